This is an optimization exercise on Yosys and OpenROAD, whose aim is small area, a short achievable clock period and few clock cycles per item, not a production implementation.
The RTL was checked by simulation tests, not by an equivalence proof against the original design.
The runs stand in the order in which they began. Some may have run side by side, so a run need not build on the results above it, and the first need not be the original design.
The series may have gaps, and a smaller design here may also do less where the tests do not look.

--- design/flow/run.sh ---
#!/bin/bash
# synth_recipe.tcl (not shown) runs the flow's synth.tcl, then flattens the netlist and writes it again
# the make line also repeats each setting of config.mk as NAME=value (left out here)
make -C /OpenROAD-flow-scripts/flow DESIGN_CONFIG=/design/flow/config.mk WORK_HOME=/design/flow/orfs CLKGATE_MAP_FILE= SYNTH_SCRIPT=/design/flow/synth_recipe.tcl finish
--- design/flow/config.mk ---
export PLATFORM = sky130hd
export DESIGN_NAME = seal_engine
export DESIGN_NICKNAME = seal_engine
export VERILOG_FILES = /design/flow/design.v
export SDC_FILE = /design/flow/constraint.sdc
export NUM_CORES = 4
export LEC_CHECK = 0
export CAP_MARGIN = 20
export CORE_MARGIN = 2
export CORE_UTILIZATION = 40
export SLEW_MARGIN = 20
--- design/flow/constraint.sdc ---
create_clock -name core_clock -period 11.0 [get_ports {clk}]
set_input_delay 2.2000 -clock core_clock [delete_from_list [all_inputs] [get_ports {clk}]]
set_output_delay 2.2000 -clock core_clock [all_outputs]
set_load 0.01 [all_outputs]
--- design/flow/design.v ---
module seal_sbox (
    input  wire [7:0] a,
    output wire [7:0] y
);
    function [3:0] gf16_mul;
        input [3:0] p;
        input [3:0] q;
        reg [6:0] r;
        begin
            r = ({3'b0, p} & {7{q[0]}}) ^ ({2'b0, p, 1'b0} & {7{q[1]}})
              ^ ({1'b0, p, 2'b0} & {7{q[2]}}) ^ ({p, 3'b0} & {7{q[3]}});
            if (r[6]) r = r ^ 7'b1001100;
            if (r[5]) r = r ^ 7'b0100110;
            if (r[4]) r = r ^ 7'b0010011;
            gf16_mul = r[3:0];
        end
    endfunction
    function [3:0] gf16_inv;
        input [3:0] p;
        begin
            case (p)
                4'd0: gf16_inv = 4'd0;
                4'd1: gf16_inv = 4'd1;
                4'd2: gf16_inv = 4'd9;
                4'd3: gf16_inv = 4'd14;
                4'd4: gf16_inv = 4'd13;
                4'd5: gf16_inv = 4'd11;
                4'd6: gf16_inv = 4'd7;
                4'd7: gf16_inv = 4'd6;
                4'd8: gf16_inv = 4'd15;
                4'd9: gf16_inv = 4'd2;
                4'd10: gf16_inv = 4'd12;
                4'd11: gf16_inv = 4'd5;
                4'd12: gf16_inv = 4'd10;
                4'd13: gf16_inv = 4'd4;
                4'd14: gf16_inv = 4'd3;
                4'd15: gf16_inv = 4'd8;
                default: gf16_inv = 4'd0;
            endcase
        end
    endfunction
    wire [7:0] m;
    assign m[0] = a[0] ^ a[5] ^ a[7];
    assign m[1] = a[2];
    assign m[2] = a[2] ^ a[3] ^ a[4] ^ a[5] ^ a[6] ^ a[7];
    assign m[3] = a[3] ^ a[4];
    assign m[4] = a[4] ^ a[5] ^ a[6];
    assign m[5] = a[1] ^ a[4] ^ a[6] ^ a[7];
    assign m[6] = a[2] ^ a[3] ^ a[5] ^ a[7];
    assign m[7] = a[5] ^ a[7];
    wire [3:0] ah = m[7:4];
    wire [3:0] al = m[3:0];
    wire [3:0] d  = gf16_mul(gf16_mul(ah, ah), 4'd8) ^ gf16_mul(ah, al) ^ gf16_mul(al, al);
    wire [3:0] di = gf16_inv(d);
    wire [7:0] t  = {gf16_mul(ah, di), gf16_mul(ah ^ al, di)};
    assign y[0] = t[0] ^ t[2] ^ t[6] ^ 1'b1;
    assign y[1] = t[0] ^ t[1] ^ t[2] ^ t[3] ^ t[4] ^ t[5] ^ 1'b1;
    assign y[2] = t[0] ^ t[3] ^ t[5] ^ t[6];
    assign y[3] = t[0] ^ t[2] ^ t[5];
    assign y[4] = t[0] ^ t[1] ^ t[3] ^ t[4] ^ t[5];
    assign y[5] = t[1] ^ t[2] ^ t[3] ^ t[5] ^ t[6] ^ t[7] ^ 1'b1;
    assign y[6] = t[4] ^ t[6] ^ t[7] ^ 1'b1;
    assign y[7] = t[1] ^ t[2];
endmodule
module seal_engine (
    input  wire         clk,
    input  wire         rst,
    input  wire         in_valid,
    output wire         in_ready,
    input  wire [127:0] in_key,
    input  wire [16:0]  in_line,
    input  wire [255:0] in_data,
    output reg          out_valid,
    output reg  [255:0] out_data
);
    reg         busy;
    reg [1:0]   phase;       
    reg [3:0]   round;       
    reg [127:0] key_r;
    reg [16:0]  line_r;
    reg [255:0] data_r;
    reg [127:0] tw0, tw1;
    reg [127:0] state;
    reg [127:0] rk;
    reg [7:0]   rcon;
    assign in_ready = !busy;
    reg [127:0] blk_in;
    always @(*) begin
        case (phase)
            2'd0:    blk_in = {110'b0, 1'b0, line_r};
            2'd1:    blk_in = {110'b0, 1'b1, line_r};
            2'd2:    blk_in = data_r[255:128] ^ tw0;
            default: blk_in = data_r[127:0] ^ tw1;
        endcase
    end
    wire [31:0] w0 = rk[127:96];
    wire [31:0] w1 = rk[95:64];
    wire [31:0] w2 = rk[63:32];
    wire [31:0] w3 = rk[31:0];
    wire [31:0] rot = {w3[23:0], w3[31:24]};
    wire [31:0] sub_rot;
    genvar gi;
    generate
        for (gi = 0; gi < 4; gi = gi + 1) begin : g_ksbox
            seal_sbox u_sbox (.a(rot[8*gi +: 8]), .y(sub_rot[8*gi +: 8]));
        end
    endgenerate
    wire [31:0] n0 = w0 ^ sub_rot ^ {rcon, 24'h0};
    wire [31:0] n1 = w1 ^ n0;
    wire [31:0] n2 = w2 ^ n1;
    wire [31:0] n3 = w3 ^ n2;
    wire [127:0] rk_next = {n0, n1, n2, n3};
    wire [127:0] sb;
    generate
        for (gi = 0; gi < 16; gi = gi + 1) begin : g_sbox
            seal_sbox u_sbox (.a(state[127-8*gi -: 8]), .y(sb[127-8*gi -: 8]));
        end
    endgenerate
    wire [127:0] sr;
    generate
        for (gi = 0; gi < 16; gi = gi + 1) begin : g_shift
            localparam integer R = gi % 4;
            localparam integer C = gi / 4;
            localparam integer SRC = R + 4 * ((C + R) % 4);
            assign sr[127-8*gi -: 8] = sb[127-8*SRC -: 8];
        end
    endgenerate
    function [7:0] xtime;
        input [7:0] a;
        xtime = {a[6:0], 1'b0} ^ (a[7] ? 8'h1b : 8'h00);
    endfunction
    wire [127:0] mc;
    generate
        for (gi = 0; gi < 4; gi = gi + 1) begin : g_mix
            wire [7:0] a0 = sr[127-32*gi -: 8];
            wire [7:0] a1 = sr[119-32*gi -: 8];
            wire [7:0] a2 = sr[111-32*gi -: 8];
            wire [7:0] a3 = sr[103-32*gi -: 8];
            wire [7:0] x0 = xtime(a0);
            wire [7:0] x1 = xtime(a1);
            wire [7:0] x2 = xtime(a2);
            wire [7:0] x3 = xtime(a3);
            assign mc[127-32*gi -: 8] = x0 ^ x1 ^ a1 ^ a2 ^ a3;
            assign mc[119-32*gi -: 8] = a0 ^ x1 ^ x2 ^ a2 ^ a3;
            assign mc[111-32*gi -: 8] = a0 ^ a1 ^ x2 ^ x3 ^ a3;
            assign mc[103-32*gi -: 8] = x0 ^ a0 ^ a1 ^ a2 ^ x3;
        end
    endgenerate
    wire         last_round = (round == 4'd10);
    wire [127:0] round_out  = (last_round ? sr : mc) ^ rk_next;
    always @(posedge clk) begin
        if (rst) begin
            busy      <= 1'b0;
            phase     <= 2'd0;
            round     <= 4'd0;
            out_valid <= 1'b0;
        end else begin
            out_valid <= 1'b0;
            if (!busy) begin
                if (in_valid) begin
                    busy   <= 1'b1;
                    phase  <= 2'd0;
                    round  <= 4'd0;
                    key_r  <= in_key;
                    line_r <= in_line;
                    data_r <= in_data;
                end
            end else if (round == 4'd0) begin
                state <= blk_in ^ key_r;
                rk    <= key_r;
                rcon  <= 8'h01;
                round <= 4'd1;
            end else begin
                state <= round_out;
                rk    <= rk_next;
                rcon  <= xtime(rcon);
                if (last_round) begin
                    round <= 4'd0;
                    phase <= phase + 2'd1;
                    case (phase)
                        2'd0: tw0 <= round_out;
                        2'd1: tw1 <= round_out;
                        2'd2: out_data[255:128] <= round_out ^ tw0;
                        default: begin
                            out_data[127:0] <= round_out ^ tw1;
                            out_valid       <= 1'b1;
                            busy            <= 1'b0;
                        end
                    endcase
                end else begin
                    round <= round + 4'd1;
                end
            end
        end
    end
endmodule
==> metrics.md, run 1 <==
| Metric | Value |
|---|---|
| Critical-path cell list | `xnor2_1, inv_2, xnor2_1, xor2_1, ha_1, xnor2_1, xnor3_1, xor2_1, xor2_1, ha_1, mux2_2, mux2i_1, nand2_1, xnor2_1, xnor3_1, xnor3_1, xnor2_1, xnor2_1, xor2_1, xnor2_1, xor2_1, xor2_1, o21ai_0` |
| Vias | `61,610` |
| Commonest non-fill, non-tap cells in the layout | `1,330 x xnor2_1, 1,177 x edfxtp_1, 933 x xor2_1, 684 x nand2_1, 661 x clkdlybuf4s50_1` |
| Initial DRC Count | `5,834` |
| Final period utilization | `0.8745` |
| Crit end category | `flop` |
| Clock-pin slew on the worst setup and hold paths | `60 ps` |
| Clock Tree Buf Depth | `3` |
| Netlist Area Pre-Place | `88,440 um2` |
| Initial DRT Pass Iterations | `6` |
| Sequential area share after synthesis | `0.4014` |
| Run status | `timing/DRC/antenna clean` |
| FF-to-FF End | `state[4]$_DFFE_PP_` |
| WHS Endpoint | `rk[125]$_DFFE_PP_` |
| Yosys reg bits | `around 1,200` |
| Post-synth EDFFs | `1,177` |
| Vias in the first global route | `between 60,000 and 70,000` |
| Post-route DRC | `0` |
| WL final | `291.4 mm` |
| Net count after synthesis | `8,431` |
| DR WL/cell | `25.48 um` |
| Area Growth Syn to Fin | `16.20%` |
| TritonCTS Buffers | `140` |
| Sinks on Clock Net | `1,185` |
| H-tree depth | `4` |
| Max-slew headroom | `0.1544` |
| Slowest Stage Delay on Critical Path | `870 ps` |
| Hold_sp | `key_r[125]$_DFFE_PP_` |
| Total Nets Final | `8,974` |
| Ys async rst share | `0` |
| Commonest non-fill, non-tap cell in the layout | `xnor2_1` |
| Synth Warn # | `2` |
| CTS tree | `done` |
| Drt via density | `5.387` |
| CORE AREA | `219,700 um2` |
| Main flop type after synthesis | `edfxtp_1` |
| Worst r2r path cells | `23` |
| Hold_ws | `573.2 ps` |
| RSZ-0062 raised after global routing | `no` |
| First-pass GRT wire length | `416.8 mm` |
| GRT Util Overall | `0.2520` |
| Placer Congestion | `0.9400` |
| Fin crit period | `9620 ps` |
| Share of layout cells above drive strength 1 | `0.06926` |
| Final Hold Viols | `0` |
| Hold Crit Depth | `2` |
| Port buffer count | `661` |
| Crit path max fanout | `12` |
| Worst setup SP type | `flop` |
| Chip Height | `between 400 and 500 um` |
| Post-CTS Setup Repair Bufs | `0` |
| Hold Crit Class | `flop to flop` |
| Setup Viol. Count Final | `0` |
| Worst-Skew Late Latency | `840 ps` |
| Die Wd | `474.2 um` |
| Worst setup startpoint | `rk[31]$_DFFE_PP_` |
| Worst Skew | `55.87 ps` |
| Pin count of the biggest net entering global routing | `between 100 and 150` |
| Post-CTS Hold Fix Bufs | `0` |
| Initial Utilization | `0.4025` |
| GRT overflow | `0` |
| Setup CP Type | `flop to flop` |
| Die footprint | `224,900 um2` |
| Fillcell total | `20,120` |
| Initial antenna violation count | `34` |
| I/O pin cnt | `662` |
| Crit Reg-Reg Startpoint | `rk[31]$_DFFE_PP_` |
| Critical path data required time | `11,520 ps` |
| Final ANT Viol Nets | `0` |
| Row count | `about 170` |
| Unique masters post-synth | `109` |
| Synth Area per Inst | `roughly 11 um2` |
| Clk root buf | `clkbuf_16` |
| Max Fclk | `104.0 MHz` |
| Slew Viols, Final | `0` |
| Maximum Capacitance Violations | `0` |
| Worst R2R Setup Slack | `1380 ps` |
| Most frequent CP cell | `xnor2_1` |
| CP arrival | `10,140 ps` |
| DP Wirelength | `221.9 mm` |
| Worst-margin pin slew | `1264 ps` |
| CP max-delay cell | `xnor2_1` |
| Cells after synthesis | `7,807` |
| Resize count post-CTS | `0` |
final cells by class:
type,instances,area [um2],share of cell area
antenna,18,45.04,0.0004383
clock buffer,168,3630,0.03532
clock inverter,85,1022,0.009947
inverter,261,979.7,0.009533
multi-input combinational,6030,50670,0.4931
sequential,1185,35500,0.3455
tap,2958,3701,0.03601
timing repair buffer,732,7212,0.07018
per-layer routing:
layer,global-route usage,vias up,share of wire
li1,-,28310,-
met1,0.3522,30750,0.45
met2,0.3966,2195,0.45
met3,0.04081,334,0.068
met4,0.08335,26,0.032
met5,0,-,0.00061
metrics by stage:
step	TNS, ps	cell area [um2]	util	setup WS, ps	std cells
floorplan	-753910	88470	-	-1877	7807
detailed placement	0	98040	0.4462	1360	11170
finish	0	102800	0.4677	1380	11440
CTS	0	102700	0.4674	1323	11420
global route	0	102800	0.4676	625.8	11430
global placement	0	98030	0.4462	1427	11170
logic make-up after synthesis:
kind of cell | synth area share
buffers and inverters | 0.02738
adder cells (fa/ha/maj) | 0.03476
XOR/XNOR | 0.3332
AO/OA/AOI/OAI | 0.07948
multiplexers | 0.03513
flip-flops | 0.4014
AND/OR/NAND/NOR | 0.08861
worst max-delay path by stage:
stage / end / slack [ps]
2_1_floorplan: data_r[0]$_DFFE_PP_ / -1880
3_3_place_gp: state[4]$_DFFE_PP_ / 1430
3_5_place_dp: state[4]$_DFFE_PP_ / 1360
4_1_cts: state[4]$_DFFE_PP_ / 1320
5_1_grt: state[4]$_DFFE_PP_ / 630
6_report: state[4]$_DFFE_PP_ / 1380
cells in the mapped netlist (42+ instances only):
| cell type | n | area [um2] |
|---|---|---|
| o21ai_0 | 218 | 1091 |
| mux2_2 | 82 | 923.4 |
| xnor2_1 | 1341 | 11750 |
| edfxtp_1 | 1177 | 35340 |
| mux2i_1 | 178 | 1782 |
| nand3_1 | 113 | 565.5 |
| xor2_1 | 933 | 8172 |
| buf_2 | 109 | 545.5 |
| and3_1 | 42 | 262.8 |
| o211ai_1 | 65 | 488.0 |
| xnor2_2 | 48 | 780.8 |
| ha_1 | 220 | 2753 |
| a21oi_1 | 262 | 1311 |
| clkbuf_1 | 191 | 716.9 |
| nor3_1 | 63 | 315.3 |
| and2_1 | 55 | 344.1 |
| nand2b_1 | 68 | 425.4 |
| xnor3_1 | 280 | 6306 |
| a22oi_1 | 139 | 1044 |
| nor2_1 | 463 | 1738 |
| xor3_1 | 65 | 1545 |
| nand2_1 | 684 | 2567 |
| inv_1 | 243 | 912.1 |
flip-flops by register name, indices dropped and copies added (netlist names):
name and flops:
data_r 256, out_data 256, key_r 128, rk 128, state 128, tw0 128, tw1 128, line_r 17
rcon 8, round 4, phase 2, busy 1, out_valid 1
critical path: cells and delay by family (launching register included):
kind                       cells  cell delay, ps
AOI/OAI and AO/OA              1             270
and+or+nand+nor                1             150
adders and majority gates      2             600
muxes                          2            1000
xor gates and xnor gates      16            6470
DFF                            1             600
buffers and inverters          1             230
Testbench counts, summed over its fixed seeds: cycles 17,280, lines 384.
Power of run 1 is left out: the tool's default activity adds up to more than one toggle a clock period on the data nets, which glitch-free logic cannot reach.
==> run 2: changes to the inputs <==
==> design/flow/design.v (replaced) <==
module seal_sbox_top (
    input  wire [7:0] a,
    output wire [3:0] n
);
    wire U0 = a[7], U1 = a[6], U2 = a[5], U3 = a[4], U4 = a[3], U5 = a[2], U6 = a[1], U7 = a[0];
    wire T1, T2, T3, T4, T5, T6, T7, T8, T9, T10, T11, T12, T13, T14, T15, T16, T17, T18, T19, T20, T21, T22, T23, T24, T25, T26, T27, M1, M2, M3, M4, M5, M6, M7, M8, M9, M10, M11, M12, M13, M14, M15, M16, M17, M18, M19, M20, M21, M22, M23, M24, M25, M26, M27, M28, M29, M30, M31, M32, M33, M34, M35, M36, M37, M38, M39, M40;
    assign T1 = U0 ^ U3;
    assign T2 = U0 ^ U5;
    assign T3 = U0 ^ U6;
    assign T4 = U3 ^ U5;
    assign T5 = U4 ^ U6;
    assign T6 = T1 ^ T5;
    assign T7 = U1 ^ U2;
    assign T8 = U7 ^ T6;
    assign T9 = U7 ^ T7;
    assign T10 = T6 ^ T7;
    assign T11 = U1 ^ U5;
    assign T12 = U2 ^ U5;
    assign T13 = T3 ^ T4;
    assign T14 = T6 ^ T11;
    assign T15 = T5 ^ T11;
    assign T16 = T5 ^ T12;
    assign T17 = T9 ^ T16;
    assign T18 = U3 ^ U7;
    assign T19 = T7 ^ T18;
    assign T20 = T1 ^ T19;
    assign T21 = U6 ^ U7;
    assign T22 = T7 ^ T21;
    assign T23 = T2 ^ T22;
    assign T24 = T2 ^ T10;
    assign T25 = T20 ^ T17;
    assign T26 = T3 ^ T16;
    assign T27 = T1 ^ T12;
    assign M1 = T13 & T6;
    assign M2 = T23 & T8;
    assign M3 = T14 ^ M1;
    assign M4 = T19 & U7;
    assign M5 = M4 ^ M1;
    assign M6 = T3 & T16;
    assign M7 = T22 & T9;
    assign M8 = T26 ^ M6;
    assign M9 = T20 & T17;
    assign M10 = M9 ^ M6;
    assign M11 = T1 & T15;
    assign M12 = T4 & T27;
    assign M13 = M12 ^ M11;
    assign M14 = T2 & T10;
    assign M15 = M14 ^ M11;
    assign M16 = M3 ^ M2;
    assign M17 = M5 ^ T24;
    assign M18 = M8 ^ M7;
    assign M19 = M10 ^ M15;
    assign M20 = M16 ^ M13;
    assign M21 = M17 ^ M15;
    assign M22 = M18 ^ M13;
    assign M23 = M19 ^ T25;
    assign M24 = M22 ^ M23;
    assign M25 = M22 & M20;
    assign M26 = M21 ^ M25;
    assign M27 = M20 ^ M21;
    assign M28 = M23 ^ M25;
    assign M29 = M28 & M27;
    assign M30 = M26 & M24;
    assign M31 = M20 & M23;
    assign M32 = M27 & M31;
    assign M33 = M27 ^ M25;
    assign M34 = M21 & M22;
    assign M35 = M24 & M34;
    assign M36 = M24 ^ M25;
    assign M37 = M21 ^ M29;
    assign M38 = M32 ^ M33;
    assign M39 = M23 ^ M30;
    assign M40 = M35 ^ M36;
    assign n = {M37, M38, M39, M40};
endmodule
module seal_sbox_bot (
    input  wire [7:0] a,
    input  wire [3:0] n,
    output wire [7:0] y
);
    wire U0 = a[7], U1 = a[6], U2 = a[5], U3 = a[4], U4 = a[3], U5 = a[2], U6 = a[1], U7 = a[0];
    wire M37 = n[3], M38 = n[2], M39 = n[1], M40 = n[0];
    wire T1, T2, T3, T4, T5, T6, T7, T8, T9, T10, T11, T12, T13, T15, T16, T17, T18, T19, T20, T21, T22, T23, T27, M41, M42, M43, M44, M45, M46, M47, M48, M49, M50, M51, M52, M53, M54, M55, M56, M57, M58, M59, M60, M61, M62, M63, L0, L1, L2, L3, L4, L5, L6, L7, L8, L9, L10, L11, L12, L13, L14, L15, L16, L17, L18, L19, L20, L21, L22, L23, L24, L25, L26, L27, L28, L29, S0, S1, S2, S3, S4, S5, S6, S7;
    assign T1 = U0 ^ U3;
    assign T2 = U0 ^ U5;
    assign T3 = U0 ^ U6;
    assign T4 = U3 ^ U5;
    assign T5 = U4 ^ U6;
    assign T6 = T1 ^ T5;
    assign T7 = U1 ^ U2;
    assign T8 = U7 ^ T6;
    assign T9 = U7 ^ T7;
    assign T10 = T6 ^ T7;
    assign T11 = U1 ^ U5;
    assign T12 = U2 ^ U5;
    assign T13 = T3 ^ T4;
    assign T15 = T5 ^ T11;
    assign T16 = T5 ^ T12;
    assign T17 = T9 ^ T16;
    assign T18 = U3 ^ U7;
    assign T19 = T7 ^ T18;
    assign T20 = T1 ^ T19;
    assign T21 = U6 ^ U7;
    assign T22 = T7 ^ T21;
    assign T23 = T2 ^ T22;
    assign T27 = T1 ^ T12;
    assign M41 = M38 ^ M40;
    assign M42 = M37 ^ M39;
    assign M43 = M37 ^ M38;
    assign M44 = M39 ^ M40;
    assign M45 = M42 ^ M41;
    assign M46 = M44 & T6;
    assign M47 = M40 & T8;
    assign M48 = M39 & U7;
    assign M49 = M43 & T16;
    assign M50 = M38 & T9;
    assign M51 = M37 & T17;
    assign M52 = M42 & T15;
    assign M53 = M45 & T27;
    assign M54 = M41 & T10;
    assign M55 = M44 & T13;
    assign M56 = M40 & T23;
    assign M57 = M39 & T19;
    assign M58 = M43 & T3;
    assign M59 = M38 & T22;
    assign M60 = M37 & T20;
    assign M61 = M42 & T1;
    assign M62 = M45 & T4;
    assign M63 = M41 & T2;
    assign L0 = M61 ^ M62;
    assign L1 = M50 ^ M56;
    assign L2 = M46 ^ M48;
    assign L3 = M47 ^ M55;
    assign L4 = M54 ^ M58;
    assign L5 = M49 ^ M61;
    assign L6 = M62 ^ L5;
    assign L7 = M46 ^ L3;
    assign L8 = M51 ^ M59;
    assign L9 = M52 ^ M53;
    assign L10 = M53 ^ L4;
    assign L11 = M60 ^ L2;
    assign L12 = M48 ^ M51;
    assign L13 = M50 ^ L0;
    assign L14 = M52 ^ M61;
    assign L15 = M55 ^ L1;
    assign L16 = M56 ^ L0;
    assign L17 = M57 ^ L1;
    assign L18 = M58 ^ L8;
    assign L19 = M63 ^ L4;
    assign L20 = L0 ^ L1;
    assign L21 = L1 ^ L7;
    assign L22 = L3 ^ L12;
    assign L23 = L18 ^ L2;
    assign L24 = L15 ^ L9;
    assign L25 = L6 ^ L10;
    assign L26 = L7 ^ L9;
    assign L27 = L8 ^ L10;
    assign L28 = L11 ^ L14;
    assign L29 = L11 ^ L17;
    assign S0 = L6 ^ L24;
    assign S1 = ~(L16 ^ L26);
    assign S2 = ~(L19 ^ L28);
    assign S3 = L6 ^ L21;
    assign S4 = L20 ^ L22;
    assign S5 = L25 ^ L29;
    assign S6 = ~(L13 ^ L27);
    assign S7 = ~(L6 ^ L23);
    assign y = {S0, S1, S2, S3, S4, S5, S6, S7};
endmodule
module seal_engine (
    input  wire         clk,
    input  wire         rst,
    input  wire         in_valid,
    output wire         in_ready,
    input  wire [127:0] in_key,
    input  wire [16:0]  in_line,
    input  wire [255:0] in_data,
    output reg          out_valid,
    output wire [255:0] out_data
);
    reg         run;         
    reg [5:0]   cnt;         
    reg         fin1;        
    reg         pv;          
    reg [127:0] state;       
    reg [127:0] mu;          
    reg [63:0]  mi;          
    reg [127:0] t0, t1;      
    reg [127:0] rk;          
    reg [15:0]  km;          
    reg [31:0]  kw3;         
    wire start = pv && (!run || (cnt == 6'd39));
    wire load1 = run && (cnt == 6'd0);           
    wire mid0  = run && (cnt == 6'd19);          
    wire mid1  = run && (cnt == 6'd20);          
    wire fin0  = run && (cnt == 6'd39);          
    wire last  = mid0 || mid1 || fin0 || fin1;   
    assign in_ready = mid1;
    assign out_data = {t0, t1};
    wire        kfirst = run && ((cnt == 6'd0) || (cnt == 6'd20));
    wire        kstep  = run && !cnt[0] && (cnt <= 6'd38);
    wire [31:0] k1w3   = (start || mid0) ? kw3 : rk[31:0];
    wire [31:0] k2w3   = kfirst ? kw3 : rk[31:0];
    wire [127:0] kin   = kfirst ? in_key : rk;
    wire [31:0] k1rot = {k1w3[23:0], k1w3[31:24]};
    wire [31:0] k2rot = {k2w3[23:0], k2w3[31:24]};
    wire [15:0] km_next;
    wire [31:0] sub_rot;
    genvar gi;
    generate
        for (gi = 0; gi < 4; gi = gi + 1) begin : g_ksbox
            seal_sbox_top u_top (.a(k1rot[8*gi +: 8]), .n(km_next[4*gi +: 4]));
            seal_sbox_bot u_bot (.a(k2rot[8*gi +: 8]), .n(km[4*gi +: 4]),
                                 .y(sub_rot[8*gi +: 8]));
        end
    endgenerate
    reg [7:0] rcon;
    always @(*) begin
        case (cnt)
            6'd0,  6'd20: rcon = 8'h01;
            6'd2,  6'd22: rcon = 8'h02;
            6'd4,  6'd24: rcon = 8'h04;
            6'd6,  6'd26: rcon = 8'h08;
            6'd8,  6'd28: rcon = 8'h10;
            6'd10, 6'd30: rcon = 8'h20;
            6'd12, 6'd32: rcon = 8'h40;
            6'd14, 6'd34: rcon = 8'h80;
            6'd16, 6'd36: rcon = 8'h1b;
            default:      rcon = 8'h36;
        endcase
    end
    wire [31:0] w0 = kin[127:96];
    wire [31:0] w1 = kin[95:64];
    wire [31:0] w2 = kin[63:32];
    wire [31:0] w3 = kin[31:0];
    wire [31:0] f  = sub_rot ^ {rcon, 24'h0};
    wire [127:0] rkn = {w0 ^ f, (w0 ^ w1) ^ f, (w0 ^ w1 ^ w2) ^ f, (w0 ^ w1 ^ w2 ^ w3) ^ f};
    wire [63:0] mi_next;
    generate
        for (gi = 0; gi < 16; gi = gi + 1) begin : g_top
            seal_sbox_top u_top (.a(state[8*gi +: 8]), .n(mi_next[4*gi +: 4]));
        end
    endgenerate
    wire [127:0] sb;
    generate
        for (gi = 0; gi < 16; gi = gi + 1) begin : g_bot
            seal_sbox_bot u_bot (.a(mu[8*gi +: 8]), .n(mi[4*gi +: 4]), .y(sb[8*gi +: 8]));
        end
    endgenerate
    wire [127:0] sr;
    generate
        for (gi = 0; gi < 16; gi = gi + 1) begin : g_shift
            localparam integer R = gi % 4;
            localparam integer C = gi / 4;
            localparam integer SRC = R + 4 * ((C + R) % 4);
            assign sr[127-8*gi -: 8] = sb[127-8*SRC -: 8];
        end
    endgenerate
    function [7:0] xtime;
        input [7:0] a;
        xtime = {a[6:0], 1'b0} ^ (a[7] ? 8'h1b : 8'h00);
    endfunction
    wire [127:0] mc;
    generate
        for (gi = 0; gi < 4; gi = gi + 1) begin : g_mix
            wire [7:0] a0 = sr[127-32*gi -: 8];
            wire [7:0] a1 = sr[119-32*gi -: 8];
            wire [7:0] a2 = sr[111-32*gi -: 8];
            wire [7:0] a3 = sr[103-32*gi -: 8];
            assign mc[127-32*gi -: 8] = xtime(a0 ^ a1) ^ a1 ^ a2 ^ a3;
            assign mc[119-32*gi -: 8] = xtime(a1 ^ a2) ^ a0 ^ a2 ^ a3;
            assign mc[111-32*gi -: 8] = xtime(a2 ^ a3) ^ a0 ^ a1 ^ a3;
            assign mc[103-32*gi -: 8] = xtime(a3 ^ a0) ^ a0 ^ a1 ^ a2;
        end
    endgenerate
    wire [127:0] out = (last ? sr : mc) ^ rk;
    wire [127:0] xk = {110'b0, load1, in_line} ^ in_key;
    wire [127:0] pk = (mid0 ? in_data[255:128] : in_data[127:0]) ^ in_key;
    always @(posedge clk) begin
        kw3 <= in_key[31:0];
        km  <= km_next;
        mu  <= state;
        mi  <= mi_next;
        if (start || load1)
            state <= xk;
        else if (mid0 || mid1)
            state <= out ^ pk;
        else
            state <= out;
        if (kstep)
            rk <= rkn;
        if (mid0)
            t0 <= out;
        else if (fin0)
            t0 <= out ^ t0;
        if (mid1)
            t1 <= out;
        else if (fin1)
            t1 <= out ^ t1;
    end
    always @(posedge clk) begin
        if (rst) begin
            run       <= 1'b0;
            cnt       <= 6'd0;
            fin1      <= 1'b0;
            pv        <= 1'b0;
            out_valid <= 1'b0;
        end else begin
            pv        <= in_valid && !in_ready;
            fin1      <= fin0;
            out_valid <= fin1;
            if (start) begin
                run <= 1'b1;
                cnt <= 6'd0;
            end else if (fin0) begin
                run <= 1'b0;
                cnt <= 6'd0;
            end else if (run) begin
                cnt <= cnt + 6'd1;
            end
        end
    end
endmodule
==> metrics.md, run 2 <==
| Metric | Value |
|---|---|
| Hold Crit Depth | `0 (was 2)` |
| Die footprint | `189,200 um2 (was 224,900 um2)` |
| I/O pin cnt | `662 (unchanged)` |
| Maximum Capacitance Violations | `0 (unchanged)` |
| Vias in the first global route | `58,240 (was 60,260)` |
| Worst-margin pin slew | `1244 ps (was 1264 ps)` |
| Crit end category | `output pin (was flop)` |
| Setup CP Type | `flop to output pin (was flop to flop)` |
| Synth area leader | `xnor2_1 (was edfxtp_1)` |
| Cells after synthesis | `8,263 (was 7,807)` |
| Netlist Area Pre-Place | `74,290 um2 (was 88,440 um2)` |
| Clock-pin slew on the worst setup and hold paths | `60 ps (about the same)` |
| Clk root buf | `clkbuf_16 (unchanged)` |
| TritonCTS Buffers | `98 (was 140)` |
| Final period utilization | `0.5415 (was 0.8745)` |
| Hold_sp | `state[0]$_DFF_P_ (was key_r[125]$_DFFE_PP_)` |
| DP Wirelength | `228.5 mm (was 221.9 mm)` |
| Placer Congestion | `0.9891 (was 0.9400)` |
| Total Nets Final | `9,101 (was 8,974)` |
| Post-synth EDFFs | `384 (was 1,177)` |
| Register Area | `19,260 um2 (was 35,500 um2)` |
| CTS tree | `done (unchanged)` |
| Clock Tree Buf Depth | `3 (unchanged)` |
| Final ANT Viol Nets | `0 (unchanged)` |
| Drt via density | `5.561 (was 5.387)` |
| Post-CTS Setup Repair Bufs | `0 (unchanged)` |
| Port buffer count | `661 (unchanged)` |
| Yosys reg bits | `770 (was 1,185)` |
| Sequential area share after synthesis | `0.2592 (was 0.4014)` |
| Run status | `timing/DRC/antenna clean (unchanged)` |
| Chip Height | `435.0 um (was 474.2 um)` |
| First-pass GRT wire length | `407.8 mm (was 416.8 mm)` |
| Resize count post-CTS | `0 (unchanged)` |
| Sinks on Clock Net | `770 (was 1,185)` |
| Hold_ws | `412.7 ps (was 573.2 ps)` |
| Initial antenna violation count | `35 (was 34)` |
| Die Wd | `435.0 um (was 474.2 um)` |
| Initial Utilization | `0.4015 (was 0.4025)` |
| Worst-Skew Late Latency | `760 ps (was 840 ps)` |
| Commonest non-fill, non-tap cells in the layout | `1,738 x xnor2_1, 903 x nand2_1, 759 x xor2_1, 661 x clkdlybuf4s50_1, 643 x nor2_1 (was 1,330 x xnor2_1, 1,177 x edfxtp_1, 933 x xor2_1, 684 x nand2_1, 661 x clkdlybuf4s50_1)` |
| Fillcell total | `17,710 (was 20,120)` |
| CORE AREA | `185,000 um2 (was 219,700 um2)` |
| Share of layout cells above drive strength 1 | `0.05436 (was 0.06926)` |
| Post-CTS Hold Fix Bufs | `0 (unchanged)` |
| Pin count of the biggest net entering global routing | `130 (was 146)` |
| Worst slack, placed | `5358 ps (was 1360 ps)` |
| WHS Endpoint | `mu[0]$_DFF_P_ (was rk[125]$_DFFE_PP_)` |
| Final worst slack | `5044 ps (was 1380 ps)` |
| Max-slew headroom | `0.1649 (was 0.1544)` |
| Worst setup SP type | `flop (unchanged)` |
| Slew Viols, Final | `0 (unchanged)` |
| Crit path max fanout | `47 (was 12)` |
| Synth Warn # | `1 (was 2)` |
| H-tree depth | `3 (was 4)` |
| Setup TNS | `0 ps (unchanged)` |
| Count leader, synth | `xnor2_1 (unchanged)` |
| Commonest cells in the netlist | `1,740 x xnor2_1, 906 x nand2_1, 760 x xor2_1, 646 x nor2_1, 418 x a21oi_1 (was 1,341 x xnor2_1, 1,177 x edfxtp_1, 933 x xor2_1, 684 x nand2_1, 463 x nor2_1)` |
| Main flop type after synthesis | `dfxtp_1 (was edfxtp_1)` |
| DR WL/cell | `25.50 um (was 25.48 um)` |
| Setup Viol. Count Final | `0 (unchanged)` |
| Net count after synthesis | `8,711 (was 8,431)` |
| CP arrival | `3760 ps (was 10,140 ps)` |
| Post-synth top area share | `0.2051 (was 0.3996)` |
| Vias | `62,530 (was 61,610)` |
| Commonest non-fill, non-tap cell in the layout | `xnor2_1 (unchanged)` |
| GRT overflow | `0 (unchanged)` |
| Hold Crit Class | `flop to flop (unchanged)` |
| Ys async rst share | `0 (unchanged)` |
| RSZ-0062 raised after global routing | `no (unchanged)` |
| Critical path data required time | `8800 ps (was 11,520 ps)` |
| Fin crit period | `5956 ps (was 9620 ps)` |
| Worst R2R Setup Slack | `5150 ps (was 1380 ps)` |
| Final Hold Viols | `0 (unchanged)` |
| FF-to-FF End | `rk[2]$_DFFE_PP_ (was state[4]$_DFFE_PP_)` |
| Initial DRT Pass Iterations | `6 (unchanged)` |
| GRT Util Overall | `0.2897 (was 0.2520)` |
| Initial DRC Count | `5,872 (was 5,834)` |
| Area Growth Syn to Fin | `16.24% (was 16.20%)` |
| WL final | `286.7 mm (was 291.4 mm)` |
| Worst r2r path cells | `12 (was 23)` |
| Post-route DRC | `0 (unchanged)` |
| Worst Skew | `38.66 ps (was 55.87 ps)` |
| Max Fclk | `167.9 MHz (was 104.0 MHz)` |
| Unique masters post-synth | `108 (was 109)` |
| Row count | `158 (was 172)` |
| Synth Area per Inst | `8.990 um2 (was 11.33 um2)` |
| Top post-synthesis cells by area | `xnor2_1 21%, edfxtp_1 16%, dfxtp_1 10% (was edfxtp_1 40%, xnor2_1 13%, xor2_1 9.2%)` |
| Multi-input gate area | `52,750 um2 (was 50,670 um2)` |
| Crit Reg-Reg Startpoint | `run$_SDFFE_PP0P_ (was rk[31]$_DFFE_PP_)` |
-- run 2: cell types whose count changed after synthesis, sizes merged, moves of 176 or more --
cell	change
edfxtp	-793
xnor2	+420
dfxtp	+378
nand2	+222
nor2	+183
ha	-176
-- run 2: per-layer routing --
metal / track usage / wire [um] / vias up
li1: - / - / 29140
met4: 0.1688 / 18730 / 6
met3: 0.03591 / 16970 / 508
met5: 0 / 41 / -
met1: 0.3640 / 116600 / 30550
met2: 0.4778 / 134400 / 2327
-- run 2: kinds of logic (layout without fill, tap and decap cells) --
family                     after synthesis  after routing  share of synthesized area
DFF                                    770            770                     0.2592
AOI/OAI and AO/OA                     1490           1490                     0.1306
xor gates and xnor gates              2827           2827                     0.3890
other                                    0             27                          0
muxes                                  371            371                    0.05049
buffers and inverters                  587           1062                    0.03237
and+or+nand+nor                       2174           2174                     0.1308
adders and majority gates               44             44                   0.007411
-- run 2: area by class of cell --
type                    instances  share of cell area
diodes                         27           0.0007825
clock buffers                 129             0.03288
clock inverters                56            0.006854
inverters                     139            0.006042
multi-input cells            6906              0.6109
flip-flops and latches        770              0.2230
well taps                    2480             0.03594
repair buffers                738             0.08361
-- run 2: worst max-delay path, stage by stage (launching register included) --
cell             delay (ps)
dfxtp_1                 550
nor3b_1                 760
nand4_1                 170
buf_4                   350
inv_1                   500
clkdlybuf4s50_1         640
-- run 2: worst max-delay path by stage --
stage,startpoint,to,slack (ps)
after floorplan,cnt[2]$_SDFFE_PP0P_,rk[0]$_DFFE_PP_,240
after global placement,run$_SDFFE_PP0P_,km[15]$_DFF_P_,5570
after detailed placement,run$_SDFFE_PP0P_,rk[10]$_DFFE_PP_,5360
after CTS,run$_SDFFE_PP0P_,in_ready,5040
after global routing,run$_SDFFE_PP0P_,km[15]$_DFF_P_,4850
final,run$_SDFFE_PP0P_,in_ready,5040
-- run 2: through the flow --
step | instance area (um2) | util | std cells
after global placement | 82840 | 0.4477 | 11030
after CTS | 86280 | 0.4663 | 11220
final | 86350 | 0.4667 | 11250
after global routing | 86340 | 0.4666 | 11240
after detailed placement | 82850 | 0.4478 | 11030
after floorplan | 74290 | - | 8263
Testbench counts for the RTL of run 2, summed over its fixed seeds: cycles 15,384, lines 384.
Power of run 2 is left out for the same reason.
==> run 3: changes to the inputs <==
--- a/design/flow/config.mk
+++ b/design/flow/config.mk
@@ -6,4 +6,5 @@
 export NUM_CORES = 4
 export LEC_CHECK = 0
+export ABC_AREA = 1
 export CAP_MARGIN = 20
 export CORE_MARGIN = 2
==> metrics.md, run 3 <==
| Metric | Value |
|---|---|
| CP arrival | `5760 ps (was 3760 ps)` |
| Final Util | `0.4650 (was 0.4667)` |
| Worst Skew | `43.59 ps (was 38.66 ps)` |
| Clk root buf | `clkbuf_16 (unchanged)` |
| Net count after synthesis | `13,140 (was 8,711)` |
| Crit Reg-Reg Startpoint | `cnt[0]$_SDFFE_PP0P_ (was run$_SDFFE_PP0P_)` |
| Main flop type after synthesis | `dfxtp_1 (unchanged)` |
| H-tree depth | `3 (unchanged)` |
| Sinks on Clock Net | `770 (unchanged)` |
| Clock-pin slew on the worst setup and hold paths | `60 ps (about the same)` |
| Die footprint | `198,500 um2 (was 189,200 um2)` |
| Initial DRC Count | `8,121 (was 5,872)` |
| Share of layout cells above drive strength 1 | `0.02752 (was 0.05436)` |
| Commonest non-fill, non-tap cell in the layout | `nand2_1 (was xnor2_1)` |
| First-pass GRT wire length | `502.8 mm (was 407.8 mm)` |
| WL final | `350.9 mm (was 286.7 mm)` |
| FF-to-FF End | `rk[109]$_DFFE_PP_ (was rk[2]$_DFFE_PP_)` |
| Maximum Capacitance Violations | `0 (unchanged)` |
| Vias in the first global route | `76,690 (was 58,240)` |
| Crit end category | `flop (was output pin)` |
| Final ANT Viol Nets | `0 (unchanged)` |
| Hold Crit Depth | `0 (unchanged)` |
| Setup Viol. Count Final | `0 (unchanged)` |
| Post-synth top area share | `0.2770 (was 0.2051)` |
| Ys async rst share | `0 (unchanged)` |
| Finished Layout Cells | `15,850 (was 11,250)` |
| Count leader, synth | `nand2_1 (was xnor2_1)` |
| Slew Viols, Final | `0 (unchanged)` |
| Die Wd | `445.5 um (was 435.0 um)` |
| Setup TNS | `0 ps (unchanged)` |
| Synth Area per Inst | `6.145 um2 (was 8.990 um2)` |
| Run status | `timing/DRC/antenna clean (unchanged)` |
| Row count | `162 (was 158)` |
| Commonest non-fill, non-tap cells in the layout | `5,750 x nand2_1, 1,564 x nand3_1, 1,254 x inv_1, 1,089 x xor2_1, 681 x xnor2_1 (was 1,738 x xnor2_1, 903 x nand2_1, 759 x xor2_1, 661 x clkdlybuf4s50_1, 643 x nor2_1)` |
| Netlist Area Pre-Place | `77,970 um2 (was 74,290 um2)` |
| Post-synth EDFFs | `384 (unchanged)` |
| Post-CTS Hold Fix Bufs | `0 (unchanged)` |
| CTS tree | `done (unchanged)` |
| Worst-margin pin slew | `1227 ps (was 1244 ps)` |
| Placed Cells | `15,660 (was 11,030)` |
| GRT Util Overall | `0.3415 (was 0.2897)` |
| TritonCTS Buffers | `95 (was 98)` |
| Initial antenna violation count | `20 (was 35)` |
| Drt via density | `5.276 (was 5.561)` |
| Pin count of the biggest net entering global routing | `129 (was 130)` |
| Worst setup SP type | `flop (unchanged)` |
| Max-slew headroom | `0.1731 (was 0.1649)` |
| Total Nets Final | `13,670 (was 9,101)` |
| DP Wirelength | `291.5 mm (was 228.5 mm)` |
| Vias | `83,620 (was 62,530)` |
| I/O pin cnt | `662 (unchanged)` |
| RSZ-0062 raised after global routing | `no (unchanged)` |
| Worst R2R Setup Slack | `5720 ps (was 5150 ps)` |
| Top post-synthesis cells by area | `nand2_1 28%, edfxtp_1 15%, xor2_1 12% (was xnor2_1 21%, edfxtp_1 16%, dfxtp_1 10%)` |
| Area Growth Syn to Fin | `15.94% (was 16.24%)` |
| Hold_sp | `state[19]$_DFF_P_ (was state[0]$_DFF_P_)` |
| CORE AREA | `194,400 um2 (was 185,000 um2)` |
| Initial DRT Pass Iterations | `9 (was 6)` |
| WHS Endpoint | `mu[19]$_DFF_P_ (was mu[0]$_DFF_P_)` |
| Final period utilization | `0.4799 (was 0.5415)` |
| Worst-Skew Late Latency | `760 ps (about the same)` |
| Sequential area share after synthesis | `0.2470 (was 0.2592)` |
| Commonest cells in the netlist | `5,753 x nand2_1, 1,565 x nand3_1, 1,257 x inv_1, 1,089 x xor2_1, 681 x xnor2_1 (was 1,740 x xnor2_1, 906 x nand2_1, 760 x xor2_1, 646 x nor2_1, 418 x a21oi_1)` |
| Worst r2r path cells | `22 (was 12)` |
| Setup CP Type | `flop to flop (was flop to output pin)` |
| Cells after synthesis | `12,690 (was 8,263)` |
| Synth area leader | `nand2_1 (was xnor2_1)` |
| Hold Crit Class | `flop to flop (unchanged)` |
| Synth Warn # | `1 (unchanged)` |
| Hold_ws | `357.0 ps (was 412.7 ps)` |
| Initial Utilization | `0.4011 (was 0.4015)` |
| Critical path data required time | `11,480 ps (was 8800 ps)` |
| Final Hold Viols | `0 (unchanged)` |
| Fin crit period | `5279 ps (was 5956 ps)` |
| Placer Congestion | `1.044 (was 0.9891)` |
| GRT overflow | `0 (unchanged)` |
| Post-route DRC | `0 (unchanged)` |
| Unique masters post-synth | `53 (was 108)` |
| DR WL/cell | `22.14 um (was 25.50 um)` |
| Chip Height | `445.5 um (was 435.0 um)` |
| Yosys reg bits | `770 (unchanged)` |
| Clock Tree Buf Depth | `3 (unchanged)` |
| Port buffer count | `661 (unchanged)` |
| Resize count post-CTS | `0 (unchanged)` |
| Max Fclk | `189.4 MHz (was 167.9 MHz)` |
| Post-CTS Setup Repair Bufs | `0 (unchanged)` |
| Crit path max fanout | `54 (was 47)` |
run 3: cell type report:
class	instances	area (um2)
Timing Repair Buffer	709	7014
Multi-Input combinational cell	10370	52910
Clock inverter	52	488.0
Tap cell	2542	3181
Sequential cell	770	19260
Fill cell	20210	104000
Clock buffer	126	2743
Inverter	1267	4781
Antenna cell	9	22.52
run 3: worst max path at each step:
stage | startpoint | end | slack (ps) | cells after the start
floorplan | cnt[2]$_SDFFE_PP0P_ | rk[0]$_DFFE_PP_ | 280 | 6
global placement | cnt[0]$_SDFFE_PP0P_ | rk[109]$_DFFE_PP_ | 5930 | 22
detailed placement | cnt[0]$_SDFFE_PP0P_ | rk[109]$_DFFE_PP_ | 5860 | 22
CTS | cnt[0]$_SDFFE_PP0P_ | rk[109]$_DFFE_PP_ | 5870 | 22
global route | cnt[1]$_SDFFE_PP0P_ | rk[109]$_DFFE_PP_ | 5410 | 22
finish | cnt[0]$_SDFFE_PP0P_ | rk[109]$_DFFE_PP_ | 5720 | 22
run 3: routing by layer:
| metal | track usage | wire length, um | vias to the layer above | part of all wire |
|---|---|---|---|---|
| met1 | 0.4311 | 144000 | 39090 | 0.41 |
| li1 | - | - | 40720 | - |
| met3 | 0.06120 | 27320 | 618 | 0.078 |
| met5 | 0 | 46 | - | 0.00013 |
| met4 | 0.1764 | 21300 | 8 | 0.061 |
| met2 | 0.5557 | 158300 | 3183 | 0.45 |
run 3: kinds of logic after synthesis:
group                    synth area share
AND/OR/NAND/NOR                    0.4258
adder cells (fa/ha/maj)          0.007061
multiplexers                      0.01066
AO/OA/AOI/OAI                     0.02730
flip-flops                         0.2470
buffers and inverters             0.07506
XOR/XNOR                           0.2071
run 3: through the flow:
step                      area [um2]  setup slack, ps
after floorplan                77970            283.5
after global placement         87140             5932
after detailed placement       87140             5864
after CTS                      90380             5867
after global routing           90380             5410
final                          90400             5721
run 3: worst max-delay path: stages (launching register included):
cell and delay (ps):
dfxtp_1 350, inv_1 90, ha_1 220, nand3_1 100, nor2_2 90, nor2_4 100
buf_4 420, buf_4 620, buf_4 580, nand2_1 150, nand2_1 270, xnor2_1 240
nand2_1 120, nand2_1 140, or2_2 120, nand3_1 80, or2_2 320, nand2_1 120
xor2_1 200, inv_1 60, nand2_1 50, nand2_1 280, xor2_1 250
Power of run 3 is left out for the same reason.
==> run 4: changes to the inputs <==
--- a/design/flow/design.v
+++ b/design/flow/design.v
@@ -190,14 +190,15 @@
     reg [15:0]  km;          
     reg [31:0]  kw3;         
-    wire start = pv && (!run || (cnt == 6'd39));
-    wire load1 = run && (cnt == 6'd0);           
-    wire mid0  = run && (cnt == 6'd19);          
-    wire mid1  = run && (cnt == 6'd20);          
-    wire fin0  = run && (cnt == 6'd39);          
-    wire last  = mid0 || mid1 || fin0 || fin1;   
+    reg  stok;                   
+    reg  load1;                  
+    reg  mid0;                   
+    reg  mid1;                   
+    reg  fin0;                   
+    reg  last;                   
+    reg  kfirst;                 
+    reg  kstep;                  
+    wire start = pv && stok;
     assign in_ready = mid1;
     assign out_data = {t0, t1};
-    wire        kfirst = run && ((cnt == 6'd0) || (cnt == 6'd20));
-    wire        kstep  = run && !cnt[0] && (cnt <= 6'd38);
     wire [31:0] k1w3   = (start || mid0) ? kw3 : rk[31:0];
     wire [31:0] k2w3   = kfirst ? kw3 : rk[31:0];
@@ -299,8 +300,35 @@
             t1 <= out ^ t1;
     end
+    reg       run_n;
+    reg [5:0] cnt_n;
+    always @(*) begin
+        run_n = run;
+        cnt_n = cnt;
+        if (rst) begin
+            run_n = 1'b0;
+            cnt_n = 6'd0;
+        end else if (start) begin
+            run_n = 1'b1;
+            cnt_n = 6'd0;
+        end else if (fin0) begin
+            run_n = 1'b0;
+            cnt_n = 6'd0;
+        end else if (run) begin
+            cnt_n = cnt + 6'd1;
+        end
+    end
     always @(posedge clk) begin
+        run    <= run_n;
+        cnt    <= cnt_n;
+        stok   <= !run_n || (cnt_n == 6'd39);
+        load1  <= run_n && (cnt_n == 6'd0);
+        mid0   <= run_n && (cnt_n == 6'd19);
+        mid1   <= run_n && (cnt_n == 6'd20);
+        fin0   <= run_n && (cnt_n == 6'd39);
+        last   <= run_n && ((cnt_n == 6'd19) || (cnt_n == 6'd20) || (cnt_n == 6'd39))
+                  || (fin0 && !rst);
+        kfirst <= run_n && ((cnt_n == 6'd0) || (cnt_n == 6'd20));
+        kstep  <= run_n && !cnt_n[0] && (cnt_n <= 6'd38);
         if (rst) begin
-            run       <= 1'b0;
-            cnt       <= 6'd0;
             fin1      <= 1'b0;
             pv        <= 1'b0;
@@ -310,13 +338,4 @@
             fin1      <= fin0;
             out_valid <= fin1;
-            if (start) begin
-                run <= 1'b1;
-                cnt <= 6'd0;
-            end else if (fin0) begin
-                run <= 1'b0;
-                cnt <= 6'd0;
-            end else if (run) begin
-                cnt <= cnt + 6'd1;
-            end
         end
     end
==> metrics.md, run 4 <==
| Metric | Value |
|---|---|
| CP max-delay cell | `dfxtp_4 (was buf_4)` |
| Yosys reg bits | `778 (was 770)` |
| Setup CP Type | `flop to flop (unchanged)` |
| Post-route DRC | `0 (unchanged)` |
| Synth Warn # | `1 (unchanged)` |
| Unique masters post-synth | `55 (was 53)` |
| Ys async rst share | `0 (unchanged)` |
| Final period utilization | `0.4214 (was 0.4799)` |
| Share of layout cells above drive strength 1 | `0.02841 (was 0.02752)` |
| Commonest cells in the netlist | `5,446 x nand2_1, 1,435 x nand3_1, 1,176 x inv_1, 1,044 x xor2_1, 788 x xnor2_1 (was 5,753 x nand2_1, 1,565 x nand3_1, 1,257 x inv_1, 1,089 x xor2_1, 681 x xnor2_1)` |
| Row count | `160 (was 162)` |
| Main flop type after synthesis | `dfxtp_1 (unchanged)` |
| DR WL/cell | `21.43 um (was 22.14 um)` |
| Fin crit period | `4635 ps (was 5279 ps)` |
| I/O pin cnt | `662 (unchanged)` |
| Clk root buf | `clkbuf_16 (unchanged)` |
| Cells after synthesis | `12,120 (was 12,690)` |
| Slew Viols, Final | `0 (unchanged)` |
| Pin count of the biggest net entering global routing | `121 (was 129)` |
| Critical-path cell list | `inv_6, nand2_4, o21ai_0, xnor2_1, xor2_1, xor2_1, xnor2_1, ha_1, xnor2_1, xor2_1, xnor2_1, inv_1, nand2_1, a21oi_1, a21oi_1, inv_1 (was inv_1, ha_1, nand3_1, nor2_2, nor2_4, buf_4, buf_4, buf_4, nand2_1, nand2_1, xnor2_1, nand2_1, nand2_1, or2_2, nand3_1, or2_2, nand2_1, xor2_1, inv_1, nand2_1, nand2_1, xor2_1)` |
| Post-synth top area share | `0.2676 (was 0.2770)` |
| Final Hold Viols | `0 (unchanged)` |
| Synth area leader | `nand2_1 (unchanged)` |
| Sinks on Clock Net | `778 (was 770)` |
| Critical path data required time | `11,650 ps (was 11,480 ps)` |
| Setup Viol. Count Final | `0 (unchanged)` |
| Run status | `timing/DRC/antenna clean (unchanged)` |
| Die Wd | `441 um (was 445.5 um)` |
| H-tree depth | `3 (unchanged)` |
| TritonCTS Buffers | `96 (was 95)` |
| Most frequent CP cell | `xnor2_1 (was nand2_1)` |
| Placer Congestion | `0.9976 (was 1.044)` |
| Max-slew headroom | `0.1708 (was 0.1731)` |
| Hold Crit Class | `flop to flop (unchanged)` |
| Final ANT Viol Nets | `0 (unchanged)` |
| Post-CTS Hold Fix Bufs | `0 (unchanged)` |
| Initial Utilization | `0.4021 (was 0.4011)` |
| CORE AREA | `190,000 um2 (was 194,400 um2)` |
| Worst Skew | `44.47 ps (was 43.59 ps)` |
| Setup TNS | `0 ps (unchanged)` |
| CTS tree | `done (unchanged)` |
| Netlist Area Pre-Place | `76,390 um2 (was 77,970 um2)` |
| Commonest non-fill, non-tap cells in the layout | `5,444 x nand2_1, 1,435 x nand3_1, 1,172 x inv_1, 1,043 x xor2_1, 788 x xnor2_1 (was 5,750 x nand2_1, 1,564 x nand3_1, 1,254 x inv_1, 1,089 x xor2_1, 681 x xnor2_1)` |
| Chip Height | `441 um (was 445.5 um)` |
| Worst-Skew Late Latency | `760 ps (about the same)` |
| Max Fclk | `215.8 MHz (was 189.4 MHz)` |
| Multi-input gate area | `51,380 um2 (was 52,910 um2)` |
| Crit end category | `flop (unchanged)` |
| Count leader, synth | `nand2_1 (unchanged)` |
| WL final | `327.2 mm (was 350.9 mm)` |
| Top post-synthesis cells by area | `nand2_1 27%, edfxtp_1 15%, xor2_1 12% (was nand2_1 28%, edfxtp_1 15%, xor2_1 12%)` |
| Total Nets Final | `13,110 (was 13,670)` |
| Slowest Stage Delay on Critical Path | `730 ps (was 620 ps)` |
| Synth Area per Inst | `6.301 um2 (was 6.145 um2)` |
| Vias | `79,640 (was 83,620)` |
| Area Growth Syn to Fin | `16.20% (was 15.94%)` |
| Worst-margin pin slew | `1231 ps (was 1227 ps)` |
| Maximum Capacitance Violations | `0 (unchanged)` |
| CP arrival | `5280 ps (was 5760 ps)` |
| DP Wirelength | `271.1 mm (was 291.5 mm)` |
| Worst setup SP type | `flop (unchanged)` |
| GRT Util Overall | `0.3259 (was 0.3415)` |
| Initial DRC Count | `7,322 (was 8,121)` |
| Post-CTS Setup Repair Bufs | `0 (unchanged)` |
| Sequential area share after synthesis | `0.2542 (was 0.2470)` |
| Clock-pin slew on the worst setup and hold paths | `60 ps (about the same)` |
| Post-synth EDFFs | `384 (unchanged)` |
| Port buffer count | `661 (unchanged)` |
| Hold Crit Depth | `0 (unchanged)` |
| Drt via density | `5.216 (was 5.276)` |
| Crit path max fanout | `64 (was 54)` |
| RSZ-0062 raised after global routing | `no (unchanged)` |
| Initial DRT Pass Iterations | `6 (was 9)` |
| Clock Tree Buf Depth | `3 (unchanged)` |
| Vias in the first global route | `73,680 (was 76,690)` |
| Net count after synthesis | `12,570 (was 13,140)` |
| Fillcell total | `19,600 (was 20,210)` |
| Resize count post-CTS | `0 (unchanged)` |
| Initial antenna violation count | `35 (was 20)` |
| First-pass GRT wire length | `472.3 mm (was 502.8 mm)` |
| GRT overflow | `0 (unchanged)` |
| Worst r2r path cells | `16 (was 22)` |
| Die footprint | `194,500 um2 (was 198,500 um2)` |
| Register Area | `19,430 um2 (was 19,260 um2)` |
| Commonest non-fill, non-tap cell in the layout | `nand2_1 (unchanged)` |
-- run 4: cell count changes after synthesis, moves of 58 or more --
cell and change:
inv_1 -81, nand2_1 -307, xnor2_1 +107, nor2_1 -103
nand3_1 -130, clkbuf_1 -58
-- run 4: cell families after synthesis --
| family | share of synthesized area |
|---|---|
| fa+ha+maj | 0.006716 |
| xor+xnor | 0.2224 |
| compound gates | 0.02785 |
| buf+inv | 0.07351 |
| mux | 0.01522 |
| flops | 0.2542 |
| simple gates | 0.4001 |
-- run 4: critical path: cells and delay by family (launching register included) --
family | cells | cell delay [ps]
compound gates | 3 | 560
xor+xnor | 7 | 1740
fa+ha+maj | 1 | 260
buf+inv | 3 | 480
flops | 1 | 730
simple gates | 2 | 710
-- run 4: layer usage --
layer | part of all wire | up-vias | track usage
li1 | - | 38980 | -
met1 | 0.42 | 37120 | 0.4145
met2 | 0.45 | 2938 | 0.5245
met3 | 0.073 | 590 | 0.05465
met4 | 0.062 | 14 | 0.1778
met5 | 0.00034 | - | 0
-- run 4: area by class of cell --
cell class / count / area share
well taps: 2511 / 0.03540
diodes: 15 / 0.0004229
clock buffers: 130 / 0.03124
clock inverters: 50 / 0.005681
inverters: 1186 / 0.05044
multi-input cells: 9886 / 0.5789
repair buffers: 712 / 0.07900
flip-flops and latches: 778 / 0.2189
-- run 4: worst paths after layout --
| kind | start | endpoint | slack, ps |
|---|---|---|---|
| worst max-delay path | mid0$_DFF_P_ | km[7]$_DFF_P_ | 6370 |
| worst min-delay path | state[51]$_DFF_P_ | mu[51]$_DFF_P_ | 360 |
| worst max register to register | mid0$_DFF_P_ | km[7]$_DFF_P_ | 6370 |
| worst min register to register | state[51]$_DFF_P_ | mu[51]$_DFF_P_ | 360 |
-- run 4: stage by stage --
stage	cells	hold slack, ps	setup WS, ps	area [um2]	utilization
global placement	15070	360.3	5996	85440	0.4497
floorplan	12120	329.0	6400	76390	-
detailed placement	15070	358.5	6007	85450	0.4498
global route	15260	369.6	5948	88750	0.4671
CTS	15250	364.3	6376	88720	0.4670
finish	15270	362.9	6365	88760	0.4672
Testbench counts for the RTL of run 4, summed over its fixed seeds: cycles 15,384, lines 384.
Power of run 4 is left out for the same reason.
==> run 5: changes to the inputs <==
--- a/design/flow/config.mk
+++ b/design/flow/config.mk
@@ -9,4 +9,4 @@
 export CAP_MARGIN = 20
 export CORE_MARGIN = 2
-export CORE_UTILIZATION = 40
+export CORE_UTILIZATION = 60
 export SLEW_MARGIN = 20
==> metrics.md, run 5 <==
| Metric | Value |
|---|---|
| Post-CTS Setup Repair Bufs | `0 (unchanged)` |
| Final ANT Viol Nets | `0 (unchanged)` |
| Netlist Area Pre-Place | `76,390 um2 (unchanged)` |
| Commonest cells in the netlist | `5,446 x nand2_1, 1,435 x nand3_1, 1,176 x inv_1, 1,044 x xor2_1, 788 x xnor2_1 (unchanged)` |
| CTS tree | `done (unchanged)` |
| Final Hold Viols | `0 (unchanged)` |
| Total Nets Final | `13,070 (was 13,110)` |
| Post-synth top area share | `0.2676 (unchanged)` |
| Post-synth EDFFs | `384 (unchanged)` |
| Hold Crit Class | `flop to flop (unchanged)` |
| Die Wd | `360.8 um (was 441 um)` |
| Post-CTS Hold Fix Bufs | `0 (unchanged)` |
| Main flop type after synthesis | `dfxtp_1 (unchanged)` |
| Area Growth Syn to Fin | `14.24% (was 16.20%)` |
| Vias in the first global route | `77,560 (was 73,680)` |
| Clk root buf | `clkbuf_16 (unchanged)` |
| TritonCTS Buffers | `88 (was 96)` |
| Die footprint | `130,200 um2 (was 194,500 um2)` |
| Placer Congestion | `1.111 (was 0.9976)` |
| Cells after synthesis | `12,120 (unchanged)` |
| Vias | `84,230 (was 79,640)` |
| Top post-synthesis cells by area | `nand2_1 27%, edfxtp_1 15%, xor2_1 12% (unchanged)` |
| Placed Cells | `14,190 (was 15,070)` |
| Sinks on Clock Net | `778 (unchanged)` |
| Finished Layout Cells | `14,370 (was 15,270)` |
| Slowest Stage Delay on Critical Path | `660 ps (was 730 ps)` |
| Setup CP Type | `flop to flop (unchanged)` |
| Yosys reg bits | `778 (unchanged)` |
| RSZ-0062 raised after global routing | `no (unchanged)` |
| Setup Viol. Count Final | `0 (unchanged)` |
| Final period utilization | `0.4657 (was 0.4214)` |
| Fillcell total | `10,520 (was 19,600)` |
| Met1 Use GR | `0.5612 (was 0.4145)` |
| Worst-margin pin slew | `1093 ps (was 1231 ps)` |
| WL final | `309.0 mm (was 327.2 mm)` |
| Sequential area share after synthesis | `0.2542 (unchanged)` |
| Max-slew headroom | `0.2638 (was 0.1708)` |
| Xor/xnor share of the synthesized area | `0.2224 (unchanged)` |
| Drt via density | `5.861 (was 5.216)` |
| Crit end category | `flop (unchanged)` |
| Mux contribution to synthesized area | `0.01522 (unchanged)` |
| Clock-pin slew on the worst setup and hold paths | `70 ps (was 60 ps)` |
| Post-route DRC | `0 (unchanged)` |
| Count leader, synth | `nand2_1 (unchanged)` |
| CP arrival | `5570 ps (was 5280 ps)` |
| Post-synthesis adder-cell area fraction | `0.006716 (unchanged)` |
| GRT Util Overall | `0.4533 (was 0.3259)` |
| Most frequent CP cell | `xor2_1 (was xnor2_1)` |
| Ys async rst share | `0 (unchanged)` |
| Chip Height | `360.8 um (was 441 um)` |
| Setup TNS | `0 ps (unchanged)` |
| Max Fclk | `195.2 MHz (was 215.8 MHz)` |
| GR Util met2 | `0.6987 (was 0.5245)` |
| Port buffer count | `661 (unchanged)` |
| Initial Utilization | `0.6060 (was 0.4021)` |
| Fin crit period | `5123 ps (was 4635 ps)` |
| Synth Warn # | `1 (unchanged)` |
| Run status | `timing/DRC/antenna clean (unchanged)` |
| Initial antenna violation count | `26 (was 35)` |
| Maximum Capacitance Violations | `0 (unchanged)` |
| I/O pin cnt | `662 (unchanged)` |
| Worst-Skew Late Latency | `740 ps (was 760 ps)` |
| CP max-delay cell | `buf_4 (was dfxtp_4)` |
| Commonest non-fill, non-tap cells in the layout | `5,444 x nand2_1, 1,435 x nand3_1, 1,172 x inv_1, 1,043 x xor2_1, 788 x xnor2_1 (unchanged)` |
| Net count after synthesis | `12,570 (unchanged)` |
| Worst Skew | `41.24 ps (was 44.47 ps)` |
| Simple-gate share of the synthesized area | `0.4001 (unchanged)` |
| CP delay by family, top | `XOR/XNOR gates (unchanged)` |
| Unique masters post-synth | `55 (unchanged)` |
| Buf/Inv on CP | `2 (was 3)` |
| Initial DRT Pass Iterations | `12 (was 6)` |
| Resize count post-CTS | `0 (unchanged)` |
| Share of layout cells above drive strength 1 | `0.02550 (was 0.02841)` |
| Clock Tree Buf Depth | `3 (unchanged)` |
| Critical-path cell list | `buf_4, buf_4, nor2_1, a21oi_2, xor2_2, xor2_1, nand2_1, xor2_1, xnor2_1, xor2_1, xnor2_1, xor2_2, xor2_1 (was inv_6, nand2_4, o21ai_0, xnor2_1, xor2_1, xor2_1, xnor2_1, ha_1, xnor2_1, xor2_1, xnor2_1, inv_1, nand2_1, a21oi_1, a21oi_1, inv_1)` |
| Synth area leader | `nand2_1 (unchanged)` |
| Largest family of logic cells by synthesized area | `simple AND/OR/NAND/NOR gates (unchanged)` |
| Pin count of the biggest net entering global routing | `93 (was 121)` |
| DR WL/cell | `21.50 um (was 21.43 um)` |
| Met3 Use GR | `0.1127 (was 0.05465)` |
| Post-synthesis compound-gate area fraction | `0.02785 (unchanged)` |
| H-tree depth | `3 (unchanged)` |
| Row count | `130 (was 160)` |
| Synth Area per Inst | `6.301 um2 (unchanged)` |
| Slew Viols, Final | `0 (unchanged)` |
| Worst setup SP type | `flop (unchanged)` |
| GRT overflow | `0 (unchanged)` |
| DP Wirelength | `248.6 mm (was 271.1 mm)` |
| Commonest non-fill, non-tap cell in the layout | `nand2_1 (unchanged)` |
| Critical path data required time | `11,450 ps (was 11,650 ps)` |
| CORE AREA | `126,100 um2 (was 190,000 um2)` |
| First-pass GRT wire length | `453.7 mm (was 472.3 mm)` |
| Crit path max fanout | `63 (was 64)` |
| GRT busiest layer | `met2 (unchanged)` |
| Initial DRC Count | `11,580 (was 7,322)` |
-- run 5: worst register-to-register path: cells and delay by family, from the launching register on --
family,cells,cell delay [ps]
and+or+nand+nor,2,380
DFF,1,630
AOI/OAI and AO/OA,1,280
buffers and inverters,2,1360
xor gates and xnor gates,8,2190
-- run 5: per-stage QoR --
step	hold slack [ps]	setup slack, ps	area [um2]	utilization
floorplan	329.0	6400	76390	-
global placement	362.7	5866	84160	0.6676
detailed placement	364.6	5966	84160	0.6676
CTS	365.6	6053	87220	0.6919
global route	386.2	5625	87250	0.6921
finish	369.7	5877	87270	0.6923
-- run 5: cell type report --
class	count	area, um2	area share
antenna	16	40.04	0.0004588
tap	1650	2064	0.02366
inverter	1186	4469	0.05121
timing repair buffer	688	6819	0.07814
clock buffer	124	2544	0.02915
sequential	778	19430	0.2227
clock inverter	42	513.0	0.005878
multi-input combinational	9886	51380	0.5888
-- run 5: logic make-up after synthesis --
group	count (synthesis)
adder cells (fa/ha/maj)	41
AO/OA/AOI/OAI	385
buffers and inverters	1459
XOR/XNOR	1888
multiplexers	116
AND/OR/NAND/NOR	7456
flip-flops	778
-- run 5: per-layer routing --
layer / wire length (um) / vias up
li1: - / 38930
met1: 114400 / 38490
met2: 130800 / 5570
met3: 38600 / 1236
met4: 25080 / 8
met5: 65 / -
-- run 5: path summary, 6_finish.rpt --
path | startpoint | endpoint | slack (ps) | depth (start not counted)
worst max register to register | kfirst$_DFF_P_ | rk[50]$_DFFE_PP_ | 5880 | 13
worst min-delay path | state[3]$_DFF_P_ | mu[3]$_DFF_P_ | 370 | 0
worst max-delay path | kfirst$_DFF_P_ | rk[50]$_DFFE_PP_ | 5880 | 13
worst min register to register | state[3]$_DFF_P_ | mu[3]$_DFF_P_ | 370 | 0
Power of run 5 is left out for the same reason.
==> run 6: changes to the inputs <==
==> design/flow/flow/run.sh (new file) <==
#!/bin/bash
# Own layout flow: the standard synthesis, then the combinational logic of
# its netlist is mapped again to the standard cells with flow/remap.abc (the
# registers stay the standard synthesis's cells, with their names), then the standard flow's
# standard layout from floorplan to finish on that netlist.
set -euo pipefail
W=$(pwd)
R=$W/orfs/results/$FLOW_PLATFORM/seal_engine/base
LIB=$FLOW_HOME/platforms/$FLOW_PLATFORM/lib/sky130_fd_sc_hd__tt_025C_1v80.lib
YOSYS=$(command -v yosys || echo /OpenROAD-flow-scripts/tools/install/yosys/bin/yosys)

bash standard.sh synth > std_synth.log 2>&1

cp $R/1_2_yosys.v $W/std_1_2_yosys.v
# registers and tie cells stay as they are: blackbox stubs for their types
SEQ=$(grep -oE 'sky130_fd_sc_hd__[a-z0-9_]+' $W/std_1_2_yosys.v | sort -u \
      | grep -E '__(df|edf|sdf|sedf|dl|conb)' | sed 's/^/=/' | tr '\n' ' ')
cat > $W/remap.ys <<EOT
read_liberty -lib $LIB
select $SEQ
write_verilog -blackboxes -selected $W/remap_stubs.v
design -reset
read_liberty -wb -ignore_miss_func $LIB
read_verilog -lib -overwrite $W/remap_stubs.v
read_verilog $W/std_1_2_yosys.v
hierarchy -check -top $FLOW_TOP
flatten -wb
opt_clean -purge
tee -o $W/remap_before.txt stat
abc -script $W/flow/remap.abc -liberty $LIB -dont_use *lpflow* -dont_use *probe* -constr $W/remap.constr -D 11000
opt_clean -purge
hilomap -singleton -hicell sky130_fd_sc_hd__conb_1 HI -locell sky130_fd_sc_hd__conb_1 LO
splitnets
opt_clean -purge
rename -hide w:* i:* %d o:* %d
tee -o $W/remap_stat.txt stat -liberty $LIB
write_verilog -noattr -noexpr -nohex -nodec $R/1_2_yosys.v
EOT
printf 'set_driving_cell sky130_fd_sc_hd__buf_1\nset_load 5\n' > $W/remap.constr
$YOSYS -l $W/remap_yosys.log -q -s $W/remap.ys > /dev/null 2>&1
$YOSYS -l $W/remap_check.log -q -p "read_liberty -lib $LIB; read_verilog $R/1_2_yosys.v; hierarchy -check -top $FLOW_TOP; check -assert" > /dev/null 2>&1
rm -f $R/1_synth.odb $R/1_synth.sdc

bash standard.sh > std_finish.log 2>&1
==> design/flow/flow/remap.abc (new file) <==
strash
dc2
&get -n
&st
&dch -f
&nf
&put
buffer -c
upsize -c
dnsize -c
==> design/flow/standard.sh (new file) <==
#!/bin/bash
# synth_recipe.tcl (not shown) runs the flow's synth.tcl, then flattens the netlist and writes it again
# the make line also repeats each setting of config.mk as NAME=value (left out here)
make -C /OpenROAD-flow-scripts/flow DESIGN_CONFIG=/design/flow/config.mk WORK_HOME=/design/flow/orfs CLKGATE_MAP_FILE= SYNTH_SCRIPT=/design/flow/synth_recipe.tcl "${@:-finish}"
--- a/design/flow/config.mk
+++ b/design/flow/config.mk
@@ -9,4 +9,4 @@
 export CAP_MARGIN = 20
 export CORE_MARGIN = 2
-export CORE_UTILIZATION = 60
+export CORE_UTILIZATION = 40
 export SLEW_MARGIN = 20
removed: design/flow/run.sh
==> metrics.md, run 6 <==
| Metric | Value |
|---|---|
| Run status | `timing/DRC/antenna clean (unchanged)` |
| CTS tree | `done (unchanged)` |
| Area Growth Syn to Fin | `19.15% (was 14.24%)` |
| Worst-margin pin slew | `1134 ps (was 1093 ps)` |
| Worst setup startpoint | `kfirst$_DFF_P_ (unchanged)` |
| Post-route DRC | `0 (unchanged)` |
| Slew Viols, Final | `0 (unchanged)` |
| Die Wd | `398.1 um (was 360.8 um)` |
| I/O pin cnt | `662 (unchanged)` |
| Commonest non-fill, non-tap cells in the layout | `1,738 x xnor2_1, 874 x xor2_1, 661 x clkdlybuf4s50_1, 520 x nor2_1 (was 5,444 x nand2_1, 1,435 x nand3_1, 1,172 x inv_1, 1,043 x xor2_1, 788 x xnor2_1)` |
| Commonest non-fill, non-tap cell in the layout | `xnor2_1 (was nand2_1)` |
| Max Fclk | `178.4 MHz (was 195.2 MHz)` |
| Row count | `144 (was 130)` |
| Fin crit period | `5606 ps (was 5123 ps)` |
| GRT overflow | `0 (unchanged)` |
| Worst R2R Setup Slack | `5390 ps (was 5880 ps)` |
| Cells after synthesis | `6,169 (was 12,120)` |
| Met1 Use GR | `0.3536 (was 0.5612)` |
| Initial Utilization | `0.4028 (was 0.6060)` |
| Met3 Use GR | `0.03629 (was 0.1127)` |
| Crit end category | `flop (unchanged)` |
| FF-to-FF End | `rk[31]$_DFFE_PP_ (was rk[50]$_DFFE_PP_)` |
| Initial antenna violation count | `14 (was 26)` |
| Maximum Capacitance Violations | `0 (unchanged)` |
| Initial DRC Count | `3,424 (was 11,580)` |
| Vias | `44,360 (was 84,230)` |
| Resize count post-CTS | `0 (unchanged)` |
| Critical path data required time | `11,470 ps (was 11,450 ps)` |
| Vias in the first global route | `43,870 (was 77,560)` |
| Register Area | `19,440 um2 (was 19,430 um2)` |
| Setup TNS | `0 ps (unchanged)` |
| GRT busiest layer | `met2 (unchanged)` |
| Crit Reg-Reg Startpoint | `kfirst$_DFF_P_ (unchanged)` |
| Clock Tree Buf Depth | `3 (unchanged)` |
| Multi-input gate area | `41,850 um2 (was 51,380 um2)` |
| Final Hold Viols | `0 (unchanged)` |
| Sinks on Clock Net | `778 (unchanged)` |
| Drt via density | `4.984 (was 5.861)` |
| Netlist Area Pre-Place | `62,130 um2 (was 76,390 um2)` |
| Setup CP Type | `flop to flop (unchanged)` |
| Synth Warn # | `1 (unchanged)` |
| Post-CTS Hold Fix Bufs | `0 (unchanged)` |
| CP Capture Point | `rk[31]$_DFFE_PP_ (was rk[50]$_DFFE_PP_)` |
| Net count after synthesis | `6,573 (was 12,570)` |
| Total Nets Final | `7,177 (was 13,070)` |
| Clk root buf | `clkbuf_16 (unchanged)` |
| Fillcell total | `14,500 (was 10,520)` |
| Share of layout cells above drive strength 1 | `0.04612 (was 0.02550)` |
| Setup Viol. Count Final | `0 (unchanged)` |
| Post-CTS Setup Repair Bufs | `0 (unchanged)` |
| Pin count of the biggest net entering global routing | `88 (was 93)` |
| WL final | `210.9 mm (was 309.0 mm)` |
| Clock-pin slew on the worst setup and hold paths | `60 ps (was 70 ps)` |
| Worst r2r path cells | `14 (was 13)` |
| First-pass GRT wire length | `301.6 mm (was 453.7 mm)` |
| Worst-Skew Late Latency | `750 ps (was 740 ps)` |
| Chip Height | `398.1 um (was 360.8 um)` |
| CORE AREA | `154,200 um2 (was 126,100 um2)` |
| GR Util met2 | `0.4231 (was 0.6987)` |
| Hold Crit Class | `flop to flop (unchanged)` |
| CP arrival | `6070 ps (was 5570 ps)` |
| Max-slew headroom | `0.2385 (was 0.2638)` |
| Placer Congestion | `0.9416 (was 1.111)` |
| DP Wirelength | `171.5 mm (was 248.6 mm)` |
| Die footprint | `158,500 um2 (was 130,200 um2)` |
| RSZ-0062 raised after global routing | `no (unchanged)` |
| Port buffer count | `661 (unchanged)` |
| Hold_ws | `364.1 ps (was 369.7 ps)` |
| GRT Util Overall | `0.2601 (was 0.4533)` |
| DR WL/cell | `23.69 um (was 21.50 um)` |
| Crit path max fanout | `57 (was 63)` |
| Synth Area per Inst | `10.07 um2 (was 6.301 um2)` |
| H-tree depth | `3 (unchanged)` |
| Worst setup SP type | `flop (unchanged)` |
| Final period utilization | `0.5096 (was 0.4657)` |
| Worst Skew | `49.59 ps (was 41.24 ps)` |
| TritonCTS Buffers | `92 (was 88)` |
| Final ANT Viol Nets | `0 (unchanged)` |
| Initial DRT Pass Iterations | `7 (was 12)` |
## run 6: final cells by class
type | count | share of cell area
clock inverters | 43 | 0.006626
flip-flops and latches | 778 | 0.2626
diodes | 4 | 0.0001352
repair buffers | 691 | 0.09259
well taps | 2044 | 0.03455
inverters | 52 | 0.002637
clock buffers | 130 | 0.03553
multi-input cells | 5158 | 0.5653
## run 6: layer usage
layer | share of wire | routed length [um]
met3 | 0.064 | 13420
met1 | 0.44 | 92790
met5 | 0.00020 | 43
met4 | 0.035 | 7427
met2 | 0.46 | 97170
## run 6: worst min-delay path by stage
stage,from,endpoint,slack (ps),cells after the start
global placement,state[43]$_DFF_P_,mu[43]$_DFF_P_,350,0
global route,state[59]$_DFF_P_,mu[59]$_DFF_P_,370,0
detailed placement,state[107]$_DFF_P_,mu[107]$_DFF_P_,360,0
CTS,state[59]$_DFF_P_,mu[59]$_DFF_P_,370,0
finish,state[59]$_DFF_P_,mu[59]$_DFF_P_,360,0
floorplan,state[103]$_DFF_P_,mu[103]$_DFF_P_,330,0
## run 6: critical path, stage by stage, from the launching register on
cell	delay, ps
dfxtp_4	500
buf_4	650
buf_4	800
nor2b_1	130
a21oi_1	430
xor2_1	380
nand2_1	140
xor2_1	360
xnor2_1	190
xor2_1	180
xnor2_1	400
xnor2_1	230
xor2_1	520
xor2_1	290
xnor2_1	100
## run 6: metrics by stage
step	instances	setup WS, ps	util	area (um2)
after global routing	8896	5014	0.4799	74010
after CTS	8896	5451	0.4799	74010
final	8900	5394	0.4800	74020
after global placement	8723	5618	0.4596	70890
after detailed placement	8723	5499	0.4597	70890
after floorplan	6169	7032	-	62130
Power of run 6 is left out for the same reason.
==> run 7: changes to the inputs <==
--- a/design/flow/design.v
+++ b/design/flow/design.v
@@ -182,5 +182,4 @@
     reg [5:0]   cnt;         
     reg         fin1;        
-    reg         pv;          
     reg [127:0] state;       
     reg [127:0] mu;          
@@ -190,5 +189,4 @@
     reg [15:0]  km;          
     reg [31:0]  kw3;         
-    reg  stok;                   
     reg  load1;                  
     reg  mid0;                   
@@ -198,8 +196,9 @@
     reg  kfirst;                 
     reg  kstep;                  
-    wire start = pv && stok;
+    reg  start;                  
+    reg  ksel;                   
     assign in_ready = mid1;
     assign out_data = {t0, t1};
-    wire [31:0] k1w3   = (start || mid0) ? kw3 : rk[31:0];
+    wire [31:0] k1w3   = ksel ? kw3 : rk[31:0];
     wire [31:0] k2w3   = kfirst ? kw3 : rk[31:0];
     wire [127:0] kin   = kfirst ? in_key : rk;
@@ -275,7 +274,9 @@
         end
     endgenerate
-    wire [127:0] out = (last ? sr : mc) ^ rk;
+    wire [127:0] pk;
+    wire [127:0] kx  = mid0 || mid1 ? rk ^ pk : rk;
+    wire [127:0] out = (last ? sr : mc) ^ kx;
     wire [127:0] xk = {110'b0, load1, in_line} ^ in_key;
-    wire [127:0] pk = (mid0 ? in_data[255:128] : in_data[127:0]) ^ in_key;
+    assign pk = (mid0 ? in_data[255:128] : in_data[127:0]) ^ in_key;
     always @(posedge clk) begin
         kw3 <= in_key[31:0];
@@ -285,18 +286,12 @@
         if (start || load1)
             state <= xk;
-        else if (mid0 || mid1)
-            state <= out ^ pk;
         else
             state <= out;
         if (kstep)
             rk <= rkn;
-        if (mid0)
-            t0 <= out;
-        else if (fin0)
-            t0 <= out ^ t0;
-        if (mid1)
-            t1 <= out;
-        else if (fin1)
-            t1 <= out ^ t1;
+        if (mid0 || fin0)
+            t0 <= out ^ (mid0 ? pk : t0);
+        if (mid1 || fin1)
+            t1 <= out ^ (mid1 ? pk : t1);
     end
     reg       run_n;
@@ -321,5 +316,4 @@
         run    <= run_n;
         cnt    <= cnt_n;
-        stok   <= !run_n || (cnt_n == 6'd39);
         load1  <= run_n && (cnt_n == 6'd0);
         mid0   <= run_n && (cnt_n == 6'd19);
@@ -330,10 +324,11 @@
         kfirst <= run_n && ((cnt_n == 6'd0) || (cnt_n == 6'd20));
         kstep  <= run_n && !cnt_n[0] && (cnt_n <= 6'd38);
+        start  <= !rst && in_valid && !in_ready && (!run_n || (cnt_n == 6'd39));
+        ksel   <= !rst && in_valid && !in_ready && (!run_n || (cnt_n == 6'd39))
+                  || run_n && (cnt_n == 6'd19);
         if (rst) begin
             fin1      <= 1'b0;
-            pv        <= 1'b0;
             out_valid <= 1'b0;
         end else begin
-            pv        <= in_valid && !in_ready;
             fin1      <= fin0;
             out_valid <= fin1;
==> design/flow/run.sh (new file) <==
#!/bin/bash
# synth_recipe.tcl (not shown) runs the flow's synth.tcl, then flattens the netlist and writes it again
# the make line also repeats each setting of config.mk as NAME=value (left out here)
make -C /OpenROAD-flow-scripts/flow DESIGN_CONFIG=/design/flow/config.mk WORK_HOME=/design/flow/orfs CLKGATE_MAP_FILE= SYNTH_SCRIPT=/design/flow/synth_recipe.tcl finish
removed: design/flow/flow/run.sh
removed: design/flow/flow/remap.abc
removed: design/flow/standard.sh
==> metrics.md, run 7 <==
| Metric | Value |
|---|---|
| Synth area leader | `nand2_1` |
| Crit path max fanout | `72 (was 57)` |
| Fin crit period | `4674 ps (was 5606 ps)` |
| I/O pin cnt | `662 (unchanged)` |
| Final period utilization | `0.4250 (was 0.5096)` |
| H-tree depth | `3 (unchanged)` |
| Die footprint | `207,700 um2 (was 158,500 um2)` |
| Pin count of the biggest net entering global routing | `89 (was 88)` |
| Setup TNS | `0 ps (unchanged)` |
| Worst R2R Setup Slack | `6330 ps (was 5390 ps)` |
| Run status | `timing/DRC/antenna clean (unchanged)` |
| DP Wirelength | `282.3 mm (was 171.5 mm)` |
| Post-synth EDFFs | `approximately 380` |
| Sinks on Clock Net | `778 (unchanged)` |
| Initial antenna violation count | `40 (was 14)` |
| Worst Skew | `36.41 ps (was 49.59 ps)` |
| Met1 Use GR | `0.4116 (was 0.3536)` |
| GRT overflow | `0 (unchanged)` |
| Synth Area per Inst | `6.150 um2 (was 10.07 um2)` |
| Commonest cells in the netlist | `5,410 x nand2_1, 2,017 x nand3_1, 1,355 x inv_1, 950 x xor2_1, 681 x xnor2_1` |
| Clock Tree Buf Depth | `3 (unchanged)` |
| CP max-delay cell | `buf_4 (unchanged)` |
| DR WL/cell | `20.85 um (was 23.69 um)` |
| Initial DRT Pass Iterations | `9 (was 7)` |
| Cells after synthesis | `13,270 (was 6,169)` |
| Setup Viol. Count Final | `0 (unchanged)` |
| GRT Util Overall | `0.3197 (was 0.2601)` |
| Chip Height | `455.7 um (was 398.1 um)` |
| Net count after synthesis | `13,720 (was 6,573)` |
| CP arrival | `5130 ps (was 6070 ps)` |
| Max-slew headroom | `0.1965 (was 0.2385)` |
| Worst-Skew Late Latency | `780 ps (was 750 ps)` |
| Slew Viols, Final | `0 (unchanged)` |
| Final Hold Viols | `0 (unchanged)` |
| Post-CTS Hold Fix Bufs | `0 (unchanged)` |
| Yosys reg bits | `778` |
| Crit end category | `flop (unchanged)` |
| RSZ-0062 raised after global routing | `no (unchanged)` |
| Netlist Area Pre-Place | `81,630 um2 (was 62,130 um2)` |
| Finished Layout Cells | `16,540 (was 8,900)` |
| Sequential area share after synthesis | `0.2379` |
| Top post-synthesis cells by area | `nand2_1 25%, edfxtp_1 14%, nand3_1 12%` |
| Placer Congestion | `1.020 (was 0.9416)` |
| Worst setup SP type | `flop (unchanged)` |
| Total Nets Final | `14,200 (was 7,177)` |
| Initial DRC Count | `9,168 (was 3,424)` |
| Vias | `86,760 (was 44,360)` |
| Row count | `165 (was 144)` |
| TritonCTS Buffers | `100 (was 92)` |
| CTS tree | `done (unchanged)` |
| Clk root buf | `clkbuf_16 (unchanged)` |
| Post-synth top area share | `0.2488` |
| Max Fclk | `213.9 MHz (was 178.4 MHz)` |
| Setup CP Type | `flop to flop (unchanged)` |
| Maximum Capacitance Violations | `0 (unchanged)` |
| Initial Utilization | `0.4031 (was 0.4028)` |
| Ys async rst share | `0` |
| WL final | `344.9 mm (was 210.9 mm)` |
| Count leader, synth | `nand2_1` |
| Synth Warn # | `1 (unchanged)` |
| Final ANT Viol Nets | `0 (unchanged)` |
| First-pass GRT wire length | `502.4 mm (was 301.6 mm)` |
| Worst-margin pin slew | `1197 ps (was 1134 ps)` |
| Die Wd | `455.7 um (was 398.1 um)` |
| Most frequent CP cell | `xor2_2 (was xor2_1)` |
| Vias in the first global route | `78,770 (was 43,870)` |
| Critical path data required time | `11,460 ps (was 11,470 ps)` |
| Drt via density | `5.244 (was 4.984)` |
| Slowest Stage Delay on Critical Path | `730 ps (was 800 ps)` |
| Commonest non-fill, non-tap cells in the layout | `5,407 x nand2_1, 2,017 x nand3_1, 1,353 x inv_1, 950 x xor2_1, 681 x xnor2_1 (was 1,738 x xnor2_1, 874 x xor2_1, 661 x clkdlybuf4s50_1, 520 x nor2_1)` |
| Critical-path cell list | `buf_4, nor2_1, a21oi_2, xor2_2, nor2_2, xor2_2, xor2_1, xnor2_1, xnor2_4, xor2_2, xnor2_1 (was buf_4, buf_4, nor2b_1, a21oi_1, xor2_1, nand2_1, xor2_1, xnor2_1, xor2_1, xnor2_1, xnor2_1, xor2_1, xor2_1, xnor2_1)` |
| Resize count post-CTS | `0 (unchanged)` |
| Placed Cells | `16,320 (was 8,723)` |
| Unique masters post-synth | `62` |
| Main flop type after synthesis | `dfxtp_1` |
| CORE AREA | `202,500 um2 (was 154,200 um2)` |
| Met3 Use GR | `0.04384 (was 0.03629)` |
| Commonest non-fill, non-tap cell in the layout | `nand2_1 (was xnor2_1)` |
| Post-CTS Setup Repair Bufs | `0 (unchanged)` |
| Clock-pin slew on the worst setup and hold paths | `70 ps (was 60 ps)` |
| Share of layout cells above drive strength 1 | `0.04017 (was 0.04612)` |
| Post-route DRC | `0 (unchanged)` |
| GRT busiest layer | `met2 (unchanged)` |
| Hold Crit Class | `flop to flop (unchanged)` |
| Area Growth Syn to Fin | `15.42% (was 19.15%)` |
| GR Util met2 | `0.4987 (was 0.4231)` |
| Port buffer count | `661 (unchanged)` |
-- run 7: cells by family (layout without fill, tap and decap cells) --
family	Yosys count	in the layout	synth area share
AOI/OAI and AO/OA	712	712	0.04693
xor gates and xnor gates	1699	1699	0.1901
adders and majority gates	41	41	0.006284
buffers and inverters	1687	2257	0.07876
DFF	778	778	0.2379
muxes	79	79	0.009703
other	0	29	0
and+or+nand+nor	8276	8276	0.4303
-- run 7: layout make-up --
class                           instances  area (um2)
Clock inverter                         46       450.4
Clock buffer                          144        2988
Tap cell                             2672        3343
Multi-Input combinational cell      10810       55810
Antenna cell                           29       72.57
Sequential cell                       778       19430
Inverter                             1362        5140
Fill cell                           21320      108300
Timing Repair Buffer                  705        6972
-- run 7: stage by stage --
step	utilization	instance area [um2]	worst slack, ps	hold slack, ps
2_1_floorplan	-	81630	5986	329.0
3_5_place_dp	0.4478	90700	6074	357.2
5_1_grt	0.4650	94180	6168	366.2
4_1_cts	0.4648	94140	6483	364.6
6_report	0.4652	94210	6326	362.9
3_3_place_gp	0.4478	90700	5989	364.6
-- run 7: per-layer routing --
metal	share of wire	vias to the layer above	wire length (um)
met4	0.077	12	26390
met3	0.074	657	25430
met5	0.00022	-	76
met1	0.42	39600	144100
met2	0.43	3317	148900
li1	-	43170	-
-- run 7: path summary, 6_finish.rpt --
kind	to	cells after the start	start
max	rk[84]$_DFFE_PP_	11	kfirst$_DFF_P_
max reg2reg	rk[84]$_DFFE_PP_	11	kfirst$_DFF_P_
min reg2reg	mu[99]$_DFF_P_	0	state[99]$_DFF_P_
min	mu[99]$_DFF_P_	0	state[99]$_DFF_P_
-- run 7: worst max-delay path: cells and delay by family (launching register included) --
kind	cells	cell delay, ps
xor+xnor	7	2340
buf+inv	1	730
compound gates	1	310
simple gates	2	270
flops	1	690
Testbench counts for the RTL of run 7, summed over its fixed seeds: cycles 15,384, lines 384.
Power of run 7 is left out for the same reason.
==> run 8: changes to the inputs <==
==> design/flow/flow/run.sh (new file) <==
#!/bin/bash
# Own layout flow: the standard synthesis, then the combinational logic of
# its netlist is mapped again to the standard cells with flow/remap.abc (the
# registers stay the standard synthesis's cells, with their names), then the standard flow's
# standard layout from floorplan to finish on that netlist.
set -euo pipefail
W=$(pwd)
R=$W/orfs/results/$FLOW_PLATFORM/seal_engine/base
LIB=$FLOW_HOME/platforms/$FLOW_PLATFORM/lib/sky130_fd_sc_hd__tt_025C_1v80.lib
YOSYS=$(command -v yosys || echo /OpenROAD-flow-scripts/tools/install/yosys/bin/yosys)

bash standard.sh synth > std_synth.log 2>&1

cp $R/1_2_yosys.v $W/std_1_2_yosys.v
# registers and tie cells stay as they are: blackbox stubs for their types
SEQ=$(grep -oE 'sky130_fd_sc_hd__[a-z0-9_]+' $W/std_1_2_yosys.v | sort -u \
      | grep -E '__(df|edf|sdf|sedf|dl|conb)' | sed 's/^/=/' | tr '\n' ' ')
cat > $W/remap.ys <<EOT
read_liberty -lib $LIB
select $SEQ
write_verilog -blackboxes -selected $W/remap_stubs.v
design -reset
read_liberty -wb -ignore_miss_func $LIB
read_verilog -lib -overwrite $W/remap_stubs.v
read_verilog $W/std_1_2_yosys.v
hierarchy -check -top $FLOW_TOP
flatten -wb
opt_clean -purge
tee -o $W/remap_before.txt stat
abc -script $W/flow/remap.abc -liberty $LIB -dont_use *lpflow* -dont_use *probe* -constr $W/remap.constr -D 11000
opt_clean -purge
hilomap -singleton -hicell sky130_fd_sc_hd__conb_1 HI -locell sky130_fd_sc_hd__conb_1 LO
splitnets
opt_clean -purge
rename -hide w:* i:* %d o:* %d
tee -o $W/remap_stat.txt stat -liberty $LIB
write_verilog -noattr -noexpr -nohex -nodec $R/1_2_yosys.v
EOT
printf 'set_driving_cell sky130_fd_sc_hd__buf_1\nset_load 5\n' > $W/remap.constr
$YOSYS -l $W/remap_yosys.log -q -s $W/remap.ys > /dev/null 2>&1
$YOSYS -l $W/remap_check.log -q -p "read_liberty -lib $LIB; read_verilog $R/1_2_yosys.v; hierarchy -check -top $FLOW_TOP; check -assert" > /dev/null 2>&1
rm -f $R/1_synth.odb $R/1_synth.sdc

bash standard.sh SETUP_SLACK_MARGIN=6.5 finish > std_finish.log 2>&1
==> design/flow/flow/remap.abc (new file) <==
strash
dc2
&get -n
&st
&dch -f
&nf
&put
buffer -c
upsize -c
dnsize -c
==> design/flow/standard.sh (new file) <==
#!/bin/bash
# synth_recipe.tcl (not shown) runs the flow's synth.tcl, then flattens the netlist and writes it again
# the make line also repeats each setting of config.mk as NAME=value (left out here)
make -C /OpenROAD-flow-scripts/flow DESIGN_CONFIG=/design/flow/config.mk WORK_HOME=/design/flow/orfs CLKGATE_MAP_FILE= SYNTH_SCRIPT=/design/flow/synth_recipe.tcl "${@:-finish}"
removed: design/flow/run.sh
==> metrics.md, run 8 <==
| Metric | Value |
|---|---|
| Setup TNS | `0 ps (unchanged)` |
| TritonCTS Buffers | `96 (was 100)` |
| Netlist Area Pre-Place | `63,330 um2 (was 81,630 um2)` |
| Row count | `146 (was 165)` |
| Maximum Capacitance Violations | `0 (unchanged)` |
| CP arrival | `4870 ps (was 5130 ps)` |
| GRT Util Overall | `0.2623 (was 0.3197)` |
| Setup Viol. Count Final | `0 (unchanged)` |
| Max Fclk | `226.2 MHz (was 213.9 MHz)` |
| Crit Reg-Reg Startpoint | `mu[8]$_DFF_P_ (was kfirst$_DFF_P_)` |
| Fin crit period | `4422 ps (was 4674 ps)` |
| First-pass GRT wire length | `313.9 mm (was 502.4 mm)` |
| Clock-pin slew on the worst setup and hold paths | `60 ps (was 70 ps)` |
| Clock Tree Buf Depth | `3 (unchanged)` |
| Sinks on Clock Net | `778 (unchanged)` |
| Initial DRT Pass Iterations | `5 (was 9)` |
| Final period utilization | `0.4020 (was 0.4250)` |
| Worst setup SP type | `flop (unchanged)` |
| CTS tree | `done (unchanged)` |
| CORE AREA | `157,800 um2 (was 202,500 um2)` |
| Initial DRC Count | `4,060 (was 9,168)` |
| Commonest non-fill, non-tap cells in the layout | `1,714 x xnor2_1, 822 x xor2_1, 661 x clkdlybuf4s50_1, 552 x nand2_1, 487 x nor2_1 (was 5,407 x nand2_1, 2,017 x nand3_1, 1,353 x inv_1, 950 x xor2_1, 681 x xnor2_1)` |
| Worst setup startpoint | `mu[8]$_DFF_P_ (was kfirst$_DFF_P_)` |
| Total Nets Final | `7,330 (was 14,200)` |
| Die Wd | `401.9 um (was 455.7 um)` |
| Hold_sp | `state[123]$_DFF_P_ (was state[99]$_DFF_P_)` |
| Cells after synthesis | `6,319 (was 13,270)` |
| Setup CP Type | `flop to flop (unchanged)` |
| Area Growth Syn to Fin | `20.66% (was 15.42%)` |
| Worst Skew | `32.17 ps (was 36.41 ps)` |
| DR WL/cell | `23.93 um (was 20.85 um)` |
| Crit end category | `flop (unchanged)` |
| Worst r2r path cells | `12 (was 11)` |
| Critical path data required time | `11,450 ps (was 11,460 ps)` |
| Worst-Skew Late Latency | `720 ps (was 780 ps)` |
| Commonest non-fill, non-tap cell in the layout | `xnor2_1 (was nand2_1)` |
| Worst-margin pin slew | `1154 ps (was 1197 ps)` |
| H-tree depth | `3 (unchanged)` |
| Placer Congestion | `0.9412 (was 1.020)` |
| Pin count of the biggest net entering global routing | `122 (was 89)` |
| Fillcell total | `14,820 (was 21,320)` |
| Max-slew headroom | `0.2308 (was 0.1965)` |
| Share of layout cells above drive strength 1 | `0.07646 (was 0.04017)` |
| Synth Warn # | `1 (unchanged)` |
| Vias in the first global route | `45,670 (was 78,770)` |
| CP Capture Point | `t0[95]$_DFFE_PP_ (was rk[84]$_DFFE_PP_)` |
| Post-CTS Hold Fix Bufs | `0 (unchanged)` |
| GRT overflow | `0 (unchanged)` |
| Slew Viols, Final | `0 (unchanged)` |
| Crit path max fanout | `8 (was 72)` |
| Vias | `45,960 (was 86,760)` |
| Final ANT Viol Nets | `0 (unchanged)` |
| Drt via density | `5.059 (was 5.244)` |
| Run status | `timing/DRC/antenna clean (unchanged)` |
| Synth Area per Inst | `10.02 um2 (was 6.150 um2)` |
| WL final | `217.4 mm (was 344.9 mm)` |
| Final Hold Viols | `0 (unchanged)` |
| Initial Utilization | `0.4013 (was 0.4031)` |
| Hold Crit Class | `flop to flop (unchanged)` |
| I/O pin cnt | `662 (unchanged)` |
| Die footprint | `161,500 um2 (was 207,700 um2)` |
| Hold Crit Depth | `0 (unchanged)` |
| RSZ-0062 raised after global routing | `yes (was no)` |
| Net count after synthesis | `6,723 (was 13,720)` |
| Chip Height | `401.9 um (was 455.7 um)` |
| Worst R2R Setup Slack | `6580 ps (was 6330 ps)` |
| Clk root buf | `clkbuf_16 (unchanged)` |
| Post-route DRC | `0 (unchanged)` |
| Port buffer count | `661 (unchanged)` |
| DP Wirelength | `175.9 mm (was 282.3 mm)` |
| FF-to-FF End | `t0[95]$_DFFE_PP_ (was rk[84]$_DFFE_PP_)` |
| Initial antenna violation count | `15 (was 40)` |
==> run 8: stage by stage <==
step | cells | hold WS [ps] | setup WS, ps | util | area [um2]
finish | 9085 | 366.9 | 6578 | 0.4842 | 76420
global route | 9083 | 373.4 | 6354 | 0.4841 | 76410
CTS | 9074 | 368.4 | 6464 | 0.4792 | 75630
detailed placement | 8891 | 359.2 | 5645 | 0.4567 | 72090
global placement | 8891 | 361.0 | 5670 | 0.4567 | 72090
floorplan | 6319 | 329.0 | 7006 | - | 63330
==> run 8: repair_timing <==
item	CTS	global route
cloned	1	0
endpoints found under the setup margin	152	222
setup buffers	0	8
pin swaps	0	6
resized for setup	41	106
==> run 8: worst min-delay path by stage <==
stage / endpoint
after floorplan: mu[103]$_DFF_P_
after global placement: mu[115]$_DFF_P_
after detailed placement: mu[123]$_DFF_P_
after CTS: mu[123]$_DFF_P_
after global routing: mu[123]$_DFF_P_
final: mu[123]$_DFF_P_
==> run 8: per-layer routing <==
| layer | vias up | part of all wire | global-route usage |
|---|---|---|---|
| met5 | - | 0.00017 | 0 |
| met4 | 6 | 0.030 | 0.07882 |
| met3 | 240 | 0.068 | 0.03879 |
| met2 | 1488 | 0.47 | 0.4321 |
| met1 | 22190 | 0.43 | 0.3550 |
| li1 | 22040 | - | - |
==> run 8: final cells by class <==
type | count | area, um2 | share of cell area
Antenna cell | 3 | 7.507 | 0.00009824
Clock buffer | 129 | 2738 | 0.03582
Clock inverter | 53 | 561.8 | 0.007352
Inverter | 52 | 195.2 | 0.002554
Multi-Input combinational cell | 5299 | 43830 | 0.5736
Sequential cell | 778 | 19440 | 0.2544
Tap cell | 2072 | 2592 | 0.03393
Timing Repair Buffer | 699 | 7053 | 0.09230
==> run 8: critical path, cell delays in order (launching register included) <==
cell and delay (ps):
dfxtp_1 410, xor3_2 570, xnor3_1 390, nand2_1 200, xor2_1 260, xnor3_1 320, xnor2_2 360, xnor3_2 450
xor2_1 200, xnor2_1 350, o21ai_2 190, xnor2_2 330, xnor2_1 120
Power of run 8 is left out for the same reason.
==> run 9: changes to the inputs <==
--- a/design/flow/design.v
+++ b/design/flow/design.v
@@ -1,5 +1,6 @@
 module seal_sbox_top (
     input  wire [7:0] a,
-    output wire [3:0] n
+    output wire [3:0] n,
+    output wire [4:0] t
 );
     wire U0 = a[7], U1 = a[6], U2 = a[5], U3 = a[4], U4 = a[3], U5 = a[2], U6 = a[1], U7 = a[0];
@@ -73,13 +74,16 @@
     assign M40 = M35 ^ M36;
     assign n = {M37, M38, M39, M40};
+    assign t = {T8, T10, T17, T20, T23};
 endmodule
 module seal_sbox_bot (
     input  wire [7:0] a,
     input  wire [3:0] n,
+    input  wire [4:0] t,
     output wire [7:0] y
 );
     wire U0 = a[7], U1 = a[6], U2 = a[5], U3 = a[4], U4 = a[3], U5 = a[2], U6 = a[1], U7 = a[0];
     wire M37 = n[3], M38 = n[2], M39 = n[1], M40 = n[0];
-    wire T1, T2, T3, T4, T5, T6, T7, T8, T9, T10, T11, T12, T13, T15, T16, T17, T18, T19, T20, T21, T22, T23, T27, M41, M42, M43, M44, M45, M46, M47, M48, M49, M50, M51, M52, M53, M54, M55, M56, M57, M58, M59, M60, M61, M62, M63, L0, L1, L2, L3, L4, L5, L6, L7, L8, L9, L10, L11, L12, L13, L14, L15, L16, L17, L18, L19, L20, L21, L22, L23, L24, L25, L26, L27, L28, L29, S0, S1, S2, S3, S4, S5, S6, S7;
+    wire T8 = t[4], T10 = t[3], T17 = t[2], T20 = t[1], T23 = t[0];
+    wire T1, T2, T3, T4, T5, T6, T7, T9, T11, T12, T13, T15, T16, T18, T19, T21, T22, T27, M41, M42, M43, M44, M45, M46, M47, M48, M49, M50, M51, M52, M53, M54, M55, M56, M57, M58, M59, M60, M61, M62, M63, L0, L1, L2, L3, L4, L5, L6, L7, L8, L9, L10, L11, L12, L13, L14, L15, L16, L17, L18, L19, L20, L21, L22, L23, L24, L25, L26, L27, L28, L29, S0, S1, S2, S3, S4, S5, S6, S7;
     assign T1 = U0 ^ U3;
     assign T2 = U0 ^ U5;
@@ -89,7 +93,5 @@
     assign T6 = T1 ^ T5;
     assign T7 = U1 ^ U2;
-    assign T8 = U7 ^ T6;
     assign T9 = U7 ^ T7;
-    assign T10 = T6 ^ T7;
     assign T11 = U1 ^ U5;
     assign T12 = U2 ^ U5;
@@ -97,11 +99,8 @@
     assign T15 = T5 ^ T11;
     assign T16 = T5 ^ T12;
-    assign T17 = T9 ^ T16;
     assign T18 = U3 ^ U7;
     assign T19 = T7 ^ T18;
-    assign T20 = T1 ^ T19;
     assign T21 = U6 ^ U7;
     assign T22 = T7 ^ T21;
-    assign T23 = T2 ^ T22;
     assign T27 = T1 ^ T12;
     assign M41 = M38 ^ M40;
@@ -184,8 +183,9 @@
     reg [127:0] state;       
     reg [127:0] mu;          
-    reg [63:0]  mi;          
+    reg [143:0] mi;          
     reg [127:0] t0, t1;      
     reg [127:0] rk;          
-    reg [15:0]  km;          
+    reg [35:0]  km;          
+    reg [31:0]  ku;          
     reg [31:0]  kw3;         
     reg  load1;                  
@@ -201,16 +201,15 @@
     assign out_data = {t0, t1};
     wire [31:0] k1w3   = ksel ? kw3 : rk[31:0];
-    wire [31:0] k2w3   = kfirst ? kw3 : rk[31:0];
     wire [127:0] kin   = kfirst ? in_key : rk;
     wire [31:0] k1rot = {k1w3[23:0], k1w3[31:24]};
-    wire [31:0] k2rot = {k2w3[23:0], k2w3[31:24]};
-    wire [15:0] km_next;
+    wire [35:0] km_next;
     wire [31:0] sub_rot;
     genvar gi;
     generate
         for (gi = 0; gi < 4; gi = gi + 1) begin : g_ksbox
-            seal_sbox_top u_top (.a(k1rot[8*gi +: 8]), .n(km_next[4*gi +: 4]));
-            seal_sbox_bot u_bot (.a(k2rot[8*gi +: 8]), .n(km[4*gi +: 4]),
-                                 .y(sub_rot[8*gi +: 8]));
+            seal_sbox_top u_top (.a(k1rot[8*gi +: 8]), .n(km_next[9*gi +: 4]),
+                                 .t(km_next[9*gi+4 +: 5]));
+            seal_sbox_bot u_bot (.a(ku[8*gi +: 8]), .n(km[9*gi +: 4]),
+                                 .t(km[9*gi+4 +: 5]), .y(sub_rot[8*gi +: 8]));
         end
     endgenerate
@@ -236,8 +235,9 @@
     wire [31:0] f  = sub_rot ^ {rcon, 24'h0};
     wire [127:0] rkn = {w0 ^ f, (w0 ^ w1) ^ f, (w0 ^ w1 ^ w2) ^ f, (w0 ^ w1 ^ w2 ^ w3) ^ f};
-    wire [63:0] mi_next;
+    wire [143:0] mi_next;
     generate
         for (gi = 0; gi < 16; gi = gi + 1) begin : g_top
-            seal_sbox_top u_top (.a(state[8*gi +: 8]), .n(mi_next[4*gi +: 4]));
+            seal_sbox_top u_top (.a(state[8*gi +: 8]), .n(mi_next[9*gi +: 4]),
+                                 .t(mi_next[9*gi+4 +: 5]));
         end
     endgenerate
@@ -245,5 +245,6 @@
     generate
         for (gi = 0; gi < 16; gi = gi + 1) begin : g_bot
-            seal_sbox_bot u_bot (.a(mu[8*gi +: 8]), .n(mi[4*gi +: 4]), .y(sb[8*gi +: 8]));
+            seal_sbox_bot u_bot (.a(mu[8*gi +: 8]), .n(mi[9*gi +: 4]), .t(mi[9*gi+4 +: 5]),
+                                 .y(sb[8*gi +: 8]));
         end
     endgenerate
@@ -282,4 +283,5 @@
         kw3 <= in_key[31:0];
         km  <= km_next;
+        ku  <= k1rot;
         mu  <= state;
         mi  <= mi_next;
--- a/design/flow/flow/run.sh
+++ b/design/flow/flow/run.sh
@@ -42,3 +42,3 @@
 rm -f $R/1_synth.odb $R/1_synth.sdc
 
-bash standard.sh SETUP_SLACK_MARGIN=6.5 finish > std_finish.log 2>&1
+bash standard.sh SETUP_SLACK_MARGIN=6.8 finish > std_finish.log 2>&1
==> metrics.md, run 9 <==
| Metric | Value |
|---|---|
| Hold_ws | `362.1 ps (was 366.9 ps)` |
| Slew Viols, Final | `0 (unchanged)` |
| CP arrival | `4650 ps (was 4870 ps)` |
| DR WL/cell | `24.31 um (was 23.93 um)` |
| Hold_sp | `state[99]$_DFF_P_ (was state[123]$_DFF_P_)` |
| Synth Warn # | `1 (unchanged)` |
| I/O pin cnt | `662 (unchanged)` |
| First-pass GRT wire length | `319.6 mm (was 313.9 mm)` |
| Worst setup SP type | `primary input (was flop)` |
| Worst-Skew Late Latency | `740 ps (was 720 ps)` |
| Crit path max fanout | `3 (was 8)` |
| Post-CTS Hold Fix Bufs | `0 (unchanged)` |
| Commonest non-fill, non-tap cells in the layout | `1,832 x xnor2_1, 767 x xor2_1, 673 x nand2_1, 661 x clkdlybuf4s50_1, 520 x dfxtp_1 (was 1,714 x xnor2_1, 822 x xor2_1, 661 x clkdlybuf4s50_1, 552 x nand2_1, 487 x nor2_1)` |
| Placer Congestion | `0.9394 (was 0.9412)` |
| Fillcell total | `15,010 (was 14,820)` |
| Largest Register | `mi` |
| Pin count of the biggest net entering global routing | `150 (was 122)` |
| Crit end category | `flop (unchanged)` |
| Initial DRT Pass Iterations | `5 (unchanged)` |
| CORE AREA | `160,000 um2 (was 157,800 um2)` |
| Sinks on Clock Net | `910 (was 778)` |
| Hold Crit Depth | `0 (unchanged)` |
| Share of layout cells above drive strength 1 | `0.08069 (was 0.07646)` |
| Worst R2R Setup Slack | `6830 ps (was 6580 ps)` |
| DP Wirelength | `179.7 mm (was 175.9 mm)` |
| Final Hold Viols | `0 (unchanged)` |
| Crit Reg-Reg Startpoint | `mu[64]$_DFF_P_ (was mu[8]$_DFF_P_)` |
| Worst Skew | `32.31 ps (was 32.17 ps)` |
| Net count after synthesis | `6,837 (was 6,723)` |
| Die Wd | `404.9 um (was 401.9 um)` |
| Final ANT Viol Nets | `0 (unchanged)` |
| Run status | `timing/DRC/antenna clean (unchanged)` |
| Setup TNS | `0 ps (unchanged)` |
| RSZ-0062 raised after global routing | `yes (unchanged)` |
| Max-slew headroom | `0.2460 (was 0.2308)` |
| Clock Tree Buf Depth | `3 (unchanged)` |
| Number of flip-flops in the largest register | `144` |
| Worst setup startpoint | `in_key[109] (was mu[8]$_DFF_P_)` |
| CTS tree | `done (unchanged)` |
| WL final | `224.9 mm (was 217.4 mm)` |
| Setup Viol. Count Final | `0 (unchanged)` |
| Final Util | `0.4878 (was 0.4842)` |
| Final period utilization | `0.3811 (was 0.4020)` |
| Initial DRC Count | `4,230 (was 4,060)` |
| Maximum Capacitance Violations | `0 (unchanged)` |
| Critical path data required time | `11,460 ps (was 11,450 ps)` |
| Fin crit period | `4192 ps (was 4422 ps)` |
| Initial Utilization | `0.4018 (was 0.4013)` |
| Hold Crit Class | `flop to flop (unchanged)` |
| Chip Height | `404.9 um (was 401.9 um)` |
| Area Growth Syn to Fin | `21.42% (was 20.66%)` |
| Worst r2r path cells | `11 (was 12)` |
| FF-to-FF End | `state[35]$_DFF_P_ (was t0[95]$_DFFE_PP_)` |
| Setup CP Type | `primary input to flop (was flop to flop)` |
| Initial antenna violation count | `10 (was 15)` |
| Total Nets Final | `7,473 (was 7,330)` |
| WHS Endpoint | `mu[99]$_DFF_P_ (was mu[123]$_DFF_P_)` |
| Cells after synthesis | `6,433 (was 6,319)` |
| Vias in the first global route | `46,140 (was 45,670)` |
| H-tree depth | `3 (unchanged)` |
| Drt via density | `5.059 (about the same)` |
| Worst-margin pin slew | `1131 ps (was 1154 ps)` |
| Netlist Area Pre-Place | `64,290 um2 (was 63,330 um2)` |
| Synth Area per Inst | `9.994 um2 (was 10.02 um2)` |
| Post-route DRC | `0 (unchanged)` |
| Vias | `46,820 (was 45,960)` |
| GRT Util Overall | `0.2668 (was 0.2623)` |
| Clock-pin slew on the worst setup and hold paths | `70 ps (was 60 ps)` |
| GRT overflow | `0 (unchanged)` |
| Commonest non-fill, non-tap cell in the layout | `xnor2_1 (unchanged)` |
| TritonCTS Buffers | `107 (was 96)` |
| Die footprint | `164,000 um2 (was 161,500 um2)` |
| Port buffer count | `661 (unchanged)` |
| Row count | `147 (was 146)` |
| Clk root buf | `clkbuf_16 (unchanged)` |
| Max Fclk | `238.6 MHz (was 226.2 MHz)` |
==> run 9: area by class of cell <==
class	count	area (um2)	share of cell area
sequential	910	22080	0.2829
tap	2086	2610	0.03343
inverter	110	412.9	0.005289
clock buffer	147	3203	0.04103
multi-input combinational	5235	42110	0.5394
clock inverter	56	588.1	0.007533
timing repair buffer	705	7048	0.09029
antenna	4	10.01	0.0001282
==> run 9: how the worst max path moves through the flow <==
stage / to / slack [ps] / cells after the start
finish: rk[13]$_DFFE_PP_ / 6810 / 6
global route: t0[12]$_DFFE_PP_ / 6690 / 11
CTS: t0[21]$_DFFE_PP_ / 6690 / 10
detailed placement: rk[14]$_DFFE_PP_ / 5490 / 8
global placement: rk[22]$_DFFE_PP_ / 5470 / 7
floorplan: last$_DFF_P_ / 6860 / 9
==> run 9: critical path: stages <==
cell,delay [ps]
clkdlybuf4s50_1,640
mux2i_1,150
xnor2_1,620
xnor2_1,290
xnor2_2,580
xnor2_1,140
==> run 9: stage by stage <==
step / area [um2] / setup WS [ps] / instances
5_1_grt: 78050 / 6691 / 9250
3_3_place_gp: 73160 / 5470 / 9034
3_5_place_dp: 73180 / 5489 / 9036
6_report: 78060 / 6808 / 9253
4_1_cts: 77260 / 6694 / 9245
2_1_floorplan: 64290 / 6858 / 6433
==> run 9: repair_timing <==
| item | in CTS | in global routing |
|---|---|---|
| pin swaps | 3 | 8 |
| setup endpoints to repair | 108 | 251 |
| endpoints found under the hold margin | 0 | 0 |
| setup buffers | 6 | 4 |
| resized for setup | 43 | 114 |
==> run 9: routing by layer <==
layer,vias to the layer above,GRT usage,part of all wire
li1,22230,-,-
met1,22780,0.3689,0.45
met2,1552,0.4336,0.46
met3,250,0.03707,0.065
met4,8,0.07515,0.028
met5,-,0,0.00023
Testbench counts for the RTL of run 9, summed over its fixed seeds: cycles 15,384, lines 384.
Power of run 9 is left out for the same reason.
==> run 10: changes to the inputs <==
--- a/design/flow/design.v
+++ b/design/flow/design.v
@@ -276,5 +276,5 @@
     endgenerate
     wire [127:0] pk;
-    wire [127:0] kx  = mid0 || mid1 ? rk ^ pk : rk;
+    wire [127:0] kx  = rk ^ (fin0 ? t0 : fin1 ? t1 : 128'b0);
     wire [127:0] out = (last ? sr : mc) ^ kx;
     wire [127:0] xk = {110'b0, load1, in_line} ^ in_key;
@@ -289,11 +289,11 @@
             state <= xk;
         else
-            state <= out;
+            state <= out ^ (mid0 || mid1 ? pk : 128'b0);
         if (kstep)
             rk <= rkn;
         if (mid0 || fin0)
-            t0 <= out ^ (mid0 ? pk : t0);
+            t0 <= out;
         if (mid1 || fin1)
-            t1 <= out ^ (mid1 ? pk : t1);
+            t1 <= out;
     end
     reg       run_n;
==> metrics.md, run 10 <==
| Metric | Value |
|---|---|
| Post-DP Area | `71,440 um2 (was 73,180 um2)` |
| Worst Skew | `33.37 ps (was 32.31 ps)` |
| First-pass GRT wire length | `310.7 mm (was 319.6 mm)` |
| Hold Crit Depth | `0 (unchanged)` |
| CORE AREA | `155,700 um2 (was 160,000 um2)` |
| Synth Warn # | `1 (unchanged)` |
| Post-route DRC | `0 (unchanged)` |
| Slew Viols, Final | `0 (unchanged)` |
| RSZ-0062 raised after global routing | `yes (unchanged)` |
| Vias | `44,670 (was 46,820)` |
| Chip Height | `399.4 um (was 404.9 um)` |
| Buf/Inv on CP | `0 (was 1)` |
| CP delay by family, top | `XOR/XNOR gates (unchanged)` |
| Crit path depth | `12 (was 6)` |
| DR WL/cell | `25.55 um (was 24.31 um)` |
| Run status | `timing/DRC/antenna clean (unchanged)` |
| Netlist Area Pre-Place | `62,550 um2 (was 64,290 um2)` |
| Row count | `145 (was 147)` |
| Max-slew headroom | `0.2473 (was 0.2460)` |
| Synth Area per Inst | `10.66 um2 (was 9.994 um2)` |
| Final worst slack | `6800 ps (was 6808 ps)` |
| Worst r2r path cells | `12 (was 11)` |
| Placer Congestion | `0.9680 (was 0.9394)` |
| Worst-Skew Late Latency | `740 ps (about the same)` |
| Total Nets Final | `6,933 (was 7,473)` |
| Final period utilization | `0.3818 (was 0.3811)` |
| Hold Crit Class | `flop to flop (unchanged)` |
| WL final | `221.7 mm (was 224.9 mm)` |
| Net count after synthesis | `6,271 (was 6,837)` |
| Worst-margin pin slew | `1129 ps (was 1131 ps)` |
| Critical-path cell list | `xnor3_1, or2_1, xnor2_1, xnor3_2, xor2_2, xnor2_1, xnor2_1, xnor3_1, mux2i_1, xnor2_1, xor2_1, o21ai_1 (was clkdlybuf4s50_1, mux2i_1, xnor2_1, xnor2_1, xnor2_2, xnor2_1)` |
| Final ANT Viol Nets | `0 (unchanged)` |
| Crit path max fanout | `4 (was 3)` |
| Most frequent CP cell | `xnor2_1 (unchanged)` |
| Die footprint | `159,500 um2 (was 164,000 um2)` |
| Worst setup SP type | `flop (was primary input)` |
| Area Growth Syn to Fin | `22.27% (was 21.42%)` |
| Design area | `76,480 um2 (was 78,060 um2)` |
| Commonest non-fill, non-tap cells in the layout | `1,356 x xnor2_1, 725 x xor2_1, 661 x clkdlybuf4s50_1, 519 x dfxtp_1, 414 x nor2_1 (was 1,832 x xnor2_1, 767 x xor2_1, 673 x nand2_1, 661 x clkdlybuf4s50_1, 520 x dfxtp_1)` |
| GRT overflow | `0 (unchanged)` |
| Clk root buf | `clkbuf_16 (unchanged)` |
| Initial DRC Count | `3,779 (was 4,230)` |
| Number of flip-flops in the largest register | `144 (unchanged)` |
| Setup TNS | `0 ps (unchanged)` |
| Commonest non-fill, non-tap cell in the layout | `xnor2_1 (unchanged)` |
| CP arrival | `4860 ps (was 4650 ps)` |
| H-tree depth | `3 (unchanged)` |
| Post-CTS Hold Fix Bufs | `0 (unchanged)` |
| Maximum Capacitance Violations | `0 (unchanged)` |
| Slowest Stage Delay on Critical Path | `460 ps (was 640 ps)` |
| Clock Tree Buf Depth | `3 (unchanged)` |
| Clock-pin slew on the worst setup and hold paths | `70 ps (about the same)` |
| CP max-delay cell | `xnor3_1 (was clkdlybuf4s50_1)` |
| Die Wd | `399.4 um (was 404.9 um)` |
| Setup Viol. Count Final | `0 (unchanged)` |
| Fin crit period | `4200 ps (was 4192 ps)` |
| Initial DRT Pass Iterations | `5 (unchanged)` |
| Initial antenna violation count | `12 (was 10)` |
| GRT Util Overall | `0.2696 (was 0.2668)` |
| Drt via density | `5.147 (was 5.059)` |
| Largest Register | `mi (unchanged)` |
| Share of layout cells above drive strength 1 | `0.09820 (was 0.08069)` |
| Crit end category | `flop (unchanged)` |
| Setup CP Type | `flop to flop (was primary input to flop)` |
| Final Hold Viols | `0 (unchanged)` |
| Pin count of the biggest net entering global routing | `151 (was 150)` |
| Port buffer count | `661 (unchanged)` |
| Max Fclk | `238.1 MHz (was 238.6 MHz)` |
| Critical path data required time | `11,660 ps (was 11,460 ps)` |
| Vias in the first global route | `43,690 (was 46,140)` |
| Cells after synthesis | `5,867 (was 6,433)` |
| Initial Utilization | `0.4018 (about the same)` |
| Sinks on Clock Net | `910 (unchanged)` |
| I/O pin cnt | `662 (unchanged)` |
| Worst slack, placed | `5710 ps (was 5489 ps)` |
| TritonCTS Buffers | `103 (was 107)` |
| DP Wirelength | `180.0 mm (was 179.7 mm)` |
| CTS tree | `done (unchanged)` |
-- run 10: layer usage --
layer | wire [um] | GRT usage | vias up
met4 | 6071 | 0.07458 | 4
met5 | 25 | 0 | -
met2 | 103200 | 0.4409 | 1588
li1 | - | - | 21020
met1 | 96660 | 0.3707 | 21850
met3 | 15760 | 0.03922 | 212
-- run 10: final cells by class --
type / count / area (um2)
tap: 2058 / 2575
timing repair buffer: 720 / 7122
antenna: 3 / 7.507
fill: 14150 / 79190
inverter: 98 / 372.9
multi-input combinational: 4696 / 40600
sequential: 910 / 22080
clock buffer: 149 / 3229
clock inverter: 46 / 486.7
-- run 10: path summary, 6_finish.rpt --
kind                startpoint           endpoint  slack [ps]
max             mu[32]$_DFF_P_  state[13]$_DFF_P_        6800
min          state[27]$_DFF_P_     mu[27]$_DFF_P_         360
max reg2reg     mu[32]$_DFF_P_  state[13]$_DFF_P_        6800
min reg2reg  state[27]$_DFF_P_     mu[27]$_DFF_P_         360
-- run 10: through the flow --
| stage | hold WS [ps] | cells | util |
|---|---|---|---|
| after floorplan | 329.0 | 5867 | - |
| after global placement | 365.2 | 8455 | 0.4589 |
| after detailed placement | 361.4 | 8455 | 0.4589 |
| after CTS | 368.6 | 8652 | 0.4849 |
| after global routing | 378.6 | 8677 | 0.4912 |
| final | 363.1 | 8680 | 0.4913 |
-- run 10: timing repair --
item                                    in CTS  in global routing
pin swaps                                    1                 18
resized for setup                           49                128
endpoints found under the setup margin      61                114
setup buffers                                2                 25
hold endpoints to repair                     0                  0
Testbench counts for the RTL of run 10, summed over its fixed seeds: cycles 15,384, lines 384.
Power of run 10 is left out for the same reason.
==> run 11: changes to the inputs <==
--- a/design/flow/flow/run.sh
+++ b/design/flow/flow/run.sh
@@ -42,3 +42,3 @@
 rm -f $R/1_synth.odb $R/1_synth.sdc
 
-bash standard.sh SETUP_SLACK_MARGIN=6.8 finish > std_finish.log 2>&1
+bash standard.sh SETUP_SLACK_MARGIN=7.0 finish > std_finish.log 2>&1
==> metrics.md, run 11 <==
| Metric | Value |
|---|---|
| Net count after synthesis | `6,271 (unchanged)` |
| Port buffer count | `661 (unchanged)` |
| H-tree depth | `3 (unchanged)` |
| I/O pin cnt | `662 (unchanged)` |
| Most frequent CP cell | `xnor2_1 (unchanged)` |
| Clock Tree Buf Depth | `3 (unchanged)` |
| Chip Height | `399.4 um (unchanged)` |
| Final ANT Viol Nets | `0 (unchanged)` |
| Netlist Area Pre-Place | `62,550 um2 (unchanged)` |
| Commonest non-fill, non-tap cell in the layout | `xnor2_1 (unchanged)` |
| Hold Crit Class | `flop to flop (unchanged)` |
| Slew Viols, Final | `0 (unchanged)` |
| Post-CTS Hold Fix Bufs | `0 (unchanged)` |
| Setup TNS | `0 ps (unchanged)` |
| Die footprint | `159,500 um2 (unchanged)` |
| RSZ-0062 raised after global routing | `yes (unchanged)` |
| Initial Utilization | `0.4018 (unchanged)` |
| Area Growth Syn to Fin | `25.60% (was 22.27%)` |
| DP Wirelength | `180.0 mm (unchanged)` |
| Cells after synthesis | `5,867 (unchanged)` |
| GRT Util Overall | `0.2703 (was 0.2696)` |
| Post-route DRC | `0 (unchanged)` |
| Initial DRT Pass Iterations | `8 (was 5)` |
| Synth Warn # | `1 (unchanged)` |
| CP max-delay cell | `xnor2_1 (was xnor3_1)` |
| Setup CP Type | `primary input to flop (was flop to flop)` |
| CORE AREA | `155,700 um2 (unchanged)` |
| Drt via density | `5.128 (was 5.147)` |
| Fin crit period | `4110 ps (was 4200 ps)` |
| Slowest Stage Delay on Critical Path | `690 ps (was 460 ps)` |
| Share of layout cells above drive strength 1 | `0.1408 (was 0.09820)` |
| CP arrival | `4570 ps (was 4860 ps)` |
| Worst-Skew Late Latency | `730 ps (was 740 ps)` |
| Number of flip-flops in the largest register | `144 (unchanged)` |
| Initial DRC Count | `3,859 (was 3,779)` |
| Vias in the first global route | `43,840 (was 43,690)` |
| Finished Layout Cells | `8,748 (was 8,680)` |
| Die Wd | `399.4 um (unchanged)` |
| Run status | `timing/DRC/antenna clean (unchanged)` |
| Final Hold Viols | `0 (unchanged)` |
| First-pass GRT wire length | `310.9 mm (was 310.7 mm)` |
| Vias | `44,860 (was 44,670)` |
| CP Capture Point | `rk[6]$_DFFE_PP_ (was state[13]$_DFF_P_)` |
| Total Nets Final | `7,002 (was 6,933)` |
| Worst setup startpoint | `in_key[102] (was mu[32]$_DFF_P_)` |
| Max Fclk | `243.3 MHz (was 238.1 MHz)` |
| Final period utilization | `0.3737 (was 0.3818)` |
| WL final | `223.2 mm (was 221.7 mm)` |
| Largest Register | `mi (unchanged)` |
| Worst R2R Setup Slack | `6950 ps (was 6800 ps)` |
| Commonest non-fill, non-tap cells in the layout | `1,285 x xnor2_1, 672 x xor2_1, 653 x clkdlybuf4s50_1, 502 x dfxtp_1, 406 x nor2_1 (was 1,356 x xnor2_1, 725 x xor2_1, 661 x clkdlybuf4s50_1, 519 x dfxtp_1, 414 x nor2_1)` |
| Placed Cells | `8,455 (unchanged)` |
| TritonCTS Buffers | `103 (unchanged)` |
| Placer Congestion | `0.9680 (unchanged)` |
| Worst setup SP type | `primary input (was flop)` |
| Crit path depth | `7 (was 12)` |
| CP delay by family, top | `XOR/XNOR gates (unchanged)` |
| Pin count of the biggest net entering global routing | `151 (unchanged)` |
| FF-to-FF End | `state[107]$_DFF_P_ (was state[13]$_DFF_P_)` |
| Worst Skew | `29.07 ps (was 33.37 ps)` |
| Synth Area per Inst | `10.66 um2 (unchanged)` |
| DR WL/cell | `25.51 um (was 25.55 um)` |
| Max-slew headroom | `0.04872 (was 0.2473)` |
| Setup Viol. Count Final | `0 (unchanged)` |
| Worst r2r path cells | `12 (unchanged)` |
| Worst-margin pin slew | `1427 ps (was 1129 ps)` |
| Critical-path cell list | `clkdlybuf4s50_1, mux2i_1, xnor2_1, xnor2_1, xnor2_1, xnor2_1, xnor2_1 (was xnor3_1, or2_1, xnor2_1, xnor3_2, xor2_2, xnor2_1, xnor2_1, xnor3_1, mux2i_1, xnor2_1, xor2_1, o21ai_1)` |
| Crit path max fanout | `4 (unchanged)` |
| GRT overflow | `0 (unchanged)` |
| Crit end category | `flop (unchanged)` |
| Final Util | `0.5047 (was 0.4913)` |
| Initial antenna violation count | `18 (was 12)` |
| Maximum Capacitance Violations | `0 (unchanged)` |
| CTS tree | `done (unchanged)` |
| Row count | `145 (unchanged)` |
| Clock-pin slew on the worst setup and hold paths | `70 ps (about the same)` |
| Clk root buf | `clkbuf_16 (unchanged)` |
| Sinks on Clock Net | `910 (unchanged)` |
| Crit Reg-Reg Startpoint | `mi[46]$_DFF_P_ (was mu[32]$_DFF_P_)` |
| Buf/Inv on CP | `1 (was 0)` |
| Critical path data required time | `11,460 ps (was 11,660 ps)` |
run 11: area by class of cell:
class / count / area (um2)
fillers: 13910 / 77100
multi-input cells: 4696 / 42110
flip-flops and latches: 910 / 22100
repair buffers: 789 / 7671
clock buffers: 149 / 3229
well taps: 2058 / 2575
clock inverters: 46 / 486.7
inverters: 98 / 372.9
diodes: 2 / 5.005
run 11: worst reg2reg max path: stages, from the launching register on:
cell and delay (ps):
dfxtp_1 380, xnor2_2 310, xor2_2 260, nor2_4 80, xnor2_4 240, xor2_2 280
xnor3_2 660, xnor3_1 480, xnor3_1 380, mux2_2 330, xnor2_4 210, xor2_1 190
a21oi_1 90
run 11: routing by layer:
| metal | up-vias | part of all wire | GRT usage | wire, um |
|---|---|---|---|---|
| li1 | 21140 | - | - | - |
| met1 | 21930 | 0.43 | 0.3689 | 96830 |
| met2 | 1565 | 0.47 | 0.4423 | 104300 |
| met3 | 231 | 0.070 | 0.04162 | 15600 |
| met4 | 4 | 0.029 | 0.07814 | 6397 |
| met5 | - | 0.00010 | 0 | 23 |
run 11: per-stage QoR:
step                      hold slack (ps)  worst slack, ps  area, um2
after floorplan                     329.0             7177      62550
after global placement              365.2             5770      71440
after detailed placement            361.4             5710      71440
after CTS                           368.6             6875      76270
after global routing                378.6             6857      78550
final                               363.0             6890      78560
run 11: timing repair:
action / CTS / global route
gates resized for setup: 169 / 284
pin swaps: 17 / 79
setup buffers: 20 / 76
setup endpoints to repair: 185 / 191
run 11: worst min path at each step:
| stage | cells after the start | slack [ps] | start | end |
|---|---|---|---|---|
| after floorplan | 0 | 330 | state[103]$_DFF_P_ | mu[103]$_DFF_P_ |
| after global placement | 0 | 370 | state[51]$_DFF_P_ | mu[51]$_DFF_P_ |
| after detailed placement | 0 | 360 | state[51]$_DFF_P_ | mu[51]$_DFF_P_ |
| after CTS | 0 | 370 | state[51]$_DFF_P_ | mu[51]$_DFF_P_ |
| after global routing | 0 | 380 | state[51]$_DFF_P_ | mu[51]$_DFF_P_ |
| final | 0 | 360 | state[27]$_DFF_P_ | mu[27]$_DFF_P_ |
Power of run 11 is left out for the same reason.
==> run 12: changes to the inputs <==
--- a/design/flow/flow/run.sh
+++ b/design/flow/flow/run.sh
@@ -42,3 +42,3 @@
 rm -f $R/1_synth.odb $R/1_synth.sdc
 
-bash standard.sh SETUP_SLACK_MARGIN=7.0 finish > std_finish.log 2>&1
+bash standard.sh SETUP_SLACK_MARGIN=6.8 finish > std_finish.log 2>&1
--- a/design/flow/config.mk
+++ b/design/flow/config.mk
@@ -9,4 +9,4 @@
 export CAP_MARGIN = 20
 export CORE_MARGIN = 2
-export CORE_UTILIZATION = 40
+export CORE_UTILIZATION = 50
 export SLEW_MARGIN = 20
==> metrics.md, run 12 <==
| Metric | Value |
|---|---|
| Run status | `timing/DRC/antenna clean (unchanged)` |
| Clock Tree Buf Depth | `3 (unchanged)` |
| GRT overflow | `0 (unchanged)` |
| Worst r2r path cells | `13 (was 12)` |
| DP Wirelength | `170.5 mm (was 180.0 mm)` |
| Placer Congestion | `0.9657 (was 0.9680)` |
| FF-to-FF End | `state[76]$_DFF_P_ (was state[107]$_DFF_P_)` |
| Final worst slack | `6831 ps (was 6890 ps)` |
| Design area | `75,710 um2 (was 78,560 um2)` |
| CORE AREA | `124,000 um2 (was 155,700 um2)` |
| Net count after synthesis | `6,271 (unchanged)` |
| Fin crit period | `4169 ps (was 4110 ps)` |
| Share of layout cells above drive strength 1 | `0.09627 (was 0.1408)` |
| Maximum Capacitance Violations | `0 (unchanged)` |
| Critical path data required time | `11,450 ps (was 11,460 ps)` |
| Hold_sp | `state[19]$_DFF_P_ (was state[27]$_DFF_P_)` |
| Die footprint | `127,900 um2 (was 159,500 um2)` |
| H-tree depth | `3 (unchanged)` |
| GRT Util Overall | `0.3215 (was 0.2703)` |
| Initial DRC Count | `3,809 (was 3,859)` |
| Final period utilization | `0.3790 (was 0.3737)` |
| Port buffer count | `661 (unchanged)` |
| Netlist Area Pre-Place | `62,550 um2 (unchanged)` |
| Worst slack, placed | `5514 ps (was 5710 ps)` |
| Crit Reg-Reg Startpoint | `mu[8]$_DFF_P_ (was mi[46]$_DFF_P_)` |
| CP arrival | `4620 ps (was 4570 ps)` |
| Sinks on Clock Net | `910 (unchanged)` |
| TritonCTS Buffers | `102 (was 103)` |
| Total Nets Final | `6,931 (was 7,002)` |
| Vias in the first global route | `43,390 (was 43,840)` |
| Max Fclk | `239.8 MHz (was 243.3 MHz)` |
| Post-DP Area | `70,930 um2 (was 71,440 um2)` |
| Crit end category | `flop (unchanged)` |
| First-pass GRT wire length | `298.3 mm (was 310.9 mm)` |
| Hold Crit Class | `flop to flop (unchanged)` |
| Final ANT Viol Nets | `0 (unchanged)` |
| Worst-margin pin slew | `1132 ps (was 1427 ps)` |
| Worst-Skew Late Latency | `730 ps (about the same)` |
| Commonest non-fill, non-tap cell in the layout | `xnor2_1 (unchanged)` |
| Initial antenna violation count | `7 (was 18)` |
| Row count | `129 (was 145)` |
| Worst setup SP type | `primary input (unchanged)` |
| Max-slew headroom | `0.2400 (was 0.04872)` |
| Placed Cells | `8,037 (was 8,455)` |
| Final Hold Viols | `0 (unchanged)` |
| Chip Height | `357.7 um (was 399.4 um)` |
| Initial DRT Pass Iterations | `6 (was 8)` |
| Crit path max fanout | `4 (unchanged)` |
| Worst Skew | `39.12 ps (was 29.07 ps)` |
| WL final | `211.6 mm (was 223.2 mm)` |
| I/O pin cnt | `662 (unchanged)` |
| Setup Viol. Count Final | `0 (unchanged)` |
| Finished Layout Cells | `8,255 (was 8,748)` |
| Slew Viols, Final | `0 (unchanged)` |
| Hold Crit Depth | `0 (unchanged)` |
| Die Wd | `357.7 um (was 399.4 um)` |
| Fillcell total | `10,420 (was 13,910)` |
| Number of flip-flops in the largest register | `144 (unchanged)` |
| Setup CP Type | `primary input to flop (unchanged)` |
| CTS tree | `done (unchanged)` |
| RSZ-0062 raised after global routing | `yes (unchanged)` |
| Clk root buf | `clkbuf_16 (unchanged)` |
| Synth Area per Inst | `10.66 um2 (unchanged)` |
| Clock-pin slew on the worst setup and hold paths | `60 ps (was 70 ps)` |
| WHS Endpoint | `mu[19]$_DFF_P_ (was mu[27]$_DFF_P_)` |
| Synth Warn # | `1 (unchanged)` |
| DR WL/cell | `25.64 um (was 25.51 um)` |
| Worst R2R Setup Slack | `6860 ps (was 6950 ps)` |
| Area Growth Syn to Fin | `21.05% (was 25.60%)` |
| Setup TNS | `0 ps (unchanged)` |
| Vias | `44,680 (was 44,860)` |
| Commonest non-fill, non-tap cells in the layout | `1,363 x xnor2_1, 724 x xor2_1, 661 x clkdlybuf4s50_1, 520 x dfxtp_1, 415 x nor2_1 (was 1,285 x xnor2_1, 672 x xor2_1, 653 x clkdlybuf4s50_1, 502 x dfxtp_1, 406 x nor2_1)` |
| Post-route DRC | `0 (unchanged)` |
| Post-CTS Hold Fix Bufs | `0 (unchanged)` |
| Drt via density | `5.413 (was 5.128)` |
| Initial Utilization | `0.5046 (was 0.4018)` |
| Largest Register | `mi (unchanged)` |
| Pin count of the biggest net entering global routing | `128 (was 151)` |
| Cells after synthesis | `5,867 (unchanged)` |
run 12: routing by layer:
layer,vias up,wire length [um],share of wire,global-route usage
li1,21020,-,-,-
met1,21750,92940,0.44,0.4498
met2,1669,96860,0.46,0.5201
met3,247,15240,0.072,0.04631
met4,0,6584,0.031,0.09021
met5,-,0,0,0
run 12: stage by stage:
| step | hold slack, ps | utilization |
|---|---|---|
| 2_1_floorplan | 329.0 | - |
| 3_3_place_gp | 357.2 | 0.5722 |
| 3_5_place_dp | 358.8 | 0.5722 |
| 4_1_cts | 367.4 | 0.6035 |
| 5_1_grt | 373.9 | 0.6108 |
| 6_report | 365.0 | 0.6108 |
run 12: cell type report:
class / instances / area (um2) / area share
Clock inverter: 48 / 430.4 / 0.005685
Tap cell: 1637 / 2048 / 0.02705
Timing Repair Buffer: 719 / 7122 / 0.09407
Multi-Input combinational cell: 4696 / 40520 / 0.5351
Sequential cell: 910 / 22080 / 0.2916
Antenna cell: 1 / 2.502 / 0.00003305
Inverter: 98 / 370.4 / 0.004892
Clock buffer: 146 / 3144 / 0.04153
run 12: worst max path at each step:
stage	depth (start not counted)	from	endpoint
after global routing	11	mu[64]$_DFF_P_	state[35]$_DFF_P_
after floorplan	6	rst	last$_DFF_P_
after CTS	11	mu[64]$_DFF_P_	state[35]$_DFF_P_
final	9	in_key[115]	rk[19]$_DFFE_PP_
after global placement	8	in_key[115]	rk[19]$_DFFE_PP_
after detailed placement	8	in_key[115]	rk[19]$_DFFE_PP_
run 12: worst max-delay path, cell delays in order:
cell             delay (ps)
clkdlybuf4s50_1         470
mux2i_1                 390
xnor2_1                 150
xnor2_1                 250
xnor2_2                 100
buf_4                   180
xnor2_2                 430
xnor2_2                 250
xnor2_1                 180
run 12: what timing repair did:
| item | CTS | global route |
|---|---|---|
| gates resized for setup | 47 | 124 |
| setup endpoints to repair | 57 | 112 |
| setup buffers | 3 | 20 |
| pin swaps | 5 | 17 |
| endpoints found under the hold margin | 0 | 0 |
Power of run 12 is left out for the same reason.
==> run 13: changes to the inputs <==
--- a/design/flow/config.mk
+++ b/design/flow/config.mk
@@ -9,4 +9,4 @@
 export CAP_MARGIN = 20
 export CORE_MARGIN = 2
-export CORE_UTILIZATION = 50
+export CORE_UTILIZATION = 60
 export SLEW_MARGIN = 20
==> metrics.md, run 13 <==
| Metric | Value |
|---|---|
| Port buffer count | `661 (unchanged)` |
| Die footprint | `106,800 um2 (was 127,900 um2)` |
| Row count | `118 (was 129)` |
| Share of layout cells above drive strength 1 | `0.09215 (was 0.09627)` |
| Worst setup startpoint | `mu[40]$_DFF_P_ (was in_key[115])` |
| Worst-margin pin slew | `964.5 ps (was 1132 ps)` |
| GRT Util Overall | `0.3632 (was 0.3215)` |
| CORE AREA | `103,500 um2 (was 124,000 um2)` |
| Setup CP Type | `flop to flop (was primary input to flop)` |
| Final Util | `0.7272 (was 0.6108)` |
| H-tree depth | `3 (unchanged)` |
| Clock-pin slew on the worst setup and hold paths | `60 ps (about the same)` |
| Worst-Skew Late Latency | `710 ps (was 730 ps)` |
| Fillcell total | `7,628 (was 10,420)` |
| CP Capture Point | `state[108]$_DFF_P_ (was rk[19]$_DFFE_PP_)` |
| Chip Height | `326.9 um (was 357.7 um)` |
| Pin count of the biggest net entering global routing | `79 (was 128)` |
| Worst setup SP type | `flop (was primary input)` |
| Vias | `45,220 (was 44,680)` |
| Maximum Capacitance Violations | `0 (unchanged)` |
| Crit end category | `flop (unchanged)` |
| Fin crit period | `4196 ps (was 4169 ps)` |
| Total Nets Final | `6,927 (was 6,931)` |
| Worst r2r path cells | `12 (was 13)` |
| Sinks on Clock Net | `910 (unchanged)` |
| Setup TNS | `0 ps (unchanged)` |
| Slew Viols, Final | `0 (unchanged)` |
| TritonCTS Buffers | `99 (was 102)` |
| I/O pin cnt | `662 (unchanged)` |
| Drt via density | `5.657 (was 5.413)` |
| Final ANT Viol Nets | `0 (unchanged)` |
| Initial antenna violation count | `9 (was 7)` |
| Register Area | `22,080 um2 (unchanged)` |
| Area Growth Syn to Fin | `20.33% (was 21.05%)` |
| Critical path data required time | `11,550 ps (was 11,450 ps)` |
| Placer Congestion | `0.9940 (was 0.9657)` |
| Worst R2R Setup Slack | `6800 ps (was 6860 ps)` |
| Cells after synthesis | `5,867 (unchanged)` |
| Hold Crit Class | `flop to flop (unchanged)` |
| DP Wirelength | `160.4 mm (was 170.5 mm)` |
| Worst Skew | `32.03 ps (was 39.12 ps)` |
| RSZ-0062 raised after global routing | `yes (unchanged)` |
| Crit path max fanout | `4 (unchanged)` |
| CTS tree | `done (unchanged)` |
| Final Hold Viols | `0 (unchanged)` |
| Die Wd | `326.9 um (was 357.7 um)` |
| CP arrival | `4750 ps (was 4620 ps)` |
| FF-to-FF End | `state[108]$_DFF_P_ (was state[76]$_DFF_P_)` |
| Post-route DRC | `0 (unchanged)` |
| Hold Crit Depth | `0 (unchanged)` |
| DR WL/cell | `25.00 um (was 25.64 um)` |
| WL final | `199.9 mm (was 211.6 mm)` |
| Run status | `timing/DRC/antenna clean (unchanged)` |
| GRT overflow | `0 (unchanged)` |
| Netlist Area Pre-Place | `62,550 um2 (unchanged)` |
| First-pass GRT wire length | `286.6 mm (was 298.3 mm)` |
| Number of flip-flops in the largest register | `144 (unchanged)` |
| Synth Area per Inst | `10.66 um2 (unchanged)` |
| Largest Register | `mi (unchanged)` |
| Final period utilization | `0.3815 (was 0.3790)` |
| Initial DRC Count | `3,952 (was 3,809)` |
| Clk root buf | `clkbuf_16 (unchanged)` |
| Setup Viol. Count Final | `0 (unchanged)` |
| Initial Utilization | `0.6043 (was 0.5046)` |
| Initial DRT Pass Iterations | `8 (was 6)` |
| Max-slew headroom | `0.3386 (was 0.2400)` |
| Commonest non-fill, non-tap cells in the layout | `1,362 x xnor2_1, 724 x xor2_1, 661 x clkdlybuf4s50_1, 520 x dfxtp_1, 413 x nor2_1 (was 1,363 x xnor2_1, 724 x xor2_1, 661 x clkdlybuf4s50_1, 520 x dfxtp_1, 415 x nor2_1)` |
| Max Fclk | `238.3 MHz (was 239.8 MHz)` |
| Multi-input gate area | `40,510 um2 (was 40,520 um2)` |
| Commonest non-fill, non-tap cell in the layout | `xnor2_1 (unchanged)` |
| Clock Tree Buf Depth | `3 (unchanged)` |
| Post-CTS Hold Fix Bufs | `0 (unchanged)` |
| Net count after synthesis | `6,271 (unchanged)` |
| Vias in the first global route | `44,290 (was 43,390)` |
| Crit Reg-Reg Startpoint | `mu[40]$_DFF_P_ (was mu[8]$_DFF_P_)` |
| Synth Warn # | `1 (unchanged)` |
## run 13: critical path, stage by stage, from the launching register on
cell,delay (ps)
dfxtp_1,340
xnor3_1,450
or2_2,360
xor2_1,290
xnor3_1,280
xnor3_1,520
xnor2_2,190
xnor3_1,290
xnor3_1,220
mux2_2,300
xnor2_2,320
xor2_1,150
a21oi_2,360
## run 13: metal layers
metal | wire length, um | global-route usage | up-vias | part of all wire
met4 | 8664 | 0.1449 | 6 | 0.043
met2 | 92580 | 0.5888 | 1982 | 0.46
met3 | 17380 | 0.06625 | 346 | 0.087
met5 | 38 | 0 | - | 0.00019
li1 | - | - | 21010 | -
met1 | 81200 | 0.4825 | 21880 | 0.41
## run 13: timing repair
action,4_1_cts,5_1_grt
endpoints found under the hold margin,0,0
setup buffers,1,21
setup endpoints to repair,46,100
gates resized for setup,35,116
pin swaps,5,21
## run 13: worst min-delay path by stage
| stage | from | end |
|---|---|---|
| after global placement | state[59]$_DFF_P_ | mu[59]$_DFF_P_ |
| final | state[91]$_DFF_P_ | mu[91]$_DFF_P_ |
| after CTS | state[59]$_DFF_P_ | mu[59]$_DFF_P_ |
| after global routing | state[91]$_DFF_P_ | mu[91]$_DFF_P_ |
| after detailed placement | state[59]$_DFF_P_ | mu[59]$_DFF_P_ |
| after floorplan | state[103]$_DFF_P_ | mu[103]$_DFF_P_ |
## run 13: per-stage QoR
stage	hold slack (ps)	setup slack [ps]	instance area, um2	instances
after floorplan	329.0	7177	62550	5867
after global placement	354.7	5930	70580	7780
after detailed placement	354.2	5893	70590	7780
after CTS	362.0	6706	74280	7968
after global routing	372.4	6721	75260	7991
final	364.3	6804	75260	7994
## run 13: cell type report
class	instances	share of cell area
antenna	5	0.0001662
clock buffer	134	0.03810
clock inverter	53	0.008046
inverter	98	0.004921
multi-input combinational	4696	0.5382
sequential	910	0.2933
tap	1380	0.02294
timing repair buffer	718	0.09426
Power of run 13 is left out for the same reason.
==> run 14: changes to the inputs <==
==> design/flow/flow/remap.abc (replaced) <==
&get -n
&st
&dch -f
&nf
&put
--- a/design/flow/config.mk
+++ b/design/flow/config.mk
@@ -9,4 +9,4 @@
 export CAP_MARGIN = 20
 export CORE_MARGIN = 2
-export CORE_UTILIZATION = 60
+export CORE_UTILIZATION = 50
 export SLEW_MARGIN = 20
==> metrics.md, run 14 <==
| Metric | Value |
|---|---|
| Critical-path cell list | `xnor3_1, or2_0, xor2_1, xor2_1, xnor2_2, xnor2_2, xnor2_1, xnor2_1, mux2i_1, xor2_1, xor2_1, a21oi_1 (was xnor3_1, or2_2, xor2_1, xnor3_1, xnor3_1, xnor2_2, xnor3_1, xnor3_1, mux2_2, xnor2_2, xor2_1, a21oi_2)` |
| Placer Congestion | `0.9712 (was 0.9940)` |
| CP delay by family, top | `XOR/XNOR gates (unchanged)` |
| Commonest non-fill, non-tap cells in the layout | `1,581 x xnor2_1, 833 x xor2_1, 661 x clkdlybuf4s50_1, 520 x dfxtp_1, 426 x nor2_1 (was 1,362 x xnor2_1, 724 x xor2_1, 661 x clkdlybuf4s50_1, 520 x dfxtp_1, 413 x nor2_1)` |
| Worst Skew | `30.70 ps (was 32.03 ps)` |
| Critical path data required time | `11,530 ps (was 11,550 ps)` |
| Post-DP Area | `68,830 um2 (was 70,590 um2)` |
| Initial DRT Pass Iterations | `5 (was 8)` |
| Crit path depth | `12 (unchanged)` |
| Final ANT Viol Nets | `0 (unchanged)` |
| Max-slew headroom | `0.2482 (was 0.3386)` |
| CP max-delay cell | `xnor3_1 (unchanged)` |
| Net count after synthesis | `6,196 (was 6,271)` |
| Setup TNS | `0 ps (unchanged)` |
| Buf/Inv on CP | `0 (unchanged)` |
| Final Hold Viols | `0 (unchanged)` |
| Synth Area per Inst | `10.34 um2 (was 10.66 um2)` |
| Vias | `43,720 (was 45,220)` |
| Total Nets Final | `7,013 (was 6,927)` |
| Hold_ws | `370.1 ps (was 364.3 ps)` |
| First-pass GRT wire length | `282.6 mm (was 286.6 mm)` |
| I/O pin cnt | `662 (unchanged)` |
| DR WL/cell | `23.70 um (was 25.00 um)` |
| Crit path max fanout | `4 (unchanged)` |
| GRT Util Overall | `0.3124 (was 0.3632)` |
| Chip Height | `350.1 um (was 326.9 um)` |
| Design area | `74,250 um2 (was 75,260 um2)` |
| Slew Viols, Final | `0 (unchanged)` |
| Cells after synthesis | `5,792 (was 5,867)` |
| Worst setup SP type | `flop (unchanged)` |
| Worst-margin pin slew | `1128 ps (was 964.5 ps)` |
| CORE AREA | `118,400 um2 (was 103,500 um2)` |
| Pin count of the biggest net entering global routing | `129 (was 79)` |
| Synth Warn # | `1 (unchanged)` |
| Run status | `timing/DRC/antenna clean (unchanged)` |
| Fin crit period | `4213 ps (was 4196 ps)` |
| CTS tree | `done (unchanged)` |
| RSZ-0062 raised after global routing | `yes (unchanged)` |
| Sinks on Clock Net | `910 (unchanged)` |
| Setup CP Type | `flop to flop (unchanged)` |
| TritonCTS Buffers | `102 (was 99)` |
| Commonest non-fill, non-tap cell in the layout | `xnor2_1 (unchanged)` |
| Maximum Capacitance Violations | `0 (unchanged)` |
| Initial Utilization | `0.5058 (was 0.6043)` |
| Die Wd | `350.1 um (was 326.9 um)` |
| CP arrival | `4740 ps (was 4750 ps)` |
| Share of layout cells above drive strength 1 | `0.07017 (was 0.09215)` |
| Area Growth Syn to Fin | `23.98% (was 20.33%)` |
| Row count | `126 (was 118)` |
| Worst-Skew Late Latency | `700 ps (was 710 ps)` |
| DP Wirelength | `155.4 mm (was 160.4 mm)` |
| Clk root buf | `clkbuf_16 (unchanged)` |
| Post-CTS Hold Fix Bufs | `0 (unchanged)` |
| Netlist Area Pre-Place | `59,890 um2 (was 62,550 um2)` |
| Initial DRC Count | `3,169 (was 3,952)` |
| H-tree depth | `3 (unchanged)` |
| Final period utilization | `0.3830 (was 0.3815)` |
| Worst r2r path cells | `12 (unchanged)` |
| GRT overflow | `0 (unchanged)` |
| Clock Tree Buf Depth | `3 (unchanged)` |
| Most frequent CP cell | `xor2_1 (was xnor3_1)` |
| Die footprint | `122,600 um2 (was 106,800 um2)` |
| Post-route DRC | `0 (unchanged)` |
| Clock-pin slew on the worst setup and hold paths | `60 ps (about the same)` |
| Initial antenna violation count | `11 (was 9)` |
| Crit end category | `flop (unchanged)` |
| Drt via density | `5.268 (was 5.657)` |
| WL final | `196.7 mm (was 199.9 mm)` |
| Port buffer count | `661 (unchanged)` |
| Max Fclk | `237.3 MHz (was 238.3 MHz)` |
| Number of flip-flops in the largest register | `144 (unchanged)` |
| Vias in the first global route | `43,090 (was 44,290)` |
| Largest Register | `mi (unchanged)` |
| Hold Crit Class | `flop to flop (unchanged)` |
| Setup Viol. Count Final | `0 (unchanged)` |
| Hold Crit Depth | `0 (unchanged)` |
| Slowest Stage Delay on Critical Path | `450 ps (was 520 ps)` |
## run 14: stage by stage
step / utilization / setup slack, ps / instances
global placement: 0.5814 / 6040 / 8087
CTS: 0.6161 / 6526 / 8280
detailed placement: 0.5814 / 6065 / 8087
floorplan: - / 6957 / 5792
global route: 0.6271 / 6611 / 8299
finish: 0.6271 / 6787 / 8299
## run 14: worst paths after layout
| kind | startpoint | to | slack (ps) |
|---|---|---|---|
| hold reg to reg | state[67]$_DFF_P_ | mu[67]$_DFF_P_ | 370 |
| setup reg to reg | mu[96]$_DFF_P_ | state[64]$_DFF_P_ | 6790 |
| hold / removal | state[67]$_DFF_P_ | mu[67]$_DFF_P_ | 370 |
| setup / recovery | mu[96]$_DFF_P_ | state[64]$_DFF_P_ | 6790 |
## run 14: worst reg2reg max path: cells and delay by family, from the launching register on
| family | cells | cell delay, ps |
|---|---|---|
| XOR/XNOR | 9 | 2580 |
| multiplexers | 1 | 440 |
| AO/OA/AOI/OAI | 1 | 420 |
| flip-flops | 1 | 330 |
| AND/OR/NAND/NOR | 1 | 280 |
## run 14: final cells by class
class,count,area (um2)
fill,9895,44150
inverter,67,254.0
multi-input combinational,4815,39390
sequential,910,22080
timing repair buffer,713,7044
clock inverter,44,412.9
antenna,1,2.502
clock buffer,149,3062
tap,1600,2002
## run 14: repair_timing
| item | 4_1_cts | 5_1_grt |
|---|---|---|
| gates resized for setup | 122 | 180 |
| endpoints found under the setup margin | 191 | 194 |
| cloned | 0 | 0 |
| pin swaps | 0 | 16 |
| setup buffers | 0 | 18 |
## run 14: layer usage
metal / track usage / wire (um)
met1: 0.4099 / 84080
met4: 0.09236 / 6544
met2: 0.5326 / 94840
met5: 0 / 30
met3: 0.04623 / 11220
Power of run 14 is left out for the same reason.
==> run 15: changes to the inputs <==
--- a/design/flow/flow/run.sh
+++ b/design/flow/flow/run.sh
@@ -42,3 +42,4 @@
 rm -f $R/1_synth.odb $R/1_synth.sdc
 
-bash standard.sh SETUP_SLACK_MARGIN=6.8 finish > std_finish.log 2>&1
+bash standard.sh SETUP_SLACK_MARGIN=6.8 "BUFFER_PORTS_ARGS=-buffer_cell sky130_fd_sc_hd__buf_1" \
+    finish > std_finish.log 2>&1
==> metrics.md, run 15 <==
| Metric | Value |
|---|---|
| Max Fclk | `244.7 MHz (was 237.3 MHz)` |
| Drt via density | `5.262 (was 5.268)` |
| Post-CTS Hold Fix Bufs | `0 (unchanged)` |
| Hold Crit Depth | `0 (unchanged)` |
| Die Wd | `350.1 um (unchanged)` |
| Fin crit period | `4087 ps (was 4213 ps)` |
| # diodes | `0 (was 1)` |
| TritonCTS Buffers | `103 (was 102)` |
| Die footprint | `122,600 um2 (unchanged)` |
| Slew Viols, Final | `0 (unchanged)` |
| Final Util | `0.5943 (was 0.6271)` |
| Crit path max fanout | `5 (was 4)` |
| Crit Reg-Reg Startpoint | `mu[7]$_DFF_P_ (was mu[96]$_DFF_P_)` |
| Worst Skew | `39.26 ps (was 30.70 ps)` |
| Initial DRC Count | `3,251 (was 3,169)` |
| Initial antenna violation count | `7 (was 11)` |
| Vias | `43,700 (was 43,720)` |
| Pin count of the biggest net entering global routing | `142 (was 129)` |
| First-pass GRT wire length | `275.0 mm (was 282.6 mm)` |
| Initial Utilization | `0.5058 (unchanged)` |
| Maximum Capacitance Violations | `0 (unchanged)` |
| Worst R2R Setup Slack | `6910 ps (was 6790 ps)` |
| Worst-margin pin slew | `1165 ps (was 1128 ps)` |
| Setup CP Type | `flop to flop (unchanged)` |
| Critical path data required time | `11,580 ps (was 11,530 ps)` |
| I/O pin cnt | `662 (unchanged)` |
| Synth Warn # | `1 (unchanged)` |
| Final Hold Viols | `0 (unchanged)` |
| Port buffer count | `661 (unchanged)` |
| Setup TNS | `0 ps (unchanged)` |
| Total Nets Final | `7,017 (was 7,013)` |
| Commonest non-fill, non-tap cell in the layout | `xnor2_1 (unchanged)` |
| Register Area | `22,080 um2 (unchanged)` |
| Final ANT Viol Nets | `0 (unchanged)` |
| Vias in the first global route | `42,940 (was 43,090)` |
| GRT Util Overall | `0.3006 (was 0.3124)` |
| Worst setup SP type | `flop (unchanged)` |
| Max-slew headroom | `0.2175 (was 0.2482)` |
| WL final | `189.0 mm (was 196.7 mm)` |
| Commonest non-fill, non-tap cells in the layout | `1,585 x xnor2_1, 825 x xor2_1, 661 x buf_1, 520 x dfxtp_1, 427 x nor2_1 (was 1,581 x xnor2_1, 833 x xor2_1, 661 x clkdlybuf4s50_1, 520 x dfxtp_1, 426 x nor2_1)` |
| Initial DRT Pass Iterations | `6 (was 5)` |
| Clock-pin slew on the worst setup and hold paths | `70 ps (was 60 ps)` |
| Area Growth Syn to Fin | `17.49% (was 23.98%)` |
| Row count | `126 (unchanged)` |
| Hold Crit Class | `flop to flop (unchanged)` |
| Share of layout cells above drive strength 1 | `0.07339 (was 0.07017)` |
| Hold_sp | `state[115]$_DFF_P_ (was state[67]$_DFF_P_)` |
| GRT overflow | `0 (unchanged)` |
| Fillcell total | `10,270 (was 9,895)` |
| Hold_ws | `363.3 ps (was 370.1 ps)` |
| CTS tree | `done (unchanged)` |
| WHS Endpoint | `mu[115]$_DFF_P_ (was mu[67]$_DFF_P_)` |
| Post-route DRC | `0 (unchanged)` |
| Multi-input gate area | `39,430 um2 (was 39,390 um2)` |
| Synth Area per Inst | `10.34 um2 (unchanged)` |
| Clock Tree Buf Depth | `3 (unchanged)` |
| DR WL/cell | `22.76 um (was 23.70 um)` |
| Final period utilization | `0.3715 (was 0.3830)` |
| Netlist Area Pre-Place | `59,890 um2 (unchanged)` |
| Setup Viol. Count Final | `0 (unchanged)` |
| CORE AREA | `118,400 um2 (unchanged)` |
| Chip Height | `350.1 um (unchanged)` |
| Number of flip-flops in the largest register | `144 (unchanged)` |
| Placed Cells | `8,090 (was 8,087)` |
| Net count after synthesis | `6,196 (unchanged)` |
| Finished Layout Cells | `8,304 (was 8,299)` |
| Cells after synthesis | `5,792 (unchanged)` |
| Run status | `timing/DRC/antenna clean (unchanged)` |
| DP Wirelength | `150.0 mm (was 155.4 mm)` |
| Largest Register | `mi (unchanged)` |
| CP arrival | `4660 ps (was 4740 ps)` |
| RSZ-0062 raised after global routing | `yes (unchanged)` |
| Crit end category | `flop (unchanged)` |
| Placer Congestion | `0.9877 (was 0.9712)` |
| H-tree depth | `3 (unchanged)` |
| Worst r2r path cells | `13 (was 12)` |
| Worst-Skew Late Latency | `710 ps (was 700 ps)` |
| FF-to-FF End | `state[113]$_DFF_P_ (was state[64]$_DFF_P_)` |
| Sinks on Clock Net | `910 (unchanged)` |
| Clk root buf | `clkbuf_16 (unchanged)` |
run 15: how the worst max path moves through the flow:
stage	start	endpoint	slack, ps	depth (start not counted)
2_1_floorplan	mid0$_DFF_P_	state[18]$_DFF_P_	6960	4
3_3_place_gp	mu[88]$_DFF_P_	state[92]$_DFF_P_	6260	13
3_5_place_dp	mu[88]$_DFF_P_	state[92]$_DFF_P_	6210	13
4_1_cts	mi[90]$_DFF_P_	state[113]$_DFF_P_	6620	13
5_1_grt	mu[112]$_DFF_P_	state[11]$_DFF_P_	6680	13
6_report	mu[7]$_DFF_P_	state[113]$_DFF_P_	6910	13
run 15: area by class of cell:
cell class / instances / share of cell area
clock inverter: 58 / 0.008731
multi-input combinational: 4815 / 0.5604
inverter: 67 / 0.003610
timing repair buffer: 716 / 0.04154
sequential: 910 / 0.3138
tap: 1600 / 0.02845
clock buffer: 138 / 0.04342
run 15: worst max-delay path, stage by stage, from the launching register on:
cell and delay (ps):
dfxtp_1 430, xor2_1 240, nand2_1 140, xnor2_1 280, xor2_1 290, xnor3_1 290
xor2_1 660, xnor2_1 320, xnor2_1 270, xnor2_1 140, o21ai_0 120, xnor2_1 310
xor2_1 140, a21oi_2 340
run 15: timing repair:
item | 4_1_cts | 5_1_grt
setup endpoints to repair | 231 | 183
pin swaps | 1 | 14
setup buffers | 0 | 18
gates resized for setup | 115 | 191
run 15: per-stage QoR:
stage	area, um2	setup slack, ps
2_1_floorplan	59920	6957
3_5_place_dp	64730	6214
6_report	70360	6913
3_3_place_gp	64720	6257
4_1_cts	69010	6616
5_1_grt	70360	6683
run 15: metal layers:
layer | global-route usage | part of all wire | vias to the layer above | wire [um]
li1 | - | - | 21090 | -
met1 | 0.4041 | 0.43 | 21030 | 82210
met2 | 0.5016 | 0.48 | 1295 | 90020
met3 | 0.03552 | 0.051 | 279 | 9724
met4 | 0.1025 | 0.037 | 2 | 7016
met5 | 0 | 0.000085 | - | 16
Power of run 15 is left out for the same reason.
==> run 16: changes to the inputs <==
--- a/design/flow/flow/run.sh
+++ b/design/flow/flow/run.sh
@@ -42,4 +42,4 @@
 rm -f $R/1_synth.odb $R/1_synth.sdc
 
-bash standard.sh SETUP_SLACK_MARGIN=6.8 "BUFFER_PORTS_ARGS=-buffer_cell sky130_fd_sc_hd__buf_1" \
+bash standard.sh SETUP_SLACK_MARGIN=7.0 "BUFFER_PORTS_ARGS=-buffer_cell sky130_fd_sc_hd__buf_1" \
     finish > std_finish.log 2>&1
==> metrics.md, run 16 <==
| Metric | Value |
|---|---|
| Run status | `timing/DRC/antenna clean (unchanged)` |
| Area Growth Syn to Fin | `19.98% (was 17.49%)` |
| Largest Register | `mi (unchanged)` |
| Register Area | `22,090 um2 (was 22,080 um2)` |
| Chip Height | `350.1 um (unchanged)` |
| Row count | `126 (unchanged)` |
| Max Fclk | `253.2 MHz (was 244.7 MHz)` |
| Netlist Area Pre-Place | `59,890 um2 (unchanged)` |
| Commonest non-fill, non-tap cells in the layout | `1,504 x xnor2_1, 793 x xor2_1, 661 x buf_1, 515 x dfxtp_1, 422 x nor2_1 (was 1,585 x xnor2_1, 825 x xor2_1, 661 x buf_1, 520 x dfxtp_1, 427 x nor2_1)` |
| CP arrival | `4500 ps (was 4660 ps)` |
| GRT Util Overall | `0.3016 (was 0.3006)` |
| Initial DRT Pass Iterations | `5 (was 6)` |
| Placer Congestion | `0.9758 (was 0.9877)` |
| DP Wirelength | `150.2 mm (was 150.0 mm)` |
| Final ANT Viol Nets | `0 (unchanged)` |
| Worst Skew | `24.23 ps (was 39.26 ps)` |
| Final Hold Viols | `0 (unchanged)` |
| Setup CP Type | `flop to flop (unchanged)` |
| Clock-pin slew on the worst setup and hold paths | `60 ps (was 70 ps)` |
| Total Nets Final | `7,063 (was 7,017)` |
| Worst setup startpoint | `mu[44]$_DFF_P_ (was mu[7]$_DFF_P_)` |
| CP Capture Point | `state[117]$_DFF_P_ (was state[113]$_DFF_P_)` |
| Final period utilization | `0.3590 (was 0.3715)` |
| Net count after synthesis | `6,196 (unchanged)` |
| Worst-margin pin slew | `1157 ps (was 1165 ps)` |
| Fin crit period | `3949 ps (was 4087 ps)` |
| Die footprint | `122,600 um2 (unchanged)` |
| Pin count of the biggest net entering global routing | `76 (was 142)` |
| Commonest non-fill, non-tap cell in the layout | `xnor2_1 (unchanged)` |
| Clk root buf | `clkbuf_16 (unchanged)` |
| Multi-input gate area | `40,740 um2 (was 39,430 um2)` |
| FF-to-FF End | `state[117]$_DFF_P_ (was state[113]$_DFF_P_)` |
| Worst r2r path cells | `12 (was 13)` |
| Critical path data required time | `11,550 ps (was 11,580 ps)` |
| Setup TNS | `0 ps (unchanged)` |
| Synth Area per Inst | `10.34 um2 (unchanged)` |
| Crit path max fanout | `4 (was 5)` |
| Worst R2R Setup Slack | `7050 ps (was 6910 ps)` |
| I/O pin cnt | `662 (unchanged)` |
| Cells after synthesis | `5,792 (unchanged)` |
| Die Wd | `350.1 um (unchanged)` |
| H-tree depth | `3 (unchanged)` |
| Setup Viol. Count Final | `0 (unchanged)` |
| RSZ-0062 raised after global routing | `yes (unchanged)` |
| Initial DRC Count | `3,316 (was 3,251)` |
| Vias in the first global route | `43,090 (was 42,940)` |
| Post-route DRC | `0 (unchanged)` |
| Crit end category | `flop (unchanged)` |
| DR WL/cell | `22.82 um (was 22.76 um)` |
| GRT overflow | `0 (unchanged)` |
| Maximum Capacitance Violations | `0 (unchanged)` |
| Number of flip-flops in the largest register | `144 (unchanged)` |
| First-pass GRT wire length | `275.3 mm (was 275.0 mm)` |
| Share of layout cells above drive strength 1 | `0.1045 (was 0.07339)` |
| Vias | `43,770 (was 43,700)` |
| Hold_sp | `state[59]$_DFF_P_ (was state[115]$_DFF_P_)` |
| CORE AREA | `118,400 um2 (unchanged)` |
| Synth Warn # | `1 (unchanged)` |
| CTS tree | `done (unchanged)` |
| Sinks on Clock Net | `910 (unchanged)` |
| Worst setup SP type | `flop (unchanged)` |
| Crit Reg-Reg Startpoint | `mu[44]$_DFF_P_ (was mu[7]$_DFF_P_)` |
| Drt via density | `5.242 (was 5.262)` |
| Clock Tree Buf Depth | `3 (unchanged)` |
| Initial antenna violation count | `8 (was 7)` |
| Port buffer count | `661 (unchanged)` |
| WL final | `190.6 mm (was 189.0 mm)` |
| TritonCTS Buffers | `103 (unchanged)` |
| Hold Crit Class | `flop to flop (unchanged)` |
| Max-slew headroom | `0.2283 (was 0.2175)` |
| Slew Viols, Final | `0 (unchanged)` |
| Fillcell total | `10,150 (was 10,270)` |
| Initial Utilization | `0.5058 (unchanged)` |
| Worst-Skew Late Latency | `690 ps (was 710 ps)` |
run 16: worst max-delay path, stage by stage, from the launching register on:
cell     delay, ps
dfxtp_1        370
xnor2_2        310
xnor2_1        100
nor2_1         340
xor3_1         480
xnor2_2        380
xor2_1         340
xnor2_1        190
xnor2_1        160
nor2_1          70
a21oi_2        240
xnor3_1        460
a21oi_2        370
run 16: through the flow:
step                instance area [um2]    util  hold slack, ps  setup slack, ps  instances
floorplan                         59920       -           348.7             6957       5792
global placement                  64690  0.5464           357.9             6185       8089
detailed placement                64700  0.5465           360.9             6173       8089
CTS                               69640  0.5882           368.6             6873       8290
global route                      71850  0.6068           376.8             6804       8350
finish                            71850  0.6069           365.6             7051       8351
run 16: cell type report:
| cell class | count | share of cell area |
|---|---|---|
| Antenna cell | 2 | 0.00006966 |
| Clock buffer | 149 | 0.04388 |
| Clock inverter | 46 | 0.004632 |
| Inverter | 67 | 0.003535 |
| Multi-Input combinational cell | 4815 | 0.5671 |
| Sequential cell | 910 | 0.3074 |
| Tap cell | 1600 | 0.02786 |
| Timing Repair Buffer | 762 | 0.04554 |
run 16: metal layers:
layer	global-route usage	vias up	wire length [um]
li1	-	21140	-
met1	0.4014	21140	82660
met2	0.5064	1218	91420
met3	0.03520	272	9300
met4	0.1072	4	7145
met5	0	-	27
run 16: worst min-delay path by stage:
stage	slack [ps]	cells after the start	end
global placement	360	0	mu[123]$_DFF_P_
global route	380	0	mu[59]$_DFF_P_
floorplan	350	0	mu[11]$_DFF_P_
detailed placement	360	0	mu[59]$_DFF_P_
CTS	370	0	mu[59]$_DFF_P_
finish	370	0	mu[59]$_DFF_P_
run 16: timing repair:
item,CTS,global route
setup endpoints to repair,309,220
cloned,0,0
pin swaps,6,60
setup buffers,6,59
resized for setup,250,266
hold buffers,0,0
Power of run 16 is left out for the same reason.
==> run 17: changes to the inputs <==
--- a/design/flow/design.v
+++ b/design/flow/design.v
@@ -1,6 +1,5 @@
 module seal_sbox_top (
     input  wire [7:0] a,
-    output wire [3:0] n,
-    output wire [4:0] t
+    output wire [3:0] n
 );
     wire U0 = a[7], U1 = a[6], U2 = a[5], U3 = a[4], U4 = a[3], U5 = a[2], U6 = a[1], U7 = a[0];
@@ -74,16 +73,13 @@
     assign M40 = M35 ^ M36;
     assign n = {M37, M38, M39, M40};
-    assign t = {T8, T10, T17, T20, T23};
 endmodule
 module seal_sbox_bot (
     input  wire [7:0] a,
     input  wire [3:0] n,
-    input  wire [4:0] t,
     output wire [7:0] y
 );
     wire U0 = a[7], U1 = a[6], U2 = a[5], U3 = a[4], U4 = a[3], U5 = a[2], U6 = a[1], U7 = a[0];
     wire M37 = n[3], M38 = n[2], M39 = n[1], M40 = n[0];
-    wire T8 = t[4], T10 = t[3], T17 = t[2], T20 = t[1], T23 = t[0];
-    wire T1, T2, T3, T4, T5, T6, T7, T9, T11, T12, T13, T15, T16, T18, T19, T21, T22, T27, M41, M42, M43, M44, M45, M46, M47, M48, M49, M50, M51, M52, M53, M54, M55, M56, M57, M58, M59, M60, M61, M62, M63, L0, L1, L2, L3, L4, L5, L6, L7, L8, L9, L10, L11, L12, L13, L14, L15, L16, L17, L18, L19, L20, L21, L22, L23, L24, L25, L26, L27, L28, L29, S0, S1, S2, S3, S4, S5, S6, S7;
+    wire T1, T2, T3, T4, T5, T6, T7, T8, T9, T10, T11, T12, T13, T15, T16, T17, T18, T19, T20, T21, T22, T23, T27, M41, M42, M43, M44, M45, M46, M47, M48, M49, M50, M51, M52, M53, M54, M55, M56, M57, M58, M59, M60, M61, M62, M63, L0, L1, L2, L3, L4, L5, L6, L7, L8, L9, L10, L11, L12, L13, L14, L15, L16, L17, L18, L19, L20, L21, L22, L23, L24, L25, L26, L27, L28, L29, S0, S1, S2, S3, S4, S5, S6, S7;
     assign T1 = U0 ^ U3;
     assign T2 = U0 ^ U5;
@@ -93,5 +89,7 @@
     assign T6 = T1 ^ T5;
     assign T7 = U1 ^ U2;
+    assign T8 = U7 ^ T6;
     assign T9 = U7 ^ T7;
+    assign T10 = T6 ^ T7;
     assign T11 = U1 ^ U5;
     assign T12 = U2 ^ U5;
@@ -99,8 +97,11 @@
     assign T15 = T5 ^ T11;
     assign T16 = T5 ^ T12;
+    assign T17 = T9 ^ T16;
     assign T18 = U3 ^ U7;
     assign T19 = T7 ^ T18;
+    assign T20 = T1 ^ T19;
     assign T21 = U6 ^ U7;
     assign T22 = T7 ^ T21;
+    assign T23 = T2 ^ T22;
     assign T27 = T1 ^ T12;
     assign M41 = M38 ^ M40;
@@ -183,8 +184,8 @@
     reg [127:0] state;       
     reg [127:0] mu;          
-    reg [143:0] mi;          
+    reg [63:0]  mi;          
     reg [127:0] t0, t1;      
     reg [127:0] rk;          
-    reg [35:0]  km;          
+    reg [15:0]  km;          
     reg [31:0]  ku;          
     reg [31:0]  kw3;         
@@ -203,13 +204,11 @@
     wire [127:0] kin   = kfirst ? in_key : rk;
     wire [31:0] k1rot = {k1w3[23:0], k1w3[31:24]};
-    wire [35:0] km_next;
+    wire [15:0] km_next;
     wire [31:0] sub_rot;
     genvar gi;
     generate
         for (gi = 0; gi < 4; gi = gi + 1) begin : g_ksbox
-            seal_sbox_top u_top (.a(k1rot[8*gi +: 8]), .n(km_next[9*gi +: 4]),
-                                 .t(km_next[9*gi+4 +: 5]));
-            seal_sbox_bot u_bot (.a(ku[8*gi +: 8]), .n(km[9*gi +: 4]),
-                                 .t(km[9*gi+4 +: 5]), .y(sub_rot[8*gi +: 8]));
+            seal_sbox_top u_top (.a(k1rot[8*gi +: 8]), .n(km_next[4*gi +: 4]));
+            seal_sbox_bot u_bot (.a(ku[8*gi +: 8]), .n(km[4*gi +: 4]), .y(sub_rot[8*gi +: 8]));
         end
     endgenerate
@@ -235,9 +234,8 @@
     wire [31:0] f  = sub_rot ^ {rcon, 24'h0};
     wire [127:0] rkn = {w0 ^ f, (w0 ^ w1) ^ f, (w0 ^ w1 ^ w2) ^ f, (w0 ^ w1 ^ w2 ^ w3) ^ f};
-    wire [143:0] mi_next;
+    wire [63:0] mi_next;
     generate
         for (gi = 0; gi < 16; gi = gi + 1) begin : g_top
-            seal_sbox_top u_top (.a(state[8*gi +: 8]), .n(mi_next[9*gi +: 4]),
-                                 .t(mi_next[9*gi+4 +: 5]));
+            seal_sbox_top u_top (.a(state[8*gi +: 8]), .n(mi_next[4*gi +: 4]));
         end
     endgenerate
@@ -245,6 +243,5 @@
     generate
         for (gi = 0; gi < 16; gi = gi + 1) begin : g_bot
-            seal_sbox_bot u_bot (.a(mu[8*gi +: 8]), .n(mi[9*gi +: 4]), .t(mi[9*gi+4 +: 5]),
-                                 .y(sb[8*gi +: 8]));
+            seal_sbox_bot u_bot (.a(mu[8*gi +: 8]), .n(mi[4*gi +: 4]), .y(sb[8*gi +: 8]));
         end
     endgenerate
==> metrics.md, run 17 <==
| Metric | Value |
|---|---|
| Crit end category | `flop (unchanged)` |
| Setup CP Type | `flop to flop (unchanged)` |
| Slowest Stage Delay on Critical Path | `460 ps (was 480 ps)` |
| Worst R2R Setup Slack | `6950 ps (was 7050 ps)` |
| Initial Utilization | `0.5032 (was 0.5058)` |
| Max-slew headroom | `0.1648 (was 0.2283)` |
| Placed Cells | `8,001 (was 8,089)` |
| Placer Congestion | `0.9556 (was 0.9758)` |
| Crit path max fanout | `5 (was 4)` |
| Clock Tree Buf Depth | `3 (unchanged)` |
| Commonest non-fill, non-tap cells in the layout | `1,420 x xnor2_1, 661 x buf_1, 603 x xor2_1, 427 x nor2_1, 398 x a21oi_1 (was 1,504 x xnor2_1, 793 x xor2_1, 661 x buf_1, 515 x dfxtp_1, 422 x nor2_1)` |
| Port buffer count | `661 (unchanged)` |
| Area Growth Syn to Fin | `25.42% (was 19.98%)` |
| CTS tree | `done (unchanged)` |
| Worst-margin pin slew | `1253 ps (was 1157 ps)` |
| Final ANT Viol Nets | `0 (unchanged)` |
| Critical-path cell list | `xor2_2, buf_4, xor2_1, nor2_2, xnor2_2, xnor2_2, xnor3_2, xnor2_4, xnor3_1, xnor2_2, a21oi_4, xor2_2, xnor2_1, a21oi_1 (was xnor2_2, xnor2_1, nor2_1, xor3_1, xnor2_2, xor2_1, xnor2_1, xnor2_1, nor2_1, a21oi_2, xnor3_1, a21oi_2)` |
| First-pass GRT wire length | `283.2 mm (was 275.3 mm)` |
| Worst Skew | `39.18 ps (was 24.23 ps)` |
| Slew Viols, Final | `0 (unchanged)` |
| Netlist Area Pre-Place | `59,340 um2 (was 59,890 um2)` |
| CP max-delay cell | `dfxtp_1 (was xor3_1)` |
| DR WL/cell | `23.58 um (was 22.82 um)` |
| Clock-pin slew on the worst setup and hold paths | `60 ps (about the same)` |
| H-tree depth | `3 (unchanged)` |
| Final period utilization | `0.3686 (was 0.3590)` |
| Worst setup SP type | `flop (unchanged)` |
| Pin count of the biggest net entering global routing | `146 (was 76)` |
| Finished Layout Cells | `8,364 (was 8,351)` |
| Cells after synthesis | `5,757 (was 5,792)` |
| Fillcell total | `9,835 (was 10,150)` |
| WL final | `197.2 mm (was 190.6 mm)` |
| Fin crit period | `4054 ps (was 3949 ps)` |
| Final Hold Viols | `0 (unchanged)` |
| Hold Crit Depth | `0 (unchanged)` |
| Chip Height | `348.5 um (was 350.1 um)` |
| Drt via density | `5.400 (was 5.242)` |
| Initial antenna violation count | `9 (was 8)` |
| Vias | `45,160 (was 43,770)` |
| RSZ-0062 raised after global routing | `yes (unchanged)` |
| CORE AREA | `117,900 um2 (was 118,400 um2)` |
| Hold_ws | `375.7 ps (was 365.6 ps)` |
| Maximum Capacitance Violations | `0 (unchanged)` |
| Critical path data required time | `11,520 ps (was 11,550 ps)` |
| Hold_sp | `state[107]$_DFF_P_ (was state[59]$_DFF_P_)` |
| GRT Util Overall | `0.3129 (was 0.3016)` |
| Run status | `timing/DRC/antenna clean (unchanged)` |
| Commonest non-fill, non-tap cell in the layout | `xnor2_1 (unchanged)` |
| I/O pin cnt | `662 (unchanged)` |
| TritonCTS Buffers | `93 (was 103)` |
| Clk root buf | `clkbuf_16 (unchanged)` |
| Post-route DRC | `0 (unchanged)` |
| FF-to-FF End | `state[67]$_DFF_P_ (was state[117]$_DFF_P_)` |
| Sinks on Clock Net | `810 (was 910)` |
| Worst r2r path cells | `14 (was 12)` |
| Synth Warn # | `1 (unchanged)` |
| WHS Endpoint | `mu[107]$_DFF_P_ (was mu[59]$_DFF_P_)` |
| Initial DRC Count | `3,586 (was 3,316)` |
| Synth Area per Inst | `10.31 um2 (was 10.34 um2)` |
| DP Wirelength | `152.1 mm (was 150.2 mm)` |
| Multi-input gate area | `44,500 um2 (was 40,740 um2)` |
| Worst-Skew Late Latency | `710 ps (was 690 ps)` |
| Vias in the first global route | `43,720 (was 43,090)` |
| GRT overflow | `0 (unchanged)` |
| CP arrival | `4570 ps (was 4500 ps)` |
| Initial DRT Pass Iterations | `6 (was 5)` |
| Total Nets Final | `7,149 (was 7,063)` |
| Share of layout cells above drive strength 1 | `0.1590 (was 0.1045)` |
| Setup TNS | `0 ps (unchanged)` |
| Max Fclk | `246.7 MHz (was 253.2 MHz)` |
| Most frequent CP cell | `xnor2_2 (was xnor2_1)` |
| Setup Viol. Count Final | `0 (unchanged)` |
| Hold Crit Class | `flop to flop (unchanged)` |
| Die Wd | `348.5 um (was 350.1 um)` |
| Crit Reg-Reg Startpoint | `mu[103]$_DFF_P_ (was mu[44]$_DFF_P_)` |
| Die footprint | `121,500 um2 (was 122,600 um2)` |
| Register Area | `20,150 um2 (was 22,090 um2)` |
| Row count | `126 (unchanged)` |
| Net count after synthesis | `6,161 (was 6,196)` |
[run 17: cell type report]
class	count	share of cell area
inverter	74	0.003766
antenna	3	0.0001009
timing repair buffer	893	0.05927
clock buffer	128	0.03581
multi-input combinational	4873	0.5978
clock inverter	47	0.006640
tap	1536	0.02582
sequential	810	0.2708
[run 17: through the flow]
step           setup slack (ps)  cell area, um2  utilization
6_report                   6946           74430       0.6312
5_1_grt                    6839           74420       0.6311
4_1_cts                    6924           71000       0.6021
3_5_place_dp               5872           64210       0.5445
3_3_place_gp               5823           64210       0.5445
2_1_floorplan              7002           59410            -
[run 17: worst max-delay path: cells and delay by family, from the launching register on]
kind,cells,cell delay [ps]
and+or+nand+nor,1,90
buffers and inverters,1,170
AOI/OAI and AO/OA,2,370
xor gates and xnor gates,10,2760
DFF,1,460
[run 17: what timing repair did]
action | in CTS | in global routing
setup endpoints to repair | 398 | 242
setup buffers | 53 | 130
gates cloned | 0 | 0
endpoints found under the hold margin | 0 | 0
hold buffers | 0 | 0
pin swaps | 71 | 141
resized for setup | 500 | 387
[run 17: worst max-delay path by stage]
stage	cells after the start	endpoint	from	slack, ps
floorplan	8	ksel$_DFF_P_	rst	7000
global placement	11	state[8]$_DFF_P_	mu[39]$_DFF_P_	5820
detailed placement	11	state[8]$_DFF_P_	mu[39]$_DFF_P_	5870
CTS	13	state[25]$_DFF_P_	mu[112]$_DFF_P_	6920
global route	14	state[66]$_DFF_P_	mu[93]$_DFF_P_	6840
finish	14	state[67]$_DFF_P_	mu[103]$_DFF_P_	6950
[run 17: layer usage]
metal	vias up	GRT usage	wire length [um]
met5	-	0	28
met4	4	0.1044	6724
met3	282	0.04279	12620
met2	1488	0.5106	92940
met1	21930	0.4285	84890
li1	21450	-	-
Testbench counts for the RTL of run 17, summed over its fixed seeds: cycles 15,384, lines 384.
Power of run 17 is left out for the same reason.
==> run 18: changes to the inputs <==
==> design/flow/design.v: back to that of run 10 <==
--- a/design/flow/flow/run.sh
+++ b/design/flow/flow/run.sh
@@ -42,4 +42,4 @@
 rm -f $R/1_synth.odb $R/1_synth.sdc
 
-bash standard.sh SETUP_SLACK_MARGIN=7.0 "BUFFER_PORTS_ARGS=-buffer_cell sky130_fd_sc_hd__buf_1" \
+bash standard.sh SETUP_SLACK_MARGIN=7.3 "BUFFER_PORTS_ARGS=-buffer_cell sky130_fd_sc_hd__buf_1" \
     finish > std_finish.log 2>&1
==> metrics.md, run 18 <==
| Metric | Value |
|---|---|
| Net count after synthesis | `6,196 (was 6,161)` |
| Commonest non-fill, non-tap cell in the layout | `xnor2_1 (unchanged)` |
| DP Wirelength | `151.6 mm (was 152.1 mm)` |
| Crit end category | `flop (unchanged)` |
| Synth Area per Inst | `10.34 um2 (was 10.31 um2)` |
| Worst Skew | `23.64 ps (was 39.18 ps)` |
| Clock Tree Buf Depth | `3 (unchanged)` |
| Setup CP Type | `flop to flop (unchanged)` |
| Post-route DRC | `0 (unchanged)` |
| RSZ-0062 raised after global routing | `yes (unchanged)` |
| CTS tree | `done (unchanged)` |
| Post-CTS Hold Fix Bufs | `0 (unchanged)` |
| Setup TNS | `0 ps (unchanged)` |
| Crit path max fanout | `4 (was 5)` |
| Cells after synthesis | `5,792 (was 5,757)` |
| I/O pin cnt | `662 (unchanged)` |
| Clk root buf | `clkbuf_16 (unchanged)` |
| DR WL/cell | `23.32 um (was 23.58 um)` |
| CP arrival | `4370 ps (was 4570 ps)` |
| Die footprint | `122,600 um2 (was 121,500 um2)` |
| Vias | `45,460 (was 45,160)` |
| Max-slew headroom | `0.1585 (was 0.1648)` |
| Vias in the first global route | `44,430 (was 43,720)` |
| Row count | `126 (unchanged)` |
| Initial DRT Pass Iterations | `5 (was 6)` |
| First-pass GRT wire length | `284.1 mm (was 283.2 mm)` |
| Netlist Area Pre-Place | `59,890 um2 (was 59,340 um2)` |
| Placer Congestion | `0.9579 (was 0.9556)` |
| Area Growth Syn to Fin | `29.77% (was 25.42%)` |
| Finished Layout Cells | `8,583 (was 8,364)` |
| Pin count of the biggest net entering global routing | `141 (was 146)` |
| Run status | `timing/DRC/antenna clean (unchanged)` |
| H-tree depth | `3 (unchanged)` |
| Worst setup SP type | `flop (unchanged)` |
| Critical path data required time | `11,500 ps (was 11,520 ps)` |
| Sinks on Clock Net | `910 (was 810)` |
| Initial DRC Count | `3,355 (was 3,586)` |
| Drt via density | `5.297 (was 5.400)` |
| Clock-pin slew on the worst setup and hold paths | `60 ps (about the same)` |
| Worst-Skew Late Latency | `700 ps (was 710 ps)` |
| Share of layout cells above drive strength 1 | `0.2059 (was 0.1590)` |
| Slew Viols, Final | `0 (unchanged)` |
| Number of flip-flops in the largest register | `144` |
| GRT overflow | `0 (unchanged)` |
| Initial antenna violation count | `10 (was 9)` |
| Setup Viol. Count Final | `0 (unchanged)` |
| Hold Crit Class | `flop to flop (unchanged)` |
| Worst-margin pin slew | `1262 ps (was 1253 ps)` |
| WL final | `200.1 mm (was 197.2 mm)` |
| Placed Cells | `8,091 (was 8,001)` |
| Initial Utilization | `0.5058 (was 0.5032)` |
| Fin crit period | `3875 ps (was 4054 ps)` |
| Synth Warn # | `1 (unchanged)` |
| Final ANT Viol Nets | `0 (unchanged)` |
| Final period utilization | `0.3523 (was 0.3686)` |
| Worst slack, placed | `5628 ps (was 5872 ps)` |
| Maximum Capacitance Violations | `0 (unchanged)` |
| Final worst slack | `7125 ps (was 6946 ps)` |
| CORE AREA | `118,400 um2 (was 117,900 um2)` |
| Final Hold Viols | `0 (unchanged)` |
| Max Fclk | `258.1 MHz (was 246.7 MHz)` |
| Port buffer count | `661 (unchanged)` |
| Total Nets Final | `7,294 (was 7,149)` |
| Die Wd | `350.1 um (was 348.5 um)` |
| GRT Util Overall | `0.3116 (was 0.3129)` |
| Chip Height | `350.1 um (was 348.5 um)` |
| TritonCTS Buffers | `100 (was 93)` |
| Largest Register | `mi` |
| Commonest non-fill, non-tap cells in the layout | `1,313 x xnor2_1, 706 x xor2_1, 661 x buf_1, 446 x dfxtp_1, 397 x nor2_1 (was 1,420 x xnor2_1, 661 x buf_1, 603 x xor2_1, 427 x nor2_1, 398 x a21oi_1)` |
| Fillcell total | `9,352 (was 9,835)` |
## run 18: changes by cell type in the layout (fill, tap and decap cells not counted), sizes merged, moves of 8 or more
cell | previous run | this run
xor2 | 753 | 886
a22oi | 129 | 139
a21oi | 450 | 374
xor3 | 42 | 23
xnor3 | 173 | 112
nand2 | 332 | 393
dfxtp | 426 | 526
buf | 893 | 996
o21ai | 290 | 248
xnor2 | 1716 | 1688
or2 | 21 | 13
nand2b | 58 | 37
clkbuf | 128 | 142
## run 18: final cells by class
class | count | area (um2) | area share
repair buffers | 996 | 5359 | 0.06896
flip-flops and latches | 910 | 22190 | 0.2855
multi-input cells | 4815 | 44350 | 0.5707
clock buffers | 142 | 3004 | 0.03866
inverters | 67 | 270.3 | 0.003478
well taps | 1600 | 2002 | 0.02576
diodes | 5 | 12.51 | 0.0001610
clock inverters | 48 | 529.3 | 0.006810
## run 18: stage by stage
step	instance area [um2]	utilization	hold slack (ps)
floorplan	59990	-	348.7
global placement	64790	0.5472	354.3
detailed placement	64790	0.5472	359.3
CTS	73420	0.6201	363.1
global route	77700	0.6563	377.8
finish	77710	0.6564	363.3
## run 18: critical path, stage by stage (launching register included)
cell	delay (ps)
dfxtp_1	370
xnor2_2	310
xnor2_2	170
nor2_1	100
xor2_2	160
buf_4	180
xnor2_4	260
xnor3_2	580
xor2_4	210
xnor2_1	170
xnor2_1	380
mux2i_2	210
xnor2_2	250
xor2_1	220
a21oi_2	100
## run 18: routing by layer
layer / part of all wire / vias to the layer above / GRT usage
li1: - / 21560 / -
met5: 0.00015 / - / 0
met3: 0.053 / 362 / 0.03759
met2: 0.48 / 1382 / 0.5266
met1: 0.42 / 22150 / 0.4119
met4: 0.044 / 6 / 0.1104
## run 18: timing repair
action                     CTS  global route
hold endpoints to repair     0             0
setup buffers              128           169
setup endpoints to repair  427           270
resized for setup          675           481
pin swaps                  162           275
## run 18: final timing paths
| path | start | end | slack, ps | depth (start not counted) |
|---|---|---|---|---|
| worst max register to register | mi[73]$_DFF_P_ | state[35]$_DFF_P_ | 7120 | 14 |
| worst max-delay path | mi[73]$_DFF_P_ | state[35]$_DFF_P_ | 7120 | 14 |
| worst min register to register | state[35]$_DFF_P_ | mu[35]$_DFF_P_ | 360 | 0 |
| worst min-delay path | state[35]$_DFF_P_ | mu[35]$_DFF_P_ | 360 | 0 |
Testbench counts for the RTL of run 18, summed over its fixed seeds: cycles 15,384, lines 384.
Power of run 18 is left out for the same reason.
==> run 19: changes to the inputs <==
--- a/design/flow/flow/run.sh
+++ b/design/flow/flow/run.sh
@@ -42,4 +42,4 @@
 rm -f $R/1_synth.odb $R/1_synth.sdc
 
-bash standard.sh SETUP_SLACK_MARGIN=7.3 "BUFFER_PORTS_ARGS=-buffer_cell sky130_fd_sc_hd__buf_1" \
+bash standard.sh SETUP_SLACK_MARGIN=7.0 "BUFFER_PORTS_ARGS=-buffer_cell sky130_fd_sc_hd__buf_1" \
     finish > std_finish.log 2>&1
--- a/design/flow/config.mk
+++ b/design/flow/config.mk
@@ -10,3 +10,4 @@
 export CORE_MARGIN = 2
 export CORE_UTILIZATION = 50
+export CTS_BUF_LIST = sky130_fd_sc_hd__clkbuf_4 sky130_fd_sc_hd__clkbuf_8
 export SLEW_MARGIN = 20
==> metrics.md, run 19 <==
| Metric | Value |
|---|---|
| Commonest non-fill, non-tap cell in the layout | `xnor2_1 (unchanged)` |
| Vias in the first global route | `43,490 (was 44,430)` |
| Clock-pin slew on the worst setup and hold paths | `60 ps (about the same)` |
| Worst-margin pin slew | `1176 ps (was 1262 ps)` |
| Initial Utilization | `0.5058 (unchanged)` |
| Chip Height | `350.1 um (unchanged)` |
| Placer Congestion | `0.9758 (was 0.9579)` |
| WL met2 | `91.95 mm (was 96.55 mm)` |
| Pin count of the biggest net entering global routing | `76 (was 141)` |
| Row count | `126 (unchanged)` |
| Worst-Skew Late Latency | `890 ps (was 700 ps)` |
| Max Fclk | `251.6 MHz (was 258.1 MHz)` |
| GRT overflow | `0 (unchanged)` |
| Run status | `timing/DRC/antenna clean (unchanged)` |
| CP arrival | `4750 ps (was 4370 ps)` |
| CTS tree | `done (unchanged)` |
| Maximum Capacitance Violations | `0 (unchanged)` |
| Critical path data required time | `11,780 ps (was 11,500 ps)` |
| Die footprint | `122,600 um2 (unchanged)` |
| Max-slew headroom | `0.2160 (was 0.1585)` |
| Sinks on Clock Net | `910 (unchanged)` |
| First-pass GRT wire length | `276.7 mm (was 284.1 mm)` |
| Final Hold Viols | `0 (unchanged)` |
| Crit end category | `flop (unchanged)` |
| DP Wirelength | `150.2 mm (was 151.6 mm)` |
| Net count after synthesis | `6,196 (unchanged)` |
| CORE AREA | `118,400 um2 (unchanged)` |
| Final ANT Viol Nets | `0 (unchanged)` |
| Finished Layout Cells | `8,466 (was 8,583)` |
| Largest Register | `mi (unchanged)` |
| Area Growth Syn to Fin | `20.42% (was 29.77%)` |
| CP max-delay cell | `xnor3_2 (unchanged)` |
| Post-Route M1 WL | `83.09 mm (was 84.07 mm)` |
| Initial DRT Pass Iterations | `5 (unchanged)` |
| RSZ-0062 raised after global routing | `yes (unchanged)` |
| Final period utilization | `0.3613 (was 0.3523)` |
| Drt via density | `5.219 (was 5.297)` |
| DR WL/cell | `22.63 um (was 23.32 um)` |
| Port buffer count | `661 (unchanged)` |
| Max layer used | `met5 (unchanged)` |
| Most frequent CP cell | `xor2_1 (was xnor2_2)` |
| H-tree depth | `4 (was 3)` |
| Vias | `44,180 (was 45,460)` |
| Synth Warn # | `1 (unchanged)` |
| Setup Viol. Count Final | `0 (unchanged)` |
| Initial antenna violation count | `7 (was 10)` |
| Post-route DRC | `0 (unchanged)` |
| Post-CTS Hold Fix Bufs | `0 (unchanged)` |
| Total Nets Final | `7,127 (was 7,294)` |
| WL final | `191.6 mm (was 200.1 mm)` |
| TritonCTS Buffers | `161 (was 100)` |
| Met3 WL post-DR | `9.822 mm (was 10.66 mm)` |
| Die Wd | `350.1 um (unchanged)` |
| Placed Cells | `8,089 (was 8,091)` |
| Initial DRC Count | `3,310 (was 3,355)` |
| Fin crit period | `3974 ps (was 3875 ps)` |
| Crit path max fanout | `4 (unchanged)` |
| Hold Crit Class | `flop to flop (unchanged)` |
| Number of flip-flops in the largest register | `144 (unchanged)` |
| Setup TNS | `0 ps (unchanged)` |
| Synth Area per Inst | `10.34 um2 (unchanged)` |
| I/O pin cnt | `662 (unchanged)` |
| Cells after synthesis | `5,792 (unchanged)` |
| GRT Util Overall | `0.3042 (was 0.3116)` |
| Slew Viols, Final | `0 (unchanged)` |
| Share of layout cells above drive strength 1 | `0.1188 (was 0.2059)` |
| Clock Tree Buf Depth | `3 (unchanged)` |
| Commonest non-fill, non-tap cells in the layout | `1,513 x xnor2_1, 795 x xor2_1, 661 x buf_1, 518 x dfxtp_1, 421 x nor2_1 (was 1,313 x xnor2_1, 706 x xor2_1, 661 x buf_1, 446 x dfxtp_1, 397 x nor2_1)` |
| Netlist Area Pre-Place | `59,890 um2 (unchanged)` |
| Worst Skew | `41.99 ps (was 23.64 ps)` |
| Clk root buf | `clkbuf_8 (was clkbuf_16)` |
| Setup CP Type | `flop to flop (unchanged)` |
| Critical-path cell list | `xor2_1, xor2_1, nor2_1, xor2_2, xnor3_2, xor2_2, xor2_1, a21oi_1, o21ai_0, o21ai_0, xnor2_1, buf_4, xor2_1, a21oi_1 (was xnor2_2, xnor2_2, nor2_1, xor2_2, buf_4, xnor2_4, xnor3_2, xor2_4, xnor2_1, xnor2_1, mux2i_2, xnor2_2, xor2_1, a21oi_2)` |
| Slowest Stage Delay on Critical Path | `590 ps (was 580 ps)` |
| Worst setup SP type | `flop (unchanged)` |
[run 19: repair_timing]
action	4_1_cts	5_1_grt
hold endpoints to repair	0	0
endpoints found under the setup margin	312	217
pin swaps	6	62
gates resized for setup	250	254
setup buffers	5	66
[run 19: final cells by class]
| cell class | count | area, um2 |
|---|---|---|
| timing repair buffer | 768 | 3329 |
| inverter | 67 | 254.0 |
| clock buffer | 247 | 3149 |
| fill | 10150 | 46280 |
| tap | 1600 | 2002 |
| clock inverter | 54 | 580.6 |
| multi-input combinational | 4815 | 40700 |
| antenna | 5 | 12.51 |
| sequential | 910 | 22080 |
[run 19: worst max-delay path: cells and delay by family, from the launching register on]
| kind | cells | cell delay, ps |
|---|---|---|
| simple gates | 1 | 290 |
| buf+inv | 1 | 170 |
| flops | 1 | 390 |
| xor+xnor | 8 | 2240 |
| compound gates | 4 | 780 |
[run 19: final timing paths]
check,start,endpoint,slack [ps],cells past startpoint
max,mi[65]$_DFF_P_,state[58]$_DFF_P_,7030,14
min,state[123]$_DFF_P_,mu[123]$_DFF_P_,370,0
max reg2reg,mi[65]$_DFF_P_,state[58]$_DFF_P_,7030,14
min reg2reg,state[123]$_DFF_P_,mu[123]$_DFF_P_,370,0
[run 19: routing by layer]
layer / up-vias / global-route usage
li1: 21310 / -
met1: 21260 / 0.4020
met2: 1314 / 0.5107
met3: 301 / 0.04082
met4: 4 / 0.1069
met5: - / 0
[run 19: through the flow]
stage	util	hold slack, ps	worst slack (ps)	area [um2]
CTS	0.5904	368.3	6804	69910
floorplan	-	348.7	6957	59920
detailed placement	0.5465	360.9	6173	64700
global route	0.6091	376.6	6878	72110
finish	0.6091	365.2	7026	72110
global placement	0.5464	357.9	6185	64690
Power of run 19 is left out for the same reason.
==> run 20: changes to the inputs <==
--- a/design/flow/config.mk
+++ b/design/flow/config.mk
@@ -10,4 +10,4 @@
 export CORE_MARGIN = 2
 export CORE_UTILIZATION = 50
-export CTS_BUF_LIST = sky130_fd_sc_hd__clkbuf_4 sky130_fd_sc_hd__clkbuf_8
+export CTS_BUF_LIST = sky130_fd_sc_hd__clkbuf_8
 export SLEW_MARGIN = 20
==> metrics.md, run 20 <==
| Metric | Value |
|---|---|
| Worst setup SP type | `flop (unchanged)` |
| Crit path max fanout | `4 (unchanged)` |
| Hold Crit Depth | `0 (unchanged)` |
| Drt via density | `5.226 (was 5.219)` |
| Synth Area per Inst | `10.34 um2 (unchanged)` |
| WL final | `191.5 mm (was 191.6 mm)` |
| Multi-input gate area | `40,650 um2 (was 40,700 um2)` |
| GRT busiest layer | `met2 (unchanged)` |
| Commonest non-fill, non-tap cell in the layout | `xnor2_1 (unchanged)` |
| Largest Register | `mi (unchanged)` |
| Netlist Area Pre-Place | `59,890 um2 (unchanged)` |
| CTS tree | `done (unchanged)` |
| Critical path data required time | `11,730 ps (was 11,780 ps)` |
| Post-CTS Hold Fix Bufs | `0 (unchanged)` |
| CP arrival | `4740 ps (was 4750 ps)` |
| Fillcell total | `10,190 (was 10,150)` |
| FF-to-FF End | `state[117]$_DFF_P_ (was state[58]$_DFF_P_)` |
| Register Area | `22,080 um2 (unchanged)` |
| First-pass GRT wire length | `276.8 mm (was 276.7 mm)` |
| Commonest non-fill, non-tap cells in the layout | `1,510 x xnor2_1, 800 x xor2_1, 661 x buf_1, 518 x dfxtp_1, 422 x nor2_1 (was 1,513 x xnor2_1, 795 x xor2_1, 661 x buf_1, 518 x dfxtp_1, 421 x nor2_1)` |
| Crit end category | `flop (unchanged)` |
| I/O pin cnt | `662 (unchanged)` |
| Max-slew headroom | `0.2216 (was 0.2160)` |
| Number of flip-flops in the largest register | `144 (unchanged)` |
| H-tree depth | `4 (unchanged)` |
| Final ANT Viol Nets | `0 (unchanged)` |
| Share of layout cells above drive strength 1 | `0.1124 (was 0.1188)` |
| Clock-pin slew on the worst setup and hold paths | `60 ps (about the same)` |
| Met3 Use GR | `0.03944 (was 0.04082)` |
| Final period utilization | `0.3645 (was 0.3613)` |
| Setup Viol. Count Final | `0 (unchanged)` |
| Hold_sp | `state[123]$_DFF_P_ (unchanged)` |
| Initial DRC Count | `3,382 (was 3,310)` |
| Initial DRT Pass Iterations | `5 (unchanged)` |
| Clock Tree Buf Depth | `3 (unchanged)` |
| GRT Util Overall | `0.3042 (about the same)` |
| DP Wirelength | `150.2 mm (unchanged)` |
| GR Util met2 | `0.5085 (was 0.5107)` |
| Area Growth Syn to Fin | `20.05% (was 20.42%)` |
| Port buffer count | `661 (unchanged)` |
| Worst-margin pin slew | `1159 ps (was 1176 ps)` |
| Slew Viols, Final | `0 (unchanged)` |
| Chip Height | `350.1 um (unchanged)` |
| WHS Endpoint | `mu[123]$_DFF_P_ (unchanged)` |
| RSZ-0062 raised after global routing | `yes (unchanged)` |
| Vias in the first global route | `43,520 (was 43,490)` |
| Worst R2R Setup Slack | `6990 ps (was 7030 ps)` |
| Synth Warn # | `1 (unchanged)` |
| Worst r2r path cells | `12 (was 14)` |
| Hold_ws | `365.2 ps (about the same)` |
| Die Wd | `350.1 um (unchanged)` |
| Worst-Skew Late Latency | `880 ps (was 890 ps)` |
| Post-route DRC | `0 (unchanged)` |
| Total Nets Final | `7,126 (was 7,127)` |
| Row count | `126 (unchanged)` |
| Pin count of the biggest net entering global routing | `76 (unchanged)` |
| Net count after synthesis | `6,196 (unchanged)` |
| GRT overflow | `0 (unchanged)` |
| Initial Utilization | `0.5058 (unchanged)` |
| DR WL/cell | `22.64 um (was 22.63 um)` |
| Crit Reg-Reg Startpoint | `mu[41]$_DFF_P_ (was mi[65]$_DFF_P_)` |
| TritonCTS Buffers | `161 (unchanged)` |
| Placer Congestion | `0.9758 (unchanged)` |
| Die footprint | `122,600 um2 (unchanged)` |
| Final Hold Viols | `0 (unchanged)` |
| Fin crit period | `4009 ps (was 3974 ps)` |
| Cells after synthesis | `5,792 (unchanged)` |
| Run status | `timing/DRC/antenna clean (unchanged)` |
| Setup TNS | `0 ps (unchanged)` |
| Maximum Capacitance Violations | `0 (unchanged)` |
| Clk root buf | `clkbuf_8 (unchanged)` |
| CORE AREA | `118,400 um2 (unchanged)` |
| Worst Skew | `37.28 ps (was 41.99 ps)` |
| Sinks on Clock Net | `910 (unchanged)` |
| Max Fclk | `249.4 MHz (was 251.6 MHz)` |
| Hold Crit Class | `flop to flop (unchanged)` |
| Vias | `44,220 (was 44,180)` |
| Setup CP Type | `flop to flop (unchanged)` |
| Initial antenna violation count | `7 (unchanged)` |
| Met1 Use GR | `0.4027 (was 0.4020)` |
==> run 20: worst max-delay path: stages, from the launching register on <==
cell,delay (ps)
dfxtp_1,370
xnor2_2,290
xnor2_1,110
nor2_1,330
xor3_1,490
xnor2_2,360
xor2_1,340
xnor2_1,180
xnor2_1,140
nor2_1,60
a21oi_1,340
xnor3_1,490
a21oi_2,370
==> run 20: worst max path at each step <==
stage                          to  slack, ps  depth (start not counted)            start
5_1_grt          state[8]$_DFF_P_       6900                         14  mi[126]$_DFF_P_
6_report       state[117]$_DFF_P_       6990                         12   mu[41]$_DFF_P_
4_1_cts          state[8]$_DFF_P_       6800                         13  mi[127]$_DFF_P_
3_3_place_gp    state[19]$_DFF_P_       6180                         12  mu[114]$_DFF_P_
2_1_floorplan   state[18]$_DFF_P_       6960                          4     mid0$_DFF_P_
3_5_place_dp    state[19]$_DFF_P_       6170                         11  mu[112]$_DFF_P_
==> run 20: through the flow <==
step                std cells  setup WS (ps)  utilization  cell area, um2
floorplan                5792           6957            -           59920
global placement         8089           6185       0.5464           64690
detailed placement       8089           6173       0.5465           64700
CTS                      8395           6803       0.5891           69740
global route             8462           6897       0.6072           71890
finish                   8462           6991       0.6072           71890
==> run 20: final cells by class <==
class	instances	share of cell area
Inverter	67	0.003533
Timing Repair Buffer	767	0.04621
Antenna cell	2	0.00006961
Tap cell	1600	0.02785
Multi-Input combinational cell	4815	0.5654
Clock inverter	94	0.01016
Sequential cell	910	0.3072
Clock buffer	207	0.03963
==> run 20: layer usage <==
| metal | routed length, um | vias to the layer above |
|---|---|---|
| met2 | 91730 | 1315 |
| li1 | - | 21310 |
| met3 | 9579 | 298 |
| met5 | 28 | - |
| met1 | 83100 | 21300 |
| met4 | 7101 | 4 |
==> run 20: repair_timing <==
action / 4_1_cts / 5_1_grt
setup buffers: 5 / 65
resized for setup: 248 / 252
pin swaps: 6 / 63
gates cloned: 0 / 0
setup endpoints to repair: 312 / 219
Power of run 20 is left out for the same reason.
==> run 21: changes to the inputs <==
--- a/design/flow/flow/run.sh
+++ b/design/flow/flow/run.sh
@@ -3,5 +3,7 @@
 # its netlist is mapped again to the standard cells with flow/remap.abc (the
 # registers stay the standard synthesis's cells, with their names), then the standard flow's
-# standard layout from floorplan to finish on that netlist.
+# standard layout from floorplan to finish on that netlist, with a tighter
+# timing-repair target and the smallest buffer on each port.
+# Logs: std_synth.log, remap_yosys.log, remap_check.log, std_finish.log.
 set -euo pipefail
 W=$(pwd)
--- a/design/flow/config.mk
+++ b/design/flow/config.mk
@@ -10,4 +10,3 @@
 export CORE_MARGIN = 2
 export CORE_UTILIZATION = 50
-export CTS_BUF_LIST = sky130_fd_sc_hd__clkbuf_8
 export SLEW_MARGIN = 20
==> metrics.md, run 21 <==
| Metric | Value |
|---|---|
| Design area | `71,850 um2 (was 71,890 um2)` |
| CP arrival | `4500 ps (was 4740 ps)` |
| DP Wirelength | `150.2 mm (unchanged)` |
| Worst-Skew Late Latency | `690 ps (was 880 ps)` |
| Commonest non-fill, non-tap cells in the layout | `1,504 x xnor2_1, 793 x xor2_1, 661 x buf_1, 515 x dfxtp_1, 422 x nor2_1 (was 1,510 x xnor2_1, 800 x xor2_1, 661 x buf_1, 518 x dfxtp_1, 422 x nor2_1)` |
| Max Fclk | `253.2 MHz (was 249.4 MHz)` |
| Final period utilization | `0.3590 (was 0.3645)` |
| Pin count of the biggest net entering global routing | `76 (unchanged)` |
| Area Growth Syn to Fin | `19.98% (was 20.05%)` |
| Slew Viols, Final | `0 (unchanged)` |
| Chip Height | `350.1 um (unchanged)` |
| Hold Crit Class | `flop to flop (unchanged)` |
| Placer Congestion | `0.9758 (unchanged)` |
| Clock Tree Buf Depth | `3 (unchanged)` |
| Initial Utilization | `0.5058 (unchanged)` |
| GRT Util Overall | `0.3016 (was 0.3042)` |
| Net count after synthesis | `6,196 (unchanged)` |
| First-pass GRT wire length | `275.3 mm (was 276.8 mm)` |
| Cells after synthesis | `5,792 (unchanged)` |
| Vias | `43,770 (was 44,220)` |
| Die Wd | `350.1 um (unchanged)` |
| Port buffer count | `661 (unchanged)` |
| Fin crit period | `3949 ps (was 4009 ps)` |
| Worst slack, placed | `6173 ps (unchanged)` |
| Setup CP Type | `flop to flop (unchanged)` |
| WL final | `190.6 mm (was 191.5 mm)` |
| CTS tree | `done (unchanged)` |
| Initial DRC Count | `3,316 (was 3,382)` |
| Hold_ws | `365.6 ps (was 365.2 ps)` |
| Worst Skew | `24.23 ps (was 37.28 ps)` |
| Fillcell total | `10,150 (was 10,190)` |
| Worst-margin pin slew | `1157 ps (was 1159 ps)` |
| Total Nets Final | `7,063 (was 7,126)` |
| Maximum Capacitance Violations | `0 (unchanged)` |
| I/O pin cnt | `662 (unchanged)` |
| TritonCTS Buffers | `103 (was 161)` |
| RSZ-0062 raised after global routing | `yes (unchanged)` |
| Die footprint | `122,600 um2 (unchanged)` |
| Post-CTS Hold Fix Bufs | `0 (unchanged)` |
| Drt via density | `5.242 (was 5.226)` |
| GRT overflow | `0 (unchanged)` |
| Run status | `timing/DRC/antenna clean (unchanged)` |
| Largest Register | `mi (unchanged)` |
| Final ANT Viol Nets | `0 (unchanged)` |
| Clock-pin slew on the worst setup and hold paths | `60 ps (about the same)` |
| Initial antenna violation count | `8 (was 7)` |
| Commonest non-fill, non-tap cell in the layout | `xnor2_1 (unchanged)` |
| Setup Viol. Count Final | `0 (unchanged)` |
| Crit path max fanout | `4 (unchanged)` |
| Crit end category | `flop (unchanged)` |
| Sinks on Clock Net | `910 (unchanged)` |
| H-tree depth | `3 (was 4)` |
| Initial DRT Pass Iterations | `5 (unchanged)` |
| Setup TNS | `0 ps (unchanged)` |
| Post-DP Area | `64,700 um2 (unchanged)` |
| Number of flip-flops in the largest register | `144 (unchanged)` |
| CORE AREA | `118,400 um2 (unchanged)` |
| Final worst slack | `7051 ps (was 6991 ps)` |
| Worst setup SP type | `flop (unchanged)` |
| Max-slew headroom | `0.2283 (was 0.2216)` |
| Clk root buf | `clkbuf_16 (was clkbuf_8)` |
| Post-route DRC | `0 (unchanged)` |
| Share of layout cells above drive strength 1 | `0.1045 (was 0.1124)` |
| Netlist Area Pre-Place | `59,890 um2 (unchanged)` |
| Row count | `126 (unchanged)` |
| Critical path data required time | `11,550 ps (was 11,730 ps)` |
| Final Hold Viols | `0 (unchanged)` |
| Synth Warn # | `1 (unchanged)` |
| Vias in the first global route | `43,090 (was 43,520)` |
| DR WL/cell | `22.82 um (was 22.64 um)` |
| Synth Area per Inst | `10.34 um2 (unchanged)` |
## run 21: cell type report
type	count	area, um2	area share
multi-input cells	4815	40740	0.5671
diodes	2	5.005	0.00006966
clock inverters	46	332.8	0.004632
inverters	67	254.0	0.003535
flip-flops and latches	910	22090	0.3074
clock buffers	149	3153	0.04388
well taps	1600	2002	0.02786
repair buffers	762	3272	0.04554
## run 21: metal layers
metal,track usage,wire (um),vias up
li1,-,-,21140
met1,0.4014,82660,21140
met2,0.5064,91420,1218
met3,0.03520,9300,272
met4,0.1072,7145,4
met5,0,27,-
## run 21: path summary, 6_finish.rpt
check,start,endpoint,slack (ps),cells past startpoint
worst min-delay path,state[59]$_DFF_P_,mu[59]$_DFF_P_,370,0
worst min register to register,state[59]$_DFF_P_,mu[59]$_DFF_P_,370,0
worst max register to register,mu[44]$_DFF_P_,state[117]$_DFF_P_,7050,12
worst max-delay path,mu[44]$_DFF_P_,state[117]$_DFF_P_,7050,12
## run 21: per-stage QoR
step,cells,util
detailed placement,8089,0.5465
CTS,8290,0.5882
global placement,8089,0.5464
finish,8351,0.6069
global route,8350,0.6068
floorplan,5792,-
## run 21: repair_timing
| action | 4_1_cts | 5_1_grt |
|---|---|---|
| gates resized for setup | 250 | 266 |
| setup buffers | 6 | 59 |
| setup endpoints to repair | 309 | 220 |
| pin swaps | 6 | 60 |
## run 21: critical path: stages, from the launching register on
cell and delay [ps]:
dfxtp_1 370, xnor2_2 310, xnor2_1 100, nor2_1 340, xor3_1 480, xnor2_2 380, xor2_1 340, xnor2_1 190
xnor2_1 160, nor2_1 70, a21oi_2 240, xnor3_1 460, a21oi_2 370
Power of run 21 is left out for the same reason.
==> run 22: changes to the inputs <==
--- a/design/flow/design.v
+++ b/design/flow/design.v
@@ -234,5 +234,9 @@
     wire [31:0] w3 = kin[31:0];
     wire [31:0] f  = sub_rot ^ {rcon, 24'h0};
-    wire [127:0] rkn = {w0 ^ f, (w0 ^ w1) ^ f, (w0 ^ w1 ^ w2) ^ f, (w0 ^ w1 ^ w2 ^ w3) ^ f};
+    wire [31:0] n0 = w0 ^ f;
+    wire [31:0] n1 = n0 ^ w1;
+    wire [31:0] n2 = n1 ^ w2;
+    wire [31:0] n3 = n2 ^ w3;
+    wire [127:0] rkn = {n0, n1, n2, n3};
     wire [143:0] mi_next;
     generate
==> metrics.md, run 22 <==
| Metric | Value |
|---|---|
| Netlist Area Pre-Place | `59,850 um2 (was 59,890 um2)` |
| RSZ-0062 raised after global routing | `yes (unchanged)` |
| Crit end category | `flop (unchanged)` |
| Worst-margin pin slew | `1146 ps (was 1157 ps)` |
| GRT Util Overall | `0.3180 (was 0.3016)` |
| Vias | `44,100 (was 43,770)` |
| Pin count of the biggest net entering global routing | `162 (was 76)` |
| Final period utilization | `0.3643 (was 0.3590)` |
| Net count after synthesis | `6,201 (was 6,196)` |
| Setup Viol. Count Final | `0 (unchanged)` |
| Largest Register | `mi (unchanged)` |
| Critical-path cell list | `buf_1, mux2i_1, xnor2_1, xnor2_1, xnor2_1, xnor2_1, xnor2_1 (was xnor2_2, xnor2_1, nor2_1, xor3_1, xnor2_2, xor2_1, xnor2_1, xnor2_1, nor2_1, a21oi_2, xnor3_1, a21oi_2)` |
| Clk root buf | `clkbuf_16 (unchanged)` |
| Final ANT Viol Nets | `0 (unchanged)` |
| Clock-pin slew on the worst setup and hold paths | `70 ps (was 60 ps)` |
| Max Fclk | `249.5 MHz (was 253.2 MHz)` |
| Met3 WL post-DR | `12.23 mm (was 9.300 mm)` |
| Slew Viols, Final | `0 (unchanged)` |
| Chip Height | `350.0 um (was 350.1 um)` |
| Fin crit period | `4008 ps (was 3949 ps)` |
| H-tree depth | `3 (unchanged)` |
| Slowest Stage Delay on Critical Path | `910 ps (was 480 ps)` |
| Hold Crit Class | `flop to flop (unchanged)` |
| Critical path data required time | `11,430 ps (was 11,550 ps)` |
| WL final | `200.9 mm (was 190.6 mm)` |
| Setup CP Type | `primary input to flop (was flop to flop)` |
| Placer Congestion | `0.9811 (was 0.9758)` |
| Synth Area per Inst | `10.32 um2 (was 10.34 um2)` |
| Run status | `timing/DRC/antenna clean (unchanged)` |
| GRT overflow | `0 (unchanged)` |
| Number of flip-flops in the largest register | `144 (unchanged)` |
| CP arrival | `4440 ps (was 4500 ps)` |
| DP Wirelength | `161.1 mm (was 150.2 mm)` |
| Worst-Skew Late Latency | `710 ps (was 690 ps)` |
| Share of layout cells above drive strength 1 | `0.09158 (was 0.1045)` |
| Setup TNS | `0 ps (unchanged)` |
| Crit path max fanout | `4 (unchanged)` |
| Clock Tree Buf Depth | `3 (unchanged)` |
| CP max-delay cell | `xnor2_1 (was xor3_1)` |
| Maximum Capacitance Violations | `0 (unchanged)` |
| Cells after synthesis | `5,797 (was 5,792)` |
| Post-Route M1 WL | `89.09 mm (was 82.66 mm)` |
| Commonest non-fill, non-tap cells in the layout | `1,644 x xnor2_1, 681 x xor2_1, 661 x buf_1, 520 x dfxtp_1, 423 x nand2_1 (was 1,504 x xnor2_1, 793 x xor2_1, 661 x buf_1, 515 x dfxtp_1, 422 x nor2_1)` |
| Most frequent CP cell | `xnor2_1 (unchanged)` |
| Initial DRT Pass Iterations | `5 (unchanged)` |
| Sinks on Clock Net | `910 (unchanged)` |
| Area Growth Syn to Fin | `19.64% (was 19.98%)` |
| Port buffer count | `661 (unchanged)` |
| Vias in the first global route | `42,040 (was 43,090)` |
| Final Hold Viols | `0 (unchanged)` |
| Initial antenna violation count | `6 (was 8)` |
| Post-route DRC | `0 (unchanged)` |
| Die Wd | `350.0 um (was 350.1 um)` |
| Die footprint | `122,500 um2 (was 122,600 um2)` |
| Worst setup SP type | `primary input (was flop)` |
| Synth Warn # | `1 (unchanged)` |
| I/O pin cnt | `662 (unchanged)` |
| First-pass GRT wire length | `283.5 mm (was 275.3 mm)` |
| Worst Skew | `29.82 ps (was 24.23 ps)` |
| Max layer used | `met4 (was met5)` |
| Row count | `126 (unchanged)` |
| CTS tree | `done (unchanged)` |
| Total Nets Final | `7,062 (was 7,063)` |
| Max-slew headroom | `0.2303 (was 0.2283)` |
| Commonest non-fill, non-tap cell in the layout | `xnor2_1 (unchanged)` |
| WL met2 | `92.86 mm (was 91.42 mm)` |
| TritonCTS Buffers | `102 (was 103)` |
| Drt via density | `5.279 (was 5.242)` |
| Initial Utilization | `0.5055 (was 0.5058)` |
| Fillcell total | `10,120 (was 10,150)` |
| CORE AREA | `118,400 um2 (unchanged)` |
| Initial DRC Count | `3,489 (was 3,316)` |
| DR WL/cell | `24.05 um (was 22.82 um)` |
-- run 22: changes by cell type in the layout (fill, tap and decap cells not counted), moves of 10 or more --
cell | before | now
clkinv_1 | 71 | 89
xor2_4 | 26 | 16
o21ai_0 | 207 | 231
xnor2_1 | 1504 | 1644
nand2_1 | 391 | 423
o21ai_1 | 22 | 34
a21oi_2 | 37 | 9
xor2_1 | 793 | 681
a21oi_1 | 334 | 324
nor2_1 | 422 | 393
xnor3_2 | 29 | 19
xnor2_2 | 161 | 143
-- run 22: metrics by stage --
step                      cell area, um2  setup WS [ps]    util  hold slack, ps  cells
final                              71610           6992  0.6048           363.2   8354
after global routing               71590           6882  0.6047           370.2   8348
after CTS                          69910           6938  0.5905           363.0   8308
after detailed placement           64750           5882  0.5469           360.6   8101
after global placement             64720           5850  0.5466           355.9   8100
after floorplan                    59890           7034       -           348.7   5797
-- run 22: timing repair --
action | 4_1_cts | 5_1_grt
resized for setup | 233 | 203
pin swaps | 8 | 40
setup endpoints to repair | 314 | 201
setup buffers | 13 | 40
hold buffers | 0 | 0
-- run 22: path summary, 6_finish.rpt --
check	start	endpoint	slack (ps)	cells past startpoint
worst max-delay path	in_key[116]	rk[20]$_DFFE_PP_	6990	7
worst min register to register	state[91]$_DFF_P_	mu[91]$_DFF_P_	360	0
worst min-delay path	state[91]$_DFF_P_	mu[91]$_DFF_P_	360	0
worst max register to register	mi[19]$_DFF_P_	state[42]$_DFF_P_	7060	13
-- run 22: cell type report --
| type | instances | area, um2 | share of cell area |
|---|---|---|---|
| multi-input cells | 4799 | 40130 | 0.5604 |
| repair buffers | 757 | 3297 | 0.04604 |
| clock inverters | 51 | 561.8 | 0.007846 |
| inverters | 88 | 330.3 | 0.004613 |
| flip-flops and latches | 910 | 22080 | 0.3084 |
| clock buffers | 143 | 3188 | 0.04452 |
| diodes | 6 | 15.01 | 0.0002097 |
| well taps | 1600 | 2002 | 0.02796 |
-- run 22: worst max-delay path, delay by kind of cell --
kind	cells	cell delay, ps
xor+xnor	5	1950
buf+inv	1	170
mux	1	120
-- run 22: layer usage --
metal | track usage | vias to the layer above
li1 | - | 21140
met1 | 0.4464 | 21280
met2 | 0.5139 | 1442
met3 | 0.03593 | 248
met4 | 0.09852 | 0
met5 | 0 | -
Testbench counts for the RTL of run 22, summed over its fixed seeds: cycles 15,384, lines 384.
Power of run 22 is left out for the same reason.

static timing again, ports no longer ideal:
In the flow no input, the clock included, has a driving cell. The finished layouts below were timed again as built, in two steps. Step 1: set_driving_cell puts a clkbuf_16 on clk and a buf_2 on each other input, an assumption about the parent block. Step 2 also shifts input and output timing later by t, the mid clock arrival at the registers, as if the neighbouring blocks saw the same clock. Slacks: ideal ports / drivers / drivers and shift; pairs: ideal ports / drivers.
run | t (ns) | setup WS [ns] | hold WS [ns] | clock arrival spread, ns | worst register clock-pin slew, ns
run 1 | 0.899 | 1.380 / 1.380 / 1.380 | 0.573 / 0.573 / 0.573 | 0.057 / 0.056 | 0.07 / 0.07
run 2 | 0.837 | 5.044 / 4.947 / 5.152 | 0.413 / 0.413 / 0.413 | 0.039 / 0.039 | 0.08 / 0.08
run 3 | 0.830 | 5.721 / 5.721 / 5.721 | 0.357 / 0.357 / 0.357 | 0.044 / 0.044 | 0.08 / 0.08
run 4 | 0.829 | 6.365 / 6.365 / 5.946 | 0.363 / 0.363 / 0.363 | 0.049 / 0.048 | 0.07 / 0.07
run 5 | 0.804 | 5.877 / 5.877 / 5.877 | 0.370 / 0.370 / 0.370 | 0.045 / 0.045 | 0.07 / 0.07
run 6 | 0.803 | 5.394 / 5.394 / 5.394 | 0.364 / 0.364 / 0.364 | 0.053 / 0.053 | 0.07 / 0.07
run 7 | 0.841 | 6.326 / 6.326 / 6.093 | 0.363 / 0.363 / 0.363 | 0.037 / 0.037 | 0.07 / 0.07
run 8 | 0.788 | 6.578 / 6.497 / 6.179 | 0.367 / 0.367 / 0.367 | 0.035 / 0.035 | 0.07 / 0.07
run 9 | 0.805 | 6.808 / 6.801 / 6.049 | 0.362 / 0.362 / 0.362 | 0.036 / 0.036 | 0.07 / 0.07
run 10 | 0.801 | 6.800 / 6.800 / 6.063 | 0.363 / 0.363 / 0.363 | 0.033 / 0.033 | 0.07 / 0.07
run 11 | 0.798 | 6.890 / 6.936 / 6.138 | 0.363 / 0.363 / 0.363 | 0.029 / 0.029 | 0.07 / 0.07
run 12 | 0.788 | 6.831 / 6.859 / 6.083 | 0.365 / 0.365 / 0.365 | 0.040 / 0.039 | 0.08 / 0.08
run 13 | 0.774 | 6.804 / 6.804 / 6.089 | 0.364 / 0.364 / 0.364 | 0.033 / 0.033 | 0.07 / 0.07
run 14 | 0.766 | 6.787 / 6.787 / 6.154 | 0.370 / 0.370 / 0.370 | 0.034 / 0.033 | 0.07 / 0.07
run 15 | 0.762 | 6.913 / 6.913 / 6.242 | 0.363 / 0.363 / 0.363 | 0.039 / 0.040 | 0.07 / 0.07
run 16 | 0.752 | 7.051 / 7.051 / 6.390 | 0.366 / 0.366 / 0.366 | 0.027 / 0.027 | 0.07 / 0.07
run 17 | 0.772 | 6.946 / 6.946 / 6.521 | 0.376 / 0.376 / 0.376 | 0.040 / 0.039 | 0.07 / 0.07
run 18 | 0.766 | 7.125 / 7.125 / 6.622 | 0.363 / 0.363 / 0.363 | 0.024 / 0.024 | 0.07 / 0.07
run 19 | 0.938 | 7.026 / 7.026 / 6.363 | 0.365 / 0.365 / 0.365 | 0.044 / 0.043 | 0.07 / 0.07
run 20 | 0.934 | 6.991 / 6.991 / 6.337 | 0.365 / 0.365 / 0.365 | 0.044 / 0.043 | 0.07 / 0.07
run 21 | 0.752 | 7.051 / 7.051 / 6.390 | 0.366 / 0.366 / 0.366 | 0.027 / 0.027 | 0.07 / 0.07
run 22 | 0.776 | 6.992 / 7.052 / 6.276 | 0.363 / 0.363 / 0.363 | 0.033 / 0.033 | 0.07 / 0.07
After both steps every run listed still meets setup and hold. For run 9, which loses most, drivers alone change the setup slack by -0.007 ns; drivers and shift together by -0.759 ns.
